Source: an optimization exercise on an open RTL-to-GDS flow (aim: small area, a short achievable clock period and few clock cycles per item). Production flows keep margins and buffers that such runs may drop.
In this exercise RTL edits were held to simulation tests only and were not proved equivalent to the original.
Runs are listed by start time; runs that overlapped did not see each other's results, and the first one shown may already differ from the original design.
Some runs may be left out. An edit can pass the tests and still lose a function that they never use.
Power and IR drop assume default switching activity.

$ cat flow/config.mk
export PLATFORM = sky130hd
export DESIGN_NAME = lce_loop
export DESIGN_NICKNAME = lce_loop
export VERILOG_FILES = /design/flow/design.v
export SDC_FILE = /design/flow/constraint.sdc
export NUM_CORES = 4
export LEC_CHECK = 0
export CAP_MARGIN = 20
export CORE_MARGIN = 2
export CORE_UTILIZATION = 40
export SLEW_MARGIN = 20
$ cat flow/constraint.sdc
create_clock -name core_clock -period 38.0 [get_ports {clk}]
set_input_delay 7.6000 -clock core_clock [delete_from_list [all_inputs] [get_ports {clk}]]
set_output_delay 7.6000 -clock core_clock [all_outputs]
set_load 0.01 [all_outputs]
$ cat flow/design.v
module lce_loop (
    input  wire         clk,
    input  wire         rst,
    input  wire         start,
    input  wire         reinit,
    input  wire         load,
    input  wire [31:0]  load_val,
    input  wire [31:0]  y_in,
    input  wire [31:0]  sp_in,
    input  wire         sp_scaled,
    input  wire [31:0]  sp_gain,
    input  wire [4:0]   sp_shift,
    input  wire [31:0]  sp_offset,
    input  wire         ff_en,
    input  wire [31:0]  ff_x,
    input  wire [31:0]  ff_x0,
    input  wire [4:0]   ff_xs,
    input  wire [543:0] ff_y,
    input  wire [31:0]  kp,
    input  wire [31:0]  ki,
    input  wire [31:0]  kd,
    input  wire [31:0]  kf,
    input  wire [4:0]   sh_p,
    input  wire [4:0]   sh_i,
    input  wire [4:0]   sh_d,
    input  wire [4:0]   sh_f,
    input  wire         den,
    input  wire [31:0]  out_min,
    input  wire [31:0]  out_max,
    input  wire [31:0]  slew,
    input  wire [31:0]  i_min,
    input  wire [31:0]  i_max,
    output reg          done,
    output wire [31:0]  u_out,
    output wire [31:0]  i_out,
    output wire [31:0]  e_out,
    output wire [31:0]  sp_out,
    output wire         isat,
    output wire         osat,
    output wire         rsat
);
    localparam [2:0] S_IDLE = 3'd0,
                     S_SP   = 3'd1,
                     S_FF   = 3'd2,
                     S_P    = 3'd3,
                     S_RAW  = 3'd4,
                     S_DF   = 3'd5,
                     S_SUM  = 3'd6,
                     S_DI   = 3'd7;
    localparam signed [33:0] MAX32 = 34'sh0_7FFF_FFFF;
    localparam signed [33:0] MIN32 = -34'sh0_8000_0000;
    function [31:0] sat34;
        input [33:0] v;
        begin
            if ($signed(v) > MAX32)
                sat34 = 32'h7FFF_FFFF;
            else if ($signed(v) < MIN32)
                sat34 = 32'h8000_0000;
            else
                sat34 = v[31:0];
        end
    endfunction
    function [31:0] sat64;
        input [63:0] v;
        begin
            if (!v[63] && (v[62:31] != 32'h0000_0000))
                sat64 = 32'h7FFF_FFFF;
            else if (v[63] && (v[62:31] != 32'hFFFF_FFFF))
                sat64 = 32'h8000_0000;
            else
                sat64 = v[31:0];
        end
    endfunction
    function [33:0] sx;
        input [31:0] v;
        begin
            sx = {{2{v[31]}}, v};
        end
    endfunction
    function [31:0] clamp34;
        input [33:0] v;
        input [31:0] lo;
        input [31:0] hi;
        begin
            if ($signed(v) < $signed(sx(lo)))
                clamp34 = lo;
            else if ($signed(v) > $signed(sx(hi)))
                clamp34 = hi;
            else
                clamp34 = v[31:0];
        end
    endfunction
    reg  [2:0]  state;
    reg  [31:0] u_r;       
    reg  [31:0] i_r;       
    reg  [31:0] e_r;       
    reg  [31:0] sp_r;      
    reg         isat_r, osat_r, rsat_r;
    reg  [31:0] d_r;       
    reg  [31:0] ep_r;      
    reg  [31:0] ff_r;
    reg  [31:0] p_r;
    reg  [31:0] raw_r;
    reg  [31:0] uc_r;
    assign u_out  = u_r;
    assign i_out  = i_r;
    assign e_out  = e_r;
    assign sp_out = sp_r;
    assign isat   = isat_r;
    assign osat   = osat_r;
    assign rsat   = rsat_r;
    wire signed [32:0] t_diff = $signed({ff_x[31], ff_x}) - $signed({ff_x0[31], ff_x0});
    wire        [31:0] t_max  = 32'd16 << ff_xs;
    reg         [31:0] t_u;
    always @(*) begin
        if (t_diff < 0)
            t_u = 32'd0;
        else if (t_diff > $signed({1'b0, t_max}))
            t_u = t_max;
        else
            t_u = t_diff[31:0];
    end
    wire [31:0] t_i_full = t_u >> ff_xs;
    wire [4:0]  t_i      = t_i_full[4:0];
    wire [31:0] t_f      = t_u - (t_i_full << ff_xs);
    wire [31:0] t_y0     = ff_y[t_i * 32 +: 32];
    wire [31:0] t_y1     = (t_i == 5'd16) ? t_y0 : ff_y[(t_i + 5'd1) * 32 +: 32];
    wire [32:0] t_dy     = {t_y1[31], t_y1} - {t_y0[31], t_y0};
    reg  [32:0] m_a;
    reg  [32:0] m_b;
    reg  [4:0]  m_sh;
    wire [33:0] e_diff   = sx(e_r) - sx(ep_r);
    wire [33:0] raw_diff = sx(raw_r) - sx(d_r);
    wire [31:0] e_d      = sat34(e_diff);
    wire [31:0] raw_d    = sat34(raw_diff);
    always @(*) begin
        case (state)
            S_SP: begin
                m_a = {sp_in[31], sp_in};  m_b = {sp_gain[31], sp_gain}; m_sh = sp_shift;
            end
            S_FF: begin
                m_a = t_dy;                m_b = {1'b0, t_f};            m_sh = ff_xs;
            end
            S_P: begin
                m_a = {e_r[31], e_r};      m_b = {kp[31], kp};           m_sh = sh_p;
            end
            S_RAW: begin
                m_a = {e_d[31], e_d};      m_b = {kd[31], kd};           m_sh = sh_d;
            end
            S_DF: begin
                m_a = {raw_d[31], raw_d};  m_b = {kf[31], kf};           m_sh = sh_f;
            end
            default: begin
                m_a = {e_r[31], e_r};      m_b = {ki[31], ki};           m_sh = sh_i;
            end
        endcase
    end
    wire signed [65:0] m_prod  = $signed(m_a) * $signed(m_b);
    wire signed [63:0] m_shift = $signed(m_prod[63:0]) >>> m_sh;
    wire        [31:0] m_sat   = sat64(m_shift);
    wire [31:0] sp_val = sp_scaled ? sat34(sx(m_sat) + sx(sp_offset)) : sp_in;
    wire [31:0] e_val  = sat34(sx(sp_r) - sx(y_in));
    wire [31:0] ff_val = !ff_en         ? 32'd0 :
                         (t_i == 5'd16) ? t_y0  :
                                          sat34(sx(t_y0) + m_shift[33:0]);
    wire [33:0] ri_sum = sx(u_r) - sx(ff_r) - sx(p_r);
    wire [31:0] ri_val = clamp34(ri_sum, i_min, i_max);
    wire [31:0] d_val  = sat34(sx(d_r) + sx(m_sat));
    wire [33:0] s_sum  = sx(ff_r) + sx(p_r) + sx(i_r) + sx(d_r);
    wire [31:0] s_sat  = sat34(s_sum);
    wire [31:0] uc_val = clamp34(sx(s_sat), out_min, out_max);
    wire [33:0] du     = sx(uc_val) - sx(u_r);
    wire [31:0] neg_slew = 32'd0 - slew;
    wire [31:0] du_lim = clamp34(du, neg_slew, slew);
    wire [31:0] u_val  = u_r + du_lim;
    wire        di_pos  = !m_sat[31] && (m_sat != 32'd0);
    wire        di_neg  = m_sat[31];
    wire        i_hold  = ((uc_r == out_max) && di_pos) || ((uc_r == out_min) && di_neg);
    wire [33:0] i_sum   = sx(i_r) + sx(m_sat);
    wire [31:0] i_val   = clamp34(i_sum, i_min, i_max);
    always @(posedge clk) begin
        if (rst) begin
            state  <= S_IDLE;
            done   <= 1'b0;
            u_r    <= 32'd0;
            i_r    <= 32'd0;
            e_r    <= 32'd0;
            sp_r   <= 32'd0;
            d_r    <= 32'd0;
            ep_r   <= 32'd0;
            isat_r <= 1'b0;
            osat_r <= 1'b0;
            rsat_r <= 1'b0;
        end else begin
            done <= 1'b0;
            case (state)
                S_IDLE: begin
                    if (start)
                        state <= S_SP;
                    else if (load)
                        u_r <= load_val;
                end
                S_SP: begin
                    sp_r  <= sp_val;
                    state <= S_FF;
                end
                S_FF: begin
                    e_r   <= e_val;
                    ff_r  <= ff_val;
                    state <= S_P;
                end
                S_P: begin
                    p_r   <= m_sat;
                    state <= S_RAW;
                end
                S_RAW: begin
                    if (reinit) begin
                        i_r   <= ri_val;
                        d_r   <= 32'd0;
                        state <= S_SUM;
                    end else if (den) begin
                        raw_r <= m_sat;
                        state <= S_DF;
                    end else begin
                        d_r   <= 32'd0;
                        state <= S_SUM;
                    end
                end
                S_DF: begin
                    d_r   <= d_val;
                    state <= S_SUM;
                end
                S_SUM: begin
                    uc_r   <= uc_val;
                    osat_r <= (uc_val != s_sat);
                    rsat_r <= (u_val != uc_val);
                    u_r    <= u_val;
                    ep_r   <= e_r;
                    state  <= S_DI;
                end
                default: begin  
                    if (i_hold) begin
                        isat_r <= 1'b0;
                    end else begin
                        i_r    <= i_val;
                        isat_r <= ({i_val[31], i_val[31], i_val} != i_sum);
                    end
                    done  <= 1'b1;
                    state <= S_IDLE;
                end
            endcase
        end
    end
endmodule
$ cat flow/run.sh
#!/bin/bash
# synth_recipe.tcl (not shown) runs the flow's synth.tcl, then flattens the netlist and writes it again
# the make line also repeats each setting of config.mk as NAME=value (left out here)
make -C /OpenROAD-flow-scripts/flow DESIGN_CONFIG=/design/flow/config.mk WORK_HOME=/design/flow/orfs CLKGATE_MAP_FILE= SYNTH_SCRIPT=/design/flow/synth_recipe.tcl finish
==> flow_metrics.env, run 1 <==
export IMPL_yosysSeqAreaShare_pct=7.51
export IMPL_route_vias_total=110104
export IMPL_worst_r2r_startpoint="ff_r[1]"
export IMPL_cts_root_to_sink_buffers=3
export IMPL_pin_count=1226
export IMPL_worst_clock_skew_ns=0.0576
export IMPL_tritoncts="done"
export IMPL_pin_count_of_the_biggest_net_entering_global_routing=91
export IMPL_reg2reg_depth=111
export IMPL_gr_usage_met2_pct=62.7
export IMPL_synthArstFlopShare_pct=0
export IMPL_drt_pass1_iterations=9
export IMPL_cp_max_fo=19
export IMPL_syn_area_sq_um=104000
export IMPL_cp_slowest_cell="fa_1"
export IMPL_number_of_antenna_violations_at_the_first_check_in_global_routing=120
export IMPL_antenna_left=0
export IMPL_grt_util_met3_pct=7.71
export IMPL_avgViaCountPerCell=5.90
export IMPL_final_setup_tns_ns=0
export IMPL_finish_instance_area_sq_um=129000
export IMPL_grt_use_total_pct=40.3
export IMPL_slew_violations=0
export IMPL_post_synth_top_area_fraction_pct=23.4
export IMPL_drive_above_1_share_pct=9.97
export IMPL_htree_levels=2
export IMPL_tightest_slew_ns=1.23
export IMPL_synth_top_cell_by_area="fa_1"
export IMPL_timing_worst_setup_path_type="primary input to flop"
export IMPL_die_area_sq_um=265000
export IMPL_clock_sinks=327
export IMPL_synth_top_cells_by_area="fa_1 (23%), ha_1 (12%), nand2_1 (7.6%)"
export IMPL_largest_incremental_delay_on_the_critical_path_ns=0.54
export IMPL_pre_cts_ws_ns=-0.246
export IMPL_route_final_wire_length_mm=548
export IMPL_finalSetupViolCount=0
export IMPL_final_hold_violating_endpoints=0
export IMPL_syn_mean_instance_area_sq_um=7.64
export IMPL_cts_buffers=42
export IMPL_dpl_cell_area_sq_um=127000
export IMPL_crit_path_start_kind="primary input"
export IMPL_final_period_minus_worst_setup_slack_ns=36.71
export IMPL_synth_edff_count=128
export IMPL_layout_nets=18434
export IMPL_grtUsageMet1_pct=52.4
export IMPL_final_period_utilization_pct=96.6
export IMPL_cts_reportedPaths_clkPinSlew_ns=0.07
export IMPL_placementRows=187
export IMPL_run_status="timing/DRC/antenna clean"
export IMPL_initial_core_util_pct=40.2
export IMPL_worst_endpoint_required_ns=38.53
export IMPL_synth_seq_cells=327
export IMPL_clk_root_buffer_cell="clkbuf_16"
export IMPL_worstSkewPairLatency_ns=0.69
export IMPL_grt_busiest_layer="met2"
export IMPL_hold_path_startpoint="ep_r[24]"
export IMPL_dominant_synthesized_flop_cell="dfxtp_1"
export IMPL_fmax_mhz=27.2
export IMPL_drt_initial_drc_count=12973
export IMPL_weighted_congestion_reported_at_the_end_of_routability_driven_placement=1.04
export IMPL_drc=0
export IMPL_synth_yosys_warnings=1
export IMPL_die_h_um=515
export IMPL_critical_path_endpoint_type="flop"
export IMPL_distinct_cell_type_count_of_the_synthesized_netlist=108
export IMPL_timing_max_slew_rel_slack_pct=17.1
export IMPL_drt_wirelength_per_cell_um=29.3
export IMPL_synthesized_netlist_net_count=16923
export IMPL_syn_instance_count=13643
export IMPL_first_global_vias=105104
export IMPL_min_path_cells=2
export IMPL_coreArea_sq_um=259000
export IMPL_port_buffers=1225
export IMPL_crit_start="ff_x0[11]"
export IMPL_synthToLayoutAreaGrowth_pct=23.9
export IMPL_worst_hold_path_type="flop to flop"
export IMPL_most_common_cell_type_on_the_critical_path="buf_4"
export IMPL_drv_cap=0
export IMPL_finalWorstSetupSlack_ns=1.29
export IMPL_timing_critical_path_arrival_ns=37.23
export IMPL_place_hpwl_mm=469
export IMPL_die_width_um=515
export IMPL_grt_first_pass_wirelength_mm=773
export IMPL_gr_ovfl_total=0
cells by family after synthesis:
kind of cell / Yosys count / share of synthesized area, %
compound gates: 3344 / 20.2
fa+ha+maj: 2188 / 35.0
simple gates: 4345 / 18.4
buf+inv: 2310 / 8.48
flops: 327 / 7.51
xor+xnor: 573 / 4.81
mux: 556 / 5.58
routing by layer:
layer	vias to the layer above	part of all wire (%)
met5	-	0.040
met4	34	6.8
met3	1082	9.4
met2	5829	44
met1	53686	40
li1	49473	-
worst max-delay path, delay by kind of cell:
kind            cells  cell delay, ns
buf+inv            24            4.14
xor+xnor            4            0.69
simple gates       28            5.02
compound gates     62           13.98
mux                 2            0.33
fa+ha+maj          13            5.35
worst paths after layout:
check,end,slack (ns)
hold / removal,ep_r[24],0.46
setup reg to reg,rsat_r,11.75
setup / recovery,isat_r,1.29
hold reg to reg,ep_r[24],0.46
sequential cells by signal, indices dropped and copies added, names as in the netlist:
| signal | count |
|---|---|
| rsat_r | 1 |
| uc_r | 32 |
| d_r | 32 |
| ff_r | 32 |
| done | 1 |
| isat_r | 1 |
| i_r | 32 |
| e_r | 32 |
| osat_r | 1 |
| p_r | 32 |
| state | 3 |
| ep_r | 32 |
| u_r | 32 |
| raw_r | 32 |
| sp_r | 32 |
metrics by stage:
step                      instances  hold slack [ns]  util, %
after floorplan               13643            0.436        -
after global placement        18499            0.442     48.9
after global routing          18630            0.471     49.8
final                         18659            0.455     49.8
after CTS                     18577            0.455     49.5
after detailed placement      18499            0.447     48.9
cells in the final DEF, fill, tap and decap left out, types with 399 or more instances in the layout:
cell type / n
mux2i_1: 399
nand2_1: 2100
xnor2_1: 422
o21ai_0: 864
buf_4: 929
nor2_1: 927
a21oi_1: 959
clkdlybuf4s50_1: 1219
ha_1: 962
fa_1: 1219
inv_1: 1551
repair_timing:
| item | in CTS | in global routing |
|---|---|---|
| resized for setup | 0 | 106 |
| hold buffers | 0 | 0 |
| endpoints found under the setup margin | 0 | 96 |
| setup buffers | 0 | 10 |
synthesized netlist by cell type (176+ instances only):
library cell  count
inv_1          1553
o21ai_0         886
xnor2_1         422
ha_1            967
a21o_1          186
clkbuf_1        616
nor2_1          944
and2_1          270
fa_1           1219
nor3_1          176
a21oi_1         994
dfxtp_1         199
o211ai_1        194
nand2_1        2105
nand3_1         238
mux2i_1         399
area by class of cell:
class | count | area [sq um]
tap | 3402 | 4260
antenna | 69 | 173
fill | 25714 | 130000
sequential | 327 | 7830
multi-input combinational | 11006 | 89000
inverter | 1561 | 5860
timing repair buffer | 2216 | 20400
clock buffer | 47 | 1110
clock inverter | 31 | 468
Testbench counts, summed over its fixed seeds: cycles 90,506, items 12,000.
Power of run 1 is left out: the tool's default activity adds up to more than one toggle a clock period on the data nets, which glitch-free logic cannot reach.
==> inputs of run 2 (changes only) <==
==> flow/design.v (replaced) <==
module lce_loop (
    input  wire         clk,
    input  wire         rst,
    input  wire         start,
    input  wire         reinit,
    input  wire         load,
    input  wire [31:0]  load_val,
    input  wire [31:0]  y_in,
    input  wire [31:0]  sp_in,
    input  wire         sp_scaled,
    input  wire [31:0]  sp_gain,
    input  wire [4:0]   sp_shift,
    input  wire [31:0]  sp_offset,
    input  wire         ff_en,
    input  wire [31:0]  ff_x,
    input  wire [31:0]  ff_x0,
    input  wire [4:0]   ff_xs,
    input  wire [543:0] ff_y,
    input  wire [31:0]  kp,
    input  wire [31:0]  ki,
    input  wire [31:0]  kd,
    input  wire [31:0]  kf,
    input  wire [4:0]   sh_p,
    input  wire [4:0]   sh_i,
    input  wire [4:0]   sh_d,
    input  wire [4:0]   sh_f,
    input  wire         den,
    input  wire [31:0]  out_min,
    input  wire [31:0]  out_max,
    input  wire [31:0]  slew,
    input  wire [31:0]  i_min,
    input  wire [31:0]  i_max,
    output reg          done,
    output wire [31:0]  u_out,
    output wire [31:0]  i_out,
    output wire [31:0]  e_out,
    output wire [31:0]  sp_out,
    output wire         isat,
    output wire         osat,
    output wire         rsat
);
    localparam [2:0] OP_NONE = 3'd0,
                     OP_SP   = 3'd1,
                     OP_P    = 3'd2,
                     OP_RAW  = 3'd3,
                     OP_FF   = 3'd4,
                     OP_DF   = 3'd5,
                     OP_DI   = 3'd6;
    function [31:0] sat34;
        input [33:0] v;
        begin
            if (v[33] == 1'b0 && v[32:31] != 2'b00)
                sat34 = 32'h7FFF_FFFF;
            else if (v[33] == 1'b1 && v[32:31] != 2'b11)
                sat34 = 32'h8000_0000;
            else
                sat34 = v[31:0];
        end
    endfunction
    function [33:0] sx;
        input [31:0] v;
        begin
            sx = {{2{v[31]}}, v};
        end
    endfunction
    function lt34;
        input [33:0] a;
        input [33:0] b;
        begin
            lt34 = $signed(a) < $signed(b);
        end
    endfunction
    reg         busy;
    reg  [3:0]  cnt;
    reg         f_sc, f_fe, f_de, f_ri;    
    reg  [31:0] u_r, i_r, e_r, sp_r, d_r, ep_r;
    reg         isat_r, osat_r, rsat_r;
    reg  [32:0] ma;
    reg  [32:0] mb;
    reg  [4:0]  msh;
    reg  [2:0]  mop;
    reg         mv;         
    reg         mbw;        
    reg         pass;       
    reg  [44:0] r1;         
    reg  [63:0] rp;         
    reg  [4:0]  rsh;        
    reg  [2:0]  xop;        
    reg  [31:0] t_off;      
    reg  [31:0] t_y;        
    reg  [32:0] t_lo;       
    reg  [33:0] t_hi;       
    reg  [4:0]  xs_r;
    reg  [31:0] ylo;        
    reg  [32:0] yhi;        
    reg  [25:0] fr;         
    reg  [31:0] p_r;        
    reg         c_ltmin, c_gtmax, c_lemin, c_gemax, c_eqlim, c_ltl, c_gth;
    reg         r_min, r_max;
    assign u_out  = u_r;
    assign i_out  = i_r;
    assign e_out  = e_r;
    assign sp_out = sp_r;
    assign isat   = isat_r;
    assign osat   = osat_r;
    assign rsat   = rsat_r;
    reg [2:0] ld_op;
    reg [3:0] c_s, c_ire, c_fin;
    always @(*) begin
        ld_op = OP_NONE;
        c_ire = 4'd15;
        case ({f_sc, f_ri, f_de, f_fe})
            4'b0011: begin
                case (cnt) 4'd1: ld_op = OP_RAW; 4'd2: ld_op = OP_FF; 4'd3: ld_op = OP_DF;
                           4'd4: ld_op = OP_P;   4'd5: ld_op = OP_DI; default: ; endcase
                c_s = 4'd6; c_fin = 4'd7;
            end
            4'b0010: begin
                case (cnt) 4'd1: ld_op = OP_RAW; 4'd2: ld_op = OP_P; 4'd3: ld_op = OP_DF;
                           4'd4: ld_op = OP_DI; default: ; endcase
                c_s = 4'd6; c_fin = 4'd7;
            end
            4'b0001: begin
                case (cnt) 4'd1: ld_op = OP_P; 4'd2: ld_op = OP_FF; 4'd3: ld_op = OP_DI;
                           default: ; endcase
                c_s = 4'd4; c_fin = 4'd5;
            end
            4'b0000: begin
                case (cnt) 4'd1: ld_op = OP_P; 4'd2: ld_op = OP_DI; default: ; endcase
                c_s = 4'd3; c_fin = 4'd4;
            end
            4'b0101, 4'b0111: begin
                case (cnt) 4'd1: ld_op = OP_P; 4'd2: ld_op = OP_FF; 4'd3: ld_op = OP_DI;
                           default: ; endcase
                c_ire = 4'd5; c_s = 4'd6; c_fin = 4'd7;
            end
            4'b0100, 4'b0110: begin
                case (cnt) 4'd1: ld_op = OP_P; 4'd2: ld_op = OP_DI; default: ; endcase
                c_ire = 4'd4; c_s = 4'd5; c_fin = 4'd6;
            end
            4'b1011: begin
                case (cnt) 4'd2: ld_op = OP_FF; 4'd3: ld_op = OP_RAW; 4'd4: ld_op = OP_P;
                           4'd5: ld_op = OP_DF; 4'd6: ld_op = OP_DI; default: ; endcase
                c_s = 4'd8; c_fin = 4'd9;
            end
            4'b1010: begin
                case (cnt) 4'd2: ld_op = OP_P; 4'd3: ld_op = OP_RAW; 4'd5: ld_op = OP_DF;
                           4'd6: ld_op = OP_DI; default: ; endcase
                c_s = 4'd8; c_fin = 4'd9;
            end
            4'b1001: begin
                case (cnt) 4'd2: ld_op = OP_FF; 4'd3: ld_op = OP_P; 4'd4: ld_op = OP_DI;
                           default: ; endcase
                c_s = 4'd5; c_fin = 4'd6;
            end
            4'b1000: begin
                case (cnt) 4'd2: ld_op = OP_P; 4'd3: ld_op = OP_DI; default: ; endcase
                c_s = 4'd4; c_fin = 4'd5;
            end
            4'b1101, 4'b1111: begin
                case (cnt) 4'd2: ld_op = OP_FF; 4'd3: ld_op = OP_P; 4'd4: ld_op = OP_DI;
                           default: ; endcase
                c_ire = 4'd6; c_s = 4'd7; c_fin = 4'd8;
            end
            default: begin  
                case (cnt) 4'd2: ld_op = OP_P; 4'd3: ld_op = OP_DI; default: ; endcase
                c_ire = 4'd5; c_s = 4'd6; c_fin = 4'd7;
            end
        endcase
    end
    wire stall  = mv && mbw && !pass;
    wire adv    = busy && !stall;
    wire s_now   = adv && (cnt == c_s);
    wire ire_now = adv && (cnt == c_ire);
    wire fin_now = adv && (cnt == c_fin);
    wire [19:0] m_dig = !mbw ? mb[19:0] :
                        pass ? {1'b0, mb[18:0]} :
                               {{6{mb[32]}}, mb[32:19]};
    wire [63:0] m_acc = pass ? {r1, 19'd0} : 64'd0;
    reg  [63:0] m_sum;
    reg  [20:0] bx;
    reg  [2:0]  bg;
    reg         b_one, b_two, b_neg;
    reg  [34:0] b_x;
    reg  [63:0] b_negs;
    integer     bi;
    localparam [63:0] B_K = 64'hFFEA_AAAC_0000_0000;  
    always @(*) begin
        bx     = {m_dig, 1'b0};
        b_negs = 64'd0;
        m_sum  = m_acc + B_K;
        for (bi = 0; bi < 10; bi = bi + 1) begin
            bg    = bx[2*bi +: 3];
            b_one = bg[0] ^ bg[1];
            b_two = (bg == 3'b011) || (bg == 3'b100);
            b_neg = bg[2] & ~(bg[1] & bg[0]);
            b_x   = b_one ? {{2{ma[32]}}, ma} : b_two ? {ma[32], ma, 1'b0} : 35'd0;
            b_x   = b_x ^ {35{b_neg}};
            b_negs[2*bi] = b_neg;
            m_sum = m_sum + ({29'd0, ~b_x[34], b_x[33:0]} << (2*bi));
        end
        m_sum = m_sum + b_negs;
    end
    wire [63:0] x_sh  = $signed(rp) >>> rsh;
    wire [31:0] x_ovm = rp[62:31] ^ {32{rp[63]}};
    wire [31:0] x_thr = ~((32'd1 << rsh) - 32'd1);    
    wire        x_ov  = |(x_ovm & x_thr);
    wire [31:0] x_q   = !x_ov ? x_sh[31:0] : (rp[63] ? 32'h8000_0000 : 32'h7FFF_FFFF);
    wire [33:0] x_qw  = x_sh[33:0];
    wire [31:0] sp_val = (xop == OP_SP) ? sat34(sx(x_q) + sx(t_off)) : ma[31:0];
    wire [31:0] e_val  = sat34(sx(sp_val) - sx(t_y));
    wire        e_now  = (xop == OP_SP) || (cnt == 4'd1 && !f_sc);
    wire [31:0] e_cur  = e_now ? e_val : e_r;
    wire [31:0] de_val = sat34(sx(e_cur) - sx(ep_r));
    wire [31:0] rd_val = sat34(sx(x_q) - sx(d_r));
    wire [31:0] dn_val = sat34(sx(d_r) + sx(x_q));
    wire [32:0] t_sh   = t_lo >> xs_r;
    wire        t_neg  = t_lo[32];
    wire        t_top  = |t_sh[32:4];
    wire [4:0]  t_i    = t_neg ? 5'd0 : t_top ? 5'd16 : {1'b0, t_sh[3:0]};
    wire [25:0] t_f    = (t_neg || t_top) ? 26'd0 : (t_lo[25:0] & ~(26'h3FF_FFFF << xs_r));
    wire [4:0]  t_i1   = (t_i == 5'd16) ? 5'd16 : t_i + 5'd1;
    wire [31:0] t_y0   = ff_y[t_i * 32 +: 32];
    wire [31:0] t_y1   = ff_y[t_i1 * 32 +: 32];
    wire [32:0] dy_val = yhi - {ylo[31], ylo};
    wire [31:0] s_p    = (xop == OP_P) ? x_q : p_r;
    wire [33:0] s_w    = (xop == OP_FF) ? x_qw : 34'd0;
    wire [35:0] s_sum  = {{4{ylo[31]}}, ylo} + {{2{s_w[33]}}, s_w} + {{4{s_p[31]}}, s_p} +
                         {{4{i_r[31]}}, i_r} + {{4{d_r[31]}}, d_r};
    wire [31:0] s_val  = ($signed(s_sum) > 36'sh0_7FFF_FFFF) ? 32'h7FFF_FFFF :
                         ($signed(s_sum) < -36'sh0_8000_0000) ? 32'h8000_0000 : s_sum[31:0];
    wire [33:0] ri_sum = sx(u_r) - sx(ylo) - sx(p_r);
    wire [31:0] ri_val = lt34(ri_sum, sx(i_min)) ? i_min :
                         lt34(sx(i_max), ri_sum) ? i_max : ri_sum[31:0];
    wire        di_pos = !x_q[31] && (x_q != 32'd0);
    wire        di_neg = x_q[31];
    wire        i_hold = ((c_gemax || c_eqlim) && di_pos) || ((c_lemin || c_eqlim) && di_neg);
    wire [33:0] in_sum = sx(i_r) + sx(x_q);
    wire        in_lo  = lt34(in_sum, sx(i_min));
    wire        in_hi  = lt34(sx(i_max), in_sum);
    wire [31:0] in_val = in_lo ? i_min : in_hi ? i_max : in_sum[31:0];
    wire [33:0] lo2    = {t_lo[32], t_lo};
    wire        mn_gt_hi = lt34(t_hi, sx(out_min));
    wire        mn_lt_lo = lt34(sx(out_min), lo2);
    wire        mx_lt_lo = lt34(sx(out_max), lo2);
    wire        mx_gt_hi = lt34(t_hi, sx(out_max));
    wire [31:0] b_lo   = mn_gt_hi ? t_hi[31:0] : mn_lt_lo ? lo2[31:0] : out_min;
    wire [31:0] b_hi   = mx_lt_lo ? lo2[31:0]  : mx_gt_hi ? t_hi[31:0] : out_max;
    reg  [32:0] nx_a, nx_b;
    reg  [4:0]  nx_sh;
    always @(*) begin
        case (ld_op)
            OP_P:    begin nx_a = {e_cur[31], e_cur};   nx_b = {kp[31], kp}; nx_sh = sh_p;  end
            OP_RAW:  begin nx_a = {de_val[31], de_val}; nx_b = {kd[31], kd}; nx_sh = sh_d;  end
            OP_FF:   begin nx_a = (cnt == 4'd2) ? dy_val : yhi;
                           nx_b = {7'd0, fr};                                nx_sh = xs_r;  end
            OP_DF:   begin nx_a = {rd_val[31], rd_val}; nx_b = {kf[31], kf}; nx_sh = sh_f;  end
            default: begin nx_a = {e_cur[31], e_cur};   nx_b = {ki[31], ki}; nx_sh = sh_i;  end
        endcase
    end
    wire nx_w = (nx_b[32:19] != {14{nx_b[19]}});
    always @(posedge clk) begin
        if (rst) begin
            busy   <= 1'b0;
            cnt    <= 4'd0;
            done   <= 1'b0;
            mv     <= 1'b0;
            pass   <= 1'b0;
            xop    <= OP_NONE;
            u_r    <= 32'd0;
            i_r    <= 32'd0;
            e_r    <= 32'd0;
            sp_r   <= 32'd0;
            d_r    <= 32'd0;
            ep_r   <= 32'd0;
            isat_r <= 1'b0;
            osat_r <= 1'b0;
            rsat_r <= 1'b0;
        end else begin
            done <= 1'b0;
            if (!busy) begin
                ma    <= {sp_in[31], sp_in};
                mb    <= {sp_gain[31], sp_gain};
                mbw   <= (sp_gain[31:19] != {13{sp_gain[19]}});
                msh   <= sp_shift;
                mop   <= OP_SP;
                t_off <= sp_offset;
                t_y   <= y_in;
                t_lo  <= {ff_x[31], ff_x} - {ff_x0[31], ff_x0};
                xs_r  <= ff_xs;
                f_sc  <= sp_scaled;
                f_fe  <= ff_en;
                f_de  <= den && !reinit;
                f_ri  <= reinit;
                xop   <= OP_NONE;
                pass  <= 1'b0;
                if (start) begin
                    busy <= 1'b1;
                    cnt  <= 4'd1;
                    mv   <= sp_scaled;
                end else if (load) begin
                    u_r <= load_val;
                end
            end else if (stall) begin
                r1   <= m_sum[44:0];
                pass <= 1'b1;
            end else begin
                cnt  <= cnt + 4'd1;
                pass <= 1'b0;
                if (mv) begin
                    rp  <= m_sum;
                    rsh <= msh;
                    xop <= mop;
                end else begin
                    xop <= OP_NONE;
                end
                mv <= (ld_op != OP_NONE);
                if (ld_op != OP_NONE) begin
                    ma  <= nx_a;
                    mb  <= nx_b;
                    msh <= nx_sh;
                    mop <= ld_op;
                    mbw <= nx_w;
                end
                if (cnt == 4'd1) begin
                    ylo  <= f_fe ? t_y0 : 32'd0;
                    yhi  <= f_fe ? {t_y1[31], t_y1} : 33'd0;
                    fr   <= t_f;
                    t_lo <= {u_r[31], u_r} - {1'b0, slew};
                    t_hi <= sx(u_r) + {2'b0, slew};
                    if (!f_de)
                        d_r <= 32'd0;
                end
                if (cnt == 4'd2) begin
                    yhi   <= dy_val;
                    t_lo  <= {b_lo[31], b_lo};
                    t_hi  <= sx(b_hi);
                    r_min <= mn_lt_lo || mn_gt_hi;
                    r_max <= mx_lt_lo || mx_gt_hi;
                end
                if (e_now) begin
                    sp_r <= sp_val;
                    e_r  <= e_val;
                end
                case (xop)
                    OP_FF:  ylo <= ylo + x_qw[31:0];
                    OP_P:   p_r <= x_q;
                    OP_DF:  d_r <= dn_val;
                    default: ;
                endcase
                if (ire_now) begin
                    i_r <= ri_val;
                    d_r <= 32'd0;
                end
                if (s_now) begin
                    p_r     <= s_val;
                    c_ltmin <= lt34(sx(s_val), sx(out_min));
                    c_gtmax <= lt34(sx(out_max), sx(s_val));
                    c_lemin <= !lt34(sx(out_min), sx(s_val));
                    c_gemax <= !lt34(sx(s_val), sx(out_max));
                    c_eqlim <= (out_min == out_max);
                    c_ltl   <= lt34(sx(s_val), sx(t_lo[31:0]));
                    c_gth   <= lt34(sx(t_hi[31:0]), sx(s_val));
                end
                if (fin_now) begin
                    u_r    <= c_ltl ? t_lo[31:0] : c_gth ? t_hi[31:0] : p_r;
                    osat_r <= c_ltmin || c_gtmax;
                    rsat_r <= c_ltmin ? r_min : c_gtmax ? r_max : (c_ltl || c_gth);
                    if (i_hold) begin
                        isat_r <= 1'b0;
                    end else begin
                        i_r    <= in_val;
                        isat_r <= in_lo || in_hi;
                    end
                    ep_r <= e_r;
                    done <= 1'b1;
                    busy <= 1'b0;
                    cnt  <= 4'd0;
                    mv   <= 1'b0;
                end
            end
        end
    end
endmodule
==> run 2 against run 1 <==
- global-route usage is 9.7 points higher
- final cell count fell by 11%
- cell area down 7.4%
- largest cell class unchanged
==> flow_metrics.env, run 2 <==
export IMPL_distinct_cell_type_count_of_the_synthesized_netlist=99
export IMPL_worstSkewPairLatency_ns=0.83
export IMPL_crit_path_start_kind="flop"
export IMPL_timing_critical_path_arrival_ns=19.00
export IMPL_most_common_cell_type_on_the_critical_path="nand2_1"
export IMPL_place_hpwl_mm=536
export IMPL_synth_yosys_warnings=1
export IMPL_top_regs="rp: 64 flops, r1: 45 flops, t_hi: 34 flops"
export IMPL_layout_cells_most_common="clkdlybuf4s50_1"
export IMPL_coreArea_sq_um=248000
export IMPL_die_width_um=503
export IMPL_cp_slowest_cell="a311oi_1"
export IMPL_grt_use_total_pct=50.0
export IMPL_initial_core_util_pct=40.1
export IMPL_gr_ovfl_total=0
export IMPL_route_final_wire_length_mm=654
export IMPL_synth_edff_count=460
export IMPL_drc=0
export IMPL_drt_initial_drc_count=16391
export IMPL_fmax_mhz=54.2
export IMPL_route_vias_total=111705
export IMPL_final_hold_violating_endpoints=0
export IMPL_dominant_synthesized_flop_cell="edfxtp_1"
export IMPL_run_status="timing/DRC/antenna clean"
export IMPL_ctsHoldBuffers=0
export IMPL_slew_violations=0
export IMPL_min_path_cells=2
export IMPL_timing_max_slew_rel_slack_pct=9.06
export IMPL_reg2reg_depth=53
export IMPL_drt_wirelength_per_cell_um=39.4
export IMPL_cp_max_fo=35
export IMPL_final_setup_tns_ns=0
export IMPL_routed_wl_met2_mm=266
export IMPL_synthesized_netlist_net_count=14595
export IMPL_largest_register_ff_count=64
export IMPL_yosysSeqAreaShare_pct=18.0
export IMPL_number_of_antenna_violations_at_the_first_check_in_global_routing=249
export IMPL_die_area_sq_um=253000
export IMPL_clk_root_buffer_cell="clkbuf_16"
export IMPL_weighted_congestion_reported_at_the_end_of_routability_driven_placement=1.21
export IMPL_worst_endpoint_required_ns=38.54
export IMPL_final_period_minus_worst_setup_slack_ns=18.46
export IMPL_avgViaCountPerCell=6.73
export IMPL_met3WireLength_mm=83.7
export IMPL_pin_count=1226
export IMPL_clock_sinks=666
export IMPL_timing_worst_setup_path_type="flop to flop"
export IMPL_critical_path_endpoint_type="flop"
export IMPL_grt_first_pass_wirelength_mm=873
export IMPL_synth_top_cell_by_area="edfxtp_1"
export IMPL_pin_count_of_the_biggest_net_entering_global_routing=117
export IMPL_largest_incremental_delay_on_the_critical_path_ns=0.89
export IMPL_cts_root_to_sink_buffers=3
export IMPL_pre_cts_ws_ns=20.19
export IMPL_fillers=24242
export IMPL_worst_clock_skew_ns=0.0801
export IMPL_antenna_left=0
export IMPL_port_buffers=1225
export IMPL_cts_buffers=90
export IMPL_rsz0062_at_grt="false"
export IMPL_placedCellCount=16150
export IMPL_drive_above_1_share_pct=6.61
export IMPL_finalSetupViolCount=0
export IMPL_placementRows=183
export IMPL_drv_cap=0
export IMPL_routed_top_layer="met5"
export IMPL_cts_setup_buffers=0
export IMPL_layout_nets=15473
export IMPL_syn_area_sq_um=99400
export IMPL_htree_levels=3
export IMPL_cts_repair_resize_count=0
export IMPL_tritoncts="done"
export IMPL_synthToLayoutAreaGrowth_pct=20.4
export IMPL_instances_no_fill=16600
export IMPL_synth_seq_cells=666
export IMPL_finalWorstSetupSlack_ns=19.54
export IMPL_synth_top_cells_by_area="edfxtp_1 (14%), ha_1 (13%), fa_1 (8.6%)"
export IMPL_layout_common_cells="clkdlybuf4s50_1 (1,224), nand2_1 (1,138), inv_1 (1,062), ha_1 (1,032), a21oi_1 (928)"
export IMPL_synth_top_cells_by_count="nand2_1 (1,142), inv_1 (1,064), ha_1 (1,033)"
export IMPL_drt_pass1_iterations=11
export IMPL_largest_register="rp"
export IMPL_worst_hold_path_type="flop to flop"
export IMPL_post_synth_top_area_fraction_pct=13.9
export IMPL_final_period_utilization_pct=48.6
export IMPL_first_global_vias=104190
export IMPL_die_h_um=503
export IMPL_cts_reportedPaths_clkPinSlew_ns=0.06
export IMPL_yosys_cell_count_top_type="nand2_1"
export IMPL_syn_instance_count=12039
export IMPL_synthArstFlopShare_pct=0
export IMPL_sum_of_routed_wire_segments_on_met1_mm=223
export IMPL_tightest_slew_ns=1.36
export IMPL_syn_mean_instance_area_sq_um=8.26
-- run 2: worst paths after layout --
check           start       end  slack, ns
max reg2reg    rsh[1]    ma[24]      19.54
min reg2reg  ep_r[13]  ep_r[13]       0.46
max            rsh[1]    ma[24]      19.54
min          ep_r[13]  ep_r[13]       0.46
-- run 2: cell type report --
type | instances | area, sq um | area share (%)
diodes | 276 | 691 | 0.577
repair buffers | 1541 | 14700 | 12.3
multi-input cells | 9545 | 75100 | 62.7
flip-flops and latches | 666 | 17900 | 15.0
well taps | 3330 | 4170 | 3.48
inverters | 1073 | 4030 | 3.37
clock buffers | 112 | 2430 | 2.03
clock inverters | 57 | 638 | 0.533
-- run 2: per-layer routing --
metal	vias up	global-route usage (%)
li1	45795	-
met5	-	0.952
met3	2495	19.1
met2	8814	71.2
met4	54	50.2
met1	54547	56.0
-- run 2: cells by family (layout without fill, tap and decap cells) --
group | after synthesis | after routing | share of synthesized area [%]
compound gates | 3580 | 3580 | 24.0
xor+xnor | 736 | 736 | 6.48
fa+ha+maj | 1470 | 1470 | 21.7
buf+inv | 1828 | 2783 | 7.06
flops | 666 | 666 | 18.0
mux | 594 | 594 | 8.06
other cells | 0 | 276 | 0
simple gates | 3165 | 3165 | 14.7
-- run 2: worst max-delay path, delay by kind of cell (launching register included) --
| kind | cells | cell delay, ns |
|---|---|---|
| flip-flops | 1 | 0.37 |
| multiplexers | 1 | 0.30 |
| AND/OR/NAND/NOR | 14 | 4.47 |
| AO/OA/AOI/OAI | 28 | 10.41 |
| adder cells (fa/ha/maj) | 5 | 1.71 |
| buffers and inverters | 5 | 0.83 |
-- run 2: through the flow --
stage | hold slack (ns) | cell area, sq um | util, %
floorplan | 0.400 | 99400 | -
global placement | 0.444 | 116000 | 46.7
detailed placement | 0.449 | 116000 | 46.7
CTS | 0.458 | 119000 | 47.9
global route | 0.480 | 119000 | 48.2
finish | 0.460 | 120000 | 48.3
Testbench counts for the RTL of run 2, summed over its fixed seeds: cycles 94,803, items 12,000.
Power of run 2 is left out for the same reason.
==> inputs of run 3 (changes only) <==
--- a/flow/design.v
+++ b/flow/design.v
@@ -70,17 +70,45 @@
             lt34 = $signed(a) < $signed(b);
         end
     endfunction
+    function [29:0] benc;
+        input [19:0] d;
+        reg   [20:0] x;
+        reg   [2:0]  g;
+        integer      k;
+        begin
+            x = {d, 1'b0};
+            for (k = 0; k < 10; k = k + 1) begin
+                g = x[2*k +: 3];
+                benc[k]      = g[0] ^ g[1];
+                benc[10 + k] = (g == 3'b011) || (g == 3'b100);
+                benc[20 + k] = g[2] & ~(g[1] & g[0]);
+            end
+        end
+    endfunction
+    function fits20;
+        input [32:0] b;
+        begin
+            fits20 = (b[32:19] == {14{b[19]}});
+        end
+    endfunction
+    function [19:0] dig0;
+        input [32:0] b;
+        begin
+            dig0 = fits20(b) ? b[19:0] : {{6{b[32]}}, b[32:19]};
+        end
+    endfunction
     reg         busy;
     reg  [3:0]  cnt;
     reg         f_sc, f_fe, f_de, f_ri;    
     reg  [31:0] u_r, i_r, e_r, sp_r, d_r, ep_r;
     reg         isat_r, osat_r, rsat_r;
-    reg  [32:0] ma;
-    reg  [32:0] mb;
+    reg  [32:0] ma;         
+    reg  [29:0] mbe;        
+    reg  [18:0] mlo;        
+    reg         mbw;        
     reg  [4:0]  msh;
     reg  [2:0]  mop;
     reg         mv;         
-    reg         mbw;        
     reg         pass;       
     reg  [44:0] r1;         
     reg  [63:0] rp;         
@@ -88,14 +116,18 @@
     reg  [2:0]  xop;        
     reg  [31:0] t_off;      
     reg  [31:0] t_y;        
-    reg  [32:0] t_lo;       
-    reg  [33:0] t_hi;       
+    reg  [33:0] t_offy;     
+    reg  [32:0] t_x;        
     reg  [4:0]  xs_r;
+    reg  [33:0] t_lo;       
+    reg  [33:0] t_hi;       
+    reg  [31:0] omn, omx, imn, imx;
     reg  [31:0] ylo;        
     reg  [32:0] yhi;        
     reg  [25:0] fr;         
     reg  [31:0] p_r;        
-    reg         c_ltmin, c_gtmax, c_lemin, c_gemax, c_eqlim, c_ltl, c_gth;
+    reg  [31:0] s_r;        
+    reg         dfix;       
     reg         r_min, r_max;
     assign u_out  = u_r;
     assign i_out  = i_r;
@@ -118,7 +150,7 @@
             4'b0010: begin
                 case (cnt) 4'd1: ld_op = OP_RAW; 4'd2: ld_op = OP_P; 4'd3: ld_op = OP_DF;
                            4'd4: ld_op = OP_DI; default: ; endcase
-                c_s = 4'd6; c_fin = 4'd7;
+                c_s = 4'd5; c_fin = 4'd6;
             end
             4'b0001: begin
                 case (cnt) 4'd1: ld_op = OP_P; 4'd2: ld_op = OP_FF; 4'd3: ld_op = OP_DI;
@@ -141,12 +173,12 @@
             4'b1011: begin
                 case (cnt) 4'd2: ld_op = OP_FF; 4'd3: ld_op = OP_RAW; 4'd4: ld_op = OP_P;
                            4'd5: ld_op = OP_DF; 4'd6: ld_op = OP_DI; default: ; endcase
-                c_s = 4'd8; c_fin = 4'd9;
+                c_s = 4'd7; c_fin = 4'd8;
             end
             4'b1010: begin
                 case (cnt) 4'd2: ld_op = OP_P; 4'd3: ld_op = OP_RAW; 4'd5: ld_op = OP_DF;
                            4'd6: ld_op = OP_DI; default: ; endcase
-                c_s = 4'd8; c_fin = 4'd9;
+                c_s = 4'd7; c_fin = 4'd8;
             end
             4'b1001: begin
                 case (cnt) 4'd2: ld_op = OP_FF; 4'd3: ld_op = OP_P; 4'd4: ld_op = OP_DI;
@@ -168,84 +200,99 @@
             end
         endcase
     end
-    wire stall  = mv && mbw && !pass;
-    wire adv    = busy && !stall;
+    wire stall   = mv && mbw && !pass;
+    wire adv     = busy && !stall;
     wire s_now   = adv && (cnt == c_s);
     wire ire_now = adv && (cnt == c_ire);
     wire fin_now = adv && (cnt == c_fin);
-    wire [19:0] m_dig = !mbw ? mb[19:0] :
-                        pass ? {1'b0, mb[18:0]} :
-                               {{6{mb[32]}}, mb[32:19]};
     wire [63:0] m_acc = pass ? {r1, 19'd0} : 64'd0;
     reg  [63:0] m_sum;
-    reg  [20:0] bx;
-    reg  [2:0]  bg;
-    reg         b_one, b_two, b_neg;
     reg  [34:0] b_x;
     reg  [63:0] b_negs;
     integer     bi;
     localparam [63:0] B_K = 64'hFFEA_AAAC_0000_0000;  
     always @(*) begin
-        bx     = {m_dig, 1'b0};
         b_negs = 64'd0;
         m_sum  = m_acc + B_K;
         for (bi = 0; bi < 10; bi = bi + 1) begin
-            bg    = bx[2*bi +: 3];
-            b_one = bg[0] ^ bg[1];
-            b_two = (bg == 3'b011) || (bg == 3'b100);
-            b_neg = bg[2] & ~(bg[1] & bg[0]);
-            b_x   = b_one ? {{2{ma[32]}}, ma} : b_two ? {ma[32], ma, 1'b0} : 35'd0;
-            b_x   = b_x ^ {35{b_neg}};
-            b_negs[2*bi] = b_neg;
+            b_x   = mbe[bi] ? {{2{ma[32]}}, ma} : mbe[10 + bi] ? {ma[32], ma, 1'b0} : 35'd0;
+            b_x   = b_x ^ {35{mbe[20 + bi]}};
+            b_negs[2*bi] = mbe[20 + bi];
             m_sum = m_sum + ({29'd0, ~b_x[34], b_x[33:0]} << (2*bi));
         end
         m_sum = m_sum + b_negs;
     end
+    reg  [31:0] x_thr;      
+    integer     ti;
+    always @(*) begin
+        for (ti = 0; ti < 32; ti = ti + 1)
+            x_thr[ti] = (ti >= rsh);
+    end
     wire [63:0] x_sh  = $signed(rp) >>> rsh;
     wire [31:0] x_ovm = rp[62:31] ^ {32{rp[63]}};
-    wire [31:0] x_thr = ~((32'd1 << rsh) - 32'd1);    
     wire        x_ov  = |(x_ovm & x_thr);
     wire [31:0] x_q   = !x_ov ? x_sh[31:0] : (rp[63] ? 32'h8000_0000 : 32'h7FFF_FFFF);
     wire [33:0] x_qw  = x_sh[33:0];
-    wire [31:0] sp_val = (xop == OP_SP) ? sat34(sx(x_q) + sx(t_off)) : ma[31:0];
-    wire [31:0] e_val  = sat34(sx(sp_val) - sx(t_y));
-    wire        e_now  = (xop == OP_SP) || (cnt == 4'd1 && !f_sc);
+    wire        x_sp   = (xop == OP_SP);
+    wire [33:0] spo_s  = sx(x_q) + sx(t_off);
+    wire [33:0] spy_s  = sx(x_q) + t_offy;
+    wire        spo_hi = !spo_s[33] && spo_s[32:31] != 2'b00;
+    wire        spo_lo =  spo_s[33] && spo_s[32:31] != 2'b11;
+    wire [31:0] e_max  = t_y[31] ? 32'h7FFF_FFFF : {1'b0, ~t_y[30:0]};    
+    wire [31:0] e_min  = sat34(34'h3_8000_0000 - sx(t_y));                 
+    wire [31:0] e_scl  = spo_hi ? e_max : spo_lo ? e_min : sat34(spy_s);
+    wire [31:0] e_uns  = sat34({ma[32], ma} - sx(t_y));
+    wire [31:0] sp_val = x_sp ? sat34(spo_s) : ma[31:0];
+    wire [31:0] e_val  = x_sp ? e_scl : e_uns;
+    wire        e_now  = x_sp || (cnt == 4'd1 && !f_sc);
     wire [31:0] e_cur  = e_now ? e_val : e_r;
     wire [31:0] de_val = sat34(sx(e_cur) - sx(ep_r));
     wire [31:0] rd_val = sat34(sx(x_q) - sx(d_r));
-    wire [31:0] dn_val = sat34(sx(d_r) + sx(x_q));
-    wire [32:0] t_sh   = t_lo >> xs_r;
-    wire        t_neg  = t_lo[32];
+    wire [33:0] dn_s   = sx(d_r) + sx(x_q);
+    wire [31:0] dn_val = sat34(dn_s);
+    wire [32:0] t_sh   = t_x >> xs_r;
+    wire        t_neg  = t_x[32];
     wire        t_top  = |t_sh[32:4];
     wire [4:0]  t_i    = t_neg ? 5'd0 : t_top ? 5'd16 : {1'b0, t_sh[3:0]};
-    wire [25:0] t_f    = (t_neg || t_top) ? 26'd0 : (t_lo[25:0] & ~(26'h3FF_FFFF << xs_r));
+    wire [25:0] t_f    = (t_neg || t_top) ? 26'd0 : (t_x[25:0] & ~(26'h3FF_FFFF << xs_r));
     wire [4:0]  t_i1   = (t_i == 5'd16) ? 5'd16 : t_i + 5'd1;
     wire [31:0] t_y0   = ff_y[t_i * 32 +: 32];
     wire [31:0] t_y1   = ff_y[t_i1 * 32 +: 32];
     wire [32:0] dy_val = yhi - {ylo[31], ylo};
-    wire [31:0] s_p    = (xop == OP_P) ? x_q : p_r;
-    wire [33:0] s_w    = (xop == OP_FF) ? x_qw : 34'd0;
+    wire [33:0] s_w    = (xop == OP_FF) ? x_qw :
+                         (xop == OP_P || xop == OP_DF) ? sx(x_q) : 34'd0;
+    wire [31:0] s_p    = (xop == OP_P) ? 32'd0 : p_r;
     wire [35:0] s_sum  = {{4{ylo[31]}}, ylo} + {{2{s_w[33]}}, s_w} + {{4{s_p[31]}}, s_p} +
                          {{4{i_r[31]}}, i_r} + {{4{d_r[31]}}, d_r};
     wire [31:0] s_val  = ($signed(s_sum) > 36'sh0_7FFF_FFFF) ? 32'h7FFF_FFFF :
                          ($signed(s_sum) < -36'sh0_8000_0000) ? 32'h8000_0000 : s_sum[31:0];
+    wire        dn_ov  = (dn_s[33:31] != 3'b000) && (dn_s[33:31] != 3'b111);
     wire [33:0] ri_sum = sx(u_r) - sx(ylo) - sx(p_r);
-    wire [31:0] ri_val = lt34(ri_sum, sx(i_min)) ? i_min :
-                         lt34(sx(i_max), ri_sum) ? i_max : ri_sum[31:0];
-    wire        di_pos = !x_q[31] && (x_q != 32'd0);
-    wire        di_neg = x_q[31];
-    wire        i_hold = ((c_gemax || c_eqlim) && di_pos) || ((c_lemin || c_eqlim) && di_neg);
-    wire [33:0] in_sum = sx(i_r) + sx(x_q);
-    wire        in_lo  = lt34(in_sum, sx(i_min));
-    wire        in_hi  = lt34(sx(i_max), in_sum);
-    wire [31:0] in_val = in_lo ? i_min : in_hi ? i_max : in_sum[31:0];
-    wire [33:0] lo2    = {t_lo[32], t_lo};
-    wire        mn_gt_hi = lt34(t_hi, sx(out_min));
-    wire        mn_lt_lo = lt34(sx(out_min), lo2);
-    wire        mx_lt_lo = lt34(sx(out_max), lo2);
-    wire        mx_gt_hi = lt34(t_hi, sx(out_max));
-    wire [31:0] b_lo   = mn_gt_hi ? t_hi[31:0] : mn_lt_lo ? lo2[31:0] : out_min;
-    wire [31:0] b_hi   = mx_lt_lo ? lo2[31:0]  : mx_gt_hi ? t_hi[31:0] : out_max;
+    wire [31:0] ri_val = lt34(ri_sum, sx(imn)) ? imn :
+                         lt34(sx(imx), ri_sum) ? imx : ri_sum[31:0];
+    wire        o_ltmin = lt34(sx(s_r), sx(omn));
+    wire        o_gtmax = lt34(sx(omx), sx(s_r));
+    wire        o_eqmin = (s_r == omn);
+    wire        o_eqmax = (s_r == omx);
+    wire        o_eqlim = (omn == omx);
+    wire        o_ltl   = lt34(sx(s_r), t_lo);
+    wire        o_gth   = lt34(t_hi, sx(s_r));
+    wire        di_pos  = !x_q[31] && (x_q != 32'd0);
+    wire        di_neg  = x_q[31];
+    wire        i_hold  = ((o_gtmax || o_eqmax || o_eqlim) && di_pos) ||
+                          ((o_ltmin || o_eqmin || o_eqlim) && di_neg);
+    wire [33:0] in_sum  = sx(i_r) + sx(x_q);
+    wire [34:0] in_dlo  = {i_r[31], sx(i_r)} + {x_q[31], sx(x_q)} - {imn[31], sx(imn)};
+    wire [34:0] in_dhi  = {imx[31], sx(imx)} - {i_r[31], sx(i_r)} - {x_q[31], sx(x_q)};
+    wire        in_lo   = in_dlo[34];
+    wire        in_hi   = in_dhi[34];
+    wire [31:0] in_val  = in_lo ? imn : in_hi ? imx : in_sum[31:0];
+    wire        mn_gt_hi = lt34(t_hi, sx(omn));
+    wire        mn_lt_lo = lt34(sx(omn), t_lo);
+    wire        mx_lt_lo = lt34(sx(omx), t_lo);
+    wire        mx_gt_hi = lt34(t_hi, sx(omx));
+    wire [31:0] b_lo   = mn_gt_hi ? t_hi[31:0] : mn_lt_lo ? t_lo[31:0] : omn;
+    wire [31:0] b_hi   = mx_lt_lo ? t_lo[31:0] : mx_gt_hi ? t_hi[31:0] : omx;
     reg  [32:0] nx_a, nx_b;
     reg  [4:0]  nx_sh;
     always @(*) begin
@@ -258,7 +305,7 @@
             default: begin nx_a = {e_cur[31], e_cur};   nx_b = {ki[31], ki}; nx_sh = sh_i;  end
         endcase
     end
-    wire nx_w = (nx_b[32:19] != {14{nx_b[19]}});
+    wire [32:0] sg_b = {sp_gain[31], sp_gain};
     always @(posedge clk) begin
         if (rst) begin
             busy   <= 1'b0;
@@ -266,6 +313,7 @@
             done   <= 1'b0;
             mv     <= 1'b0;
             pass   <= 1'b0;
+            dfix   <= 1'b0;
             xop    <= OP_NONE;
             u_r    <= 32'd0;
             i_r    <= 32'd0;
@@ -279,21 +327,30 @@
         end else begin
             done <= 1'b0;
             if (!busy) begin
-                ma    <= {sp_in[31], sp_in};
-                mb    <= {sp_gain[31], sp_gain};
-                mbw   <= (sp_gain[31:19] != {13{sp_gain[19]}});
-                msh   <= sp_shift;
-                mop   <= OP_SP;
-                t_off <= sp_offset;
-                t_y   <= y_in;
-                t_lo  <= {ff_x[31], ff_x} - {ff_x0[31], ff_x0};
-                xs_r  <= ff_xs;
-                f_sc  <= sp_scaled;
-                f_fe  <= ff_en;
-                f_de  <= den && !reinit;
-                f_ri  <= reinit;
-                xop   <= OP_NONE;
-                pass  <= 1'b0;
+                ma     <= {sp_in[31], sp_in};
+                mbe    <= benc(dig0(sg_b));
+                mlo    <= sg_b[18:0];
+                mbw    <= !fits20(sg_b);
+                msh    <= sp_shift;
+                mop    <= OP_SP;
+                t_off  <= sp_offset;
+                t_y    <= y_in;
+                t_offy <= sx(sp_offset) - sx(y_in);
+                t_x    <= {ff_x[31], ff_x} - {ff_x0[31], ff_x0};
+                xs_r   <= ff_xs;
+                t_lo   <= sx(u_r) - sx(slew);
+                t_hi   <= sx(u_r) + sx(slew);
+                omn    <= out_min;
+                omx    <= out_max;
+                imn    <= i_min;
+                imx    <= i_max;
+                f_sc   <= sp_scaled;
+                f_fe   <= ff_en;
+                f_de   <= den && !reinit;
+                f_ri   <= reinit;
+                xop    <= OP_NONE;
+                pass   <= 1'b0;
+                dfix   <= 1'b0;
                 if (start) begin
                     busy <= 1'b1;
                     cnt  <= 4'd1;
@@ -303,6 +360,7 @@
                 end
             end else if (stall) begin
                 r1   <= m_sum[44:0];
+                mbe  <= benc({1'b0, mlo});
                 pass <= 1'b1;
             end else begin
                 cnt  <= cnt + 4'd1;
@@ -317,27 +375,25 @@
                 mv <= (ld_op != OP_NONE);
                 if (ld_op != OP_NONE) begin
                     ma  <= nx_a;
-                    mb  <= nx_b;
+                    mbe <= benc(dig0(nx_b));
+                    mlo <= nx_b[18:0];
+                    mbw <= !fits20(nx_b);
                     msh <= nx_sh;
                     mop <= ld_op;
-                    mbw <= nx_w;
                 end
                 if (cnt == 4'd1) begin
-                    ylo  <= f_fe ? t_y0 : 32'd0;
-                    yhi  <= f_fe ? {t_y1[31], t_y1} : 33'd0;
-                    fr   <= t_f;
-                    t_lo <= {u_r[31], u_r} - {1'b0, slew};
-                    t_hi <= sx(u_r) + {2'b0, slew};
-                    if (!f_de)
-                        d_r <= 32'd0;
-                end
-                if (cnt == 4'd2) begin
-                    yhi   <= dy_val;
-                    t_lo  <= {b_lo[31], b_lo};
+                    ylo   <= f_fe ? t_y0 : 32'd0;
+                    yhi   <= f_fe ? {t_y1[31], t_y1} : 33'd0;
+                    fr    <= t_f;
+                    t_lo  <= sx(b_lo);
                     t_hi  <= sx(b_hi);
                     r_min <= mn_lt_lo || mn_gt_hi;
                     r_max <= mx_lt_lo || mx_gt_hi;
+                    if (!f_de)
+                        d_r <= 32'd0;
                 end
+                if (cnt == 4'd2)
+                    yhi <= dy_val;
                 if (e_now) begin
                     sp_r <= sp_val;
                     e_r  <= e_val;
@@ -353,30 +409,30 @@
                     d_r <= 32'd0;
                 end
                 if (s_now) begin
-                    p_r     <= s_val;
-                    c_ltmin <= lt34(sx(s_val), sx(out_min));
-                    c_gtmax <= lt34(sx(out_max), sx(s_val));
-                    c_lemin <= !lt34(sx(out_min), sx(s_val));
-                    c_gemax <= !lt34(sx(s_val), sx(out_max));
-                    c_eqlim <= (out_min == out_max);
-                    c_ltl   <= lt34(sx(s_val), sx(t_lo[31:0]));
-                    c_gth   <= lt34(sx(t_hi[31:0]), sx(s_val));
+                    s_r  <= s_val;
+                    dfix <= (xop == OP_DF) && dn_ov;
                 end
                 if (fin_now) begin
-                    u_r    <= c_ltl ? t_lo[31:0] : c_gth ? t_hi[31:0] : p_r;
-                    osat_r <= c_ltmin || c_gtmax;
-                    rsat_r <= c_ltmin ? r_min : c_gtmax ? r_max : (c_ltl || c_gth);
-                    if (i_hold) begin
-                        isat_r <= 1'b0;
+                    if (dfix) begin
+                        s_r  <= s_val;
+                        dfix <= 1'b0;
+                        cnt  <= cnt;
                     end else begin
-                        i_r    <= in_val;
-                        isat_r <= in_lo || in_hi;
+                        u_r    <= o_ltl ? t_lo[31:0] : o_gth ? t_hi[31:0] : s_r;
+                        osat_r <= o_ltmin || o_gtmax;
+                        rsat_r <= o_ltmin ? r_min : o_gtmax ? r_max : (o_ltl || o_gth);
+                        if (i_hold) begin
+                            isat_r <= 1'b0;
+                        end else begin
+                            i_r    <= in_val;
+                            isat_r <= in_lo || in_hi;
+                        end
+                        ep_r <= e_r;
+                        done <= 1'b1;
+                        busy <= 1'b0;
+                        cnt  <= 4'd0;
+                        mv   <= 1'b0;
                     end
-                    ep_r <= e_r;
-                    done <= 1'b1;
-                    busy <= 1'b0;
-                    cnt  <= 4'd0;
-                    mv   <= 1'b0;
                 end
             end
         end
==> run 3 against run 2 <==
- still clean on timing, DRC and antenna
- sequential share of layout area rose by 3.6 points
- cell area rose by 13%
- synthesized cell count rose by 10%
- register-to-register slack improved by 5.1 ns
- via count rose by 1.1%
- count of clock-buffer cells in the layout rose by 24
- flip-flop and latch count rose by 236
- largest cell class unchanged
- highest routed layer unchanged
==> flow_metrics.env, run 3 <==
export IMPL_worst_r2r_startpoint="rsh[0]"
export IMPL_grt_use_total_pct=40.5
export IMPL_top_regs="rp: 64 flops, r1: 45 flops"
export IMPL_cp_max_fo=61
export IMPL_ctsHoldBuffers=0
export IMPL_pin_count=1226
export IMPL_cts_root_to_sink_buffers=3
export IMPL_cts_buffers=112
export IMPL_most_common_cell_type_on_the_critical_path="buf_4"
export IMPL_reg2reg_depth=41
export IMPL_synth_top_cell_by_area="edfxtp_1"
export IMPL_drive_above_1_share_pct=6.98
export IMPL_place_hpwl_mm=483
export IMPL_htree_levels=3
export IMPL_tritoncts="done"
export IMPL_timing_hold_ws_ns=0.454
export IMPL_slew_violations=0
export IMPL_final_period_minus_worst_setup_slack_ns=13.33
export IMPL_dominant_synthesized_flop_cell="edfxtp_1"
export IMPL_synth_seq_cells=902
export IMPL_synthesized_netlist_net_count=16015
export IMPL_fmax_mhz=75.0
export IMPL_grt_first_pass_wirelength_mm=830
export IMPL_timing_max_slew_rel_slack_pct=14.1
export IMPL_tightest_slew_ns=1.29
export IMPL_crit_path_start_kind="flop"
export IMPL_largest_register="rp"
export IMPL_worst_endpoint_required_ns=38.63
export IMPL_initial_core_util_pct=40.3
export IMPL_drt_wirelength_per_cell_um=33.2
export IMPL_syn_mean_instance_area_sq_um=8.58
export IMPL_rsz0062_at_grt="false"
export IMPL_cp_slowest_cell="o31ai_1"
export IMPL_hold_path_startpoint="sp_r[19]"
export IMPL_die_area_sq_um=289000
export IMPL_yosys_cell_count_top_type="nand2_1"
export IMPL_cts_repair_resize_count=0
export IMPL_post_synth_top_area_fraction_pct=18.3
export IMPL_min_path_cells=2
export IMPL_worst_clock_skew_ns=0.0690
export IMPL_worst_hold_path_type="flop to flop"
export IMPL_timing_critical_path_arrival_ns=13.96
export IMPL_drc=0
export IMPL_placementRows=195
export IMPL_final_setup_tns_ns=0
export IMPL_synth_yosys_warnings=1
export IMPL_yosysSeqAreaShare_pct=22.0
export IMPL_largest_register_ff_count=64
export IMPL_worstHoldEndpoint="sp_r[19]"
export IMPL_critical_path_endpoint_type="flop"
export IMPL_clock_sinks=902
export IMPL_final_hold_violating_endpoints=0
export IMPL_syn_instance_count=13258
export IMPL_drt_initial_drc_count=13383
export IMPL_first_global_vias=107023
export IMPL_clk_root_buffer_cell="clkbuf_16"
export IMPL_synthToLayoutAreaGrowth_pct=18.5
export IMPL_layout_cells_most_common="nand2_1"
export IMPL_number_of_antenna_violations_at_the_first_check_in_global_routing=190
export IMPL_timing_worst_setup_path_type="flop to flop"
export IMPL_final_core_util_pct=47.7
export IMPL_route_final_wire_length_mm=601
export IMPL_layout_common_cells="nand2_1 (1,296), inv_1 (1,265), clkdlybuf4s50_1 (1,224), ha_1 (1,168), a21oi_1 (979)"
export IMPL_port_buffers=1225
export IMPL_syn_area_sq_um=114000
export IMPL_antenna_left=0
export IMPL_cts_setup_buffers=0
export IMPL_route_vias_total=112879
export IMPL_coreArea_sq_um=283000
export IMPL_synth_edff_count=695
export IMPL_pin_count_of_the_biggest_net_entering_global_routing=100
export IMPL_die_width_um=537
export IMPL_final_period_utilization_pct=35.1
export IMPL_die_h_um=537
export IMPL_drv_cap=0
export IMPL_gr_ovfl_total=0
export IMPL_cts_reportedPaths_clkPinSlew_ns=0.07
export IMPL_weighted_congestion_reported_at_the_end_of_routability_driven_placement=1.05
export IMPL_synth_top_cells_by_count="nand2_1 (1,300), inv_1 (1,265), ha_1 (1,169)"
export IMPL_synthArstFlopShare_pct=0
export IMPL_distinct_cell_type_count_of_the_synthesized_netlist=105
export IMPL_finalSetupViolCount=0
export IMPL_drt_pass1_iterations=9
export IMPL_end_of_the_worst_register_to_register_path="ma[12]"
export IMPL_worstSkewPairLatency_ns=0.85
export IMPL_ff2ff_setup_slack_ns=24.67
export IMPL_avgViaCountPerCell=6.24
export IMPL_synth_top_cells_by_area="edfxtp_1 (18%), ha_1 (13%), fa_1 (8.7%)"
export IMPL_layout_nets=16879
export IMPL_run_status="timing/DRC/antenna clean"
export IMPL_largest_incremental_delay_on_the_critical_path_ns=0.96
[run 3: worst max-delay path by stage]
stage	from	end	cells after the start
final	rsh[0]	ma[12]	41
after CTS	rsh[0]	ma[12]	40
after global routing	rsh[0]	ma[10]	41
after floorplan	rst	f_de	4
after global placement	rsh[0]	ma[19]	39
after detailed placement	rsh[0]	ma[12]	40
[run 3: area by class of cell]
class | count | area (sq um)
Tap cell | 3743 | 4680
Inverter | 1276 | 4790
Clock buffer | 136 | 2910
Sequential cell | 902 | 25000
Clock inverter | 78 | 971
Fill cell | 27951 | 148000
Antenna cell | 128 | 320
Multi-Input combinational cell | 10311 | 81600
Timing Repair Buffer | 1519 | 14500
[run 3: per-stage QoR]
step                      area (sq um)  setup slack [ns]  cells
after detailed placement        131000             24.96  17748
after global routing            135000             23.87  18054
after CTS                       134000             24.89  17962
after global placement          131000             25.09  17746
after floorplan                 114000             17.83  13258
final                           135000             24.67  18093
[run 3: routing by layer]
layer	wire [um]	global-route usage, %	part of all wire, %
met2	267000	62.8	44
met3	61500	11.1	10
met5	531	0	0.088
met1	218000	47.7	36
met4	53800	30.8	8.9
[run 3: cells by family after synthesis]
group           Yosys count  share of synthesized area, %
xor+xnor                849                          6.53
simple gates           3478                          14.0
flops                   902                          22.0
mux                     524                          7.09
buf+inv                2045                          6.88
compound gates         3797                          21.9
fa+ha+maj              1663                          21.5
[run 3: worst max-delay path: cells and delay by family (launching register included)]
| kind | cells | cell delay [ns] |
|---|---|---|
| and+or+nand+nor | 9 | 2.34 |
| buffers and inverters | 6 | 1.99 |
| DFF | 1 | 0.86 |
| adders and majority gates | 2 | 0.66 |
| AOI/OAI and AO/OA | 24 | 7.18 |
Testbench counts for the RTL of run 3, summed over its fixed seeds: cycles 90,195, items 12,000.
Power of run 3 is not shown: the default activity estimate is doubtful for this run.
==> inputs of run 4 (changes only) <==
--- a/flow/design.v
+++ b/flow/design.v
@@ -91,10 +91,13 @@
             fits20 = (b[32:19] == {14{b[19]}});
         end
     endfunction
-    function [19:0] dig0;
+    function [29:0] benc0;
         input [32:0] b;
+        reg   [29:0] e_lo, e_hi;
         begin
-            dig0 = fits20(b) ? b[19:0] : {{6{b[32]}}, b[32:19]};
+            e_lo  = benc(b[19:0]);
+            e_hi  = benc({{6{b[32]}}, b[32:19]});
+            benc0 = fits20(b) ? e_lo : e_hi;
         end
     endfunction
     reg         busy;
@@ -116,11 +119,11 @@
     reg  [2:0]  xop;        
     reg  [31:0] t_off;      
     reg  [31:0] t_y;        
-    reg  [33:0] t_offy;     
     reg  [32:0] t_x;        
     reg  [4:0]  xs_r;
-    reg  [33:0] t_lo;       
-    reg  [33:0] t_hi;       
+    reg  [31:0] t_sl;       
+    reg  [31:0] t_lo;       
+    reg  [31:0] t_hi;       
     reg  [31:0] omn, omx, imn, imx;
     reg  [31:0] ylo;        
     reg  [32:0] yhi;        
@@ -232,10 +235,21 @@
     wire [31:0] x_ovm = rp[62:31] ^ {32{rp[63]}};
     wire        x_ov  = |(x_ovm & x_thr);
     wire [31:0] x_q   = !x_ov ? x_sh[31:0] : (rp[63] ? 32'h8000_0000 : 32'h7FFF_FFFF);
-    wire [33:0] x_qw  = x_sh[33:0];
+    wire        x_ff  = (xop == OP_FF);
+    wire [33:0] x_t   = (x_ov && !x_ff) ? (rp[63] ? 34'h3_8000_0000 : 34'h0_7FFF_FFFF) : x_sh[33:0];
+    reg  [33:0] xa_b;
+    always @(*) begin
+        case (xop)
+            OP_SP:   xa_b = sx(t_off);
+            OP_RAW:  xa_b = ~sx(d_r);
+            OP_DF:   xa_b = sx(d_r);
+            default: xa_b = sx(ylo);
+        endcase
+    end
+    wire [33:0] xa_s  = x_t + xa_b + {33'd0, (xop == OP_RAW)};
     wire        x_sp   = (xop == OP_SP);
-    wire [33:0] spo_s  = sx(x_q) + sx(t_off);
-    wire [33:0] spy_s  = sx(x_q) + t_offy;
+    wire [33:0] spo_s  = xa_s;
+    wire [33:0] spy_s  = sx(x_q) + sx(t_off) - sx(t_y);
     wire        spo_hi = !spo_s[33] && spo_s[32:31] != 2'b00;
     wire        spo_lo =  spo_s[33] && spo_s[32:31] != 2'b11;
     wire [31:0] e_max  = t_y[31] ? 32'h7FFF_FFFF : {1'b0, ~t_y[30:0]};    
@@ -246,9 +260,10 @@
     wire [31:0] e_val  = x_sp ? e_scl : e_uns;
     wire        e_now  = x_sp || (cnt == 4'd1 && !f_sc);
     wire [31:0] e_cur  = e_now ? e_val : e_r;
-    wire [31:0] de_val = sat34(sx(e_cur) - sx(ep_r));
-    wire [31:0] rd_val = sat34(sx(x_q) - sx(d_r));
-    wire [33:0] dn_s   = sx(d_r) + sx(x_q);
+    wire [31:0] e_dsrc = (cnt == 4'd1 && !f_sc) ? e_uns : e_r;
+    wire [31:0] de_val = sat34(sx(e_dsrc) - sx(ep_r));
+    wire [31:0] rd_val = sat34(xa_s);
+    wire [33:0] dn_s   = xa_s;
     wire [31:0] dn_val = sat34(dn_s);
     wire [32:0] t_sh   = t_x >> xs_r;
     wire        t_neg  = t_x[32];
@@ -259,8 +274,7 @@
     wire [31:0] t_y0   = ff_y[t_i * 32 +: 32];
     wire [31:0] t_y1   = ff_y[t_i1 * 32 +: 32];
     wire [32:0] dy_val = yhi - {ylo[31], ylo};
-    wire [33:0] s_w    = (xop == OP_FF) ? x_qw :
-                         (xop == OP_P || xop == OP_DF) ? sx(x_q) : 34'd0;
+    wire [33:0] s_w    = (xop == OP_FF || xop == OP_P || xop == OP_DF) ? x_t : 34'd0;
     wire [31:0] s_p    = (xop == OP_P) ? 32'd0 : p_r;
     wire [35:0] s_sum  = {{4{ylo[31]}}, ylo} + {{2{s_w[33]}}, s_w} + {{4{s_p[31]}}, s_p} +
                          {{4{i_r[31]}}, i_r} + {{4{d_r[31]}}, d_r};
@@ -275,8 +289,8 @@
     wire        o_eqmin = (s_r == omn);
     wire        o_eqmax = (s_r == omx);
     wire        o_eqlim = (omn == omx);
-    wire        o_ltl   = lt34(sx(s_r), t_lo);
-    wire        o_gth   = lt34(t_hi, sx(s_r));
+    wire        o_ltl   = lt34(sx(s_r), sx(t_lo));
+    wire        o_gth   = lt34(sx(t_hi), sx(s_r));
     wire        di_pos  = !x_q[31] && (x_q != 32'd0);
     wire        di_neg  = x_q[31];
     wire        i_hold  = ((o_gtmax || o_eqmax || o_eqlim) && di_pos) ||
@@ -287,12 +301,14 @@
     wire        in_lo   = in_dlo[34];
     wire        in_hi   = in_dhi[34];
     wire [31:0] in_val  = in_lo ? imn : in_hi ? imx : in_sum[31:0];
-    wire        mn_gt_hi = lt34(t_hi, sx(omn));
-    wire        mn_lt_lo = lt34(sx(omn), t_lo);
-    wire        mx_lt_lo = lt34(sx(omx), t_lo);
-    wire        mx_gt_hi = lt34(t_hi, sx(omx));
-    wire [31:0] b_lo   = mn_gt_hi ? t_hi[31:0] : mn_lt_lo ? t_lo[31:0] : omn;
-    wire [31:0] b_hi   = mx_lt_lo ? t_lo[31:0] : mx_gt_hi ? t_hi[31:0] : omx;
+    wire [33:0] lo2    = sx(u_r) - sx(t_sl);
+    wire [33:0] hi2    = sx(u_r) + sx(t_sl);
+    wire        mn_gt_hi = lt34(hi2, sx(omn));
+    wire        mn_lt_lo = lt34(sx(omn), lo2);
+    wire        mx_lt_lo = lt34(sx(omx), lo2);
+    wire        mx_gt_hi = lt34(hi2, sx(omx));
+    wire [31:0] b_lo   = mn_gt_hi ? hi2[31:0] : mn_lt_lo ? lo2[31:0] : omn;
+    wire [31:0] b_hi   = mx_lt_lo ? lo2[31:0] : mx_gt_hi ? hi2[31:0] : omx;
     reg  [32:0] nx_a, nx_b;
     reg  [4:0]  nx_sh;
     always @(*) begin
@@ -307,6 +323,25 @@
     end
     wire [32:0] sg_b = {sp_gain[31], sp_gain};
     always @(posedge clk) begin
+        t_off  <= sp_offset;
+        t_y    <= y_in;
+        t_x    <= {ff_x[31], ff_x} - {ff_x0[31], ff_x0};
+        xs_r   <= ff_xs;
+        t_sl   <= slew;
+        omn    <= out_min;
+        omx    <= out_max;
+        imn    <= i_min;
+        imx    <= i_max;
+        f_sc   <= sp_scaled;
+        f_fe   <= ff_en;
+        f_de   <= den && !reinit;
+        f_ri   <= reinit;
+        t_lo   <= b_lo;
+        t_hi   <= b_hi;
+        r_min  <= mn_lt_lo || mn_gt_hi;
+        r_max  <= mx_lt_lo || mx_gt_hi;
+    end
+    always @(posedge clk) begin
         if (rst) begin
             busy   <= 1'b0;
             cnt    <= 4'd0;
@@ -328,26 +363,11 @@
             done <= 1'b0;
             if (!busy) begin
                 ma     <= {sp_in[31], sp_in};
-                mbe    <= benc(dig0(sg_b));
+                mbe    <= benc0(sg_b);
                 mlo    <= sg_b[18:0];
                 mbw    <= !fits20(sg_b);
                 msh    <= sp_shift;
                 mop    <= OP_SP;
-                t_off  <= sp_offset;
-                t_y    <= y_in;
-                t_offy <= sx(sp_offset) - sx(y_in);
-                t_x    <= {ff_x[31], ff_x} - {ff_x0[31], ff_x0};
-                xs_r   <= ff_xs;
-                t_lo   <= sx(u_r) - sx(slew);
-                t_hi   <= sx(u_r) + sx(slew);
-                omn    <= out_min;
-                omx    <= out_max;
-                imn    <= i_min;
-                imx    <= i_max;
-                f_sc   <= sp_scaled;
-                f_fe   <= ff_en;
-                f_de   <= den && !reinit;
-                f_ri   <= reinit;
                 xop    <= OP_NONE;
                 pass   <= 1'b0;
                 dfix   <= 1'b0;
@@ -375,7 +395,7 @@
                 mv <= (ld_op != OP_NONE);
                 if (ld_op != OP_NONE) begin
                     ma  <= nx_a;
-                    mbe <= benc(dig0(nx_b));
+                    mbe <= benc0(nx_b);
                     mlo <= nx_b[18:0];
                     mbw <= !fits20(nx_b);
                     msh <= nx_sh;
@@ -385,10 +405,6 @@
                     ylo   <= f_fe ? t_y0 : 32'd0;
                     yhi   <= f_fe ? {t_y1[31], t_y1} : 33'd0;
                     fr    <= t_f;
-                    t_lo  <= sx(b_lo);
-                    t_hi  <= sx(b_hi);
-                    r_min <= mn_lt_lo || mn_gt_hi;
-                    r_max <= mx_lt_lo || mx_gt_hi;
                     if (!f_de)
                         d_r <= 32'd0;
                 end
@@ -399,7 +415,7 @@
                     e_r  <= e_val;
                 end
                 case (xop)
-                    OP_FF:  ylo <= ylo + x_qw[31:0];
+                    OP_FF:  ylo <= xa_s[31:0];
                     OP_P:   p_r <= x_q;
                     OP_DF:  d_r <= dn_val;
                     default: ;
==> run 4 against run 3 <==
- still clean on timing, DRC and antenna
- global-route usage rose by 0.36 points
- via count is 7.1% lower
- first-iteration DRC count shrank 7.8%
- synthesized cell count down 6.7%
- setup slack better by 2.2 ns
- sequential share of layout area is 1.3 points lower
- non-clock buffer count down 72
- flip-flop and latch count down 3
- final cell count is 6.5% lower
- register-to-register slack gained 2.2 ns
==> flow_metrics.env, run 4 <==
export IMPL_synth_top_cells_by_area="ha_1 (13%), edfxtp_1 (10%), dfxtp_1 (10%)"
export IMPL_ff_latch_area_sq_um=21600
export IMPL_finalWorstSetupSlack_ns=26.89
export IMPL_worst_hold_path_type="flop to flop"
export IMPL_hold_path_startpoint="ep_r[17]"
export IMPL_drv_cap=0
export IMPL_dpl_cell_area_sq_um=121000
export IMPL_tightest_slew_ns=1.31
export IMPL_place_hpwl_mm=469
export IMPL_cts_root_to_sink_buffers=3
export IMPL_grt_use_total_pct=40.9
export IMPL_worst_r2r_startpoint="rsh[0]"
export IMPL_route_final_wire_length_mm=570
export IMPL_timing_critical_path_arrival_ns=11.69
export IMPL_drt_initial_drc_count=12340
export IMPL_dominant_synthesized_flop_cell="dfxtp_1"
export IMPL_synth_top_cells_by_count="inv_1 (1,235), nand2_1 (1,079), ha_1 (1,061)"
export IMPL_final_hold_violating_endpoints=0
export IMPL_antenna_left=0
export IMPL_worstSkewPairLatency_ns=0.85
export IMPL_synth_top_cell_by_area="ha_1"
export IMPL_finish_instance_area_sq_um=125000
export IMPL_critical_path_endpoint_type="flop"
export IMPL_layout_cells_most_common="inv_1"
export IMPL_first_global_vias=101478
export IMPL_placementRows=188
export IMPL_sum_of_routed_wire_segments_on_met1_mm=219
export IMPL_worst_clock_skew_ns=0.101
export IMPL_final_period_minus_worst_setup_slack_ns=11.11
export IMPL_weighted_congestion_reported_at_the_end_of_routability_driven_placement=1.06
export IMPL_cellLeakagePower_nw=52.7
export IMPL_pin_count_of_the_biggest_net_entering_global_routing=100
export IMPL_port_buffers=1225
export IMPL_die_width_um=518
export IMPL_run_status="timing/DRC/antenna clean"
export IMPL_synthesized_netlist_net_count=15050
export IMPL_die_h_um=518
export IMPL_largest_incremental_delay_on_the_critical_path_ns=0.97
export IMPL_distinct_cell_type_count_of_the_synthesized_netlist=114
export IMPL_instances_no_fill=16910
export IMPL_routed_top_layer="met5"
export IMPL_ctsHoldBuffers=0
export IMPL_synth_edff_count=360
export IMPL_met3WireLength_mm=47.6
export IMPL_synth_seq_cells=899
export IMPL_synthArstFlopShare_pct=0
export IMPL_final_core_util_pct=47.8
export IMPL_cts_repair_resize_count=0
export IMPL_worst_endpoint_required_ns=38.58
export IMPL_final_period_utilization_pct=29.2
export IMPL_pin_count=1226
export IMPL_top_regs="rp: 64 flops, r1: 45 flops"
export IMPL_largest_register="rp"
export IMPL_final_setup_tns_ns=0
export IMPL_die_area_sq_um=268000
export IMPL_timing_worst_setup_path_type="flop to flop"
export IMPL_cp_slowest_cell="edfxtp_1"
export IMPL_cp_max_fo=59
export IMPL_rsz0062_at_grt="false"
export IMPL_drive_above_1_share_pct=6.35
export IMPL_syn_mean_instance_area_sq_um=8.53
export IMPL_syn_area_sq_um=106000
export IMPL_layout_common_cells="inv_1 (1,232), clkdlybuf4s50_1 (1,224), nand2_1 (1,077), ha_1 (1,060), a21oi_1 (1,007)"
export IMPL_drt_pass1_iterations=7
export IMPL_crit_path_start_kind="flop"
export IMPL_grt_first_pass_wirelength_mm=786
export IMPL_number_of_antenna_violations_at_the_first_check_in_global_routing=114
export IMPL_design_power_total_mw=11.8
export IMPL_synth_yosys_warnings=1
export IMPL_layout_nets=15884
export IMPL_yosys_cell_count_top_type="inv_1"
export IMPL_timing_hold_ws_ns=0.455
export IMPL_syn_instance_count=12373
export IMPL_synthToLayoutAreaGrowth_pct=18.8
export IMPL_pre_cts_ws_ns=26.32
export IMPL_most_common_cell_type_on_the_critical_path="a21oi_1"
export IMPL_drc=0
export IMPL_cts_buffers=111
export IMPL_coreArea_sq_um=262000
export IMPL_drt_wirelength_per_cell_um=33.7
export IMPL_avgViaCountPerCell=6.20
export IMPL_multiInputGateArea_sq_um=76700
export IMPL_slew_violations=0
export IMPL_cts_setup_buffers=0
export IMPL_tritoncts="done"
export IMPL_fillers=25116
export IMPL_initial_core_util_pct=40.2
export IMPL_cts_reportedPaths_clkPinSlew_ns=0.07
export IMPL_vdd_drop_max_v=0.000424
export IMPL_route_vias_total=104897
export IMPL_fmax_mhz=90.0
export IMPL_clk_root_buffer_cell="clkbuf_16"
export IMPL_htree_levels=3
export IMPL_placedCellCount=16608
export IMPL_crit_start="rsh[0]"
export IMPL_routed_wl_met2_mm=257
export IMPL_timing_max_slew_rel_slack_pct=12.0
export IMPL_yosysSeqAreaShare_pct=20.5
export IMPL_gr_ovfl_total=0
export IMPL_power_density_nw_per_um2=93.8
export IMPL_finalSetupViolCount=0
export IMPL_clock_sinks=899
export IMPL_largest_register_ff_count=64
export IMPL_post_synth_top_area_fraction_pct=12.6
==> run 4: final timing paths <==
kind | end | slack (ns) | cells past startpoint
setup reg to reg | s_r[0] | 26.89 | 30
hold reg to reg | ep_r[17] | 0.46 | 2
hold / removal | ep_r[17] | 0.46 | 2
setup / recovery | s_r[0] | 26.89 | 30
==> run 4: layer usage <==
| layer | vias to the layer above | global-route usage [%] |
|---|---|---|
| li1 | 46001 | - |
| met1 | 51639 | 50.2 |
| met2 | 5970 | 64.6 |
| met3 | 1267 | 7.50 |
| met4 | 20 | 28.8 |
| met5 | - | 0 |
==> run 4: cell type report <==
cell class / instances / share of cell area, %
diodes: 90 / 0.180
clock buffers: 134 / 2.38
clock inverters: 77 / 0.686
inverters: 1242 / 3.72
multi-input cells: 9506 / 61.2
flip-flops and latches: 899 / 17.2
well taps: 3515 / 3.51
repair buffers: 1447 / 11.1
==> run 4: logic make-up after synthesis <==
group,count (synthesis),synth area share (%)
fa+ha+maj,1584,22.5
mux,621,8.16
buf+inv,1968,7.31
compound gates,3640,22.6
simple gates,2872,12.4
flops,899,20.5
xor+xnor,789,6.56
==> run 4: worst max-delay path, delay by kind of cell (launching register included) <==
kind            cells  cell delay, ns
simple gates        4            0.88
mux                 3            1.11
flops               1            0.97
fa+ha+maj           4            1.42
compound gates     14            5.32
buf+inv             5            1.15
==> run 4: power by group <==
part / internal, mW / switching, mW
sequential: 1.80 / 0.149
clock: 0.634 / 0.519
combinational: 3.22 / 5.43
total: 5.66 / 6.10
Testbench counts for the RTL of run 4, summed over its fixed seeds: cycles 90,195, items 12,000.
==> inputs of run 5 (changes only) <==
==> flow/flow/run.sh (new file) <==
#!/bin/bash
# The standard layout, with plain buf_1 cells (instead of the default delay
# buffers) as the port buffers that buffer_ports inserts on every port.
set -euo pipefail
cd "$(dirname "$0")/.."
bash standard.sh "BUFFER_PORTS_ARGS=-buffer_cell sky130_fd_sc_hd__buf_1" finish > standard.log 2>&1
==> flow/standard.sh (new file) <==
#!/bin/bash
# synth_recipe.tcl (not shown) runs the flow's synth.tcl, then flattens the netlist and writes it again
# the make line also repeats each setting of config.mk as NAME=value (left out here)
make -C /OpenROAD-flow-scripts/flow DESIGN_CONFIG=/design/flow/config.mk WORK_HOME=/design/flow/orfs CLKGATE_MAP_FILE= SYNTH_SCRIPT=/design/flow/synth_recipe.tcl "${@:-finish}"
removed: flow/run.sh
==> run 5 against run 4 <==
- first-iteration DRC count shrank 1.6%
- critical path type is now primary input to flop
- register-to-register slack gained 0.62 ns
- still clean
- largest cell class unchanged
- die area is the same
- total power shrank 0.80%
- core utilization shrank 2.9 points
- count of clock-buffer cells in the layout is the same
- sequential share of layout area grew 1.1 points
- non-clock buffer count shrank 6
- clock power is essentially flat
- largest power group unchanged
- combinational power shrank 0.9%
- routed wire length shrank 7.6%
==> flow_metrics.env, run 5 <==
export IMPL_clk_root_buffer_cell="clkbuf_16"
export IMPL_drv_cap=0
export IMPL_cts_setup_buffers=0
export IMPL_die_area_sq_um=268000
export IMPL_rsz0062_at_grt="false"
export IMPL_finalSetupViolCount=0
export IMPL_gr_ovfl_total=0
export IMPL_coreArea_sq_um=262000
export IMPL_largest_incremental_delay_on_the_critical_path_ns=0.48
export IMPL_pre_cts_ws_ns=26.66
export IMPL_layout_common_cells="inv_1 (1,232), buf_1 (1,224), nand2_1 (1,077), ha_1 (1,060), a21oi_1 (1,008)"
export IMPL_combinational_family_with_the_most_area_after_synthesis="compound AO/OA/AOI/OAI gates"
export IMPL_largest_register="rp"
export IMPL_final_period_minus_worst_setup_slack_ns=10.57
export IMPL_ctsHoldBuffers=0
export IMPL_final_setup_tns_ns=0
export IMPL_syn_instance_count=12373
export IMPL_drt_pass1_iterations=9
export IMPL_port_buffers=1225
export IMPL_synth_xor_area_share_pct=6.56
export IMPL_pin_count=1226
export IMPL_route_final_wire_length_mm=527
export IMPL_grt_use_total_pct=37.7
export IMPL_weighted_congestion_reported_at_the_end_of_routability_driven_placement=1.06
export IMPL_synthToLayoutAreaGrowth_pct=11.7
export IMPL_tightest_slew_ns=1.34
export IMPL_worst_clock_skew_ns=0.0784
export IMPL_antenna_left=0
export IMPL_synth_yosys_warnings=1
export IMPL_yosysSeqAreaShare_pct=20.5
export IMPL_finalWorstSetupSlack_ns=27.43
export IMPL_vdd_drop_max_v=0.000532
export IMPL_synthesized_netlist_net_count=15050
export IMPL_synth_top_cells_by_count="inv_1 (1,235), nand2_1 (1,079), ha_1 (1,061)"
export IMPL_number_of_antenna_violations_at_the_first_check_in_global_routing=191
export IMPL_pin_count_of_the_biggest_net_entering_global_routing=132
export IMPL_slew_violations=0
export IMPL_path_delay_family="compound AO/OA/AOI/OAI gates"
export IMPL_power_density_nw_per_um2=99.0
export IMPL_cts_reportedPaths_clkPinSlew_ns=0.06
export IMPL_htree_levels=3
export IMPL_grt_first_pass_wirelength_mm=733
export IMPL_critical_path_n_buffers_inverters=2
export IMPL_run_status="timing/DRC/antenna clean"
export IMPL_synth_top_cell_by_area="ha_1"
export IMPL_synth_compound_area_share_pct=22.6
export IMPL_synth_adder_area_share_pct=22.5
export IMPL_synth_edff_count=360
export IMPL_instances_no_fill=16971
export IMPL_clock_sinks=899
export IMPL_layout_cells_most_common="inv_1"
export IMPL_most_common_cell_type_on_the_critical_path="a21oi_1"
export IMPL_crit_path_start_kind="primary input"
export IMPL_timing_worst_setup_path_type="primary input to flop"
export IMPL_placementRows=188
export IMPL_final_hold_violating_endpoints=0
export IMPL_synth_top_cells_by_area="ha_1 (13%), edfxtp_1 (10%), dfxtp_1 (10%)"
export IMPL_final_period_utilization_pct=27.8
export IMPL_cts_repair_resize_count=0
export IMPL_drt_initial_drc_count=12148
export IMPL_timing_max_slew_rel_slack_pct=9.82
export IMPL_worst_hold_path_type="flop to flop"
export IMPL_distinct_cell_type_count_of_the_synthesized_netlist=114
export IMPL_syn_area_sq_um=106000
export IMPL_timing_critical_path_arrival_ns=11.30
export IMPL_critical_path_endpoint_type="flop"
export IMPL_top_regs="rp: 64 flops, r1: 45 flops"
export IMPL_synthSimpleGateAreaFrac_pct=12.4
export IMPL_fillers=26714
export IMPL_worst_endpoint_required_ns=38.73
export IMPL_synthArstFlopShare_pct=0
export IMPL_drt_wirelength_per_cell_um=31.0
export IMPL_fmax_mhz=94.6
export IMPL_post_synth_top_area_fraction_pct=12.6
export IMPL_first_global_vias=98052
export IMPL_tritoncts="done"
export IMPL_worstSkewPairLatency_ns=0.82
export IMPL_cp_max_fo=4
export IMPL_place_hpwl_mm=433
export IMPL_synth_seq_cells=899
export IMPL_yosys_cell_count_top_type="inv_1"
export IMPL_syn_mean_instance_area_sq_um=8.53
export IMPL_drive_above_1_share_pct=6.24
export IMPL_initial_core_util_pct=40.2
export IMPL_largest_register_ff_count=64
export IMPL_placedCellCount=16600
export IMPL_die_width_um=518
export IMPL_synthMuxAreaShare_pct=8.16
export IMPL_drc=0
export IMPL_avgViaCountPerCell=6.07
export IMPL_cp_slowest_cell="a2111oi_0"
export IMPL_route_vias_total=102944
export IMPL_dominant_synthesized_flop_cell="dfxtp_1"
export IMPL_cts_buffers=109
export IMPL_critical_path_cell_sequence="buf_1 > inv_1 > ha_1 > nor2b_1 > o21ai_0 > a21boi_0 > o311ai_0 > nand2_1 > o21ai_0 > a311oi_1 > o211ai_1 > a21oi_1 > a2111oi_0 > a21oi_1 > a21o_1 > a21oi_1 > xnor2_1"
export IMPL_cts_root_to_sink_buffers=3
export IMPL_layout_nets=15876
export IMPL_cellLeakagePower_nw=49.4
export IMPL_die_h_um=518
-- run 5: cell types whose count changed in the layout (fill, tap and decap cells not counted), sizes merged --
cell	delta
bufinv	-1
clkdlybuf4s50	-1224
clkinvlp	-8
inv	-2
diode	+72
clkinv	+6
buf	+1218
-- run 5: cell families after synthesis --
family          count (synthesis)
simple gates                 2872
flops                         899
xor+xnor                      789
fa+ha+maj                    1584
buf+inv                      1968
compound gates               3640
mux                           621
-- run 5: path summary, 6_finish.rpt --
check                 from  endpoint  slack, ns  cells after the start
hold reg to reg    sp_r[3]   sp_r[3]       0.45                      2
setup reg to reg    rsh[1]    s_r[1]      27.51                     30
setup / recovery  ff_x0[1]   t_x[29]      27.43                     17
hold / removal     sp_r[3]   sp_r[3]       0.45                      2
-- run 5: layout make-up --
cell class                      count  area, sq um  share of cell area [%]
Antenna cell                      162          405                   0.344
Clock buffer                      134         3060                    2.60
Clock inverter                     72          783                   0.665
Inverter                         1242         4660                    3.96
Multi-Input combinational cell   9506        76600                    65.0
Sequential cell                   899        21600                    18.3
Tap cell                         3515         4400                    3.73
Timing Repair Buffer             1441         6270                    5.32
-- run 5: power breakdown --
group	internal, mW	switching, mW
Sequential	1.80	0.140
Combinational	3.13	5.45
Clock	0.638	0.504
-- run 5: routing by layer --
layer  GRT usage (%)  wire length [um]  vias up
li1                -                 -    46037
met1            45.6            198000    49786
met2            57.5            229000     5747
met3            7.65             48000     1360
met4            32.2             52300       14
met5               0                97        -
-- run 5: metrics by stage --
step	cell area [sq um]	hold slack (ns)	power, mW	utilization [%]
6_report	118000	0.450	11.7	44.9
5_1_grt	118000	0.464	12.5	44.9
4_1_cts	117000	0.451	11.7	44.7
3_5_place_dp	114000	0.444	10.4	43.3
3_3_place_gp	113000	0.440	10.5	43.3
2_1_floorplan	106000	0.400	7.55	-
-- run 5: worst reg2reg max path, delay by kind of cell (launching register included) --
family,cells,cell delay (ns)
AO/OA/AOI/OAI,13,4.44
XOR/XNOR,1,0.18
adder cells (fa/ha/maj),3,1.40
buffers and inverters,4,1.07
flip-flops,1,0.36
AND/OR/NAND/NOR,9,2.99
==> inputs of run 6 (changes only) <==
--- a/flow/config.mk
+++ b/flow/config.mk
@@ -7,5 +7,5 @@
 export LEC_CHECK = 0
 export CAP_MARGIN = 20
 export CORE_MARGIN = 2
-export CORE_UTILIZATION = 40
+export CORE_UTILIZATION = 52
 export SLEW_MARGIN = 20
==> run 6 against run 5 <==
- register-to-register slack got worse by 0.62 ns
- flip-flop and latch count unchanged
- routed wire length grew 2.3%
- synthesized area unchanged
- die area fell by 23%
- critical path depth up 12
- global-route usage is 12 points higher
- total power shrank 1.6%
- clock skew increased by 0.022 ns
- via count rose by 5.8%
- maximum frequency is 4.8% lower
- non-clock buffer count shrank 6
==> flow_metrics.env, run 6 <==
export IMPL_cp_depth=29
export IMPL_finish_instance_area_sq_um=117000
export IMPL_critical_path_endpoint_type="flop"
export IMPL_layout_nets=15869
export IMPL_synth_edff_count=360
export IMPL_synth_seq_cells=899
export IMPL_timing_critical_path_arrival_ns=11.81
export IMPL_reg2reg_depth=29
export IMPL_final_setup_tns_ns=0
export IMPL_largest_incremental_delay_on_the_critical_path_ns=1.02
export IMPL_first_global_vias=100984
export IMPL_cts_root_to_sink_buffers=3
export IMPL_gr_ovfl_total=0
export IMPL_place_hpwl_mm=437
export IMPL_setup_worst_path_end="s_r[1]"
export IMPL_grt_use_total_pct=50.1
export IMPL_pin_count=1226
export IMPL_finalSetupViolCount=0
export IMPL_fmax_mhz=90.0
export IMPL_syn_instance_count=12373
export IMPL_route_vias_total=108948
export IMPL_worst_clock_skew_ns=0.100
export IMPL_clock_sinks=899
export IMPL_clk_root_buffer_cell="clkbuf_16"
export IMPL_routed_top_layer="met5"
export IMPL_dominant_synthesized_flop_cell="dfxtp_1"
export IMPL_synth_yosys_warnings=1
export IMPL_met3WireLength_mm=75.8
export IMPL_final_period_utilization_pct=29.2
export IMPL_worstSkewPairLatency_ns=0.85
export IMPL_avgViaCountPerCell=6.77
export IMPL_final_period_minus_worst_setup_slack_ns=11.11
export IMPL_top_regs="rp: 64 flops, r1: 45 flops"
export IMPL_drive_above_1_share_pct=6.17
export IMPL_ctsHoldBuffers=0
export IMPL_drt_pass1_iterations=10
export IMPL_worst_r2r_startpoint="rsh[3]"
export IMPL_distinct_cell_type_count_of_the_synthesized_netlist=114
export IMPL_synthToLayoutAreaGrowth_pct=10.5
export IMPL_coreArea_sq_um=202000
export IMPL_yosys_cell_count_top_type="inv_1"
export IMPL_syn_area_sq_um=106000
export IMPL_weighted_congestion_reported_at_the_end_of_routability_driven_placement=1.17
export IMPL_grt_first_pass_wirelength_mm=743
export IMPL_synth_top_cells_by_count="inv_1 (1,235), nand2_1 (1,079), ha_1 (1,061)"
export IMPL_route_final_wire_length_mm=539
export IMPL_end_of_the_worst_register_to_register_path="s_r[1]"
export IMPL_worst_hold_path_type="flop to flop"
export IMPL_die_width_um=454
export IMPL_drv_cap=0
export IMPL_number_of_antenna_violations_at_the_first_check_in_global_routing=173
export IMPL_largest_register_ff_count=64
export IMPL_synthesized_netlist_net_count=15050
export IMPL_rsz0062_at_grt="false"
export IMPL_die_h_um=454
export IMPL_drt_initial_drc_count=16528
export IMPL_die_area_sq_um=207000
export IMPL_ff2ff_setup_slack_ns=26.89
export IMPL_cts_repair_resize_count=0
export IMPL_layout_common_cells="inv_1 (1,232), buf_1 (1,224), nand2_1 (1,076), ha_1 (1,060), a21oi_1 (1,006)"
export IMPL_synthArstFlopShare_pct=0
export IMPL_sum_of_routed_wire_segments_on_met1_mm=194
export IMPL_cts_setup_buffers=0
export IMPL_yosysSeqAreaShare_pct=20.5
export IMPL_post_synth_top_area_fraction_pct=12.6
export IMPL_synth_top_cell_by_area="ha_1"
export IMPL_tightest_slew_ns=1.36
export IMPL_drc=0
export IMPL_cp_max_fo=62
export IMPL_cp_slowest_cell="o21ai_0"
export IMPL_pin_count_of_the_biggest_net_entering_global_routing=98
export IMPL_tritoncts="done"
export IMPL_layout_cells_most_common="inv_1"
export IMPL_routed_wl_met2_mm=215
export IMPL_htree_levels=3
export IMPL_drt_wirelength_per_cell_um=33.5
export IMPL_crit_path_start_kind="flop"
export IMPL_cts_buffers=108
export IMPL_initial_core_util_pct=52.3
export IMPL_power_density_nw_per_um2=98.3
export IMPL_largest_register="rp"
export IMPL_slew_violations=0
export IMPL_timing_max_slew_rel_slack_pct=9.18
export IMPL_worst_endpoint_required_ns=38.70
export IMPL_placementRows=165
export IMPL_vdd_drop_max_v=0.000484
export IMPL_syn_mean_instance_area_sq_um=8.53
export IMPL_timing_worst_setup_path_type="flop to flop"
export IMPL_cellLeakagePower_nw=49.3
export IMPL_antenna_left=0
export IMPL_synth_top_cells_by_area="ha_1 (13%), edfxtp_1 (10%), dfxtp_1 (10%)"
export IMPL_dpl_cell_area_sq_um=112000
export IMPL_path_delay_family="compound AO/OA/AOI/OAI gates"
export IMPL_critical_path_n_buffers_inverters=4
export IMPL_run_status="timing/DRC/antenna clean"
export IMPL_cts_reportedPaths_clkPinSlew_ns=0.06
export IMPL_crit_start="rsh[3]"
export IMPL_port_buffers=1225
export IMPL_final_hold_violating_endpoints=0
==> run 6: cell counts after synthesis <==
Identical to the previous run, type by type.
==> run 6: worst min-delay path by stage <==
stage,startpoint,slack [ns],depth (start not counted),end
2_1_floorplan,msh[0],0.40,0,rsh[0]
3_3_place_gp,r_min,0.44,2,rsat_r
3_5_place_dp,ep_r[27],0.45,2,ep_r[27]
4_1_cts,ep_r[27],0.46,2,ep_r[27]
5_1_grt,ep_r[21],0.47,2,ep_r[21]
6_report,ep_r[27],0.45,2,ep_r[27]
==> run 6: kinds of logic after synthesis <==
group           share of synthesized area, %
xor+xnor                                6.56
mux                                     8.16
fa+ha+maj                               22.5
buf+inv                                 7.31
simple gates                            12.4
flops                                   20.5
compound gates                          22.6
==> run 6: final cells by class <==
class | instances | area, sq um
timing repair buffer | 1435 | 6260
inverter | 1242 | 4660
fill | 18421 | 85300
clock inverter | 71 | 883
multi-input combinational | 9506 | 76600
antenna | 130 | 325
tap | 2672 | 3340
clock buffer | 132 | 2930
sequential | 899 | 21600
==> run 6: worst min-delay path, cell delays in order, from the launching register on <==
cell and delay [ns]:
dfxtp_1 0.31, nand2_1 0.05, a21oi_1 0.05
==> run 6: power by group <==
part / total, mW / internal, mW / switching, mW
combinational: 8.37 / 3.11 / 5.26
clock: 1.14 / 0.634 / 0.507
sequential: 1.96 / 1.80 / 0.157
==> run 6: stage by stage <==
step	util, %	total power [mW]	worst slack (ns)	instances	hold slack [ns]
2_1_floorplan	-	7.55	26.17	12373	0.400
3_5_place_dp	55.6	10.1	26.84	15747	0.447
4_1_cts	57.5	11.3	27.21	15950	0.456
6_report	57.8	11.5	26.89	16087	0.455
5_1_grt	57.7	12.2	26.37	16045	0.474
3_3_place_gp	55.6	9.88	26.74	15746	0.443
==> run 6: metal layers <==
layer / up-vias / global-route usage [%]
met5: - / 0.373
met4: 48 / 40.3
met3: 2031 / 18.9
met2: 8454 / 69.8
met1: 52401 / 61.5
li1: 46014 / -
==> inputs of run 7 (changes only) <==
--- a/flow/design.v
+++ b/flow/design.v
@@ -115,7 +115,7 @@
     reg         pass;       
     reg  [44:0] r1;         
     reg  [63:0] rp;         
-    reg  [4:0]  rsh;        
+    reg  [3:0]  rsh;        
     reg  [2:0]  xop;        
     reg  [31:0] t_off;      
     reg  [31:0] t_y;        
@@ -229,7 +229,7 @@
     integer     ti;
     always @(*) begin
         for (ti = 0; ti < 32; ti = ti + 1)
-            x_thr[ti] = (ti >= rsh);
+            x_thr[ti] = (ti >= {1'b0, rsh});
     end
     wire [63:0] x_sh  = $signed(rp) >>> rsh;
     wire [31:0] x_ovm = rp[62:31] ^ {32{rp[63]}};
@@ -276,8 +276,21 @@
     wire [32:0] dy_val = yhi - {ylo[31], ylo};
     wire [33:0] s_w    = (xop == OP_FF || xop == OP_P || xop == OP_DF) ? x_t : 34'd0;
     wire [31:0] s_p    = (xop == OP_P) ? 32'd0 : p_r;
-    wire [35:0] s_sum  = {{4{ylo[31]}}, ylo} + {{2{s_w[33]}}, s_w} + {{4{s_p[31]}}, s_p} +
-                         {{4{i_r[31]}}, i_r} + {{4{d_r[31]}}, d_r};
+    wire [35:0] s_t1   = {{4{ylo[31]}}, ylo};
+    wire [35:0] s_t2   = {{4{s_p[31]}}, s_p};
+    wire [35:0] s_t3   = {{4{i_r[31]}}, i_r};
+    wire [35:0] s_t4   = {{4{d_r[31]}}, d_r};
+    wire [35:0] s_a1   = s_t1 ^ s_t2 ^ s_t3;
+    wire [35:0] s_b1   = {(s_t1[34:0] & s_t2[34:0]) | (s_t1[34:0] & s_t3[34:0]) |
+                          (s_t2[34:0] & s_t3[34:0]), 1'b0};
+    wire [35:0] s_c1   = s_a1 ^ s_b1 ^ s_t4;
+    wire [35:0] s_c2   = {(s_a1[34:0] & s_b1[34:0]) | (s_a1[34:0] & s_t4[34:0]) |
+                          (s_b1[34:0] & s_t4[34:0]), 1'b0};
+    wire [35:0] s_t5   = {{2{s_w[33]}}, s_w};
+    wire [35:0] s_d1   = s_c1 ^ s_c2 ^ s_t5;
+    wire [35:0] s_d2   = {(s_c1[34:0] & s_c2[34:0]) | (s_c1[34:0] & s_t5[34:0]) |
+                          (s_c2[34:0] & s_t5[34:0]), 1'b0};
+    wire [35:0] s_sum  = s_d1 + s_d2;
     wire [31:0] s_val  = ($signed(s_sum) > 36'sh0_7FFF_FFFF) ? 32'h7FFF_FFFF :
                          ($signed(s_sum) < -36'sh0_8000_0000) ? 32'h8000_0000 : s_sum[31:0];
     wire        dn_ov  = (dn_s[33:31] != 3'b000) && (dn_s[33:31] != 3'b111);
@@ -322,10 +335,14 @@
         endcase
     end
     wire [32:0] sg_b = {sp_gain[31], sp_gain};
+    wire [17:0] tx_lo  = {1'b0, ff_x[16:0]} - {1'b0, ff_x0[16:0]};
+    wire [15:0] tx_h0  = {ff_x[31], ff_x[31:17]} - {ff_x0[31], ff_x0[31:17]};
+    wire [15:0] tx_h1  = tx_h0 - 16'd1;
+    wire [32:0] tx_val = {tx_lo[17] ? tx_h1 : tx_h0, tx_lo[16:0]};
     always @(posedge clk) begin
         t_off  <= sp_offset;
         t_y    <= y_in;
-        t_x    <= {ff_x[31], ff_x} - {ff_x0[31], ff_x0};
+        t_x    <= tx_val;
         xs_r   <= ff_xs;
         t_sl   <= slew;
         omn    <= out_min;
@@ -386,8 +403,8 @@
                 cnt  <= cnt + 4'd1;
                 pass <= 1'b0;
                 if (mv) begin
-                    rp  <= m_sum;
-                    rsh <= msh;
+                    rp  <= msh[4] ? {{16{m_sum[63]}}, m_sum[63:16]} : m_sum;
+                    rsh <= msh[3:0];
                     xop <= mop;
                 end else begin
                     xop <= OP_NONE;
--- a/flow/config.mk
+++ b/flow/config.mk
@@ -7,5 +7,5 @@
 export LEC_CHECK = 0
 export CAP_MARGIN = 20
 export CORE_MARGIN = 2
-export CORE_UTILIZATION = 52
+export CORE_UTILIZATION = 40
 export SLEW_MARGIN = 20
==> run 7 against run 6 <==
- still clean on timing, DRC and antenna
- final cell count increased by 7.3%
- count of clock-buffer cells in the layout grew 17
- via count shrank 4.5%
- non-clock buffer count grew 30
- synthesized cell count rose by 2.2%
- global-route usage shrank 13 points
- synthesized area down 0.50%
- sequential share of layout area shrank 0.22 points
- critical path depth shrank 10
- core utilization fell by 13 points
==> flow_metrics.env, run 7 <==
export IMPL_synth_xor_area_share_pct=6.32
export IMPL_synth_top_cells_by_count="nand2_1 (1,600), inv_1 (1,249), ha_1 (1,060)"
export IMPL_final_setup_tns_ns=0
export IMPL_weighted_congestion_reported_at_the_end_of_routability_driven_placement=1.08
export IMPL_place_hpwl_mm=422
export IMPL_port_buffers=1225
export IMPL_finalSetupViolCount=0
export IMPL_ff_latch_area_sq_um=21600
export IMPL_die_area_sq_um=267000
export IMPL_fmax_mhz=89.1
export IMPL_worst_clock_skew_ns=0.0855
export IMPL_dominant_synthesized_flop_cell="dfxtp_1"
export IMPL_layout_cells_most_common="nand2_1"
export IMPL_die_width_um=516
export IMPL_top_regs="rp: 64 flops, r1: 45 flops"
export IMPL_final_period_utilization_pct=29.5
export IMPL_worst_hold_path_type="flop to flop"
export IMPL_distinct_cell_type_count_of_the_synthesized_netlist=106
export IMPL_drt_pass1_iterations=11
export IMPL_tritoncts="done"
export IMPL_synthSimpleGateAreaFrac_pct=15.6
export IMPL_gr_ovfl_total=0
export IMPL_pin_count_of_the_biggest_net_entering_global_routing=154
export IMPL_placementRows=188
export IMPL_ctsHoldBuffers=0
export IMPL_die_h_um=516
export IMPL_critical_path_n_buffers_inverters=2
export IMPL_fillers=26865
export IMPL_tightest_slew_ns=1.33
export IMPL_yosysSeqAreaShare_pct=20.5
export IMPL_cp_slowest_cell="or4_1"
export IMPL_crit_path_start_kind="primary input"
export IMPL_pin_count=1226
export IMPL_worst_r2r_startpoint="ma[0]"
export IMPL_timing_critical_path_arrival_ns=11.96
export IMPL_synthMuxAreaShare_pct=6.96
export IMPL_min_path_cells=2
export IMPL_synthArstFlopShare_pct=0
export IMPL_combinational_family_with_the_most_area_after_synthesis="adder cells"
export IMPL_clk_root_buffer_cell="clkbuf_16"
export IMPL_synth_seq_cells=898
export IMPL_synthToLayoutAreaGrowth_pct=12.3
export IMPL_largest_incremental_delay_on_the_critical_path_ns=0.70
export IMPL_clock_sinks=898
export IMPL_worstHoldEndpoint="sp_r[8]"
export IMPL_route_final_wire_length_mm=520
export IMPL_route_vias_total=104078
export IMPL_slew_violations=0
export IMPL_cts_reportedPaths_clkPinSlew_ns=0.06
export IMPL_synthesized_netlist_net_count=15326
export IMPL_critical_path_endpoint_type="flop"
export IMPL_cts_buffers=112
export IMPL_end_of_the_worst_register_to_register_path="ma[19]"
export IMPL_drt_initial_drc_count=12599
export IMPL_cts_setup_buffers=0
export IMPL_final_core_util_pct=45.1
export IMPL_cts_repair_resize_count=0
export IMPL_drv_cap=0
export IMPL_run_status="timing/DRC/antenna clean"
export IMPL_avgViaCountPerCell=6.03
export IMPL_drive_above_1_share_pct=6.65
export IMPL_antenna_left=0
export IMPL_coreArea_sq_um=262000
export IMPL_multiInputGateArea_sq_um=76300
export IMPL_layout_common_cells="nand2_1 (1,599), inv_1 (1,248), buf_1 (1,224), ha_1 (1,059), a21oi_1 (874)"
export IMPL_drc=0
export IMPL_number_of_antenna_violations_at_the_first_check_in_global_routing=168
export IMPL_htree_levels=3
export IMPL_synth_compound_area_share_pct=20.8
export IMPL_worst_endpoint_required_ns=38.74
export IMPL_grt_use_total_pct=37.6
export IMPL_rsz0062_at_grt="false"
export IMPL_synth_yosys_warnings=1
export IMPL_grt_first_pass_wirelength_mm=721
export IMPL_initial_core_util_pct=40.1
export IMPL_first_global_vias=96637
export IMPL_cts_root_to_sink_buffers=3
export IMPL_cp_max_fo=7
export IMPL_final_period_minus_worst_setup_slack_ns=11.23
export IMPL_critical_path_cell_sequence="buf_1 > inv_1 > ha_1 > nor2b_1 > o21ai_0 > a21boi_0 > o21ai_0 > a21boi_0 > o21ai_0 > a21boi_0 > o21ai_0 > a21boi_0 > o21ai_0 > a21boi_0 > o2111ai_1 > a31oi_1 > or4_1 > nor4_1 > xor2_1"
export IMPL_syn_instance_count=12651
export IMPL_layout_nets=16166
export IMPL_final_hold_violating_endpoints=0
export IMPL_synth_adder_area_share_pct=22.6
export IMPL_largest_register="rp"
export IMPL_largest_register_ff_count=64
export IMPL_post_synth_top_area_fraction_pct=12.6
export IMPL_synth_top_cell_by_area="ha_1"
export IMPL_timing_worst_setup_path_type="primary input to flop"
export IMPL_timing_hold_ws_ns=0.451
export IMPL_worstSkewPairLatency_ns=0.83
export IMPL_yosys_cell_count_top_type="nand2_1"
export IMPL_timing_max_slew_rel_slack_pct=10.4
export IMPL_synth_edff_count=359
export IMPL_reg2reg_depth=36
export IMPL_syn_mean_instance_area_sq_um=8.30
export IMPL_syn_area_sq_um=105000
export IMPL_ff2ff_setup_slack_ns=26.90
export IMPL_path_delay_family="compound AO/OA/AOI/OAI gates"
export IMPL_synth_top_cells_by_area="ha_1 (13%), dfxtp_1 (10%), edfxtp_1 (10%)"
export IMPL_hold_path_startpoint="sp_r[8]"
export IMPL_drt_wirelength_per_cell_um=30.1
## run 7: cell families (layout without fill, tap and decap cells)
kind of cell	Yosys count	count (layout)
AOI/OAI and AO/OA	3325	3325
xor gates and xnor gates	758	758
DFF	898	898
other	0	167
buffers and inverters	1994	2929
muxes	488	488
and+or+nand+nor	3607	3607
adders and majority gates	1581	1581
## run 7: metal layers
metal  vias to the layer above  GRT usage [%]  share of wire, %
met5                         -              0             0.026
met4                        20           32.7                10
met3                      1328           7.86               9.3
met2                      5917           56.4                43
met1                     50292           45.8                38
li1                      46521              -                 -
## run 7: layout make-up
class                   instances  area share [%]
diodes                        167           0.355
clock buffers                 149            2.76
clock inverters                60           0.635
inverters                    1255            4.01
multi-input cells            9759            64.7
flip-flops and latches        898            18.3
well taps                    3515            3.73
repair buffers               1465            5.48
## run 7: worst max-delay path by stage
stage / from / to / cells past startpoint
final: ff_x0[1] / t_x[32] / 19
after global routing: ma[0] / ma[23] / 36
after CTS: ff_x0[1] / t_x[32] / 19
after detailed placement: ff_x0[1] / t_x[32] / 19
after global placement: ff_x0[1] / t_x[32] / 19
after floorplan: rst / rp[0] / 5
## run 7: worst min-delay path: cells and delay by family (launching register included)
kind / cells / cell delay [ns]
flip-flops: 1 / 0.31
AND/OR/NAND/NOR: 1 / 0.05
AO/OA/AOI/OAI: 1 / 0.05
## run 7: metrics by stage
| stage | setup slack, ns | cell area [sq um] | std cells |
|---|---|---|---|
| after floorplan | 26.73 | 105000 | 12651 |
| after global placement | 25.91 | 113000 | 16891 |
| after detailed placement | 25.94 | 113000 | 16892 |
| after CTS | 26.76 | 117000 | 17101 |
| after global routing | 26.00 | 118000 | 17232 |
| final | 26.77 | 118000 | 17268 |
Testbench counts for the RTL of run 7, summed over its fixed seeds: cycles 90,195, items 12,000.
Power of run 7 is not shown: the default activity estimate is doubtful for this run.
==> inputs of run 8 (changes only) <==
--- a/flow/design.v
+++ b/flow/design.v
@@ -119,7 +119,8 @@
     reg  [2:0]  xop;        
     reg  [31:0] t_off;      
     reg  [31:0] t_y;        
-    reg  [32:0] t_x;        
+    reg  [31:0] t_fx;       
+    reg  [31:0] t_fx0;      
     reg  [4:0]  xs_r;
     reg  [31:0] t_sl;       
     reg  [31:0] t_lo;       
@@ -265,6 +266,7 @@
     wire [31:0] rd_val = sat34(xa_s);
     wire [33:0] dn_s   = xa_s;
     wire [31:0] dn_val = sat34(dn_s);
+    wire [32:0] t_x    = {t_fx[31], t_fx} - {t_fx0[31], t_fx0};
     wire [32:0] t_sh   = t_x >> xs_r;
     wire        t_neg  = t_x[32];
     wire        t_top  = |t_sh[32:4];
@@ -294,9 +296,6 @@
     wire [31:0] s_val  = ($signed(s_sum) > 36'sh0_7FFF_FFFF) ? 32'h7FFF_FFFF :
                          ($signed(s_sum) < -36'sh0_8000_0000) ? 32'h8000_0000 : s_sum[31:0];
     wire        dn_ov  = (dn_s[33:31] != 3'b000) && (dn_s[33:31] != 3'b111);
-    wire [33:0] ri_sum = sx(u_r) - sx(ylo) - sx(p_r);
-    wire [31:0] ri_val = lt34(ri_sum, sx(imn)) ? imn :
-                         lt34(sx(imx), ri_sum) ? imx : ri_sum[31:0];
     wire        o_ltmin = lt34(sx(s_r), sx(omn));
     wire        o_gtmax = lt34(sx(omx), sx(s_r));
     wire        o_eqmin = (s_r == omn);
@@ -308,9 +307,13 @@
     wire        di_neg  = x_q[31];
     wire        i_hold  = ((o_gtmax || o_eqmax || o_eqlim) && di_pos) ||
                           ((o_ltmin || o_eqmin || o_eqlim) && di_neg);
-    wire [33:0] in_sum  = sx(i_r) + sx(x_q);
-    wire [34:0] in_dlo  = {i_r[31], sx(i_r)} + {x_q[31], sx(x_q)} - {imn[31], sx(imn)};
-    wire [34:0] in_dhi  = {imx[31], sx(imx)} - {i_r[31], sx(i_r)} - {x_q[31], sx(x_q)};
+    wire [34:0] iv_a    = ire_now ? {u_r[31], sx(u_r)}  : {i_r[31], sx(i_r)};
+    wire [34:0] iv_b    = ire_now ? ~{ylo[31], sx(ylo)} : {x_q[31], sx(x_q)};
+    wire [34:0] iv_c    = ire_now ? ~{p_r[31], sx(p_r)} : 35'd0;
+    wire [34:0] iv_k    = ire_now ? 35'd2 : 35'd0;
+    wire [34:0] in_sum  = iv_a + iv_b + iv_c + iv_k;
+    wire [34:0] in_dlo  = iv_a + iv_b + iv_c + iv_k - {imn[31], sx(imn)};
+    wire [34:0] in_dhi  = {imx[31], sx(imx)} - iv_a - iv_b - iv_c - iv_k;
     wire        in_lo   = in_dlo[34];
     wire        in_hi   = in_dhi[34];
     wire [31:0] in_val  = in_lo ? imn : in_hi ? imx : in_sum[31:0];
@@ -335,14 +338,11 @@
         endcase
     end
     wire [32:0] sg_b = {sp_gain[31], sp_gain};
-    wire [17:0] tx_lo  = {1'b0, ff_x[16:0]} - {1'b0, ff_x0[16:0]};
-    wire [15:0] tx_h0  = {ff_x[31], ff_x[31:17]} - {ff_x0[31], ff_x0[31:17]};
-    wire [15:0] tx_h1  = tx_h0 - 16'd1;
-    wire [32:0] tx_val = {tx_lo[17] ? tx_h1 : tx_h0, tx_lo[16:0]};
     always @(posedge clk) begin
         t_off  <= sp_offset;
         t_y    <= y_in;
-        t_x    <= tx_val;
+        t_fx   <= ff_x;
+        t_fx0  <= ff_x0;
         xs_r   <= ff_xs;
         t_sl   <= slew;
         omn    <= out_min;
@@ -438,7 +438,7 @@
                     default: ;
                 endcase
                 if (ire_now) begin
-                    i_r <= ri_val;
+                    i_r <= in_val;
                     d_r <= 32'd0;
                 end
                 if (s_now) begin
==> run 8 against run 7 <==
- first-iteration DRC count grew 1.8%
- maximum frequency shrank 0.97%
- via count shrank 2.9%
- final cell count shrank 4.5%
- hold slack gained 0.0011 ns
- largest cell class unchanged
- flip-flop and latch count grew 31
- highest routed layer unchanged
- critical path depth grew 14
- die area shrank 4.5%
- cell area shrank 4.2%
- synthesized cell count shrank 5.0%
- register-to-register slack lost 0.24 ns
- sequential share of layout area grew 1.4 points
==> flow_metrics.env, run 8 <==
export IMPL_fillers=25400
export IMPL_final_core_util_pct=45.3
export IMPL_grt_first_pass_wirelength_mm=717
export IMPL_largest_incremental_delay_on_the_critical_path_ns=0.79
export IMPL_synth_yosys_warnings=1
export IMPL_tightest_slew_ns=1.30
export IMPL_cts_reportedPaths_clkPinSlew_ns=0.07
export IMPL_timing_critical_path_arrival_ns=11.92
export IMPL_synth_top_cells_by_count="nand2_1 (1,182), inv_1 (1,146), ha_1 (966)"
export IMPL_worst_hold_path_type="flop to flop"
export IMPL_synthesized_netlist_net_count=14567
export IMPL_die_width_um=505
export IMPL_placementRows=183
export IMPL_place_hpwl_mm=414
export IMPL_grt_use_total_pct=38.9
export IMPL_drt_wirelength_per_cell_um=31.4
export IMPL_number_of_antenna_violations_at_the_first_check_in_global_routing=227
export IMPL_htree_levels=3
export IMPL_avgViaCountPerCell=6.13
export IMPL_crit_path_start_kind="flop"
export IMPL_slew_violations=0
export IMPL_most_common_cell_type_on_the_critical_path="buf_4"
export IMPL_synthToLayoutAreaGrowth_pct=12.6
export IMPL_cts_root_to_sink_buffers=3
export IMPL_finalSetupViolCount=0
export IMPL_layout_nets=15391
export IMPL_cp_max_fo=56
export IMPL_fmax_mhz=88.2
export IMPL_final_period_utilization_pct=29.8
export IMPL_yosysSeqAreaShare_pct=22.1
export IMPL_final_setup_tns_ns=0
export IMPL_timing_worst_setup_path_type="flop to flop"
export IMPL_drt_initial_drc_count=12829
export IMPL_syn_instance_count=12015
export IMPL_synthArstFlopShare_pct=0
export IMPL_layout_cells_most_common="buf_1"
export IMPL_clk_root_buffer_cell="clkbuf_16"
export IMPL_cts_repair_resize_count=0
export IMPL_distinct_cell_type_count_of_the_synthesized_netlist=106
export IMPL_timing_max_slew_rel_slack_pct=12.8
export IMPL_clock_sinks=929
export IMPL_initial_core_util_pct=40.3
export IMPL_syn_area_sq_um=100000
export IMPL_largest_register="rp"
export IMPL_synth_top_cells_by_area="ha_1 (12%), dfxtp_1 (11%), edfxtp_1 (11%)"
export IMPL_final_period_minus_worst_setup_slack_ns=11.34
export IMPL_placedCellCount=16052
export IMPL_final_hold_violating_endpoints=0
export IMPL_route_vias_total=101064
export IMPL_tritoncts="done"
export IMPL_coreArea_sq_um=249000
export IMPL_cts_setup_buffers=0
export IMPL_port_buffers=1225
export IMPL_cts_buffers=114
export IMPL_top_regs="rp: 64 flops, r1: 45 flops"
export IMPL_synth_edff_count=359
export IMPL_layout_common_cells="buf_1 (1,224), nand2_1 (1,179), inv_1 (1,145), ha_1 (966), a21oi_1 (874)"
export IMPL_drive_above_1_share_pct=5.62
export IMPL_gr_ovfl_total=0
export IMPL_synth_top_cell_by_area="ha_1"
export IMPL_drv_cap=0
export IMPL_weighted_congestion_reported_at_the_end_of_routability_driven_placement=1.09
export IMPL_die_area_sq_um=255000
export IMPL_antenna_left=0
export IMPL_synth_seq_cells=929
export IMPL_drt_pass1_iterations=8
export IMPL_pin_count_of_the_biggest_net_entering_global_routing=122
export IMPL_cp_slowest_cell="a2111oi_0"
export IMPL_syn_mean_instance_area_sq_um=8.34
export IMPL_instances_no_fill=16483
export IMPL_ctsHoldBuffers=0
export IMPL_rsz0062_at_grt="false"
export IMPL_largest_register_ff_count=64
export IMPL_critical_path_endpoint_type="flop"
export IMPL_drc=0
export IMPL_pin_count=1226
export IMPL_worst_endpoint_required_ns=38.58
export IMPL_worstSkewPairLatency_ns=0.83
export IMPL_dominant_synthesized_flop_cell="dfxtp_1"
export IMPL_worst_clock_skew_ns=0.0735
export IMPL_route_final_wire_length_mm=517
export IMPL_post_synth_top_area_fraction_pct=12.1
export IMPL_first_global_vias=95038
export IMPL_die_h_um=505
export IMPL_run_status="timing/DRC/antenna clean"
export IMPL_yosys_cell_count_top_type="nand2_1"
## run 8: cell types whose count changed after synthesis, sizes merged, moves of 51 or more
cell	change
nor2	-72
mux2i	+109
a22oi	+401
a21o	-51
a21boi	+72
a311oi	-62
xor2	-60
nand2	-418
ha	-94
inv	-102
mux4	-155
and3	-56
nand3	-207
## run 8: cells by family after synthesis
kind of cell             after synthesis  share of synthesized area [%]
AND/OR/NAND/NOR                     2930                           13.5
buffers and inverters               1903                           7.24
multiplexers                         467                           5.18
flip-flops                           929                           22.1
adder cells (fa/ha/maj)             1460                           21.9
AO/OA/AOI/OAI                       3589                           23.5
XOR/XNOR                             737                           6.44
## run 8: critical path: cells and delay by family, from the launching register on
family	cells	cell delay [ns]
flops	1	0.32
simple gates	6	1.37
fa+ha+maj	2	0.76
buf+inv	7	2.64
compound gates	18	5.95
## run 8: layout make-up
type	instances	area, sq um	area share (%)
repair buffers	1457	6400	5.67
diodes	213	533	0.472
inverters	1154	4340	3.84
clock buffers	145	3180	2.82
multi-input cells	9183	71200	63.1
well taps	3330	4170	3.69
flip-flops and latches	929	22200	19.7
clock inverters	72	816	0.723
## run 8: worst paths after layout
kind                               from      end  slack [ns]  cells past startpoint
worst max-delay path             rsh[1]    ma[6]       26.66                     33
worst max register to register   rsh[1]    ma[6]       26.66                     33
worst min register to register  ep_r[7]  ep_r[7]        0.45                      2
worst min-delay path            ep_r[7]  ep_r[7]        0.45                      2
## run 8: per-layer routing
metal | track usage [%] | wire length (um) | vias up
met5 | 0 | 343 | -
met4 | 32.3 | 50000 | 48
met3 | 9.63 | 52700 | 1468
met2 | 58.2 | 222000 | 6165
met1 | 47.0 | 192000 | 48733
li1 | - | - | 44650
## run 8: per-stage QoR
stage	hold slack [ns]	cell area, sq um	setup slack [ns]
global placement	0.440	108000	27.20
finish	0.453	113000	26.66
floorplan	0.400	100000	26.76
CTS	0.452	112000	27.14
detailed placement	0.445	108000	27.20
global route	0.470	113000	25.86
Testbench counts for the RTL of run 8, summed over its fixed seeds: cycles 90,195, items 12,000.
Power of run 8 is not shown: the default activity estimate is doubtful for this run.
==> inputs of run 9 (changes only) <==
--- a/flow/design.v
+++ b/flow/design.v
@@ -119,6 +119,7 @@
     reg  [2:0]  xop;        
     reg  [31:0] t_off;      
     reg  [31:0] t_y;        
+    reg  [33:0] t_offy;     
     reg  [31:0] t_fx;       
     reg  [31:0] t_fx0;      
     reg  [4:0]  xs_r;
@@ -132,6 +133,7 @@
     reg  [31:0] p_r;        
     reg  [31:0] s_r;        
     reg         dfix;       
+    reg         eretry;     
     reg         r_min, r_max;
     assign u_out  = u_r;
     assign i_out  = i_r;
@@ -205,7 +207,8 @@
         endcase
     end
     wire stall   = mv && mbw && !pass;
-    wire adv     = busy && !stall;
+    wire estall  = busy && !stall && e_c1 && f_de && eu_ov;
+    wire adv     = busy && !stall && !estall;
     wire s_now   = adv && (cnt == c_s);
     wire ire_now = adv && (cnt == c_ire);
     wire fin_now = adv && (cnt == c_fin);
@@ -250,19 +253,22 @@
     wire [33:0] xa_s  = x_t + xa_b + {33'd0, (xop == OP_RAW)};
     wire        x_sp   = (xop == OP_SP);
     wire [33:0] spo_s  = xa_s;
-    wire [33:0] spy_s  = sx(x_q) + sx(t_off) - sx(t_y);
+    wire [33:0] spy_s  = x_t + t_offy;
     wire        spo_hi = !spo_s[33] && spo_s[32:31] != 2'b00;
     wire        spo_lo =  spo_s[33] && spo_s[32:31] != 2'b11;
     wire [31:0] e_max  = t_y[31] ? 32'h7FFF_FFFF : {1'b0, ~t_y[30:0]};    
     wire [31:0] e_min  = sat34(34'h3_8000_0000 - sx(t_y));                 
     wire [31:0] e_scl  = spo_hi ? e_max : spo_lo ? e_min : sat34(spy_s);
-    wire [31:0] e_uns  = sat34({ma[32], ma} - sx(t_y));
+    wire [33:0] eu_s   = {ma[32], ma} - sx(t_y);
+    wire [31:0] e_uns  = sat34(eu_s);
+    wire        eu_ov  = (eu_s[33:31] != 3'b000) && (eu_s[33:31] != 3'b111);
+    wire [33:0] deu_s  = {ma[32], ma} - sx(t_y) - sx(ep_r);
     wire [31:0] sp_val = x_sp ? sat34(spo_s) : ma[31:0];
     wire [31:0] e_val  = x_sp ? e_scl : e_uns;
     wire        e_now  = x_sp || (cnt == 4'd1 && !f_sc);
     wire [31:0] e_cur  = e_now ? e_val : e_r;
-    wire [31:0] e_dsrc = (cnt == 4'd1 && !f_sc) ? e_uns : e_r;
-    wire [31:0] de_val = sat34(sx(e_dsrc) - sx(ep_r));
+    wire        e_c1   = (cnt == 4'd1 && !f_sc && !eretry);
+    wire [31:0] de_val = e_c1 ? sat34(deu_s) : sat34(sx(e_r) - sx(ep_r));
     wire [31:0] rd_val = sat34(xa_s);
     wire [33:0] dn_s   = xa_s;
     wire [31:0] dn_val = sat34(dn_s);
@@ -341,6 +347,7 @@
     always @(posedge clk) begin
         t_off  <= sp_offset;
         t_y    <= y_in;
+        t_offy <= sx(t_off) - sx(t_y);
         t_fx   <= ff_x;
         t_fx0  <= ff_x0;
         xs_r   <= ff_xs;
@@ -365,6 +372,7 @@
             done   <= 1'b0;
             mv     <= 1'b0;
             pass   <= 1'b0;
+            eretry <= 1'b0;
             dfix   <= 1'b0;
             xop    <= OP_NONE;
             u_r    <= 32'd0;
@@ -387,6 +395,7 @@
                 mop    <= OP_SP;
                 xop    <= OP_NONE;
                 pass   <= 1'b0;
+                eretry <= 1'b0;
                 dfix   <= 1'b0;
                 if (start) begin
                     busy <= 1'b1;
@@ -399,6 +408,10 @@
                 r1   <= m_sum[44:0];
                 mbe  <= benc({1'b0, mlo});
                 pass <= 1'b1;
+            end else if (estall) begin
+                sp_r   <= sp_val;
+                e_r    <= e_val;
+                eretry <= 1'b1;
             end else begin
                 cnt  <= cnt + 4'd1;
                 pass <= 1'b0;
==> run 9 against run 8 <==
- still clean
- sequential share of layout area is 0.18 points lower
- register-to-register slack lost 2.4 ns
- setup slack lost 2.4 ns
- die area up 4.1%
- hold slack better by 0.0017 ns
- global-route usage increased by 0.60 points
- count of clock-buffer cells in the layout grew 1
- critical path depth rose by 21
- critical endpoint is now i_r[29]
- highest routed layer unchanged
==> flow_metrics.env, run 9 <==
export IMPL_pin_count_of_the_biggest_net_entering_global_routing=100
export IMPL_die_h_um=515
export IMPL_route_vias_total=103498
export IMPL_synthArstFlopShare_pct=0
export IMPL_initial_core_util_pct=40.2
export IMPL_tritoncts="done"
export IMPL_timing_critical_path_arrival_ns=14.36
export IMPL_synth_top_cell_by_area="ha_1"
export IMPL_port_buffers=1225
export IMPL_cts_reportedPaths_clkPinSlew_ns=0.06
export IMPL_syn_area_sq_um=104000
export IMPL_timing_worst_setup_path_type="flop to flop"
export IMPL_ctsHoldBuffers=0
export IMPL_coreArea_sq_um=259000
export IMPL_worst_hold_path_type="flop to flop"
export IMPL_tightest_slew_ns=1.34
export IMPL_worst_endpoint_required_ns=38.64
export IMPL_timing_hold_ws_ns=0.454
export IMPL_number_of_antenna_violations_at_the_first_check_in_global_routing=232
export IMPL_synthesized_netlist_net_count=14890
export IMPL_min_path_cells=2
export IMPL_crit_path_start_kind="flop"
export IMPL_synth_seq_cells=963
export IMPL_route_final_wire_length_mm=544
export IMPL_synth_edff_count=359
export IMPL_finalSetupViolCount=0
export IMPL_final_period_minus_worst_setup_slack_ns=13.72
export IMPL_post_synth_top_area_fraction_pct=12.4
export IMPL_drv_cap=0
export IMPL_largest_register_ff_count=64
export IMPL_cts_setup_buffers=0
export IMPL_drc=0
export IMPL_syn_mean_instance_area_sq_um=8.48
export IMPL_cp_max_fo=94
export IMPL_drive_above_1_share_pct=6.87
export IMPL_pin_count=1226
export IMPL_place_hpwl_mm=447
export IMPL_cp_slowest_cell="edfxtp_1"
export IMPL_reg2reg_depth=54
export IMPL_dominant_synthesized_flop_cell="dfxtp_1"
export IMPL_cts_buffers=117
export IMPL_syn_instance_count=12303
export IMPL_synth_top_cells_by_area="ha_1 (12%), dfxtp_1 (12%), edfxtp_1 (10%)"
export IMPL_first_global_vias=95687
export IMPL_die_area_sq_um=265000
export IMPL_avgViaCountPerCell=6.14
export IMPL_top_regs="rp: 64 flops, r1: 45 flops"
export IMPL_synth_top_cells_by_count="nand2_1 (1,187), inv_1 (1,119), ha_1 (1,032)"
export IMPL_final_hold_violating_endpoints=0
export IMPL_timing_max_slew_rel_slack_pct=10.6
export IMPL_distinct_cell_type_count_of_the_synthesized_netlist=99
export IMPL_most_common_cell_type_on_the_critical_path="ha_1"
export IMPL_critical_path_endpoint_type="flop"
export IMPL_weighted_congestion_reported_at_the_end_of_routability_driven_placement=1.11
export IMPL_clk_root_buffer_cell="clkbuf_16"
export IMPL_run_status="timing/DRC/antenna clean"
export IMPL_layout_cells_most_common="buf_1"
export IMPL_synth_yosys_warnings=1
export IMPL_die_width_um=515
export IMPL_antenna_left=0
export IMPL_largest_register="rp"
export IMPL_layout_nets=15765
export IMPL_drt_initial_drc_count=13367
export IMPL_yosys_cell_count_top_type="nand2_1"
export IMPL_final_period_utilization_pct=36.1
export IMPL_ff2ff_setup_slack_ns=24.28
export IMPL_cts_repair_resize_count=0
export IMPL_slew_violations=0
export IMPL_htree_levels=3
export IMPL_yosysSeqAreaShare_pct=21.9
export IMPL_gr_ovfl_total=0
export IMPL_synthToLayoutAreaGrowth_pct=12.5
export IMPL_layout_common_cells="buf_1 (1,224), nand2_1 (1,183), inv_1 (1,119), ha_1 (1,031), a21oi_1 (871)"
export IMPL_placementRows=187
export IMPL_final_setup_tns_ns=0
export IMPL_fmax_mhz=72.9
export IMPL_worst_clock_skew_ns=0.0796
export IMPL_rsz0062_at_grt="false"
export IMPL_clock_sinks=963
export IMPL_grt_use_total_pct=39.5
export IMPL_worstSkewPairLatency_ns=0.83
export IMPL_largest_incremental_delay_on_the_critical_path_ns=0.88
export IMPL_grt_first_pass_wirelength_mm=743
export IMPL_drt_pass1_iterations=13
export IMPL_cts_root_to_sink_buffers=3
export IMPL_drt_wirelength_per_cell_um=32.2
[run 9: cell families (layout without fill, tap and decap cells)]
| family | count (synthesis) | after routing | synth area share [%] |
|---|---|---|---|
| AO/OA/AOI/OAI | 3392 | 3392 | 21.2 |
| AND/OR/NAND/NOR | 3184 | 3184 | 14.0 |
| buffers and inverters | 1855 | 2831 | 6.76 |
| adder cells (fa/ha/maj) | 1493 | 1493 | 21.2 |
| flip-flops | 963 | 963 | 21.9 |
| XOR/XNOR | 770 | 770 | 6.46 |
| multiplexers | 646 | 646 | 8.47 |
| other | 0 | 184 | 0 |
[run 9: per-layer routing]
metal / global-route usage [%] / vias up / part of all wire [%]
li1: - / 45939 / -
met1: 48.8 / 50045 / 38
met2: 56.9 / 6144 / 41
met3: 9.38 / 1324 / 10
met4: 35.4 / 46 / 10
met5: 0.566 / - / 0.097
[run 9: path summary, 6_finish.rpt]
check,start,endpoint
worst min-delay path,ep_r[25],ep_r[25]
worst max-delay path,ma[0],i_r[29]
worst max register to register,ma[0],i_r[29]
worst min register to register,ep_r[25],ep_r[25]
[run 9: worst max-delay path, delay by kind of cell (launching register included)]
family	cells	cell delay, ns
flops	1	0.88
compound gates	27	6.34
xor+xnor	4	0.90
simple gates	12	1.91
buf+inv	5	1.77
fa+ha+maj	6	1.73
[run 9: area by class of cell]
class	instances	area, sq um
antenna	184	460
clock buffer	146	3270
clock inverter	74	866
fill	26307	142000
inverter	1128	4240
multi-input combinational	9485	74800
sequential	963	22900
tap	3402	4260
timing repair buffer	1483	6580
[run 9: through the flow]
stage	cells	setup WS, ns	area, sq um	util [%]
floorplan	12303	26.35	104000	-
global placement	16456	24.76	113000	43.4
detailed placement	16456	24.58	113000	43.4
CTS	16676	24.52	117000	45.0
global route	16821	23.33	117000	45.2
finish	16865	24.28	117000	45.2
Testbench counts for the RTL of run 9, summed over its fixed seeds: cycles 90,294, items 12,000.
Power of run 9 is not shown: the default activity estimate is doubtful for this run.
==> inputs of run 10 (changes only) <==
--- a/flow/design.v
+++ b/flow/design.v
@@ -115,6 +115,7 @@
     reg         pass;       
     reg  [44:0] r1;         
     reg  [63:0] rp;         
+    reg  [3:0]  rsh_n;      
     reg  [3:0]  rsh;        
     reg  [2:0]  xop;        
     reg  [31:0] t_off;      
@@ -135,6 +136,7 @@
     reg         dfix;       
     reg         eretry;     
     reg         r_min, r_max;
+    reg         fit_kp, fit_kd, fit_kf, fit_ki;    
     assign u_out  = u_r;
     assign i_out  = i_r;
     assign e_out  = e_r;
@@ -210,7 +212,8 @@
     wire estall  = busy && !stall && e_c1 && f_de && eu_ov;
     wire adv     = busy && !stall && !estall;
     wire s_now   = adv && (cnt == c_s);
-    wire ire_now = adv && (cnt == c_ire);
+    wire ire_sel = (cnt == c_ire);           
+    wire ire_now = adv && ire_sel;
     wire fin_now = adv && (cnt == c_fin);
     wire [63:0] m_acc = pass ? {r1, 19'd0} : 64'd0;
     reg  [63:0] m_sum;
@@ -235,7 +238,9 @@
         for (ti = 0; ti < 32; ti = ti + 1)
             x_thr[ti] = (ti >= {1'b0, rsh});
     end
-    wire [63:0] x_sh  = $signed(rp) >>> rsh;
+    wire [63:0] x_sh_a = $signed(rp) >>> rsh;
+    wire [63:0] x_sh_b = $signed(rp) >>> (~rsh_n);
+    wire [63:0] x_sh  = {x_sh_b[63:17], x_sh_a[16:0]};
     wire [31:0] x_ovm = rp[62:31] ^ {32{rp[63]}};
     wire        x_ov  = |(x_ovm & x_thr);
     wire [31:0] x_q   = !x_ov ? x_sh[31:0] : (rp[63] ? 32'h8000_0000 : 32'h7FFF_FFFF);
@@ -313,10 +318,10 @@
     wire        di_neg  = x_q[31];
     wire        i_hold  = ((o_gtmax || o_eqmax || o_eqlim) && di_pos) ||
                           ((o_ltmin || o_eqmin || o_eqlim) && di_neg);
-    wire [34:0] iv_a    = ire_now ? {u_r[31], sx(u_r)}  : {i_r[31], sx(i_r)};
-    wire [34:0] iv_b    = ire_now ? ~{ylo[31], sx(ylo)} : {x_q[31], sx(x_q)};
-    wire [34:0] iv_c    = ire_now ? ~{p_r[31], sx(p_r)} : 35'd0;
-    wire [34:0] iv_k    = ire_now ? 35'd2 : 35'd0;
+    wire [34:0] iv_a    = ire_sel ? {u_r[31], sx(u_r)}  : {i_r[31], sx(i_r)};
+    wire [34:0] iv_b    = ire_sel ? ~{ylo[31], sx(ylo)} : {x_q[31], sx(x_q)};
+    wire [34:0] iv_c    = ire_sel ? ~{p_r[31], sx(p_r)} : 35'd0;
+    wire [34:0] iv_k    = ire_sel ? 35'd2 : 35'd0;
     wire [34:0] in_sum  = iv_a + iv_b + iv_c + iv_k;
     wire [34:0] in_dlo  = iv_a + iv_b + iv_c + iv_k - {imn[31], sx(imn)};
     wire [34:0] in_dhi  = {imx[31], sx(imx)} - iv_a - iv_b - iv_c - iv_k;
@@ -333,14 +338,20 @@
     wire [31:0] b_hi   = mx_lt_lo ? lo2[31:0] : mx_gt_hi ? hi2[31:0] : omx;
     reg  [32:0] nx_a, nx_b;
     reg  [4:0]  nx_sh;
+    reg         nx_fit;
     always @(*) begin
         case (ld_op)
-            OP_P:    begin nx_a = {e_cur[31], e_cur};   nx_b = {kp[31], kp}; nx_sh = sh_p;  end
-            OP_RAW:  begin nx_a = {de_val[31], de_val}; nx_b = {kd[31], kd}; nx_sh = sh_d;  end
+            OP_P:    begin nx_a = {e_cur[31], e_cur};   nx_b = {kp[31], kp}; nx_sh = sh_p;
+                           nx_fit = fit_kp; end
+            OP_RAW:  begin nx_a = {de_val[31], de_val}; nx_b = {kd[31], kd}; nx_sh = sh_d;
+                           nx_fit = fit_kd; end
             OP_FF:   begin nx_a = (cnt == 4'd2) ? dy_val : yhi;
-                           nx_b = {7'd0, fr};                                nx_sh = xs_r;  end
-            OP_DF:   begin nx_a = {rd_val[31], rd_val}; nx_b = {kf[31], kf}; nx_sh = sh_f;  end
-            default: begin nx_a = {e_cur[31], e_cur};   nx_b = {ki[31], ki}; nx_sh = sh_i;  end
+                           nx_b = {7'd0, fr};                                nx_sh = xs_r;
+                           nx_fit = (fr[25:19] == 7'd0); end
+            OP_DF:   begin nx_a = {rd_val[31], rd_val}; nx_b = {kf[31], kf}; nx_sh = sh_f;
+                           nx_fit = fit_kf; end
+            default: begin nx_a = {e_cur[31], e_cur};   nx_b = {ki[31], ki}; nx_sh = sh_i;
+                           nx_fit = fit_ki; end
         endcase
     end
     wire [32:0] sg_b = {sp_gain[31], sp_gain};
@@ -356,6 +367,10 @@
         omx    <= out_max;
         imn    <= i_min;
         imx    <= i_max;
+        fit_kp <= fits20({kp[31], kp});
+        fit_kd <= fits20({kd[31], kd});
+        fit_kf <= fits20({kf[31], kf});
+        fit_ki <= fits20({ki[31], ki});
         f_sc   <= sp_scaled;
         f_fe   <= ff_en;
         f_de   <= den && !reinit;
@@ -417,7 +432,8 @@
                 pass <= 1'b0;
                 if (mv) begin
                     rp  <= msh[4] ? {{16{m_sum[63]}}, m_sum[63:16]} : m_sum;
-                    rsh <= msh[3:0];
+                    rsh   <= msh[3:0];
+                    rsh_n <= ~msh[3:0];
                     xop <= mop;
                 end else begin
                     xop <= OP_NONE;
@@ -425,9 +441,9 @@
                 mv <= (ld_op != OP_NONE);
                 if (ld_op != OP_NONE) begin
                     ma  <= nx_a;
-                    mbe <= benc0(nx_b);
+                    mbe <= nx_fit ? benc(nx_b[19:0]) : benc({{6{nx_b[32]}}, nx_b[32:19]});
                     mlo <= nx_b[18:0];
-                    mbw <= !fits20(nx_b);
+                    mbw <= !nx_fit;
                     msh <= nx_sh;
                     mop <= ld_op;
                 end
==> run 10 against run 9 <==
- maximum frequency rose by 21%
- global-route usage fell by 1.0 points
- die area rose by 2.0%
- setup slack improved by 2.4 ns
- count of clock-buffer cells in the layout fell by 1
- critical path depth fell by 13
- final cell count rose by 3.7%
- sequential share of layout area fell by 0.15 points
- routed wire length fell by 0.68%
==> flow_metrics.env, run 10 <==
export IMPL_cts_reportedPaths_clkPinSlew_ns=0.06
export IMPL_worstSkewPairLatency_ns=0.94
export IMPL_timing_worst_setup_path_type="flop to flop"
export IMPL_clock_sinks=971
export IMPL_cts_buffers=120
export IMPL_cp_max_fo=38
export IMPL_drive_above_1_share_pct=6.35
export IMPL_synth_seq_cells=971
export IMPL_ff_latch_area_sq_um=23100
export IMPL_synth_edff_count=363
export IMPL_drc=0
export IMPL_timing_max_slew_rel_slack_pct=9.09
export IMPL_cp_slowest_cell="a2111oi_0"
export IMPL_finalSetupViolCount=0
export IMPL_critical_path_endpoint_type="flop"
export IMPL_initial_core_util_pct=40.2
export IMPL_weighted_congestion_reported_at_the_end_of_routability_driven_placement=1.09
export IMPL_tightest_slew_ns=1.35
export IMPL_pin_count=1226
export IMPL_die_width_um=520
export IMPL_die_h_um=520
export IMPL_synth_top_cell_by_area="ha_1"
export IMPL_tritoncts="done"
export IMPL_drt_pass1_iterations=10
export IMPL_layout_cells_most_common="nand2_1"
export IMPL_synthToLayoutAreaGrowth_pct=12.2
export IMPL_final_hold_violating_endpoints=0
export IMPL_crit_path_start_kind="flop"
export IMPL_run_status="timing/DRC/antenna clean"
export IMPL_synth_top_cells_by_count="nand2_1 (1,399), inv_1 (1,161), ha_1 (1,030)"
export IMPL_drv_cap=0
export IMPL_ctsHoldBuffers=0
export IMPL_final_setup_tns_ns=0
export IMPL_largest_incremental_delay_on_the_critical_path_ns=0.80
export IMPL_syn_area_sq_um=106000
export IMPL_distinct_cell_type_count_of_the_synthesized_netlist=106
export IMPL_largest_register_ff_count=64
export IMPL_synthesized_netlist_net_count=15461
export IMPL_multiInputGateArea_sq_um=76400
export IMPL_rsz0062_at_grt="false"
export IMPL_placementRows=189
export IMPL_coreArea_sq_um=265000
export IMPL_worst_clock_skew_ns=0.111
export IMPL_syn_mean_instance_area_sq_um=8.26
export IMPL_ff2ff_setup_slack_ns=26.64
export IMPL_pin_count_of_the_biggest_net_entering_global_routing=97
export IMPL_layout_common_cells="nand2_1 (1,397), buf_1 (1,224), inv_1 (1,159), ha_1 (1,029), a21oi_1 (804)"
export IMPL_htree_levels=3
export IMPL_port_buffers=1225
export IMPL_fmax_mhz=88.0
export IMPL_synth_top_cells_by_area="ha_1 (12%), dfxtp_1 (11%), edfxtp_1 (10%)"
export IMPL_top_regs="rp: 64 flops, r1: 45 flops"
export IMPL_yosys_cell_count_top_type="nand2_1"
export IMPL_worst_endpoint_required_ns=38.76
export IMPL_fillers=27090
export IMPL_yosysSeqAreaShare_pct=21.7
export IMPL_final_period_minus_worst_setup_slack_ns=11.36
export IMPL_place_hpwl_mm=439
export IMPL_post_synth_top_area_fraction_pct=12.1
export IMPL_gr_ovfl_total=0
export IMPL_drt_initial_drc_count=13325
export IMPL_final_period_utilization_pct=29.9
export IMPL_cts_repair_resize_count=0
export IMPL_route_vias_total=106390
export IMPL_number_of_antenna_violations_at_the_first_check_in_global_routing=192
export IMPL_synth_yosys_warnings=1
export IMPL_antenna_left=0
export IMPL_grt_first_pass_wirelength_mm=750
export IMPL_timing_critical_path_arrival_ns=12.12
export IMPL_clk_root_buffer_cell="clkbuf_16"
export IMPL_syn_instance_count=12874
export IMPL_drt_wirelength_per_cell_um=30.9
export IMPL_slew_violations=0
export IMPL_first_global_vias=99942
export IMPL_most_common_cell_type_on_the_critical_path="o21ai_0"
export IMPL_worst_hold_path_type="flop to flop"
export IMPL_route_final_wire_length_mm=540
export IMPL_cts_root_to_sink_buffers=4
export IMPL_largest_register="rp"
export IMPL_layout_nets=16311
export IMPL_grt_use_total_pct=38.5
export IMPL_dominant_synthesized_flop_cell="dfxtp_1"
export IMPL_cts_setup_buffers=0
export IMPL_die_area_sq_um=270000
export IMPL_synthArstFlopShare_pct=0
export IMPL_avgViaCountPerCell=6.08
## run 10: cell count changes in the layout (fill, tap and decap cells not counted), sizes merged, moves of 52 or more
cell    delta
xnor2     +54
nand2    +211
a221oi    -61
diode     -52
a21oi     -73
xor2      -61
mux4      -78
nand3    +137
a211oi   +146
## run 10: worst paths after layout
kind | depth (start not counted) | to | start
worst max-delay path | 41 | i_r[0] | rsh[0]
worst min-delay path | 2 | ep_r[4] | ep_r[4]
worst max register to register | 41 | i_r[0] | rsh[0]
worst min register to register | 2 | ep_r[4] | ep_r[4]
## run 10: kinds of logic after synthesis
group / synth area share (%)
and+or+nand+nor: 15.9
AOI/OAI and AO/OA: 21.2
buffers and inverters: 6.91
adders and majority gates: 20.8
DFF: 21.7
xor gates and xnor gates: 6.28
muxes: 7.17
## run 10: metrics by stage
| step | instance area [sq um] | utilization [%] | hold slack, ns | worst slack, ns | std cells |
|---|---|---|---|---|---|
| 2_1_floorplan | 106000 | - | 0.426 | 26.38 | 12874 |
| 3_3_place_gp | 115000 | 43.4 | 0.440 | 27.02 | 17132 |
| 3_5_place_dp | 115000 | 43.4 | 0.448 | 26.90 | 17135 |
| 4_1_cts | 119000 | 44.9 | 0.457 | 26.85 | 17358 |
| 5_1_grt | 119000 | 45.0 | 0.470 | 25.61 | 17459 |
| 6_report | 119000 | 45.1 | 0.453 | 26.64 | 17490 |
## run 10: worst max-delay path: cells and delay by family, from the launching register on
family                   cells  cell delay, ns
multiplexers                 1            0.37
flip-flops                   1            0.32
adder cells (fa/ha/maj)      3            1.02
XOR/XNOR                     3            1.09
buffers and inverters        5            1.45
AO/OA/AOI/OAI               19            5.05
AND/OR/NAND/NOR             10            1.88
## run 10: area by class of cell
type                            instances  area share, %
Multi-Input combinational cell       9964           64.0
Sequential cell                       971           19.3
Timing Repair Buffer                 1495           5.56
Tap cell                             3533           3.70
Inverter                             1172           3.69
Clock buffer                          145           2.79
Clock inverter                         78          0.637
Antenna cell                          132          0.277
## run 10: metal layers
metal / GRT usage (%) / wire [um] / up-vias
met5: 0.263 / 227 / -
met4: 31.0 / 51000 / 36
met3: 8.91 / 53500 / 1427
met2: 56.9 / 228000 / 6031
met1: 47.9 / 207000 / 51211
li1: - / - / 47685
Testbench counts for the RTL of run 10, summed over its fixed seeds: cycles 90,294, items 12,000.
Power of run 10 is not shown: the default activity estimate is doubtful for this run.
==> inputs of run 11 (changes only) <==
--- a/flow/design.v
+++ b/flow/design.v
@@ -319,12 +319,35 @@
     wire        i_hold  = ((o_gtmax || o_eqmax || o_eqlim) && di_pos) ||
                           ((o_ltmin || o_eqmin || o_eqlim) && di_neg);
     wire [34:0] iv_a    = ire_sel ? {u_r[31], sx(u_r)}  : {i_r[31], sx(i_r)};
-    wire [34:0] iv_b    = ire_sel ? ~{ylo[31], sx(ylo)} : {x_q[31], sx(x_q)};
-    wire [34:0] iv_c    = ire_sel ? ~{p_r[31], sx(p_r)} : 35'd0;
-    wire [34:0] iv_k    = ire_sel ? 35'd2 : 35'd0;
-    wire [34:0] in_sum  = iv_a + iv_b + iv_c + iv_k;
-    wire [34:0] in_dlo  = iv_a + iv_b + iv_c + iv_k - {imn[31], sx(imn)};
-    wire [34:0] in_dhi  = {imx[31], sx(imx)} - iv_a - iv_b - iv_c - iv_k;
+    wire [34:0] iv_c    = ire_sel ? ~{ylo[31], sx(ylo)} : 35'd0;
+    wire [34:0] iv_d    = ire_sel ? ~{p_r[31], sx(p_r)} : 35'd0;
+    wire [34:0] iv_q    = ire_sel ? 35'd0 : {x_q[31], sx(x_q)};
+    wire [34:0] iv_mn   = ~{imn[31], sx(imn)};                    
+    wire [34:0] iv_mx   = {imx[31], sx(imx)};
+    wire [34:0] v_s1    = iv_a ^ iv_c ^ iv_d;
+    wire [34:0] v_c1    = {(iv_a[33:0] & iv_c[33:0]) | (iv_a[33:0] & iv_d[33:0]) |
+                           (iv_c[33:0] & iv_d[33:0]), ire_sel};
+    wire [34:0] v_s2    = v_s1 ^ v_c1 ^ iv_q;
+    wire [34:0] v_c2    = {(v_s1[33:0] & v_c1[33:0]) | (v_s1[33:0] & iv_q[33:0]) |
+                           (v_c1[33:0] & iv_q[33:0]), ire_sel};
+    wire [34:0] in_sum  = v_s2 + v_c2;
+    wire [34:0] l_s1    = v_s1 ^ v_c1 ^ iv_mn;
+    wire [34:0] l_c1    = {(v_s1[33:0] & v_c1[33:0]) | (v_s1[33:0] & iv_mn[33:0]) |
+                           (v_c1[33:0] & iv_mn[33:0]), 1'b1};
+    wire [34:0] l_s2    = l_s1 ^ l_c1 ^ iv_q;
+    wire [34:0] l_c2    = {(l_s1[33:0] & l_c1[33:0]) | (l_s1[33:0] & iv_q[33:0]) |
+                           (l_c1[33:0] & iv_q[33:0]), ire_sel};
+    wire [34:0] in_dlo  = l_s2 + l_c2;
+    wire [34:0] w_s     = ~v_s1;                                   
+    wire [34:0] w_c     = ~v_c1;
+    wire [34:0] h_s1    = w_s ^ w_c ^ iv_mx;
+    wire [34:0] h_c1    = {(w_s[33:0] & w_c[33:0]) | (w_s[33:0] & iv_mx[33:0]) |
+                           (w_c[33:0] & iv_mx[33:0]), 1'b1};
+    wire [34:0] h_q     = ~iv_q;
+    wire [34:0] h_s2    = h_s1 ^ h_c1 ^ h_q;
+    wire [34:0] h_c2    = {(h_s1[33:0] & h_c1[33:0]) | (h_s1[33:0] & h_q[33:0]) |
+                           (h_c1[33:0] & h_q[33:0]), 1'b1};
+    wire [34:0] in_dhi  = h_s2 + h_c2 + {34'd0, !ire_sel};
     wire        in_lo   = in_dlo[34];
     wire        in_hi   = in_dhi[34];
     wire [31:0] in_val  = in_lo ? imn : in_hi ? imx : in_sum[31:0];
==> run 11 against run 10 <==
- critical path depth is 12 lower
- global-route usage fell by 0.39 points
- core utilization hardly changed
- maximum frequency is 10% higher
- routed wire length is 1.4% higher
- cell area up 2.0%
- synthesized cell count up 1.3%
- count of clock-buffer cells in the layout grew 4
- setup slack better by 1.1 ns
- non-clock buffer count down 11
- flip-flop and latch count unchanged
==> flow_metrics.env, run 11 <==
export IMPL_syn_mean_instance_area_sq_um=8.33
export IMPL_final_hold_violating_endpoints=0
export IMPL_distinct_cell_type_count_of_the_synthesized_netlist=111
export IMPL_grt_busiest_layer="met2"
export IMPL_timing_max_slew_rel_slack_pct=11.9
export IMPL_synth_top_cell_by_area="ha_1"
export IMPL_fmax_mhz=97.2
export IMPL_drt_pass1_iterations=6
export IMPL_gr_ovfl_total=0
export IMPL_syn_instance_count=13046
export IMPL_yosys_cell_count_top_type="nand2_1"
export IMPL_final_period_minus_worst_setup_slack_ns=10.29
export IMPL_synthesized_netlist_net_count=15729
export IMPL_drv_cap=0
export IMPL_worstSkewPairLatency_ns=0.91
export IMPL_timing_critical_path_arrival_ns=11.02
export IMPL_synth_top_cells_by_count="nand2_1 (1,253), inv_1 (1,148), ha_1 (996)"
export IMPL_number_of_antenna_violations_at_the_first_check_in_global_routing=169
export IMPL_critical_path_endpoint_type="flop"
export IMPL_drt_initial_drc_count=12258
export IMPL_synth_yosys_warnings=1
export IMPL_largest_register_ff_count=64
export IMPL_cts_buffers=124
export IMPL_cts_reportedPaths_clkPinSlew_ns=0.06
export IMPL_die_width_um=525
export IMPL_pin_count=1226
export IMPL_drc=0
export IMPL_clock_sinks=971
export IMPL_synth_seq_cells=971
export IMPL_die_area_sq_um=276000
export IMPL_port_buffers=1225
export IMPL_coreArea_sq_um=271000
export IMPL_synthToLayoutAreaGrowth_pct=12.1
export IMPL_slew_violations=0
export IMPL_grtUsageMet1_pct=47.3
export IMPL_layout_cells_most_common="nand2_1"
export IMPL_dominant_synthesized_flop_cell="dfxtp_1"
export IMPL_weighted_congestion_reported_at_the_end_of_routability_driven_placement=1.04
export IMPL_cp_slowest_cell="a2111oi_1"
export IMPL_gr_usage_met2_pct=57.8
export IMPL_drive_above_1_share_pct=5.86
export IMPL_route_vias_total=107097
export IMPL_ctsHoldBuffers=0
export IMPL_initial_core_util_pct=40.2
export IMPL_antenna_left=0
export IMPL_crit_path_start_kind="flop"
export IMPL_synth_top_cells_by_area="ha_1 (11%), dfxtp_1 (11%), fa_1 (11%)"
export IMPL_htree_levels=3
export IMPL_drt_wirelength_per_cell_um=30.9
export IMPL_yosysSeqAreaShare_pct=21.2
export IMPL_cts_repair_resize_count=0
export IMPL_synthArstFlopShare_pct=0
export IMPL_finalSetupViolCount=0
export IMPL_grt_use_total_pct=38.1
export IMPL_worst_endpoint_required_ns=38.73
export IMPL_die_h_um=525
export IMPL_syn_area_sq_um=109000
export IMPL_place_hpwl_mm=447
export IMPL_layout_common_cells="nand2_1 (1,251), buf_1 (1,224), inv_1 (1,146), ha_1 (995), a21oi_1 (872)"
export IMPL_pin_count_of_the_biggest_net_entering_global_routing=135
export IMPL_first_global_vias=101064
export IMPL_worst_clock_skew_ns=0.0986
export IMPL_tritoncts="done"
export IMPL_clk_root_buffer_cell="clkbuf_16"
export IMPL_synth_edff_count=363
export IMPL_placementRows=191
export IMPL_layout_nets=16569
export IMPL_run_status="timing/DRC/antenna clean"
export IMPL_final_period_utilization_pct=27.1
export IMPL_tightest_slew_ns=1.31
export IMPL_largest_incremental_delay_on_the_critical_path_ns=0.92
export IMPL_top_regs="rp: 64 flops, r1: 45 flops"
export IMPL_cts_root_to_sink_buffers=4
export IMPL_cp_max_fo=36
export IMPL_timing_worst_setup_path_type="flop to flop"
export IMPL_largest_register="rp"
export IMPL_grt_util_met3_pct=7.35
export IMPL_cts_setup_buffers=0
export IMPL_rsz0062_at_grt="false"
export IMPL_avgViaCountPerCell=6.04
export IMPL_post_synth_top_area_fraction_pct=11.5
export IMPL_worst_hold_path_type="flop to flop"
export IMPL_grt_first_pass_wirelength_mm=759
export IMPL_final_setup_tns_ns=0
export IMPL_route_final_wire_length_mm=547
run 11: cell type report:
| class | instances | area, sq um |
|---|---|---|
| multi-input cells | 10144 | 78600 |
| diodes | 162 | 405 |
| repair buffers | 1484 | 6640 |
| flip-flops and latches | 971 | 23100 |
| clock inverters | 79 | 768 |
| well taps | 3570 | 4470 |
| inverters | 1161 | 4370 |
| fillers | 27904 | 149000 |
| clock buffers | 149 | 3460 |
run 11: path summary, 6_finish.rpt:
path,depth (start not counted),slack [ns],from,endpoint
max,29,27.71,rsh[0],ma[19]
min,2,0.45,sp_r[23],sp_r[23]
max reg2reg,29,27.71,rsh[0],ma[19]
min reg2reg,2,0.45,sp_r[23],sp_r[23]
run 11: cells by family (layout without fill, tap and decap cells):
logic type / Yosys count / count (layout) / synth area share, %
AO/OA/AOI/OAI: 3679 / 3679 / 22.1
AND/OR/NAND/NOR: 3575 / 3575 / 15.3
buffers and inverters: 1931 / 2873 / 6.81
adder cells (fa/ha/maj): 1589 / 1589 / 22.4
flip-flops: 971 / 971 / 21.2
XOR/XNOR: 774 / 774 / 6.24
multiplexers: 527 / 527 / 5.94
other: 0 / 162 / 0
run 11: routing by layer:
metal / part of all wire, % / up-vias
met4: 9.2 / 24
li1: - / 48239
met5: 0.025 / -
met1: 38 / 51997
met3: 9.0 / 1239
met2: 43 / 5598
run 11: metrics by stage:
| stage | instance area (sq um) | setup slack (ns) | util [%] | hold slack, ns | std cells |
|---|---|---|---|---|---|
| 6_report | 122000 | 27.71 | 45.0 | 0.455 | 17720 |
| 5_1_grt | 122000 | 27.12 | 45.0 | 0.485 | 17703 |
| 4_1_cts | 121000 | 27.94 | 44.8 | 0.456 | 17556 |
| 3_5_place_dp | 117000 | 27.03 | 43.3 | 0.449 | 17328 |
| 3_3_place_gp | 117000 | 27.07 | 43.3 | 0.440 | 17326 |
| 2_1_floorplan | 109000 | 26.36 | - | 0.426 | 13046 |
run 11: critical path: cells and delay by family (launching register included):
kind / cells / cell delay (ns)
AOI/OAI and AO/OA: 16 / 5.41
adders and majority gates: 1 / 0.41
buffers and inverters: 5 / 1.86
DFF: 1 / 0.32
and+or+nand+nor: 7 / 1.99
Testbench counts for the RTL of run 11, summed over its fixed seeds: cycles 90,294, items 12,000.
Power of run 11 is not shown: the default activity estimate is doubtful for this run.
==> inputs of run 12 (changes only) <==
--- a/flow/design.v
+++ b/flow/design.v
@@ -404,6 +404,103 @@
         r_max  <= mx_lt_lo || mx_gt_hi;
     end
     always @(posedge clk) begin
+        done <= 1'b0;
+        if (!busy) begin
+            ma     <= {sp_in[31], sp_in};
+            mbe    <= benc0(sg_b);
+            mlo    <= sg_b[18:0];
+            mbw    <= !fits20(sg_b);
+            msh    <= sp_shift;
+            mop    <= OP_SP;
+            xop    <= OP_NONE;
+            pass   <= 1'b0;
+            eretry <= 1'b0;
+            dfix   <= 1'b0;
+            if (start) begin
+                busy <= 1'b1;
+                cnt  <= 4'd1;
+                mv   <= sp_scaled;
+            end else if (load) begin
+                u_r <= load_val;
+            end
+        end else if (stall) begin
+            r1   <= m_sum[44:0];
+            mbe  <= benc({1'b0, mlo});
+            pass <= 1'b1;
+        end else if (estall) begin
+            sp_r   <= sp_val;
+            e_r    <= e_val;
+            eretry <= 1'b1;
+        end else begin
+            cnt  <= cnt + 4'd1;
+            pass <= 1'b0;
+            if (mv) begin
+                rp  <= msh[4] ? {{16{m_sum[63]}}, m_sum[63:16]} : m_sum;
+                rsh   <= msh[3:0];
+                rsh_n <= ~msh[3:0];
+                xop <= mop;
+            end else begin
+                xop <= OP_NONE;
+            end
+            mv <= (ld_op != OP_NONE);
+            if (ld_op != OP_NONE) begin
+                ma  <= nx_a;
+                mbe <= nx_fit ? benc(nx_b[19:0]) : benc({{6{nx_b[32]}}, nx_b[32:19]});
+                mlo <= nx_b[18:0];
+                mbw <= !nx_fit;
+                msh <= nx_sh;
+                mop <= ld_op;
+            end
+            if (cnt == 4'd1) begin
+                ylo   <= f_fe ? t_y0 : 32'd0;
+                yhi   <= f_fe ? {t_y1[31], t_y1} : 33'd0;
+                fr    <= t_f;
+                if (!f_de)
+                    d_r <= 32'd0;
+            end
+            if (cnt == 4'd2)
+                yhi <= dy_val;
+            if (e_now) begin
+                sp_r <= sp_val;
+                e_r  <= e_val;
+            end
+            case (xop)
+                OP_FF:  ylo <= xa_s[31:0];
+                OP_P:   p_r <= x_q;
+                OP_DF:  d_r <= dn_val;
+                default: ;
+            endcase
+            if (ire_now) begin
+                i_r <= in_val;
+                d_r <= 32'd0;
+            end
+            if (s_now) begin
+                s_r  <= s_val;
+                dfix <= (xop == OP_DF) && dn_ov;
+            end
+            if (fin_now) begin
+                if (dfix) begin
+                    s_r  <= s_val;
+                    dfix <= 1'b0;
+                    cnt  <= cnt;
+                end else begin
+                    u_r    <= o_ltl ? t_lo[31:0] : o_gth ? t_hi[31:0] : s_r;
+                    osat_r <= o_ltmin || o_gtmax;
+                    rsat_r <= o_ltmin ? r_min : o_gtmax ? r_max : (o_ltl || o_gth);
+                    if (i_hold) begin
+                        isat_r <= 1'b0;
+                    end else begin
+                        i_r    <= in_val;
+                        isat_r <= in_lo || in_hi;
+                    end
+                    ep_r <= e_r;
+                    done <= 1'b1;
+                    busy <= 1'b0;
+                    cnt  <= 4'd0;
+                    mv   <= 1'b0;
+                end
+            end
+        end
         if (rst) begin
             busy   <= 1'b0;
             cnt    <= 4'd0;
@@ -422,104 +519,6 @@
             isat_r <= 1'b0;
             osat_r <= 1'b0;
             rsat_r <= 1'b0;
-        end else begin
-            done <= 1'b0;
-            if (!busy) begin
-                ma     <= {sp_in[31], sp_in};
-                mbe    <= benc0(sg_b);
-                mlo    <= sg_b[18:0];
-                mbw    <= !fits20(sg_b);
-                msh    <= sp_shift;
-                mop    <= OP_SP;
-                xop    <= OP_NONE;
-                pass   <= 1'b0;
-                eretry <= 1'b0;
-                dfix   <= 1'b0;
-                if (start) begin
-                    busy <= 1'b1;
-                    cnt  <= 4'd1;
-                    mv   <= sp_scaled;
-                end else if (load) begin
-                    u_r <= load_val;
-                end
-            end else if (stall) begin
-                r1   <= m_sum[44:0];
-                mbe  <= benc({1'b0, mlo});
-                pass <= 1'b1;
-            end else if (estall) begin
-                sp_r   <= sp_val;
-                e_r    <= e_val;
-                eretry <= 1'b1;
-            end else begin
-                cnt  <= cnt + 4'd1;
-                pass <= 1'b0;
-                if (mv) begin
-                    rp  <= msh[4] ? {{16{m_sum[63]}}, m_sum[63:16]} : m_sum;
-                    rsh   <= msh[3:0];
-                    rsh_n <= ~msh[3:0];
-                    xop <= mop;
-                end else begin
-                    xop <= OP_NONE;
-                end
-                mv <= (ld_op != OP_NONE);
-                if (ld_op != OP_NONE) begin
-                    ma  <= nx_a;
-                    mbe <= nx_fit ? benc(nx_b[19:0]) : benc({{6{nx_b[32]}}, nx_b[32:19]});
-                    mlo <= nx_b[18:0];
-                    mbw <= !nx_fit;
-                    msh <= nx_sh;
-                    mop <= ld_op;
-                end
-                if (cnt == 4'd1) begin
-                    ylo   <= f_fe ? t_y0 : 32'd0;
-                    yhi   <= f_fe ? {t_y1[31], t_y1} : 33'd0;
-                    fr    <= t_f;
-                    if (!f_de)
-                        d_r <= 32'd0;
-                end
-                if (cnt == 4'd2)
-                    yhi <= dy_val;
-                if (e_now) begin
-                    sp_r <= sp_val;
-                    e_r  <= e_val;
-                end
-                case (xop)
-                    OP_FF:  ylo <= xa_s[31:0];
-                    OP_P:   p_r <= x_q;
-                    OP_DF:  d_r <= dn_val;
-                    default: ;
-                endcase
-                if (ire_now) begin
-                    i_r <= in_val;
-                    d_r <= 32'd0;
-                end
-                if (s_now) begin
-                    s_r  <= s_val;
-                    dfix <= (xop == OP_DF) && dn_ov;
-                end
-                if (fin_now) begin
-                    if (dfix) begin
-                        s_r  <= s_val;
-                        dfix <= 1'b0;
-                        cnt  <= cnt;
-                    end else begin
-                        u_r    <= o_ltl ? t_lo[31:0] : o_gth ? t_hi[31:0] : s_r;
-                        osat_r <= o_ltmin || o_gtmax;
-                        rsat_r <= o_ltmin ? r_min : o_gtmax ? r_max : (o_ltl || o_gth);
-                        if (i_hold) begin
-                            isat_r <= 1'b0;
-                        end else begin
-                            i_r    <= in_val;
-                            isat_r <= in_lo || in_hi;
-                        end
-                        ep_r <= e_r;
-                        done <= 1'b1;
-                        busy <= 1'b0;
-                        cnt  <= 4'd0;
-                        mv   <= 1'b0;
-                    end
-                end
-            end
         end
     end
 endmodule
==> run 12 against run 11 <==
- via count decreased by 0.40%
- synthesized cell count decreased by 2.2%
- core utilization about the same
- global-route usage increased by 0.47 points
- still clean on timing, DRC and antenna
- critical path depth decreased by 1
- critical endpoint is now yhi[22]
- flip-flop and latch count unchanged
- critical path type unchanged
- hold slack improved by 0.014 ns
- register-to-register slack improved by 0.17 ns
- count of clock-buffer cells in the layout decreased by 10
==> flow_metrics.env, run 12 <==
export IMPL_largest_incremental_delay_on_the_critical_path_ns=0.81
export IMPL_layout_common_cells="buf_1 (1,224), inv_1 (1,158), nand2_1 (1,144), ha_1 (995), nor2_1 (939)"
export IMPL_combinational_family_with_the_most_area_after_synthesis="adder cells"
export IMPL_pin_count_of_the_biggest_net_entering_global_routing=118
export IMPL_timing_max_slew_rel_slack_pct=16.1
export IMPL_largest_register="rp"
export IMPL_synth_compound_area_share_pct=20.6
export IMPL_place_hpwl_mm=451
export IMPL_cp_slowest_cell="or4_1"
export IMPL_multiInputGateArea_sq_um=78800
export IMPL_placementRows=191
export IMPL_largest_register_ff_count=64
export IMPL_drc=0
export IMPL_tritoncts="done"
export IMPL_cts_root_to_sink_buffers=4
export IMPL_gr_ovfl_total=0
export IMPL_cts_setup_buffers=0
export IMPL_avgViaCountPerCell=6.10
export IMPL_post_synth_top_area_fraction_pct=11.5
export IMPL_synthMuxAreaShare_pct=8.17
export IMPL_worst_endpoint_required_ns=38.57
export IMPL_drv_cap=0
export IMPL_slew_violations=0
export IMPL_end_of_the_worst_register_to_register_path="yhi[22]"
export IMPL_die_width_um=525
export IMPL_number_of_antenna_violations_at_the_first_check_in_global_routing=225
export IMPL_hold_path_startpoint="sp_r[21]"
export IMPL_reg2reg_depth=28
export IMPL_synth_seq_cells=971
export IMPL_syn_area_sq_um=109000
export IMPL_dpl_cell_area_sq_um=117000
export IMPL_worst_hold_path_type="flop to flop"
export IMPL_synthToLayoutAreaGrowth_pct=12.1
export IMPL_antenna_left=0
export IMPL_critical_path_endpoint_type="flop"
export IMPL_final_period_minus_worst_setup_slack_ns=10.12
export IMPL_worstHoldEndpoint="sp_r[21]"
export IMPL_pin_count=1226
export IMPL_worstSkewPairLatency_ns=0.93
export IMPL_weighted_congestion_reported_at_the_end_of_routability_driven_placement=1.14
export IMPL_die_area_sq_um=276000
export IMPL_timing_hold_ws_ns=0.469
export IMPL_run_status="timing/DRC/antenna clean"
export IMPL_ctsHoldBuffers=0
export IMPL_worst_clock_skew_ns=0.0847
export IMPL_worst_r2r_startpoint="t_fx[0]"
export IMPL_synth_top_cells_by_count="inv_1 (1,160), nand2_1 (1,148), ha_1 (996)"
export IMPL_finish_instance_area_sq_um=122000
export IMPL_synth_top_cell_by_area="ha_1"
export IMPL_ff2ff_setup_slack_ns=27.88
export IMPL_tightest_slew_ns=1.25
export IMPL_grt_first_pass_wirelength_mm=766
export IMPL_cts_reportedPaths_clkPinSlew_ns=0.07
export IMPL_drt_initial_drc_count=12338
export IMPL_distinct_cell_type_count_of_the_synthesized_netlist=106
export IMPL_clock_sinks=971
export IMPL_cts_repair_resize_count=0
export IMPL_initial_core_util_pct=40.2
export IMPL_cp_max_fo=63
export IMPL_synth_xor_area_share_pct=6.28
export IMPL_grt_use_total_pct=38.5
export IMPL_top_regs="rp: 64 flops, r1: 45 flops"
export IMPL_yosysSeqAreaShare_pct=21.2
export IMPL_fmax_mhz=98.8
export IMPL_final_period_utilization_pct=26.6
export IMPL_min_path_cells=2
export IMPL_timing_critical_path_arrival_ns=10.69
export IMPL_final_setup_tns_ns=0
export IMPL_htree_levels=3
export IMPL_synthesized_netlist_net_count=15441
export IMPL_first_global_vias=100940
export IMPL_timing_worst_setup_path_type="flop to flop"
export IMPL_coreArea_sq_um=271000
export IMPL_instances_no_fill=17491
export IMPL_final_hold_violating_endpoints=0
export IMPL_crit_path_start_kind="flop"
export IMPL_dominant_synthesized_flop_cell="dfxtp_1"
export IMPL_synth_top_cells_by_area="ha_1 (11%), dfxtp_1 (11%), fa_1 (11%)"
export IMPL_ff_latch_area_sq_um=23000
export IMPL_synth_adder_area_share_pct=22.4
export IMPL_port_buffers=1225
export IMPL_drive_above_1_share_pct=6.66
export IMPL_rsz0062_at_grt="false"
export IMPL_fillers=27480
export IMPL_synthArstFlopShare_pct=0
export IMPL_layout_cells_most_common="buf_1"
export IMPL_syn_mean_instance_area_sq_um=8.53
export IMPL_syn_instance_count=12758
export IMPL_route_vias_total=106668
export IMPL_synth_yosys_warnings=1
export IMPL_placedCellCount=17025
export IMPL_synthSimpleGateAreaFrac_pct=14.5
export IMPL_route_final_wire_length_mm=554
export IMPL_clk_root_buffer_cell="clkbuf_16"
export IMPL_yosys_cell_count_top_type="inv_1"
export IMPL_drt_pass1_iterations=6
export IMPL_finalSetupViolCount=0
export IMPL_synth_edff_count=360
export IMPL_die_h_um=525
export IMPL_drt_wirelength_per_cell_um=31.7
export IMPL_cts_buffers=124
export IMPL_layout_nets=16266
## run 12: changes by cell type after synthesis, moves of 57 or more
cell      previous run  this run
a21oi_1            878       815
a221oi_1            25        93
mux2i_1            359       420
mux4_2              86       143
nand2_1           1253      1148
nor2_1             875       951
o211ai_1           164        79
o21ai_0            858       646
xnor2_1            395       455
## run 12: worst max path at each step
stage / startpoint / end / slack [ns] / cells after the start
after floorplan: sp_gain[23] / mbe[23] / 28.73 / 7
after global placement: rsh[0] / ma[25] / 27.34 / 29
after detailed placement: kp[1] / mbe[11] / 28.10 / 8
after CTS: t_fx[0] / yhi[22] / 28.06 / 27
after global routing: t_fx[0] / yhi[22] / 27.37 / 28
final: t_fx[0] / yhi[22] / 27.88 / 28
## run 12: layout make-up
type / instances / share of cell area, %
repair buffers: 1466 / 5.29
multi-input cells: 9849 / 64.6
clock buffers: 139 / 2.69
clock inverters: 91 / 0.756
well taps: 3570 / 3.66
inverters: 1171 / 3.61
flip-flops and latches: 971 / 18.9
diodes: 234 / 0.480
## run 12: critical path, delay by kind of cell, from the launching register on
| kind | cells | cell delay, ns |
|---|---|---|
| AO/OA/AOI/OAI | 8 | 2.23 |
| adder cells (fa/ha/maj) | 3 | 0.95 |
| buffers and inverters | 6 | 1.88 |
| AND/OR/NAND/NOR | 9 | 3.24 |
| multiplexers | 2 | 1.00 |
| flip-flops | 1 | 0.31 |
## run 12: cell families (layout without fill, tap and decap cells)
kind of cell,after synthesis,in the layout
flops,971,971
xor+xnor,780,780
simple gates,3408,3408
fa+ha+maj,1589,1589
compound gates,3380,3380
other cells,0,234
mux,692,692
buf+inv,1938,2867
## run 12: through the flow
stage | util (%) | worst slack, ns
finish | 45.0 | 27.88
global route | 45.0 | 27.37
CTS | 44.8 | 28.06
detailed placement | 43.3 | 28.10
global placement | 43.3 | 27.34
floorplan | - | 28.73
## run 12: layer usage
layer / vias to the layer above / track usage [%] / part of all wire [%]
met4: 42 / 32.6 / 9.5
met2: 6065 / 58.1 / 43
li1: 47338 / - / -
met5: - / 0 / 0.081
met3: 1470 / 8.90 / 9.8
met1: 51753 / 46.5 / 37
Testbench counts for the RTL of run 12, summed over its fixed seeds: cycles 90,294, items 12,000.
Power of run 12 is left out: the tool's default activity adds up to more than one toggle a clock period on the data nets, which glitch-free logic cannot reach.
==> inputs of run 13 (changes only) <==
--- a/flow/config.mk
+++ b/flow/config.mk
@@ -8,4 +8,5 @@
 export CAP_MARGIN = 20
 export CORE_MARGIN = 2
 export CORE_UTILIZATION = 40
+export PLACE_DENSITY = 0.7
 export SLEW_MARGIN = 20
==> run 13 against run 12 <==
- clock skew is 0.014 ns higher
- synthesized area did not move
- synthesized cell count unchanged
- register-to-register slack got worse by 1.1 ns
- critical path depth stayed put
- cell area grew 0.23%
- hold slack worse by 0.017 ns
- routed wire length rose by 0.16%
- highest routed layer unchanged
==> flow_metrics.env, run 13 <==
export IMPL_synthToLayoutAreaGrowth_pct=12.4
export IMPL_first_global_vias=101289
export IMPL_multiInputGateArea_sq_um=78800
export IMPL_fillers=27253
export IMPL_drt_pass1_iterations=8
export IMPL_distinct_cell_type_count_of_the_synthesized_netlist=106
export IMPL_worst_clock_skew_ns=0.0987
export IMPL_pin_count_of_the_biggest_net_entering_global_routing=99
export IMPL_htree_levels=4
export IMPL_yosys_cell_count_top_type="inv_1"
export IMPL_cp_max_fo=98
export IMPL_layout_nets=16279
export IMPL_grt_first_pass_wirelength_mm=768
export IMPL_syn_mean_instance_area_sq_um=8.53
export IMPL_syn_area_sq_um=109000
export IMPL_setup_worst_path_end="yhi[18]"
export IMPL_end_of_the_worst_register_to_register_path="yhi[18]"
export IMPL_timing_worst_setup_path_type="flop to flop"
export IMPL_cp_slowest_cell="or4_1"
export IMPL_place_hpwl_mm=449
export IMPL_placementRows=191
export IMPL_worst_endpoint_required_ns=38.55
export IMPL_largest_register="rp"
export IMPL_yosysSeqAreaShare_pct=21.2
export IMPL_most_common_cell_type_on_the_critical_path="buf_4"
export IMPL_coreArea_sq_um=271000
export IMPL_initial_core_util_pct=40.2
export IMPL_number_of_antenna_violations_at_the_first_check_in_global_routing=257
export IMPL_worst_hold_path_type="flop to flop"
export IMPL_gr_ovfl_total=0
export IMPL_port_buffers=1225
export IMPL_pin_count=1226
export IMPL_synth_seq_cells=971
export IMPL_route_vias_total=108623
export IMPL_top_regs="rp: 64 flops, r1: 45 flops"
export IMPL_largest_incremental_delay_on_the_critical_path_ns=0.88
export IMPL_synth_yosys_warnings=1
export IMPL_cts_root_to_sink_buffers=4
export IMPL_synth_top_cells_by_count="inv_1 (1,160), nand2_1 (1,148), ha_1 (996)"
export IMPL_final_hold_violating_endpoints=0
export IMPL_ff2ff_setup_slack_ns=26.82
export IMPL_cts_repair_resize_count=0
export IMPL_post_synth_top_area_fraction_pct=11.5
export IMPL_crit_path_start_kind="flop"
export IMPL_ff_latch_area_sq_um=23000
export IMPL_synthesized_netlist_net_count=15441
export IMPL_cts_reportedPaths_clkPinSlew_ns=0.06
export IMPL_weighted_congestion_reported_at_the_end_of_routability_driven_placement=1.10
export IMPL_ctsHoldBuffers=0
export IMPL_synthArstFlopShare_pct=0
export IMPL_cts_buffers=138
export IMPL_drive_above_1_share_pct=6.63
export IMPL_worstSkewPairLatency_ns=0.87
export IMPL_timing_critical_path_arrival_ns=11.73
export IMPL_layout_cells_most_common="buf_1"
export IMPL_tightest_slew_ns=1.32
export IMPL_drt_initial_drc_count=14425
export IMPL_die_h_um=525
export IMPL_synth_top_cell_by_area="ha_1"
export IMPL_crit_start="t_fx0[0]"
export IMPL_final_setup_tns_ns=0
export IMPL_clock_sinks=971
export IMPL_dominant_synthesized_flop_cell="dfxtp_1"
export IMPL_run_status="timing/DRC/antenna clean"
export IMPL_die_width_um=525
export IMPL_clk_root_buffer_cell="clkbuf_16"
export IMPL_die_area_sq_um=276000
export IMPL_layout_common_cells="buf_1 (1,224), inv_1 (1,158), nand2_1 (1,144), ha_1 (995), nor2_1 (939)"
export IMPL_cts_setup_buffers=0
export IMPL_slew_violations=0
export IMPL_grt_use_total_pct=38.7
export IMPL_final_period_minus_worst_setup_slack_ns=11.18
export IMPL_antenna_left=0
export IMPL_drv_cap=0
export IMPL_drc=0
export IMPL_tritoncts="done"
export IMPL_reg2reg_depth=28
export IMPL_route_final_wire_length_mm=555
export IMPL_finalSetupViolCount=0
export IMPL_largest_register_ff_count=64
export IMPL_final_period_utilization_pct=29.4
export IMPL_critical_path_endpoint_type="flop"
export IMPL_timing_max_slew_rel_slack_pct=11.4
export IMPL_fmax_mhz=89.4
export IMPL_drt_wirelength_per_cell_um=31.8
export IMPL_synth_top_cells_by_area="ha_1 (11%), dfxtp_1 (11%), fa_1 (11%)"
export IMPL_worst_r2r_startpoint="t_fx0[0]"
export IMPL_synth_edff_count=360
export IMPL_avgViaCountPerCell=6.22
export IMPL_rsz0062_at_grt="false"
export IMPL_syn_instance_count=12758
-- run 13: cell count changes in the layout (fill, tap and decap cells not counted), moves of 7 or more --
| cell | before | now |
|---|---|---|
| diode_2 | 234 | 201 |
| clkbuf_16 | 128 | 144 |
| clkbuf_8 | 3 | 18 |
| clkinvlp_4 | 19 | 5 |
| clkinv_4 | 17 | 9 |
| inv_6 | 18 | 10 |
| a21oi_1 | 801 | 808 |
| a21oi_2 | 11 | 4 |
-- run 13: cells by family after synthesis --
kind of cell / synth area share, %
adder cells (fa/ha/maj): 22.4
AND/OR/NAND/NOR: 14.5
buffers and inverters: 6.82
flip-flops: 21.2
AO/OA/AOI/OAI: 20.6
multiplexers: 8.17
XOR/XNOR: 6.28
-- run 13: through the flow --
stage	setup WS [ns]	instances	util [%]	hold slack (ns)	cell area, sq um
floorplan	28.73	12758	-	0.425	109000
global placement	27.04	17023	43.3	0.442	117000
detailed placement	26.97	17024	43.3	0.445	117000
CTS	26.96	17263	45.0	0.453	122000
global route	26.19	17402	45.1	0.467	122000
finish	26.82	17466	45.2	0.451	122000
-- run 13: worst min path at each step --
stage,startpoint,end,depth (start not counted)
CTS,sp_r[21],sp_r[21],2
global route,sp_r[21],sp_r[21],2
global placement,sp_r[21],sp_r[21],2
floorplan,mop[1],mop[1],2
detailed placement,sp_r[21],sp_r[21],2
finish,sp_r[21],sp_r[21],2
-- run 13: cell type report --
type	count	area share [%]
Multi-Input combinational cell	9849	64.5
Tap cell	3570	3.65
Clock buffer	172	3.18
Inverter	1171	3.60
Sequential cell	971	18.9
Timing Repair Buffer	1465	5.26
Clock inverter	67	0.567
Antenna cell	201	0.411
-- run 13: layer usage --
| layer | track usage [%] | routed length [um] | vias up |
|---|---|---|---|
| met5 | 0 | 980 | - |
| met3 | 12.5 | 69800 | 1546 |
| li1 | - | - | 47342 |
| met4 | 30.1 | 51800 | 96 |
| met2 | 55.7 | 227000 | 7332 |
| met1 | 47.6 | 206000 | 52307 |
-- run 13: critical path: cells and delay by family, from the launching register on --
kind | cells | cell delay, ns
mux | 3 | 1.30
simple gates | 8 | 2.68
fa+ha+maj | 3 | 0.90
compound gates | 8 | 2.24
flops | 1 | 0.30
buf+inv | 6 | 3.13
Power of run 13 is left out for the same reason.
==> inputs of run 14 (changes only) <==
--- a/flow/design.v
+++ b/flow/design.v
@@ -212,7 +212,8 @@
     wire estall  = busy && !stall && e_c1 && f_de && eu_ov;
     wire adv     = busy && !stall && !estall;
     wire s_now   = adv && (cnt == c_s);
-    wire ire_sel = (cnt == c_ire);           
+    reg  ire_q;                              
+    wire ire_sel = ire_q;                    
     wire ire_now = adv && ire_sel;
     wire fin_now = adv && (cnt == c_fin);
     wire [63:0] m_acc = pass ? {r1, 19'd0} : 64'd0;
@@ -283,9 +284,22 @@
     wire        t_top  = |t_sh[32:4];
     wire [4:0]  t_i    = t_neg ? 5'd0 : t_top ? 5'd16 : {1'b0, t_sh[3:0]};
     wire [25:0] t_f    = (t_neg || t_top) ? 26'd0 : (t_x[25:0] & ~(26'h3FF_FFFF << xs_r));
-    wire [4:0]  t_i1   = (t_i == 5'd16) ? 5'd16 : t_i + 5'd1;
-    wire [31:0] t_y0   = ff_y[t_i * 32 +: 32];
-    wire [31:0] t_y1   = ff_y[t_i1 * 32 +: 32];
+    reg  [16:0] t_oh, t_oh1;
+    reg  [31:0] t_y0, t_y1;
+    integer     tj;
+    always @(*) begin
+        for (tj = 0; tj < 16; tj = tj + 1)
+            t_oh[tj] = !t_neg && !t_top && (t_sh[3:0] == tj);
+        t_oh[0]  = t_oh[0] || t_neg;
+        t_oh[16] = !t_neg && t_top;
+        t_oh1    = {t_oh[16] | t_oh[15], t_oh[14:0], 1'b0};
+        t_y0 = 32'd0;
+        t_y1 = 32'd0;
+        for (tj = 0; tj < 17; tj = tj + 1) begin
+            t_y0 = t_y0 | (ff_y[tj*32 +: 32] & {32{t_oh[tj]}});
+            t_y1 = t_y1 | (ff_y[tj*32 +: 32] & {32{t_oh1[tj]}});
+        end
+    end
     wire [32:0] dy_val = yhi - {ylo[31], ylo};
     wire [33:0] s_w    = (xop == OP_FF || xop == OP_P || xop == OP_DF) ? x_t : 34'd0;
     wire [31:0] s_p    = (xop == OP_P) ? 32'd0 : p_r;
@@ -416,6 +430,7 @@
             pass   <= 1'b0;
             eretry <= 1'b0;
             dfix   <= 1'b0;
+            ire_q  <= 1'b0;
             if (start) begin
                 busy <= 1'b1;
                 cnt  <= 4'd1;
@@ -433,6 +448,7 @@
             eretry <= 1'b1;
         end else begin
             cnt  <= cnt + 4'd1;
+            ire_q <= (cnt + 4'd1 == c_ire);
             pass <= 1'b0;
             if (mv) begin
                 rp  <= msh[4] ? {{16{m_sum[63]}}, m_sum[63:16]} : m_sum;
@@ -510,6 +526,7 @@
             eretry <= 1'b0;
             dfix   <= 1'b0;
             xop    <= OP_NONE;
+            ire_q  <= 1'b0;
             u_r    <= 32'd0;
             i_r    <= 32'd0;
             e_r    <= 32'd0;
--- a/flow/config.mk
+++ b/flow/config.mk
@@ -8,5 +8,4 @@
 export CAP_MARGIN = 20
 export CORE_MARGIN = 2
 export CORE_UTILIZATION = 40
-export PLACE_DENSITY = 0.7
 export SLEW_MARGIN = 20
==> run 14 against run 13 <==
- maximum frequency grew 6.9%
- still clean
- highest routed layer unchanged
- routed wire length increased by 1.8%
- non-clock buffer count grew 24
- core utilization up 0.12 points
- die area is 2.0% lower
- synthesized cell count grew 0.55%
- via count rose by 0.39%
- register-to-register slack gained 0.72 ns
==> flow_metrics.env, run 14 <==
export IMPL_run_status="timing/DRC/antenna clean"
export IMPL_largest_register="rp"
export IMPL_cts_root_to_sink_buffers=3
export IMPL_worst_clock_skew_ns=0.0892
export IMPL_die_width_um=520
export IMPL_drive_above_1_share_pct=6.20
export IMPL_tritoncts="done"
export IMPL_syn_instance_count=12828
export IMPL_synthArstFlopShare_pct=0
export IMPL_ff_latch_area_sq_um=23100
export IMPL_clock_sinks=972
export IMPL_top_regs="rp: 64 flops, r1: 45 flops"
export IMPL_layout_cells_most_common="buf_1"
export IMPL_syn_mean_instance_area_sq_um=8.31
export IMPL_timing_critical_path_arrival_ns=10.99
export IMPL_min_path_cells=2
export IMPL_final_hold_violating_endpoints=0
export IMPL_fmax_mhz=95.6
export IMPL_dominant_synthesized_flop_cell="dfxtp_1"
export IMPL_synth_top_cell_by_area="ha_1"
export IMPL_initial_core_util_pct=40.2
export IMPL_cp_max_fo=38
export IMPL_drt_pass1_iterations=11
export IMPL_clk_root_buffer_cell="clkbuf_16"
export IMPL_path_delay_family="compound AO/OA/AOI/OAI gates"
export IMPL_die_area_sq_um=271000
export IMPL_final_period_utilization_pct=27.5
export IMPL_yosys_cell_count_top_type="inv_1"
export IMPL_drc=0
export IMPL_cp_slowest_cell="edfxtp_1"
export IMPL_coreArea_sq_um=265000
export IMPL_grt_use_total_pct=40.1
export IMPL_synth_yosys_warnings=1
export IMPL_yosysSeqAreaShare_pct=21.6
export IMPL_crit_path_start_kind="flop"
export IMPL_finalSetupViolCount=0
export IMPL_slew_violations=0
export IMPL_placementRows=189
export IMPL_avgViaCountPerCell=6.20
export IMPL_timing_max_slew_rel_slack_pct=7.38
export IMPL_rsz0062_at_grt="false"
export IMPL_ctsHoldBuffers=0
export IMPL_drt_wirelength_per_cell_um=32.1
export IMPL_multiInputGateArea_sq_um=76600
export IMPL_critical_path_n_buffers_inverters=3
export IMPL_largest_register_ff_count=64
export IMPL_antenna_left=0
export IMPL_gr_ovfl_total=0
export IMPL_timing_hold_ws_ns=0.453
export IMPL_weighted_congestion_reported_at_the_end_of_routability_driven_placement=1.31
export IMPL_post_synth_top_area_fraction_pct=11.7
export IMPL_final_period_minus_worst_setup_slack_ns=10.46
export IMPL_distinct_cell_type_count_of_the_synthesized_netlist=113
export IMPL_cts_setup_buffers=0
export IMPL_drv_cap=0
export IMPL_critical_path_endpoint_type="flop"
export IMPL_port_buffers=1225
export IMPL_synth_seq_cells=972
export IMPL_route_vias_total=109045
export IMPL_first_global_vias=100952
export IMPL_worstHoldEndpoint="ep_r[10]"
export IMPL_synth_top_cells_by_area="ha_1 (12%), dfxtp_1 (11%), fa_1 (11%)"
export IMPL_end_of_the_worst_register_to_register_path="s_r[16]"
export IMPL_reg2reg_depth=34
export IMPL_synth_top_cells_by_count="inv_1 (1,178), nand2_1 (1,070), a21oi_1 (1,002)"
export IMPL_synthToLayoutAreaGrowth_pct=12.5
export IMPL_number_of_antenna_violations_at_the_first_check_in_global_routing=259
export IMPL_pin_count_of_the_biggest_net_entering_global_routing=139
export IMPL_place_hpwl_mm=452
export IMPL_hold_path_startpoint="ep_r[10]"
export IMPL_synth_edff_count=360
export IMPL_layout_common_cells="buf_1 (1,224), inv_1 (1,177), nand2_1 (1,065), ha_1 (995), a21oi_1 (994)"
export IMPL_cts_buffers=119
export IMPL_timing_worst_setup_path_type="flop to flop"
export IMPL_route_final_wire_length_mm=565
export IMPL_worstSkewPairLatency_ns=0.83
export IMPL_worst_endpoint_required_ns=38.54
export IMPL_worst_hold_path_type="flop to flop"
export IMPL_final_setup_tns_ns=0
export IMPL_syn_area_sq_um=107000
export IMPL_ff2ff_setup_slack_ns=27.54
export IMPL_largest_incremental_delay_on_the_critical_path_ns=0.86
export IMPL_worst_r2r_startpoint="rp[63]"
export IMPL_pin_count=1226
export IMPL_grt_first_pass_wirelength_mm=776
export IMPL_die_h_um=520
export IMPL_htree_levels=3
export IMPL_layout_nets=16369
export IMPL_tightest_slew_ns=1.37
export IMPL_synthesized_netlist_net_count=15510
export IMPL_fillers=27105
export IMPL_cts_repair_resize_count=0
export IMPL_drt_initial_drc_count=15333
export IMPL_cts_reportedPaths_clkPinSlew_ns=0.06
-- run 14: cell types whose count changed after synthesis, sizes merged, moves of 41 or more --
cell,change
a211o,-44
nand2,-77
a211oi,-73
a21oi,+184
a221oi,+78
a22oi,+111
mux4,-129
mux2i,-196
o21ai,+157
a22o,+48
clkbuf,-41
-- run 14: routing by layer --
metal  vias up  wire (um)  track usage, %
met5         -        614               0
met4        92      58300            35.5
met3      1808      61500            12.0
met2      6991     241000            59.7
met1     52331     204000            46.8
li1      47823          -               -
-- run 14: worst max-delay path by stage --
| stage | startpoint | to | slack [ns] | depth (start not counted) |
|---|---|---|---|---|
| after CTS | rp[63] | s_r[16] | 27.78 | 34 |
| after detailed placement | rp[63] | s_r[28] | 27.84 | 34 |
| after floorplan | sp_gain[27] | mbe[7] | 28.77 | 7 |
| after global routing | rp[63] | s_r[13] | 26.47 | 34 |
| final | rp[63] | s_r[16] | 27.54 | 34 |
| after global placement | kf[11] | mbe[16] | 27.98 | 9 |
-- run 14: layout make-up --
class / instances / area share [%]
Clock inverter: 76 / 0.726
Antenna cell: 255 / 0.532
Tap cell: 3533 / 3.68
Clock buffer: 151 / 2.80
Sequential cell: 972 / 19.2
Multi-Input combinational cell: 9917 / 63.8
Timing Repair Buffer: 1489 / 5.51
Inverter: 1188 / 3.72
-- run 14: worst min-delay path, cell delays in order (launching register included) --
cell and delay [ns]:
dfxtp_1 0.31, nand2_1 0.05, a21oi_1 0.05
-- run 14: per-stage QoR --
step	std cells	area (sq um)	setup slack, ns	utilization [%]
floorplan	12828	107000	28.77	-
global placement	17096	115000	27.98	43.4
detailed placement	17096	115000	27.84	43.4
CTS	17323	119000	27.78	45.0
global route	17495	120000	26.47	45.2
finish	17581	120000	27.54	45.3
-- run 14: logic make-up (layout without fill, tap and decap cells) --
family	count (synthesis)	after routing	synth area share [%]
AOI/OAI and AO/OA	3806	3806	23.4
and+or+nand+nor	3338	3338	14.6
buffers and inverters	1939	2904	6.98
adders and majority gates	1589	1589	22.8
DFF	972	972	21.6
xor gates and xnor gates	777	777	6.39
muxes	407	407	4.19
other	0	255	0
Testbench counts for the RTL of run 14, summed over its fixed seeds: cycles 90,294, items 12,000.
Power of run 14 is left out for the same reason.
==> inputs of run 15 (changes only) <==
--- a/flow/config.mk
+++ b/flow/config.mk
@@ -8,4 +8,5 @@
 export CAP_MARGIN = 20
 export CORE_MARGIN = 2
 export CORE_UTILIZATION = 40
+export CTS_BUF_LIST = sky130_fd_sc_hd__clkbuf_8
 export SLEW_MARGIN = 20
==> run 15 against run 14 <==
- still clean on timing, DRC and antenna
- hold slack is essentially flat
- setup slack lost 0.17 ns
- non-clock buffer count shrank 1
- flip-flop and latch count is the same
- largest cell class unchanged
==> flow_metrics.env, run 15 <==
export IMPL_first_global_vias=101553
export IMPL_synth_top_cell_by_area="ha_1"
export IMPL_worst_endpoint_required_ns=38.74
export IMPL_synth_yosys_warnings=1
export IMPL_weighted_congestion_reported_at_the_end_of_routability_driven_placement=1.31
export IMPL_top_regs="rp: 64 flops, r1: 45 flops"
export IMPL_fmax_mhz=94.1
export IMPL_layout_common_cells="inv_1 (1,224), buf_1 (1,224), nand2_1 (1,065), ha_1 (995), a21oi_1 (994)"
export IMPL_post_synth_top_area_fraction_pct=11.7
export IMPL_cts_root_to_sink_buffers=4
export IMPL_route_final_wire_length_mm=565
export IMPL_clock_sinks=972
export IMPL_worst_clock_skew_ns=0.115
export IMPL_synthesized_netlist_net_count=15510
export IMPL_largest_register_ff_count=64
export IMPL_crit_path_start_kind="flop"
export IMPL_yosys_cell_count_top_type="inv_1"
export IMPL_tritoncts="done"
export IMPL_largest_incremental_delay_on_the_critical_path_ns=0.87
export IMPL_drt_initial_drc_count=15146
export IMPL_placementRows=189
export IMPL_syn_mean_instance_area_sq_um=8.31
export IMPL_cts_repair_resize_count=0
export IMPL_synth_edff_count=360
export IMPL_grt_use_total_pct=40.2
export IMPL_synth_seq_cells=972
export IMPL_antenna_left=0
export IMPL_worstSkewPairLatency_ns=1.06
export IMPL_route_vias_total=109390
export IMPL_drt_wirelength_per_cell_um=31.9
export IMPL_clk_root_buffer_cell="clkbuf_8"
export IMPL_final_period_utilization_pct=28.0
export IMPL_initial_core_util_pct=40.2
export IMPL_pin_count=1226
export IMPL_die_width_um=520
export IMPL_drt_pass1_iterations=12
export IMPL_timing_max_slew_rel_slack_pct=5.75
export IMPL_layout_nets=16441
export IMPL_place_hpwl_mm=452
export IMPL_htree_levels=4
export IMPL_die_h_um=520
export IMPL_yosysSeqAreaShare_pct=21.6
export IMPL_synth_top_cells_by_count="inv_1 (1,178), nand2_1 (1,070), a21oi_1 (1,002)"
export IMPL_drv_cap=0
export IMPL_timing_critical_path_arrival_ns=11.36
export IMPL_finalSetupViolCount=0
export IMPL_syn_area_sq_um=107000
export IMPL_finish_instance_area_sq_um=120000
export IMPL_number_of_antenna_violations_at_the_first_check_in_global_routing=253
export IMPL_coreArea_sq_um=265000
export IMPL_synthToLayoutAreaGrowth_pct=12.7
export IMPL_slew_violations=0
export IMPL_timing_worst_setup_path_type="flop to flop"
export IMPL_dominant_synthesized_flop_cell="dfxtp_1"
export IMPL_run_status="timing/DRC/antenna clean"
export IMPL_placedCellCount=17096
export IMPL_grt_first_pass_wirelength_mm=778
export IMPL_pin_count_of_the_biggest_net_entering_global_routing=139
export IMPL_instances_no_fill=17711
export IMPL_port_buffers=1225
export IMPL_final_setup_tns_ns=0
export IMPL_synth_top_cells_by_area="ha_1 (12%), dfxtp_1 (11%), fa_1 (11%)"
export IMPL_worst_hold_path_type="flop to flop"
export IMPL_drc=0
export IMPL_final_period_minus_worst_setup_slack_ns=10.63
export IMPL_syn_instance_count=12828
export IMPL_cts_buffers=192
export IMPL_cts_reportedPaths_clkPinSlew_ns=0.06
export IMPL_die_area_sq_um=271000
export IMPL_tightest_slew_ns=1.40
export IMPL_ctsHoldBuffers=0
export IMPL_distinct_cell_type_count_of_the_synthesized_netlist=113
export IMPL_cp_slowest_cell="edfxtp_1"
export IMPL_drive_above_1_share_pct=6.76
export IMPL_synthArstFlopShare_pct=0
export IMPL_critical_path_endpoint_type="flop"
export IMPL_rsz0062_at_grt="false"
export IMPL_final_hold_violating_endpoints=0
export IMPL_cts_setup_buffers=0
export IMPL_largest_register="rp"
export IMPL_dpl_cell_area_sq_um=115000
export IMPL_cp_max_fo=38
export IMPL_avgViaCountPerCell=6.18
export IMPL_gr_ovfl_total=0
## run 15: changes by cell type in the layout (fill, tap and decap cells not counted), sizes merged
cell      previous run  this run
clkbuf             152       223
buf               1488      1487
bufinv              11        26
diode              255       257
clkinvlp            10         8
inv               1207      1234
clkinv              36        54
## run 15: cell type report
class	count	area, sq um
multi-input cells	9917	76600
repair buffers	1488	6610
clock inverters	134	1360
well taps	3533	4420
flip-flops and latches	972	23100
clock buffers	222	3060
inverters	1188	4460
fillers	27147	145000
diodes	257	643
## run 15: cells by family (layout without fill, tap and decap cells)
| logic type | after synthesis | in the layout | share of synthesized area, % |
|---|---|---|---|
| AO/OA/AOI/OAI | 3806 | 3806 | 23.4 |
| adder cells (fa/ha/maj) | 1589 | 1589 | 22.8 |
| XOR/XNOR | 777 | 777 | 6.39 |
| flip-flops | 972 | 972 | 21.6 |
| AND/OR/NAND/NOR | 3338 | 3338 | 14.6 |
| multiplexers | 407 | 407 | 4.19 |
| other | 0 | 257 | 0 |
| buffers and inverters | 1939 | 3032 | 6.98 |
## run 15: worst paths after layout
kind             from  endpoint  slack, ns  cells past startpoint
min reg2reg  ep_r[26]  ep_r[26]       0.45                      2
min          ep_r[26]  ep_r[26]       0.45                      2
max reg2reg    rp[63]    s_r[5]      27.37                     34
max            rp[63]    s_r[5]      27.37                     34
## run 15: critical path: cells and delay by family (launching register included)
| family | cells | cell delay (ns) |
|---|---|---|
| compound gates | 17 | 5.34 |
| xor+xnor | 2 | 0.30 |
| buf+inv | 3 | 0.41 |
| simple gates | 8 | 2.09 |
| flops | 1 | 0.87 |
| fa+ha+maj | 4 | 1.27 |
## run 15: layer usage
metal | vias to the layer above | share of wire, % | GRT usage (%)
met3 | 1863 | 11 | 12.3
li1 | 48010 | - | -
met5 | - | 0.081 | 0
met2 | 7033 | 42 | 59.5
met4 | 70 | 11 | 36.1
met1 | 52414 | 36 | 46.8
## run 15: stage by stage
stage | hold slack, ns | utilization, % | worst slack, ns
after floorplan | 0.426 | - | 28.77
after global placement | 0.439 | 43.4 | 27.98
after detailed placement | 0.446 | 43.4 | 27.84
after CTS | 0.454 | 45.1 | 27.73
after global routing | 0.465 | 45.3 | 26.36
final | 0.453 | 45.3 | 27.37
Power of run 15 is left out for the same reason.
==> inputs of run 16 (changes only) <==
--- a/flow/design.v
+++ b/flow/design.v
@@ -115,6 +115,7 @@
     reg         pass;       
     reg  [44:0] r1;         
     reg  [63:0] rp;         
+    reg         rp_sn;      
     reg  [3:0]  rsh_n;      
     reg  [3:0]  rsh;        
     reg  [2:0]  xop;        
@@ -242,11 +243,11 @@
     wire [63:0] x_sh_a = $signed(rp) >>> rsh;
     wire [63:0] x_sh_b = $signed(rp) >>> (~rsh_n);
     wire [63:0] x_sh  = {x_sh_b[63:17], x_sh_a[16:0]};
-    wire [31:0] x_ovm = rp[62:31] ^ {32{rp[63]}};
+    wire [31:0] x_ovm = rp[62:31] ^ {32{~rp_sn}};
     wire        x_ov  = |(x_ovm & x_thr);
-    wire [31:0] x_q   = !x_ov ? x_sh[31:0] : (rp[63] ? 32'h8000_0000 : 32'h7FFF_FFFF);
+    wire [31:0] x_q   = !x_ov ? x_sh[31:0] : (!rp_sn ? 32'h8000_0000 : 32'h7FFF_FFFF);
     wire        x_ff  = (xop == OP_FF);
-    wire [33:0] x_t   = (x_ov && !x_ff) ? (rp[63] ? 34'h3_8000_0000 : 34'h0_7FFF_FFFF) : x_sh[33:0];
+    wire [33:0] x_t   = (x_ov && !x_ff) ? (!rp_sn ? 34'h3_8000_0000 : 34'h0_7FFF_FFFF) : x_sh[33:0];
     reg  [33:0] xa_b;
     always @(*) begin
         case (xop)
@@ -451,7 +452,8 @@
             ire_q <= (cnt + 4'd1 == c_ire);
             pass <= 1'b0;
             if (mv) begin
-                rp  <= msh[4] ? {{16{m_sum[63]}}, m_sum[63:16]} : m_sum;
+                rp    <= msh[4] ? {{16{m_sum[63]}}, m_sum[63:16]} : m_sum;
+                rp_sn <= ~m_sum[63];
                 rsh   <= msh[3:0];
                 rsh_n <= ~msh[3:0];
                 xop <= mop;
--- a/flow/config.mk
+++ b/flow/config.mk
@@ -8,5 +8,4 @@
 export CAP_MARGIN = 20
 export CORE_MARGIN = 2
 export CORE_UTILIZATION = 40
-export CTS_BUF_LIST = sky130_fd_sc_hd__clkbuf_8
 export SLEW_MARGIN = 20
==> run 16 against run 15 <==
- still clean on timing, DRC and antenna
- global-route usage grew 1.4 points
- clock skew shrank 0.022 ns
- first-iteration DRC count grew 1.6%
- core utilization shrank 0.22 points
- flip-flop and latch count is the same
- maximum frequency grew 3.6%
- critical path depth shrank 7
- final cell count shrank 0.78%
- register-to-register slack gained 0.37 ns
- non-clock buffer count grew 24
==> flow_metrics.env, run 16 <==
export IMPL_run_status="timing/DRC/antenna clean"
export IMPL_initial_core_util_pct=40.1
export IMPL_synth_compound_area_share_pct=24.3
export IMPL_weighted_congestion_reported_at_the_end_of_routability_driven_placement=1.16
export IMPL_largest_incremental_delay_on_the_critical_path_ns=0.82
export IMPL_clock_sinks=972
export IMPL_cts_setup_buffers=0
export IMPL_grt_first_pass_wirelength_mm=805
export IMPL_worst_hold_path_type="flop to flop"
export IMPL_synthSimpleGateAreaFrac_pct=14.7
export IMPL_fmax_mhz=97.5
export IMPL_drc=0
export IMPL_final_period_utilization_pct=27.0
export IMPL_port_buffers=1225
export IMPL_pin_count_of_the_biggest_net_entering_global_routing=95
export IMPL_largest_register="rp"
export IMPL_synth_adder_area_share_pct=22.7
export IMPL_coreArea_sq_um=267000
export IMPL_layout_common_cells="buf_1 (1,224), nand2_1 (1,193), inv_1 (1,193), ha_1 (995), a21oi_1 (903)"
export IMPL_min_path_cells=2
export IMPL_synth_xor_area_share_pct=6.41
export IMPL_rsz0062_at_grt="false"
export IMPL_htree_levels=3
export IMPL_cts_reportedPaths_clkPinSlew_ns=0.07
export IMPL_timing_worst_setup_path_type="flop to flop"
export IMPL_largest_register_ff_count=63
export IMPL_synth_seq_cells=972
export IMPL_syn_instance_count=12884
export IMPL_route_final_wire_length_mm=588
export IMPL_die_width_um=522
export IMPL_final_period_minus_worst_setup_slack_ns=10.25
export IMPL_cp_max_fo=46
export IMPL_drt_wirelength_per_cell_um=33.5
export IMPL_cp_depth=27
export IMPL_drt_pass1_iterations=10
export IMPL_synthMuxAreaShare_pct=3.38
export IMPL_synthArstFlopShare_pct=0
export IMPL_synth_top_cells_by_count="inv_1 (1,196), nand2_1 (1,196), ha_1 (995)"
export IMPL_dominant_synthesized_flop_cell="dfxtp_1"
export IMPL_worst_endpoint_required_ns=38.68
export IMPL_syn_area_sq_um=107000
export IMPL_timing_critical_path_arrival_ns=10.93
export IMPL_pin_count=1226
export IMPL_first_global_vias=101802
export IMPL_final_core_util_pct=45.1
export IMPL_placementRows=190
export IMPL_grt_use_total_pct=41.6
export IMPL_die_area_sq_um=272000
export IMPL_synth_edff_count=360
export IMPL_cp_slowest_cell="a21o_1"
export IMPL_critical_path_n_buffers_inverters=4
export IMPL_yosysSeqAreaShare_pct=21.5
export IMPL_layout_nets=16437
export IMPL_slew_violations=0
export IMPL_reg2reg_depth=27
export IMPL_synth_top_cells_by_area="ha_1 (12%), dfxtp_1 (11%), fa_1 (11%)"
export IMPL_drive_above_1_share_pct=6.15
export IMPL_crit_start="rsh[1]"
export IMPL_tritoncts="done"
export IMPL_syn_mean_instance_area_sq_um=8.32
export IMPL_crit_path_start_kind="flop"
export IMPL_post_synth_top_area_fraction_pct=11.6
export IMPL_die_h_um=522
export IMPL_gr_ovfl_total=0
export IMPL_cts_buffers=125
export IMPL_combinational_family_with_the_most_area_after_synthesis="compound AO/OA/AOI/OAI gates"
export IMPL_worst_r2r_startpoint="rsh[1]"
export IMPL_clk_root_buffer_cell="clkbuf_16"
export IMPL_synthesized_netlist_net_count=15566
export IMPL_cts_root_to_sink_buffers=4
export IMPL_hold_path_startpoint="ep_r[31]"
export IMPL_path_delay_family="compound AO/OA/AOI/OAI gates"
export IMPL_critical_path_endpoint_type="flop"
export IMPL_tightest_slew_ns=1.30
export IMPL_worst_clock_skew_ns=0.0926
export IMPL_drv_cap=0
export IMPL_synth_yosys_warnings=1
export IMPL_layout_cells_most_common="buf_1"
export IMPL_most_common_cell_type_on_the_critical_path="buf_4"
export IMPL_avgViaCountPerCell=6.28
export IMPL_timing_max_slew_rel_slack_pct=13.6
export IMPL_final_setup_tns_ns=0
export IMPL_cts_repair_resize_count=0
export IMPL_synthToLayoutAreaGrowth_pct=12.5
export IMPL_distinct_cell_type_count_of_the_synthesized_netlist=107
export IMPL_final_hold_violating_endpoints=0
export IMPL_worstSkewPairLatency_ns=0.92
export IMPL_place_hpwl_mm=476
export IMPL_number_of_antenna_violations_at_the_first_check_in_global_routing=233
export IMPL_antenna_left=0
export IMPL_drt_initial_drc_count=15392
export IMPL_top_regs="rp: 63 flops, r1: 45 flops"
export IMPL_ctsHoldBuffers=0
export IMPL_route_vias_total=110365
export IMPL_synth_top_cell_by_area="ha_1"
export IMPL_finalSetupViolCount=0
## run 16: cell types whose count changed in the layout (fill, tap and decap cells not counted), moves of 60 or more
cell,previous run,this run
a21oi_1,994,903
a221oi_1,171,111
clkbuf_16,0,131
clkbuf_8,222,11
diode_2,257,163
nand2_1,1065,1193
nor3_1,242,165
o211ai_1,80,193
## run 16: tightest hold or removal path: stages, from the launching register on
cell     delay (ns)
dfxtp_1        0.31
nand2_1        0.05
a21oi_1        0.05
## run 16: cells by family after synthesis
| kind of cell | Yosys count |
|---|---|
| xor+xnor | 783 |
| mux | 329 |
| buf+inv | 1970 |
| flops | 972 |
| compound gates | 3868 |
| simple gates | 3374 |
| fa+ha+maj | 1588 |
## run 16: through the flow
| stage | std cells | instance area [sq um] | setup slack (ns) | hold slack (ns) |
|---|---|---|---|---|
| final | 17572 | 121000 | 27.75 | 0.453 |
| after CTS | 17407 | 120000 | 27.89 | 0.455 |
| after global routing | 17505 | 120000 | 27.04 | 0.473 |
| after detailed placement | 17178 | 116000 | 27.93 | 0.447 |
| after floorplan | 12884 | 107000 | 28.67 | 0.426 |
| after global placement | 17178 | 116000 | 27.90 | 0.442 |
## run 16: routing by layer
layer | GRT usage, % | vias up | part of all wire [%]
met3 | 13.8 | 1610 | 12
met1 | 52.8 | 53395 | 39
met5 | 0 | - | 0.14
met2 | 59.7 | 7196 | 41
li1 | - | 48056 | -
met4 | 27.9 | 108 | 8.1
## run 16: path summary, 6_finish.rpt
check | end | slack [ns]
setup / recovery | ma[16] | 27.75
hold / removal | ep_r[31] | 0.45
setup reg to reg | ma[16] | 27.75
hold reg to reg | ep_r[31] | 0.45
## run 16: layout make-up
cell class	instances	area, sq um
fillers	27338	147000
multi-input cells	9942	77100
flip-flops and latches	972	23100
repair buffers	1512	6760
inverters	1202	4510
well taps	3552	4440
clock buffers	149	3450
clock inverters	80	843
diodes	163	408
Testbench counts for the RTL of run 16, summed over its fixed seeds: cycles 90,294, items 12,000.
Power of run 16 is left out for the same reason.

==> what the ideal ports hide <==
No port has a modelled driver above. Below, the same layouts with a new extraction and two added sets of constraints. Step 1 (the two cells are an assumption about what drives the block):
set clk [get_ports {clk}]
set_driving_cell -lib_cell sky130_fd_sc_hd__clkbuf_16 $clk
set_driving_cell -lib_cell sky130_fd_sc_hd__buf_2 [delete_from_list [all_inputs] $clk]
Step 2 also shifts input and output timing later by t, the mid clock arrival at the registers, as if the neighbouring blocks saw the same clock. Three values: ideal, step 1, step 2; two values: the first two.
run | shift t [ns] | slack for setup (ns) | slew at the worst register clock pin (ns)
run 1 | 0.744 | 1.294 / 1.352 / 0.608 | 0.08 / 0.08
run 2 | 0.913 | 19.536 / 19.536 / 19.536 | 0.08 / 0.08
run 3 | 0.930 | 24.673 / 24.673 / 24.673 | 0.08 / 0.08
run 4 | 0.891 | 26.894 / 26.894 / 26.334 | 0.07 / 0.07
run 5 | 0.871 | 27.430 / 27.497 / 26.626 | 0.07 / 0.07
run 6 | 0.909 | 26.894 / 26.894 / 26.622 | 0.07 / 0.07
run 7 | 0.875 | 26.773 / 26.833 / 25.958 | 0.07 / 0.07
run 8 | 0.903 | 26.662 / 26.662 / 26.662 | 0.07 / 0.07
run 9 | 0.920 | 24.282 / 24.282 / 24.282 | 0.07 / 0.07
run 10 | 1.001 | 26.637 / 26.637 / 26.637 | 0.07 / 0.07
run 11 | 0.986 | 27.710 / 27.710 / 26.957 | 0.07 / 0.07
run 12 | 1.010 | 27.883 / 27.883 / 27.883 | 0.08 / 0.08
run 13 | 0.931 | 26.816 / 26.816 / 26.816 | 0.07 / 0.07
run 14 | 0.906 | 27.541 / 27.541 / 27.541 | 0.09 / 0.09
run 15 | 1.119 | 27.374 / 27.374 / 27.374 | 0.09 / 0.09
run 16 | 0.996 | 27.745 / 27.745 / 27.745 | 0.09 / 0.09
After both steps setup and hold are still met in every run listed. The setup slack of run 7, which loses most, moves by +0.060 ns with the drivers and by -0.815 ns with both steps.
